This design comes from an exercise in tuning for small area, a short achievable clock period and few clock cycles per item on the open sky130 flow, not from production work.
RTL that was checked went through simulation tests only; none was proved equivalent to the original.
Order is by start time. A run may have started before the one above it ended, and the first run may already hold edits.
Some runs may be left out. An edit can pass the tests and still lose a function that they never use.
No functional check of the RTL was part of runs 5 to 14, 16, 20 and 23.
Power and IR drop assume default switching activity.

===== flow/design.v =====
module cws_bitenc (
    input  wire        clk,
    input  wire        rst,
    input  wire        cmd_valid,
    output wire        cmd_ready,
    input  wire [1:0]  cmd_hdr,
    input  wire [1:0]  cmd_crc,
    input  wire        cmd_fec,
    input  wire [12:0] cmd_len,
    input  wire [15:0] cmd_bseq,
    input  wire [31:0] cmd_user,
    input  wire        in_valid,
    output wire        in_ready,
    input  wire [7:0]  in_data,
    output wire        out_valid,
    input  wire        out_ready,
    output wire [15:0] out_data,
    output wire [4:0]  out_nbits,
    output wire        out_last
);
    localparam [2:0] S_IDLE  = 3'd0,
                     S_HDR   = 3'd1,
                     S_PAY   = 3'd2,
                     S_CRCLD = 3'd3,
                     S_CRC   = 3'd4,
                     S_TAIL  = 3'd5,
                     S_FLUSH = 3'd6;
    localparam [1:0] CRC_NONE = 2'd0,
                     CRC_16   = 2'd1,
                     CRC_32   = 2'd2;
    reg  [2:0]  state;
    reg  [1:0]  crc_mode;
    reg         fec;
    reg  [12:0] len;           
    reg  [12:0] bytes_left;    
    reg  [3:0]  hdr_left;      
    reg  [63:0] sr;            
    reg  [5:0]  sr_left;       
    reg  [7:0]  cur;           
    reg         cur_valid;
    reg  [2:0]  bit_idx;       
    reg  [2:0]  tail_left;
    reg  [31:0] crc;
    reg  [5:0]  enc;           
    reg  [15:0] pack;
    reg  [4:0]  pack_cnt;
    reg         out_valid_r;
    reg  [15:0] out_data_r;
    reg  [4:0]  out_nbits_r;
    reg         out_last_r;
    function [2:0] after_crc(input f);
        after_crc = f ? S_TAIL : S_FLUSH;
    endfunction
    function [2:0] after_pay(input [1:0] cm, input f);
        after_pay = (cm != CRC_NONE) ? S_CRCLD : after_crc(f);
    endfunction
    function [2:0] after_hdr(input [12:0] l, input [1:0] cm, input f);
        after_hdr = (l != 13'd0) ? S_PAY : after_pay(cm, f);
    endfunction
    wire out_free  = !out_valid_r || out_ready;
    wire pack_full = (pack_cnt == 5'd16);
    reg have_bit;
    always @* begin
        case (state)
            S_HDR, S_PAY:   have_bit = cur_valid;
            S_CRC, S_TAIL:  have_bit = 1'b1;
            default:        have_bit = 1'b0;
        endcase
    end
    wire bit_go = have_bit && !pack_full;
    wire air_bit = (state == S_CRC)  ? sr[63] :
                   (state == S_TAIL) ? 1'b0   : cur[3'd7 - bit_idx];
    wire lsb_bit = cur[bit_idx];
    wire crc_en  = bit_go && (state == S_HDR || state == S_PAY);
    reg [31:0] crc_next;
    always @* begin
        crc_next = crc;
        if (crc_mode == CRC_16) begin
            crc_next[15:0] = {crc[14:0], 1'b0} ^ ((crc[15] ^ air_bit) ? 16'h1021 : 16'h0000);
        end else if (crc_mode == CRC_32) begin
            crc_next = {1'b0, crc[31:1]} ^ ((crc[0] ^ lsb_bit) ? 32'hEDB8_8320 : 32'h0000_0000);
        end
    end
    wire [6:0] win = {air_bit, enc};
    wire       g1  = ^(win & 7'o171);
    wire       g2  = ^(win & 7'o133);
    wire [15:0] new_bits = fec ? {14'd0, g2, g1} : {15'd0, air_bit};
    wire [4:0]  new_cnt  = fec ? 5'd2 : 5'd1;
    assign cmd_ready = (state == S_IDLE);
    assign in_ready  = (state == S_PAY) && !cur_valid && (bytes_left != 13'd0);
    wire cmd_fire = cmd_valid && cmd_ready;
    wire in_fire  = in_valid && in_ready;
    assign out_valid = out_valid_r;
    assign out_data  = out_data_r;
    assign out_nbits = out_nbits_r;
    assign out_last  = out_last_r;
    always @(posedge clk) begin
        if (rst) begin
            state       <= S_IDLE;
            crc_mode    <= CRC_NONE;
            fec         <= 1'b0;
            len         <= 13'd0;
            bytes_left  <= 13'd0;
            hdr_left    <= 4'd0;
            sr          <= 64'd0;
            sr_left     <= 6'd0;
            cur         <= 8'd0;
            cur_valid   <= 1'b0;
            bit_idx     <= 3'd0;
            tail_left   <= 3'd0;
            crc         <= 32'd0;
            enc         <= 6'd0;
            pack        <= 16'd0;
            pack_cnt    <= 5'd0;
            out_valid_r <= 1'b0;
            out_data_r  <= 16'd0;
            out_nbits_r <= 5'd0;
            out_last_r  <= 1'b0;
        end else begin
            if (out_valid_r && out_ready)
                out_valid_r <= 1'b0;
            if (out_free && ((pack_full && state != S_FLUSH) || state == S_FLUSH)) begin
                out_valid_r <= 1'b1;
                out_data_r  <= pack;
                out_nbits_r <= pack_cnt;
                out_last_r  <= (state == S_FLUSH);
                pack        <= 16'd0;
                pack_cnt    <= 5'd0;
                if (state == S_FLUSH)
                    state <= S_IDLE;
            end
            if (cmd_fire) begin
                crc_mode   <= cmd_crc;
                fec        <= cmd_fec;
                len        <= cmd_len;
                bytes_left <= cmd_len;
                cur_valid  <= 1'b0;
                bit_idx    <= 3'd0;
                tail_left  <= 3'd6;
                enc        <= 6'd0;
                crc        <= (cmd_crc == CRC_16) ? 32'h0000_FFFF : 32'hFFFF_FFFF;
                sr         <= {3'b000, cmd_len, cmd_bseq,
                               (cmd_hdr == 2'd2) ? cmd_user : 32'd0};
                hdr_left   <= (cmd_hdr == 2'd2) ? 4'd8 : 4'd4;
                if (cmd_hdr == 2'd1 || cmd_hdr == 2'd2)
                    state <= S_HDR;
                else
                    state <= after_hdr(cmd_len, cmd_crc, cmd_fec);
            end
            if (state == S_HDR && !cur_valid) begin
                cur       <= sr[63:56];
                sr        <= {sr[55:0], 8'd0};
                hdr_left  <= hdr_left - 4'd1;
                cur_valid <= 1'b1;
                bit_idx   <= 3'd0;
            end
            if (in_fire) begin
                cur        <= in_data;
                bytes_left <= bytes_left - 13'd1;
                cur_valid  <= 1'b1;
                bit_idx    <= 3'd0;
            end
            if (state == S_CRCLD) begin
                if (crc_mode == CRC_16) begin
                    sr      <= {crc[15:0], 48'd0};
                    sr_left <= 6'd16;
                end else begin
                    sr      <= {~crc, 32'd0};
                    sr_left <= 6'd32;
                end
                state <= S_CRC;
            end
            if (bit_go) begin
                if (fec)
                    enc <= win[6:1];
                pack     <= pack | (new_bits << pack_cnt);
                pack_cnt <= pack_cnt + new_cnt;
                if (crc_en)
                    crc <= crc_next;
                case (state)
                    S_HDR: begin
                        bit_idx <= bit_idx + 3'd1;
                        if (bit_idx == 3'd7) begin
                            cur_valid <= 1'b0;
                            if (hdr_left == 4'd0)
                                state <= after_hdr(len, crc_mode, fec);
                        end
                    end
                    S_PAY: begin
                        bit_idx <= bit_idx + 3'd1;
                        if (bit_idx == 3'd7) begin
                            cur_valid <= 1'b0;
                            if (bytes_left == 13'd0)
                                state <= after_pay(crc_mode, fec);
                        end
                    end
                    S_CRC: begin
                        sr      <= {sr[62:0], 1'b0};
                        sr_left <= sr_left - 6'd1;
                        if (sr_left == 6'd1)
                            state <= after_crc(fec);
                    end
                    S_TAIL: begin
                        tail_left <= tail_left - 3'd1;
                        if (tail_left == 3'd1)
                            state <= S_FLUSH;
                    end
                    default: ;
                endcase
            end
        end
    end
endmodule

===== flow/run.sh =====
#!/bin/bash
# synth_recipe.tcl (not shown) runs the flow's synth.tcl, then flattens the netlist and writes it again
# the make line also repeats each setting of config.mk as NAME=value (left out here)
make -C /OpenROAD-flow-scripts/flow DESIGN_CONFIG=/design/flow/config.mk WORK_HOME=/design/flow/orfs CLKGATE_MAP_FILE= SYNTH_SCRIPT=/design/flow/synth_recipe.tcl finish

===== flow/config.mk =====
export PLATFORM = sky130hd
export DESIGN_NAME = cws_bitenc
export DESIGN_NICKNAME = cws_bitenc
export VERILOG_FILES = /design/flow/design.v
export SDC_FILE = /design/flow/constraint.sdc
export NUM_CORES = 4
export LEC_CHECK = 0
export CAP_MARGIN = 20
export CORE_MARGIN = 2
export CORE_UTILIZATION = 40
export PLACE_DENSITY = 0.6
export SLEW_MARGIN = 20

===== flow/constraint.sdc =====
create_clock -name core_clock -period 5.0 [get_ports {clk}]
set_input_delay 1.0000 -clock core_clock [delete_from_list [all_inputs] [get_ports {clk}]]
set_output_delay 1.0000 -clock core_clock [all_outputs]
set_load 0.01 [all_outputs]

==> notes.md, run 1 <==
Main flop type after synthesis - dfxtp_1
Unique masters post-synth - 75
Overflow after GRT - 0
Top achievable clock speed - 0.2730 GHz
Share of post-route cells with drive strength above 1 - 0.05898
Clk buf depth - 3
# IOs - 104
Vias in the first global route - 9,577
Final period util - 0.7326
Critical path buffers and inverters - 1
Reg clk slew, reported paths - 60 ps
Drt first pass iters - 5
Largest net degree at the start of global routing - 89
Number of max-cap violations - 0
FFs w/ async S/R, synth - 0
Vias - 10,370
ANT nets after route - 0
Slew headroom - 0.2550
ANT cells - 0
Worst hold path class - reg -> reg
Die width - 166.2 um
CP Class - reg -> out
Post-CTS Hold Fix Bufs - 0
Cts repair resizes - 0
Total core area - 0.02591 mm2
Shortest period the worst path allows - 3663 ps
RSZ-0062 raised after global routing - no
Placed instance count - 1,748
Number of synthesized flops with an enable pin - 0
Post-synthesis cell count - 1,408
VDD IR max - 0.3005 mV
CP top delay family - flip-flops
Drt total wl - 32,100 um
Clock skew - 8.066 ps
Status - finished clean
Area Overhead vs Synth - 18.41%
Critical Path RT - 4000 ps
I/O Buffers - 103
CP Capture Type - output port
Initial antenna violation count - 0
Cell Area, Synth - 0.01052 mm2
Die area - 0.02762 mm2
RePlAce Congestion - 0.8583
Cell-internal power - 0.003826 W
Crit-path max cell delay - 820 ps
Fillers - 2,564
Mean Syn Cell Area - 7.473 um2
Die height - 166.2 um
Worst EP arrival - 2660 ps
CTS Buf Count - 24
Util after Layout - 0.4808
Switch share - 0.3885
Flops & latches, synth - 203
CTS tree - built
First-pass GRT wire length - 52,170 um
Final Hold Violating Endpoints - 0
CTS Sinks - 203
Nets - 1,537
PD cells - 502.2 mW/mm2
Crit path max-delay cell type - dfxtp_1
WHS - 451.8 ps
TNS Setup - 0 ps
Switching pwr - 0.002431 W
Comb pwr share - 0.344
WL/cell - 17.90 um
HPWL after DPL - 21,720 um
DRC violations left - 0
Actual slew at the worst max-slew pin - 1112 ps
Synth warn - 1
Worst-Skew Late Latency - 520 ps
Clock Power Share - 0.280
Slew Viols, Final - 0
Crit path cell chain - or4b_4 > a31oi_1 > clkdlybuf4s50_1
Sequential power share - 0.376
Register area share after synthesis - 0.3863
CTS HTree Levels - 1
Row count - 59
Startpoint types - flip-flop
Starting Density - 0.4061
Setup Buffers After CTS - 0
Vias/cell - 5.781
Finish-stage setup viols - 0
Root buf cell - clkbuf_16
Final Non-Filler Cells - 1,793
DR iter-0 viols - 968
CP max FO - 20
Total GRT Usage - 0.2262
Leak - 4.307 nW
-- cells by family (layout without fill, tap and decap cells) --
family | count (synthesis) | after routing | synth area share
xor gates and xnor gates | 20 | 20 | 0.01867
adders and majority gates | 17 | 17 | 0.02093
muxes | 18 | 18 | 0.01962
AOI/OAI and AO/OA | 379 | 379 | 0.2280
DFF | 203 | 203 | 0.3863
and+or+nand+nor | 621 | 621 | 0.2660
buffers and inverters | 150 | 200 | 0.06053
-- worst paths after layout --
kind	from	end	slack, ps	depth (start not counted)
setup / recovery	state[1]$_SDFF_PP0_	in_ready	1340	3
setup reg to reg	bit_idx[0]$_SDFF_PP0_	state[1]$_SDFF_PP0_	1790	8
hold reg to reg	out_nbits_r[4]$_SDFFE_PP0N_	out_nbits_r[4]$_SDFFE_PP0N_	450	2
hold / removal	out_nbits_r[4]$_SDFFE_PP0N_	out_nbits_r[4]$_SDFFE_PP0N_	450	2
-- through the flow --
stage | area [um2] | setup WS (ps) | total power, W
2_1_floorplan | 10520 | 2717 | 0.003873
3_5_place_dp | 11640 | 1603 | 0.004493
3_3_place_gp | 11640 | 1596 | 0.004454
5_1_grt | 12460 | 1262 | 0.006652
4_1_cts | 12430 | 1337 | 0.006248
6_report | 12460 | 1337 | 0.006257
-- synth_stat cells, types with 5 or more instances --
master	count	area [um2]
a2111oi_0	16	140.1
a211oi_1	23	172.7
a21oi_1	144	720.7
a311oi_1	26	227.7
a31oi_1	38	237.7
and3_1	11	68.82
buf_1	8	30.03
buf_2	28	140.1
clkbuf_1	73	274.0
dfxtp_1	203	4064
ha_1	16	200.2
inv_1	33	123.9
mux2i_1	15	150.1
nand2_1	285	1070
nand2b_1	13	81.33
nand3_1	80	400.4
nand3b_1	6	45.04
nand4_1	5	31.28
nor2_1	111	416.7
nor2b_1	6	37.54
nor3_1	50	250.2
nor4_1	14	87.58
o211ai_1	20	150.1
o21a_1	7	52.55
o21ai_0	59	295.3
o31ai_1	6	45.04
or2_2	5	31.28
or3_1	10	62.56
or4_1	6	45.04
xnor2_1	13	113.9
xor2_1	5	43.79
-- power by group through the flow --
| stage | combinational, W | sequential, W | clock (W) |
|---|---|---|---|
| 2_1_floorplan | 0.00170 | 0.00217 | 0 |
| 3_3_place_gp | 0.00209 | 0.00237 | 0 |
| 3_5_place_dp | 0.00212 | 0.00237 | 0 |
| 4_1_cts | 0.00213 | 0.00234 | 0.00178 |
| 5_1_grt | 0.00241 | 0.00240 | 0.00184 |
| 6_report | 0.00215 | 0.00235 | 0.00175 |
-- routing by layer --
layer  track usage  routed length [um]  vias up
li1              -                   -     5070
met1        0.3312               15210     4895
met2        0.3518               14130      340
met3       0.02502                1899       61
met4       0.06465                 866        0
met5             0                   0        -
-- placed cells by master, fill, tap and decap left out, drive strengths merged, types with 7 or more instances in the layout --
cell | synthesis | routed
o21a | 7 | 7
a21oi | 145 | 145
a211oi | 24 | 24
dfxtp | 203 | 203
or3 | 10 | 10
nor2 | 111 | 111
and3 | 11 | 11
o21ai | 63 | 63
nand2b | 13 | 13
inv | 33 | 33
nor4 | 14 | 14
xnor2 | 14 | 14
nand3 | 80 | 80
ha | 16 | 16
nand2 | 286 | 286
a31oi | 38 | 38
clkbuf | 74 | 38
o211ai | 21 | 21
buf | 43 | 22
a311oi | 26 | 26
clkdlybuf4s50 | 0 | 102
nor3 | 52 | 52
mux2i | 15 | 15
a2111oi | 16 | 16
-- sequential cells by signal (all words and copies together) (netlist names), 3 cells and up --
signal	cells
enc	6
state	3
len	13
pack	16
cur	8
bit_idx	3
crc	32
bytes_left	13
out_nbits_r	5
hdr_left	4
sr_left	6
sr	64
out_data_r	16
pack_cnt	5
tail_left	3
-- worst min-delay path: stages (launching register included) --
cell,delay [ps]
dfxtp_1,300
nand2_1,50
a21oi_1,50
-- area by class of cell --
class / instances / area (um2) / area share
clock inverters: 5 / 55.05 / 0.004419
inverters: 33 / 123.9 / 0.009943
clock buffers: 38 / 734.5 / 0.05895
multi-input cells: 1055 / 5859 / 0.4703
repair buffers: 124 / 1202 / 0.09651
flip-flops and latches: 203 / 4064 / 0.3262
well taps: 335 / 419.2 / 0.03364
Testbench counts, summed over its fixed seeds: cycles 808,457, items 1,077,244.
==> inputs of run 2 (changes only) <==
==> flow/design.v (replaced) <==
module cws_bitenc (
    input  wire        clk,
    input  wire        rst,
    input  wire        cmd_valid,
    output wire        cmd_ready,
    input  wire [1:0]  cmd_hdr,
    input  wire [1:0]  cmd_crc,
    input  wire        cmd_fec,
    input  wire [12:0] cmd_len,
    input  wire [15:0] cmd_bseq,
    input  wire [31:0] cmd_user,
    input  wire        in_valid,
    output wire        in_ready,
    input  wire [7:0]  in_data,
    output wire        out_valid,
    input  wire        out_ready,
    output wire [15:0] out_data,
    output wire [4:0]  out_nbits,
    output wire        out_last
);
    reg        ph_idle, ph_h0, ph_h, ph_pay, ph_crc, ph_tail, ph_empty;
    reg        hlong, has_pay, ck16, ck32, fec;
    reg  [4:0] h0b;            
    reg [55:0] hsr;            
    reg  [2:0] cnt;            
    reg [31:0] crc;            
    reg  [5:0] enc;            
    reg [12:0] in_left;        
    reg        in_ready_r;
    reg        q0_v, q1_v, q0_l, q1_l;
    reg  [7:0] q0_d, q1_d;
    reg [15:0] pk;             
    reg        pk_full, pk_half, pk_last;
    reg  [2:0] pk_nb;          
    reg [15:0] od;
    reg        ov, ol;
    reg  [2:0] onb;
    wire [7:0] ab = ({3'b000, h0b}            & {8{ph_h0}})
                  | (hsr[55:48]               & {8{ph_h}})
                  | (q0_d                     & {8{ph_pay}})
                  | ((crc[31:24] ^ {8{ck32}}) & {8{ph_crc}});
    wire go = !pk_full && (ph_h0 || ph_h || ph_crc || ph_tail || ph_empty ||
                           (ph_pay && q0_v));
    wire nocrc = !ck16 && !ck32;
    wire h_end = ph_h && (hlong ? (cnt == 3'd7) : (cnt == 3'd3));
    wire p_end = ph_pay && q0_l;
    wire c_end = ph_crc && (ck32 ? (cnt == 3'd3) : (cnt == 3'd1));
    wire to_pay  = h_end && has_pay;
    wire to_crc  = (h_end && !has_pay && !nocrc) || (p_end && !nocrc);
    wire to_tail = ((h_end && !has_pay && nocrc) || (p_end && nocrc) || c_end) && fec;
    wire is_last = ph_tail || ph_empty ||
                   (((h_end && !has_pay && nocrc) || (p_end && nocrc) || c_end) && !fec);
    function [15:0] crc16_byte(input [15:0] c, input [7:0] b);
        integer i;
        reg [15:0] r;
        begin
            r = c;
            for (i = 7; i >= 0; i = i - 1)
                r = {r[14:0], 1'b0} ^ ((r[15] ^ b[i]) ? 16'h1021 : 16'h0000);
            crc16_byte = r;
        end
    endfunction
    function [31:0] crc32_byte(input [31:0] c, input [7:0] b);
        integer i;
        reg [31:0] r;
        begin
            r = c;
            for (i = 0; i < 8; i = i + 1)
                r = {1'b0, r[31:1]} ^ ((r[0] ^ b[i]) ? 32'hEDB8_8320 : 32'h0000_0000);
            crc32_byte = r;
        end
    endfunction
    wire [31:0] c32n = crc32_byte(crc, ab);
    wire [15:0] c16n = crc16_byte(crc[31:16], ab);
    wire [31:0] crc_upd = {ck32 ? c32n[31:16] : c16n, c32n[15:0]};
    reg [15:0] fw;
    reg  [5:0] enc_n;
    always @* begin : conv
        integer i;
        reg [6:0] w;
        reg [5:0] s;
        s = enc;
        for (i = 0; i < 8; i = i + 1) begin
            w = {ab[7 - i], s};
            fw[2 * i]     = ^(w & 7'o171);
            fw[2 * i + 1] = ^(w & 7'o133);
            s = w[6:1];
        end
        enc_n = s;
    end
    wire [7:0] rb = {ab[0], ab[1], ab[2], ab[3], ab[4], ab[5], ab[6], ab[7]};
    wire        complete = fec || ph_tail || ph_empty || pk_half || is_last;
    wire [15:0] cb = fec     ? {fw[15:12] & {4{!ph_tail}}, fw[11:0]} :
                     pk_half ? {rb, pk[7:0]} : {8'h00, rb};
    wire [2:0]  cb_nb = fec     ? (ph_tail ? 3'b011 : 3'b100) :
                        pk_half ? 3'b100 :
                        ph_empty ? 3'b000 : 3'b010;
    wire out_free = !ov || out_ready;
    wire pop    = go && ph_pay;
    wire push   = in_valid && in_ready_r;
    wire keep0  = q0_v && !pop;
    wire accept = ph_idle && cmd_valid;
    wire q_last = (in_left == 13'd1);
    wire q1_v_n = keep0 ? (q1_v || push) : (q1_v && push);
    wire left_nz_n = accept ? (cmd_len != 13'd0) :
                     ph_idle ? 1'b0 :
                     push ? !q_last : (in_left != 13'd0);
    assign cmd_ready = ph_idle;
    assign in_ready  = in_ready_r;
    assign out_valid = ov;
    assign out_data  = od;
    assign out_nbits = {onb, 2'b00};
    assign out_last  = ol;
    always @(posedge clk) begin
        if (ph_idle) begin
            hlong   <= (cmd_hdr == 2'd2);
            has_pay <= (cmd_len != 13'd0);
            ck16    <= (cmd_crc == 2'd1);
            ck32    <= (cmd_crc == 2'd2);
            fec     <= cmd_fec;
            h0b     <= cmd_len[12:8];
            hsr     <= {cmd_len[7:0], cmd_bseq, cmd_user};
            in_left <= cmd_len;
            crc     <= 32'hFFFF_FFFF;
            enc     <= 6'd0;
            cnt     <= 3'd0;
        end else begin
            if (push)
                in_left <= in_left - 13'd1;
            if (go) begin
                cnt <= (to_crc ? 3'd0 : cnt + 3'd1);
                if (ph_h)
                    hsr <= {hsr[47:0], 8'd0};
                if (ph_h0 || ph_h || ph_pay)
                    crc <= crc_upd;
                if (ph_crc)
                    crc <= {crc[23:0], 8'd0};
                enc <= enc_n;
            end
        end
        if (rst) begin
            ph_idle  <= 1'b1;
            ph_h0    <= 1'b0;
            ph_h     <= 1'b0;
            ph_pay   <= 1'b0;
            ph_crc   <= 1'b0;
            ph_tail  <= 1'b0;
            ph_empty <= 1'b0;
        end else if (accept) begin
            ph_idle  <= 1'b0;
            ph_h0    <= (cmd_hdr != 2'd0);
            ph_pay   <= (cmd_hdr == 2'd0) && (cmd_len != 13'd0);
            ph_crc   <= (cmd_hdr == 2'd0) && (cmd_len == 13'd0) && (cmd_crc != 2'd0);
            ph_tail  <= (cmd_hdr == 2'd0) && (cmd_len == 13'd0) && (cmd_crc == 2'd0) && cmd_fec;
            ph_empty <= (cmd_hdr == 2'd0) && (cmd_len == 13'd0) && (cmd_crc == 2'd0) && !cmd_fec;
        end else if (go) begin
            ph_idle  <= is_last;
            ph_h0    <= 1'b0;
            ph_h     <= ph_h0 || (ph_h && !h_end);
            ph_pay   <= to_pay || (ph_pay && !p_end);
            ph_crc   <= to_crc || (ph_crc && !c_end);
            ph_tail  <= to_tail;
            ph_empty <= 1'b0;
        end
        if (!keep0) begin
            q0_d <= q1_v ? q1_d : in_data;
            q0_l <= q1_v ? q1_l : q_last;
        end
        if (!(keep0 && q1_v)) begin
            q1_d <= in_data;
            q1_l <= q_last;
        end
        if (rst) begin
            q0_v       <= 1'b0;
            q1_v       <= 1'b0;
            in_ready_r <= 1'b0;
        end else begin
            q0_v       <= keep0 || q1_v || push;
            q1_v       <= q1_v_n;
            in_ready_r <= left_nz_n && !q1_v_n;
        end
        if (go) begin
            pk      <= cb;
            pk_nb   <= cb_nb;
            pk_last <= is_last;
        end
        if (rst) begin
            pk_full <= 1'b0;
            pk_half <= 1'b0;
        end else begin
            if (go)
                pk_half <= !complete;
            if (go && complete && !out_free)
                pk_full <= 1'b1;
            else if (out_free)
                pk_full <= 1'b0;
        end
        if (out_free) begin
            od  <= pk_full ? pk      : cb;
            onb <= pk_full ? pk_nb   : cb_nb;
            ol  <= pk_full ? pk_last : is_last;
        end
        if (rst)
            ov <= 1'b0;
        else if (out_free)
            ov <= pk_full || (go && complete);
    end
endmodule
==> run 2 against run 1 <==
  * Fmax up 5.9%
  * Global-route usage down 5.0 points
  * Via count down 34%
  * Design area down 4.7%
  * First-iteration DRC count down 48%
  * Still clean
==> notes.md, run 2 <==
Status - finished clean
Cell taking the most area after synthesis - edfxtp_1
WHS - 516.7 ps (+64.90 ps)
Clock skew - 17.54 ps (+9.471 ps)
Cts repair resizes - 0 (unchanged)
Stages on worst setup path - 8 (+5)
Post-CTS Hold Fix Bufs - 0 (unchanged)
ANT cells - 0 (unchanged)
ANT nets after route - 0 (unchanged)
WL/cell - 17.22 um (-3.8%)
RSZ-0062 raised after global routing - no
CP Class - reg -> reg
Share of post-route cells with drive strength above 1 - 0.1320 (+0.07299)
Top flop regs - hsr: 56 flops, crc: 32 flops
Crit-path max cell delay - 1060 ps (+240 ps)
Worst hold path class - reg -> reg
Worst EP arrival - 3840 ps (+1180 ps)
Final Non-Filler Cells - 1,309 (-27%)
Top achievable clock speed - 0.2890 GHz (+5.9%)
First-pass GRT wire length - 36,270 um (-30%)
Crit path max-delay cell type - edfxtp_1
Die height - 162 um (-2.5%)
I/O Buffers - 101 (-1.9%)
Vias/cell - 5.235 (-9.4%)
Synth warn - 1 (unchanged)
Starting Density - 0.4094 (+0.003353)
CTS tree - built
DRC violations left - 0 (unchanged)
Startpoint types - flip-flop
Die width - 162 um (-2.5%)
Largest net degree at the start of global routing - 95 (+6.7%)
Placed instance count - 1,276 (-27%)
Worst-Skew Late Latency - 440 ps (-80 ps)
Clk buf depth - 2 (-1)
Synth top area share - 0.4120 (+0.02573)
DR iter-0 viols - 506 (-48%)
Commonest cells after routing, fill and taps aside - 137 x edfxtp_1, 102 x xnor2_1, 101 x clkdlybuf4s50_1, 76 x nor2_1, 62 x mux2_2
CP top delay family - XOR/XNOR gates
Drt first pass iters - 5 (unchanged)
Most used cell, CP - xnor2_1
Slew Viols, Final - 0 (unchanged)
Main flop type after synthesis - edfxtp_1
Die area - 0.02624 mm2 (-5.0%)
Post-synthesis cell count - 891 (-37%)
Critical Path RT - 5380 ps (+1380 ps)
Number of synthesized flops with an enable pin - 137 (+137)
Top reg by flops - hsr
Total core area - 0.02439 mm2 (-5.9%)
R2r worst-path depth - 8 (unchanged)
Top-count cell post-synth - edfxtp_1
Nets - 1,057 (-31%)
# IOs - 104 (unchanged)
Total GRT Usage - 0.1761 (-0.05011)
Cell Area, Synth - 0.009986 mm2 (-5.1%)
Synth cell count leaders - 137 x edfxtp_1, 102 x xnor2_1, 76 x nor2_1
R2r endpoint - crc[30]$_SDFFE_PP1P_
Overflow after GRT - 0 (unchanged)
Reg2reg start - ck32$_DFFE_PP_
Drt total wl - 22,540 um (-30%)
Finish-stage setup viols - 0 (unchanged)
Area Overhead vs Synth - 18.93%
CTS HTree Levels - 4 (+3)
Initial antenna violation count - 0 (unchanged)
Worst R2R Setup Slack - 1540 ps (-250 ps)
Final Hold Violating Endpoints - 0 (unchanged)
Final period util - 0.6919 (-0.04065)
RePlAce Congestion - 0.8510 (-0.85%)
Row count - 57 (-3.4%)
TNS Setup - 0 ps (unchanged)
Leak - 4.256 nW (-1.2%)
CP max FO - 28 (+40%)
Critical Path Sink - crc[30]$_SDFFE_PP1P_
CTS Buf Count - 17 (-29%)
Vias in the first global route - 6,704 (-30%)
Mean Syn Cell Area - 11.21 um2 (+50%)
Register area share after synthesis - 0.5202 (+0.1340)
Vias - 6,853 (-34%)
Most common cell after layout, fill and taps aside - edfxtp_1
Setup Buffers After CTS - 0 (unchanged)
Number of max-cap violations - 0 (unchanged)
Reg clk slew, reported paths - 80 ps (+20 ps)
Actual slew at the worst max-slew pin - 1063 ps (-48.97 ps)
Critical path buffers and inverters - 0 (-1)
Flops & latches, synth - 191 (-5.9%)
Shortest period the worst path allows - 3460 ps (-203.2 ps)
Root buf cell - clkbuf_16
VDD IR max - 0.2876 mV (-4.3%)
Util after Layout - 0.4869 (+0.006114)
Worst Setup SP - ck32$_DFFE_PP_
CP Capture Type - flip-flop
Synth top area cells - edfxtp_1 41%, dfxtp_1 11%, xnor2_1 8.9%, mux2_2 7.0%, xor2_1 3.2%
Max reg flops - 56 (-13%)
HPWL after DPL - 16,040 um (-26%)
Slew headroom - 0.2913 (+0.03630)
CTS Sinks - 191 (-5.9%)
Crit path cell chain - xor2_1 > a21boi_2 > xnor2_1 > xnor3_2 > xnor2_1 > a21oi_1 > o221ai_1 > o31a_1
FFs w/ async S/R, synth - 0 (unchanged)
PD cells - 528.9 mW/mm2 (+5.3%)
Unique masters post-synth - 64 (-15%)
-- run 2: per-layer routing --
| layer | routed length, um | track usage | vias to the layer above |
|---|---|---|---|
| li1 | - | - | 3353 |
| met2 | 10380 | 0.2762 | 158 |
| met5 | 0 | 0 | - |
| met1 | 10810 | 0.2526 | 3323 |
| met4 | 255 | 0.04264 | 0 |
| met3 | 1101 | 0.03371 | 19 |
-- run 2: cells by family after synthesis --
kind of cell,synth area share
AND/OR/NAND/NOR,0.08934
multiplexers,0.08195
adder cells (fa/ha/maj),0.007518
AO/OA/AOI/OAI,0.1230
other,0.0003755
flip-flops,0.5202
buffers and inverters,0.03233
XOR/XNOR,0.1452
-- run 2: power by group --
group          leakage, nW  internal, W  switching [W]  total [W]
Clock                0.279     0.000666       0.000667    0.00133
Sequential            1.86      0.00215       0.000263    0.00241
Combinational         2.12      0.00122        0.00131    0.00254
-- run 2: stage by stage --
step / power (W) / worst slack, ps / cell area, um2
floorplan: 0.004308 / 1872 / 9990
global placement: 0.004968 / 1584 / 11290
detailed placement: 0.004977 / 1561 / 11290
CTS: 0.006330 / 1550 / 11870
global route: 0.006676 / 1300 / 11880
finish: 0.006282 / 1540 / 11880
-- run 2: how the worst min path moves through the flow --
stage / startpoint / slack, ps / to / depth (start not counted)
after floorplan: crc[8]$_SDFFE_PP1P_ / 480 / crc[8]$_SDFFE_PP1P_ / 2
after global placement: cnt[1]$_SDFFE_PP0P_ / 500 / cnt[1]$_SDFFE_PP0P_ / 2
after detailed placement: enc[0]$_SDFFE_PP0P_ / 510 / enc[0]$_SDFFE_PP0P_ / 2
after CTS: enc[0]$_SDFFE_PP0P_ / 520 / enc[0]$_SDFFE_PP0P_ / 2
after global routing: hsr[24]$_DFFE_PP_ / 570 / hsr[32]$_DFFE_PP_ / 1
final: enc[0]$_SDFFE_PP0P_ / 520 / enc[0]$_SDFFE_PP0P_ / 2
-- run 2: layout make-up --
| cell class | count | area (um2) |
|---|---|---|
| Fill cell | 2286 | 12510 |
| Multi-Input combinational cell | 621 | 4479 |
| Clock buffer | 18 | 429.2 |
| Timing Repair Buffer | 116 | 1127 |
| Sequential cell | 191 | 5199 |
| Tap cell | 324 | 405.4 |
| Inverter | 25 | 93.84 |
| Clock inverter | 14 | 142.6 |
-- run 2: worst register-to-register path, cell delays in order, from the launching register on --
cell and delay, ps:
edfxtp_1 1060, xor2_1 240, a21boi_2 170, xnor2_1 610, xnor3_2 540, xnor2_1 300, a21oi_1 120, o221ai_1 220
o31a_1 160
Testbench counts for the RTL of run 2, summed over its fixed seeds: cycles 90,288, items 1,077,244.
==> inputs of run 3 (changes only) <==
--- a/flow/config.mk
+++ b/flow/config.mk
@@ -11,2 +11,3 @@
 export PLACE_DENSITY = 0.6
+export SETUP_SLACK_MARGIN = 2.5
 export SLEW_MARGIN = 20
==> run 3 against run 2 <==
  * Still clean
  * Clock-buffer cell count down 1
  * Combinational power up 35%
  * Global-route usage up 1.1 points
  * Clock power up 4%
  * Design area up 11%
  * First-iteration DRC count up 15%
  * Non-clock buffer count up 75
  * Sequential share of layout area down 4.3 points
  * Total power up 15%
  * Largest cell class unchanged
  * Highest routed layer unchanged
==> notes.md, run 3 <==
Status - finished clean
Number of synthesized flops with an enable pin - 137 (unchanged)
Overflow after GRT - 0 (unchanged)
VDD IR max - 0.2362 mV (-18%)
Die area - 0.02624 mm2 (unchanged)
CTS Buf Count - 17 (unchanged)
Row count - 57 (unchanged)
Cell Area, Synth - 0.009986 mm2 (unchanged)
CP max FO - 3 (-89%)
CP Class - reg -> reg
ANT nets after route - 0 (unchanged)
Critical Path RT - 5190 ps (-190 ps)
Drt first pass iters - 5 (unchanged)
Worst-Skew Late Latency - 440 ps (about the same)
Most used cell, CP - buf_12
WL/cell - 18.03 um (+4.7%)
Slew headroom - 0.4857 (+0.1944)
Commonest cells after routing, fill and taps aside - 137 x edfxtp_1, 101 x clkdlybuf4s50_1, 77 x xnor2_1, 75 x nor2_1, 69 x buf_4
HPWL after DPL - 15,670 um (-2.3%)
Worst EP arrival - 2790 ps (-1050 ps)
CP Capture Type - flip-flop
Slew Viols, Final - 0 (unchanged)
Vias in the first global route - 6,927 (+3.3%)
CTS tree - built
Total core area - 0.02439 mm2 (unchanged)
Fillers - 2,088 (-8.7%)
Root buf cell - clkbuf_16
Drt total wl - 24,960 um (+11%)
Synth warn - 1 (unchanged)
Post-synthesis cell count - 891 (unchanged)
R2r worst-path depth - 10 (+2)
Final Hold Violating Endpoints - 0 (unchanged)
Synth cell count leaders - 137 x edfxtp_1, 102 x xnor2_1, 76 x nor2_1
Nets - 1,132 (+7.1%)
RePlAce Congestion - 0.8382 (-1.5%)
Vias/cell - 5.277 (+0.79%)
PD cells - 545.9 mW/mm2 (+3.2%)
Overall Power - 0.007214 W (+15%)
Max reg flops - 56 (unchanged)
I/O Buffers - 101 (unchanged)
Crit-path max cell delay - 370 ps (-690 ps)
Initial antenna violation count - 0 (unchanged)
Vias - 7,303 (+6.6%)
Stages on worst setup path - 10 (+2)
Startpoint types - flip-flop
Post-route cell area - 0.01322 mm2 (+11%)
ANT cells - 0 (unchanged)
CP top delay family - compound AO/OA/AOI/OAI gates
Setup slack after layout - 2393 ps (+852.9 ps)
RSZ-0062 raised after global routing - yes
Multi-input combinational cell area - 0.005051 mm2 (+13%)
Top-count cell post-synth - edfxtp_1
Starting Density - 0.4094 (unchanged)
Clk buf depth - 2 (unchanged)
DRC violations left - 0 (unchanged)
Hold path cells - 2 (unchanged)
Clock skew - 11.93 ps (-5.611 ps)
Crit path max-delay cell type - edfxtp_1
First-pass GRT wire length - 38,450 um (+6.0%)
Unique masters post-synth - 64 (unchanged)
DR iter-0 viols - 580 (+15%)
Top achievable clock speed - 0.3836 GHz (+33%)
Synth top area share - 0.4120 (unchanged)
Most common cell after layout, fill and taps aside - edfxtp_1
Top reg by flops - hsr
Critical path buffers and inverters - 3 (+3)
Actual slew at the worst max-slew pin - 771.4 ps (-291.5 ps)
Crit path cell chain - a222oi_1 > buf_4 > a21boi_4 > buf_12 > buf_12 > xor2_4 > xnor2_4 > xor2_1 > o22ai_2 > mux2_4
FFs w/ async S/R, synth - 0 (unchanged)
# IOs - 104 (unchanged)
Largest net degree at the start of global routing - 80 (-16%)
Die width - 162 um (unchanged)
Final period util - 0.5213 (-0.1706)
Mean Syn Cell Area - 11.21 um2 (unchanged)
Leak - 4.961 nW (+17%)
Worst hold path class - reg -> reg
Number of max-cap violations - 0 (unchanged)
Shortest period the worst path allows - 2607 ps (-852.9 ps)
Die height - 162 um (unchanged)
Finish-stage setup viols - 0 (unchanged)
Reg area - 0.005213 mm2 (+0.26%)
Place WS - 1635 ps (+74.43 ps)
CTS HTree Levels - 4 (unchanged)
Cell taking the most area after synthesis - edfxtp_1
Flops & latches, synth - 191 (unchanged)
Cell Area, Placed - 0.01142 mm2 (+1.1%)
Reg clk slew, reported paths - 80 ps (about the same)
CTS Sinks - 191 (unchanged)
Area Overhead vs Synth - 32.35%
Main flop type after synthesis - edfxtp_1
Total GRT Usage - 0.1875 (+0.01139)
Share of post-route cells with drive strength above 1 - 0.2462 (+0.1142)
TNS Setup - 0 ps (unchanged)
Post-CTS Hold Fix Bufs - 0 (unchanged)
Register area share after synthesis - 0.5202 (unchanged)
Synth top area cells - edfxtp_1 41%, dfxtp_1 11%, xnor2_1 8.9%, mux2_2 7.0%, xor2_1 3.2%
Top flop regs - hsr: 56 flops, crc: 32 flops
-- run 3: cell counts after synthesis --
No cell type changed its count.
-- run 3: through the flow --
step                      instances  utilization  hold slack, ps
after floorplan                 892            -           479.0
after global placement         1273       0.4680           502.2
after detailed placement       1273       0.4680           519.9
after CTS                      1353       0.5169           536.8
after global routing           1384       0.5419           555.1
final                          1384       0.5419           528.4
-- run 3: logic make-up (layout without fill, tap and decap cells) --
logic type      Yosys count  after routing  synth area share
other cells               1              2         0.0003755
buf+inv                  80            248           0.03233
mux                      74             74           0.08195
compound gates          192            192            0.1230
simple gates            197            197           0.08934
fa+ha+maj                 6              6          0.007518
xor+xnor                150            150            0.1452
flops                   191            191            0.5202
-- run 3: power breakdown --
group	total (W)	leakage (nW)	internal, W	switching, W
logic	0.00344	2.81	0.00180	0.00164
registers	0.00239	1.86	0.00215	0.000244
clock network	0.00138	0.287	0.000713	0.000666
total	0.00721	4.96	0.00466	0.00256
-- run 3: area by class of cell --
cell class / count / share of cell area
sequential: 191 / 0.3944
multi-input combinational: 621 / 0.3822
timing repair buffer: 191 / 0.1411
clock buffer: 17 / 0.03219
tap: 324 / 0.03067
clock inverter: 15 / 0.01221
inverter: 25 / 0.007290
-- run 3: what timing repair did --
item	CTS	global route
setup buffers	47	30
gates cloned	1	0
endpoints found under the setup margin	151	48
pin swaps	23	36
resized for setup	33	59
-- run 3: path summary, 6_finish.rpt --
| kind | startpoint | end | slack (ps) |
|---|---|---|---|
| worst min register to register | cnt[1]$_SDFFE_PP0P_ | cnt[1]$_SDFFE_PP0P_ | 530 |
| worst min-delay path | cnt[1]$_SDFFE_PP0P_ | cnt[1]$_SDFFE_PP0P_ | 530 |
| worst max register to register | h0b[3]$_DFFE_PP_ | od[15]$_DFFE_PP_ | 2390 |
| worst max-delay path | h0b[3]$_DFFE_PP_ | od[15]$_DFFE_PP_ | 2390 |
-- run 3: per-layer routing --
| metal | wire length, um | vias to the layer above | GRT usage |
|---|---|---|---|
| met5 | 0 | - | 0 |
| met3 | 1277 | 27 | 0.03575 |
| met1 | 11620 | 3562 | 0.2697 |
| li1 | - | 3503 | - |
| met2 | 11660 | 211 | 0.2880 |
| met4 | 397 | 0 | 0.05632 |
-- run 3: worst reg2reg max path, stage by stage (launching register included) --
cell	delay, ps
edfxtp_1	370
a222oi_1	350
buf_4	180
a21boi_4	240
buf_12	140
buf_12	110
xor2_4	190
xnor2_4	170
xor2_1	230
o22ai_2	100
mux2_4	270
==> inputs of run 4 (changes only) <==
--- a/flow/config.mk
+++ b/flow/config.mk
@@ -11,3 +11,3 @@
 export PLACE_DENSITY = 0.6
-export SETUP_SLACK_MARGIN = 2.5
+export SETUP_SLACK_MARGIN = 3.2
 export SLEW_MARGIN = 20
==> run 4 against run 3 <==
  * Via count increased by 4.3%
  * Core utilization is 3.4 points higher
  * Combinational power grew 9.9%
  * Design area up 6.3%
  * Critical path type unchanged
  * Critical endpoint unchanged
  * Largest cell class is now multi-input combinational cells
==> notes.md, run 4 <==
Status - finished clean
Register area share after synthesis - 0.5202 (unchanged)
Synth top area cells - edfxtp_1 41%, dfxtp_1 11%, xnor2_1 8.9%, mux2_2 7.0%, xor2_1 3.2%
VDD IR max - 0.3096 mV (+31%)
FFs w/ async S/R, synth - 0 (unchanged)
Synth warn - 1 (unchanged)
HPWL after DPL - 15,950 um (+1.8%)
Top flop regs - hsr: 56 flops, crc: 32 flops
Vias - 7,616 (+4.3%)
Cell Area, Synth - 0.009986 mm2 (unchanged)
WL/cell - 18.99 um (+5.3%)
Finish-stage setup viols - 0 (unchanged)
CP Class - reg -> reg
Top achievable clock speed - 0.3865 GHz (+0.76%)
Final Hold Violating Endpoints - 0 (unchanged)
Total GRT Usage - 0.1962 (+0.008728)
Xor/xnor cell area share of the yosys netlist - 0.1452 (unchanged)
Commonest cells after routing, fill and taps aside - 137 x edfxtp_1, 85 x buf_4, 70 x nor2_1, 70 x xnor2_1, 62 x clkdlybuf4s50_1
Area share of fa/ha/maj cells after synthesis - 0.007518 (unchanged)
Worst-Skew Late Latency - 460 ps (+20 ps)
WHS - 537.6 ps (+9.240 ps)
Startpoint types - flip-flop
Total core area - 0.02439 mm2 (unchanged)
Number of synthesized flops with an enable pin - 137 (unchanged)
Top reg by flops - hsr
Initial antenna violation count - 0 (unchanged)
Die area - 0.02624 mm2 (unchanged)
I/O Buffers - 101 (unchanged)
Slew Viols, Final - 0 (unchanged)
Unique masters post-synth - 64 (unchanged)
Worst hold path class - reg -> reg
RePlAce Congestion - 0.8237 (-1.7%)
Sequential power share - 0.315 (-0.017)
CTS tree - built
Critical Path RT - 5200 ps (about the same)
CTS HTree Levels - 4 (unchanged)
Switch share - 0.3693 (+0.01514)
Cell-internal power - 0.004808 W (+3.2%)
Clock skew - 16.19 ps (+4.262 ps)
Leak - 5.393 nW (+8.7%)
ANT cells - 0 (unchanged)
Final period util - 0.5174 (-0.003934)
Share of post-route cells with drive strength above 1 - 0.3588 (+0.1126)
Top-count cell post-synth - edfxtp_1
Cell taking the most area after synthesis - edfxtp_1
First-pass GRT wire length - 39,810 um (+3.5%)
Number of max-cap violations - 0 (unchanged)
Row count - 57 (unchanged)
Reg clk slew, reported paths - 80 ps (about the same)
Worst EP arrival - 2790 ps (about the same)
DRC violations left - 0 (unchanged)
Synth cell count leaders - 137 x edfxtp_1, 102 x xnor2_1, 76 x nor2_1
Synth top area share - 0.4120 (unchanged)
Clk buf depth - 2 (unchanged)
TNS Setup - 0 ps (unchanged)
Slew headroom - 0.4108 (-0.07489)
Die width - 162 um (unchanged)
Largest net degree at the start of global routing - 100 (+25%)
Drt first pass iters - 5 (unchanged)
# IOs - 104 (unchanged)
Main flop type after synthesis - edfxtp_1
Die height - 162 um (unchanged)
PD cells - 542.4 mW/mm2 (-0.63%)
Vias in the first global route - 7,114 (+2.7%)
Starting Density - 0.4094 (unchanged)
CTS Buf Count - 17 (unchanged)
DR iter-0 viols - 710 (+22%)
Actual slew at the worst max-slew pin - 880.5 ps (+109.1 ps)
Fillers - 1,997 (-4.4%)
Simple-gate share of the synthesized area - 0.08934 (unchanged)
Comb pwr share - 0.496 (+0.019)
Main combinational cell family by area after synthesis - XOR/XNOR gates
Post-synthesis cell count - 891 (unchanged)
Root buf cell - clkbuf_16
CP max FO - 3 (unchanged)
Post-CTS Hold Fix Bufs - 0 (unchanged)
CP Capture Type - flip-flop
Post-synthesis compound-gate area fraction - 0.1230 (unchanged)
Drt total wl - 27,010 um (+8.2%)
Flops & latches, synth - 191 (unchanged)
Overflow after GRT - 0 (unchanged)
Mean Syn Cell Area - 11.21 um2 (unchanged)
ANT nets after route - 0 (unchanged)
Mux cell area share after synthesis - 0.08194 (unchanged)
CTS Sinks - 191 (unchanged)
Switching pwr - 0.002816 W (+10%)
Area Overhead vs Synth - 40.75%
RSZ-0062 raised after global routing - yes
Shortest period the worst path allows - 2587 ps (-19.67 ps)
Max reg flops - 56 (unchanged)
Clock Power Share - 0.189 (-0.002)
Vias/cell - 5.356 (+1.5%)
Nets - 1,170 (+3.4%)
Most common cell after layout, fill and taps aside - edfxtp_1
==> run 4: cell counts after synthesis <==
Identical to the previous run, type by type.
==> run 4: cells by family (layout without fill, tap and decap cells) <==
| family | count (synthesis) | in the layout |
|---|---|---|
| adders and majority gates | 6 | 6 |
| and+or+nand+nor | 197 | 197 |
| other | 1 | 2 |
| buffers and inverters | 80 | 285 |
| xor gates and xnor gates | 150 | 150 |
| AOI/OAI and AO/OA | 192 | 193 |
| DFF | 191 | 191 |
| muxes | 74 | 74 |
==> run 4: final timing paths <==
path | start | end | slack, ps | cells after the start
worst min register to register | enc[0]$_SDFFE_PP0P_ | enc[0]$_SDFFE_PP0P_ | 540 | 2
worst max register to register | hsr[51]$_DFFE_PP_ | od[15]$_DFFE_PP_ | 2410 | 9
worst max-delay path | hsr[51]$_DFFE_PP_ | od[15]$_DFFE_PP_ | 2410 | 9
worst min-delay path | enc[0]$_SDFFE_PP0P_ | enc[0]$_SDFFE_PP0P_ | 540 | 2
==> run 4: cell type report <==
class	count	area, um2	area share
clock buffer	17	425.4	0.03027
clock inverter	15	196.4	0.01398
inverter	25	101.3	0.007211
multi-input combinational	622	5583	0.3972
sequential	191	5229	0.3720
tap	324	405.4	0.02884
timing repair buffer	228	2115	0.1505
==> run 4: repair_timing <==
action | in CTS | in global routing
pin swaps | 72 | 47
gates cloned | 0 | 1
setup buffers | 73 | 44
gates resized for setup | 229 | 105
endpoints found under the setup margin | 318 | 192
hold endpoints to repair | 0 | 0
==> run 4: metrics by stage <==
stage                       util  cells  area, um2  worst slack, ps  power [W]
after CTS                 0.5442   1377      13270             2472   0.007066
after detailed placement  0.4740   1272      11560             1648   0.005090
final                     0.5762   1422      14050             2413   0.007624
after floorplan                -    892      10330             2242   0.004440
after global placement    0.4740   1272      11560             1706   0.005075
after global routing      0.5762   1422      14050             2334   0.007994
==> run 4: worst max-delay path: stages, from the launching register on <==
cell      delay (ps)
edfxtp_1         410
a222oi_1         320
buf_4            200
a21boi_4         240
buf_12           160
xor2_4           190
xnor2_4          170
xor2_1           230
o22ai_1          130
mux2_2           290
==> run 4: power by group through the flow <==
| stage | logic, W | registers [W] | clock network, W |
|---|---|---|---|
| after floorplan | 0.00208 | 0.00236 | 0 |
| after global placement | 0.00263 | 0.00245 | 0 |
| after detailed placement | 0.00264 | 0.00245 | 0 |
| after CTS | 0.00322 | 0.00240 | 0.00145 |
| after global routing | 0.00403 | 0.00244 | 0.00152 |
| final | 0.00378 | 0.00240 | 0.00144 |
==> run 4: layer usage <==
| metal | track usage | vias to the layer above | part of all wire |
|---|---|---|---|
| met5 | 0 | - | 0 |
| met4 | 0.05833 | 0 | 0.022 |
| met3 | 0.03090 | 49 | 0.061 |
| met2 | 0.3074 | 273 | 0.48 |
| met1 | 0.2817 | 3711 | 0.44 |
| li1 | - | 3583 | - |
==> inputs of run 5 (changes only) <==
==> flow/design.v (replaced) <==
module cws_bitenc (
    input  wire        clk,
    input  wire        rst,
    input  wire        cmd_valid,
    output wire        cmd_ready,
    input  wire [1:0]  cmd_hdr,
    input  wire [1:0]  cmd_crc,
    input  wire        cmd_fec,
    input  wire [12:0] cmd_len,
    input  wire [15:0] cmd_bseq,
    input  wire [31:0] cmd_user,
    input  wire        in_valid,
    output wire        in_ready,
    input  wire [7:0]  in_data,
    output wire        out_valid,
    input  wire        out_ready,
    output wire [15:0] out_data,
    output wire [4:0]  out_nbits,
    output wire        out_last
);
    reg        ph_idle, ph_data, ph_crc, ph_tail, ph_empty;
    reg        f_h1, f_h, f_pay;
    reg  [2:0] fcnt;           
    reg  [1:0] cnt;            
    reg        hlong, has_pay, ck16, ck32, fec;
    reg [47:0] hsr;            
    reg [31:0] crc;            
    reg  [5:0] enc;            
    reg [12:0] in_left;        
    reg        in_ready_r;
    reg  [7:0] cur;            
    reg        cur_v, cur_l;   
    reg  [7:0] q1_d;           
    reg        q1_v;
    reg [15:0] pk;             
    reg        pk_full, pk_half, pk_last;
    reg  [2:0] pk_nb;          
    reg [15:0] od;
    reg        ov, ol;
    reg  [2:0] onb;
    wire go = !pk_full && (ph_crc || ph_tail || ph_empty || (ph_data && cur_v));
    wire nocrc = !ck16 && !ck32;
    wire d_end = ph_data && cur_l;
    wire c_end = ph_crc && (ck32 ? (cnt == 2'd3) : (cnt == 2'd1));
    wire to_crc  = d_end && !nocrc;
    wire to_tail = ((d_end && nocrc) || c_end) && fec;
    wire is_last = ph_tail || ph_empty || (((d_end && nocrc) || c_end) && !fec);
    wire [7:0] ab = (cur & {8{ph_data}}) | ((crc[31:24] ^ {8{ck32}}) & {8{ph_crc}});
    function [15:0] crc16_byte(input [15:0] c, input [7:0] b);
        integer i;
        reg [15:0] r;
        begin
            r = c;
            for (i = 7; i >= 0; i = i - 1)
                r = {r[14:0], 1'b0} ^ ((r[15] ^ b[i]) ? 16'h1021 : 16'h0000);
            crc16_byte = r;
        end
    endfunction
    function [31:0] crc32_byte(input [31:0] c, input [7:0] b);
        integer i;
        reg [31:0] r;
        begin
            r = c;
            for (i = 0; i < 8; i = i + 1)
                r = {1'b0, r[31:1]} ^ ((r[0] ^ b[i]) ? 32'hEDB8_8320 : 32'h0000_0000);
            crc32_byte = r;
        end
    endfunction
    wire [31:0] c32n = crc32_byte(crc, cur);
    wire [15:0] c16n = crc16_byte(crc[31:16], cur);
    wire [31:0] crc_upd = {ck32 ? c32n[31:16] : c16n, c32n[15:0]};
    reg [15:0] fw;
    reg  [5:0] enc_n;
    always @* begin : conv
        integer i;
        reg [6:0] w;
        reg [5:0] s;
        s = enc;
        for (i = 0; i < 8; i = i + 1) begin
            w = {ab[7 - i], s};
            fw[2 * i]     = ^(w & 7'o171);
            fw[2 * i + 1] = ^(w & 7'o133);
            s = w[6:1];
        end
        enc_n = s;
    end
    wire [7:0] rb = {ab[0], ab[1], ab[2], ab[3], ab[4], ab[5], ab[6], ab[7]};
    wire        complete = fec || ph_tail || ph_empty || pk_half || is_last;
    wire [15:0] cb = fec     ? {fw[15:12] & {4{!ph_tail}}, fw[11:0]} :
                     pk_half ? {rb, pk[7:0]} : {8'h00, rb};
    wire [2:0]  cb_nb = fec      ? (ph_tail ? 3'b011 : 3'b100) :
                        pk_half  ? 3'b100 :
                        ph_empty ? 3'b000 : 3'b010;
    wire out_free = !ov || out_ready;
    wire pop    = go && ph_data;
    wire keep0  = cur_v && !pop;
    wire push   = in_valid && in_ready_r;
    wire accept = ph_idle && cmd_valid;
    wire left_z = (in_left == 13'd0);
    wire left_1 = (in_left == 13'd1);
    wire h_end  = (fcnt == (hlong ? 3'd7 : 3'd3));
    wire fetch_h1  = !keep0 && f_h1;
    wire fetch_h   = !keep0 && f_h;
    wire fetch_pay = !keep0 && f_pay;
    wire q1_v_n = fetch_pay ? (q1_v && push) : (q1_v || push);
    wire f_h1_n = accept ? (cmd_hdr != 2'd0) : (f_h1 && !fetch_h1);
    wire left_nz_n = accept ? (cmd_len != 13'd0) :
                     ph_idle ? 1'b0 :
                     push ? !left_1 : !left_z;
    assign cmd_ready = ph_idle;
    assign in_ready  = in_ready_r;
    assign out_valid = ov;
    assign out_data  = od;
    assign out_nbits = {onb, 2'b00};
    assign out_last  = ol;
    always @(posedge clk) begin
        if (ph_idle) begin
            hlong   <= (cmd_hdr == 2'd2);
            has_pay <= (cmd_len != 13'd0);
            ck16    <= (cmd_crc == 2'd1);
            ck32    <= (cmd_crc == 2'd2);
            fec     <= cmd_fec;
            hsr     <= {cmd_bseq, cmd_user};
            in_left <= cmd_len;
            crc     <= 32'hFFFF_FFFF;
            enc     <= 6'd0;
            fcnt    <= 3'd2;
            cur     <= {3'b000, cmd_len[12:8]};
            cur_l   <= 1'b0;
        end else begin
            if (push)
                in_left <= in_left - 13'd1;
            if (go) begin
                if (ph_data)
                    crc <= crc_upd;
                if (ph_crc)
                    crc <= {crc[23:0], 8'd0};
                enc <= enc_n;
            end
            if (fetch_h1) begin
                cur   <= in_left[7:0];
                cur_l <= 1'b0;
            end
            if (fetch_h) begin
                cur   <= hsr[47:40];
                cur_l <= h_end && !has_pay;
                hsr   <= {hsr[39:0], 8'd0};
                fcnt  <= fcnt + 3'd1;
            end
            if (fetch_pay) begin
                cur   <= q1_v ? q1_d : in_data;
                cur_l <= q1_v ? left_z : left_1;
            end
        end
        cnt <= ph_crc ? cnt + {1'b0, go} : 2'd0;
        if (!(q1_v && !fetch_pay))
            q1_d <= in_data;
        if (rst) begin
            ph_idle    <= 1'b1;
            ph_data    <= 1'b0;
            ph_crc     <= 1'b0;
            ph_tail    <= 1'b0;
            ph_empty   <= 1'b0;
            f_h1       <= 1'b0;
            f_h        <= 1'b0;
            f_pay      <= 1'b0;
            cur_v      <= 1'b0;
            q1_v       <= 1'b0;
            in_ready_r <= 1'b0;
        end else begin
            if (accept) begin
                ph_idle  <= 1'b0;
                ph_data  <= (cmd_hdr != 2'd0) || (cmd_len != 13'd0);
                ph_crc   <= (cmd_hdr == 2'd0) && (cmd_len == 13'd0) && (cmd_crc != 2'd0);
                ph_tail  <= (cmd_hdr == 2'd0) && (cmd_len == 13'd0) && (cmd_crc == 2'd0) && cmd_fec;
                ph_empty <= (cmd_hdr == 2'd0) && (cmd_len == 13'd0) && (cmd_crc == 2'd0) && !cmd_fec;
                f_pay    <= (cmd_hdr == 2'd0) && (cmd_len != 13'd0);
            end else if (go) begin
                ph_idle  <= is_last;
                ph_data  <= ph_data && !d_end;
                ph_crc   <= to_crc || (ph_crc && !c_end);
                ph_tail  <= to_tail;
                ph_empty <= 1'b0;
            end
            if (fetch_h && h_end)
                f_pay <= has_pay;
            if (fetch_pay && (q1_v ? left_z : (push && left_1)))
                f_pay <= 1'b0;
            f_h1 <= f_h1_n;
            if (fetch_h1)
                f_h <= 1'b1;
            if (fetch_h && h_end)
                f_h <= 1'b0;
            cur_v      <= accept ? (cmd_hdr != 2'd0) :
                          (keep0 || fetch_h1 || fetch_h || (fetch_pay && (q1_v || push)));
            q1_v       <= q1_v_n;
            in_ready_r <= left_nz_n && !q1_v_n && !f_h1_n;
        end
        if (go) begin
            pk      <= cb;
            pk_nb   <= cb_nb;
            pk_last <= is_last;
        end
        if (rst) begin
            pk_full <= 1'b0;
            pk_half <= 1'b0;
        end else begin
            if (go)
                pk_half <= !complete;
            if (go && complete && !out_free)
                pk_full <= 1'b1;
            else if (out_free)
                pk_full <= 1'b0;
        end
        if (out_free) begin
            od  <= pk_full ? pk      : cb;
            onb <= pk_full ? pk_nb   : cb_nb;
            ol  <= pk_full ? pk_last : is_last;
        end
        if (rst)
            ov <= 1'b0;
        else if (out_free)
            ov <= pk_full || (go && complete);
    end
endmodule
--- a/flow/config.mk
+++ b/flow/config.mk
@@ -11,3 +11,3 @@
 export PLACE_DENSITY = 0.6
-export SETUP_SLACK_MARGIN = 3.2
+export SETUP_SLACK_MARGIN = 2.8
 export SLEW_MARGIN = 20
==> run 5 against run 4 <==
  * Worst setup slack better by 340 ps
  * Global-route usage is 0.63 points lower
  * Synthesized area is 2.0% lower
  * Clock skew is 3.0 ps lower
  * Clock power is 4% lower
  * Design area is 12% lower
==> notes.md, run 5 <==
Total core area - 0.02418 mm2 (-0.88%)
Slew headroom - 0.5079 (+0.09709)
Max reg flops - 48 (-14%)
Worst EP arrival - 2440 ps (-350 ps)
Worst-Skew Late Latency - 440 ps (-20 ps)
CTS HTree Levels - 4 (unchanged)
Synth cell count leaders - 119 x edfxtp_1, 88 x xnor2_1, 78 x nand2_1
Flops & latches, synth - 180 (-5.8%)
Shortest period the worst path allows - 2248 ps (-339.0 ps)
VDD IR max - 0.2395 mV (-23%)
Number of synthesized flops with an enable pin - 119 (-13%)
Row count - 57 (unchanged)
Post-synthesis compound-gate area fraction - 0.1400 (+0.01698)
Final period util - 0.4496 (-0.06779)
Top achievable clock speed - 0.4448 GHz (+15%)
Crit path max-delay cell type - edfxtp_1
Reg2reg start - ck32$_DFFE_PP_
Starting Density - 0.4047 (-0.004709)
I/O Buffers - 101 (unchanged)
Most common cell after layout, fill and taps aside - edfxtp_1
Switch share - 0.3397 (-0.02959)
HPWL after DPL - 15,760 um (-1.2%)
Fillers - 2,124 (+6.4%)
CP Capture Type - flip-flop
CP Class - reg -> reg
Register area share after synthesis - 0.4900 (-0.03021)
R2r worst-path depth - 9 (unchanged)
Synth top area share - 0.3652 (-0.04676)
Initial antenna violation count - 1 (+1)
Area share of fa/ha/maj cells after synthesis - 0.006394 (-0.001124)
Critical path buffers and inverters - 3 (+1)
WL/cell - 18.29 um (-3.7%)
Share of post-route cells with drive strength above 1 - 0.2144 (-0.1444)
Overflow after GRT - 0 (unchanged)
DR iter-0 viols - 435 (-39%)
Top reg by flops - hsr
Switching pwr - 0.001849 W (-34%)
Hold_sp - fcnt[1]$_SDFFE_PP1P_
CP max FO - 4 (+1)
Overall Power - 0.005443 W (-29%)
Sequential power share - 0.386 (+0.071)
R2r endpoint - od[10]$_DFFE_PP_
FFs w/ async S/R, synth - 0 (unchanged)
Vias - 7,030 (-7.7%)
Worst Setup SP - ck32$_DFFE_PP_
Commonest cells after routing, fill and taps aside - 119 x edfxtp_1, 79 x xnor2_1, 74 x nand2_1, 68 x clkdlybuf4s50_1, 57 x dfxtp_1
Critical Path RT - 5190 ps (about the same)
Crit-path max cell delay - 460 ps (+50 ps)
Status - finished clean
Post-CTS Hold Fix Bufs - 0 (unchanged)
Post-route cell area - 0.01244 mm2 (-12%)
Worst R2R Setup Slack - 2750 ps (+340 ps)
Area Overhead vs Synth - 27.11%
# IOs - 104 (unchanged)
Vias in the first global route - 6,936 (-2.5%)
Final Hold Violating Endpoints - 0 (unchanged)
Die height - 160.4 um (-0.99%)
Cell Area, Placed - 0.01105 mm2 (-4.4%)
Main flop type after synthesis - edfxtp_1
CTS Sinks - 180 (-5.8%)
PD cells - 437.6 mW/mm2 (-19%)
Clk buf depth - 2 (unchanged)
Synth warn - 1 (unchanged)
Die width - 160.4 um (-0.99%)
Main combinational cell family by area after synthesis - XOR/XNOR gates
CP top delay family - compound AO/OA/AOI/OAI gates
Largest net degree at the start of global routing - 64 (-36%)
Cell taking the most area after synthesis - edfxtp_1
Comb pwr share - 0.360 (-0.136)
Finish-stage setup viols - 0 (unchanged)
Top flop regs - hsr: 48 flops, crc: 32 flops
Place WS - 2143 ps (+494.2 ps)
Drt first pass iters - 5 (unchanged)
ANT nets after route - 0 (unchanged)
Root buf cell - clkbuf_16
Mux cell area share after synthesis - 0.07481 (-0.007136)
Simple-gate share of the synthesized area - 0.08657 (-0.002764)
RePlAce Congestion - 0.8574 (+4.1%)
WHS - 481.4 ps (-56.16 ps)
Number of max-cap violations - 0 (unchanged)
Hold Path Sink - fcnt[1]$_SDFFE_PP1P_
Nets - 1,069 (-8.6%)
Synth top area cells - edfxtp_1 37%, dfxtp_1 12%, xnor2_1 7.9%, mux2_2 6.3%, xor2_1 3.8%
Top-count cell post-synth - edfxtp_1
First-pass GRT wire length - 38,520 um (-3.2%)
Post-synthesis cell count - 860 (-3.5%)
Setup slack after layout - 2752 ps (+339.0 ps)
Mean Syn Cell Area - 11.38 um2 (+1.5%)
Clock skew - 13.21 ps (-2.974 ps)
CTS Buf Count - 17 (unchanged)
TNS Setup - 0 ps (unchanged)
DRC violations left - 0 (unchanged)
Drt total wl - 24,200 um (-10%)
Cell-internal power - 0.003594 W (-25%)
CTS tree - built
Actual slew at the worst max-slew pin - 737.3 ps (-143.2 ps)
Worst hold path class - reg -> reg
Slew Viols, Final - 0 (unchanged)
Xor/xnor cell area share of the yosys netlist - 0.1747 (+0.02946)
RSZ-0062 raised after global routing - yes
Crit path cell chain - buf_6 > xor2_2 > a22oi_4 > buf_12 > xnor2_4 > buf_4 > xnor2_2 > xnor2_1 > a221o_1
Clock Power Share - 0.254 (+0.065)
Die area - 0.02573 mm2 (-2.0%)
Vias/cell - 5.314 (-0.79%)
Leak - 4.741 nW (-12%)
Unique masters post-synth - 69 (+7.8%)
Total GRT Usage - 0.1899 (-0.006316)
Cell Area, Synth - 0.009784 mm2 (-2.0%)
Hold path cells - 2 (unchanged)
Reg clk slew, reported paths - 80 ps (about the same)
Startpoint types - flip-flop
-- run 5: per-layer routing --
metal  part of all wire  vias to the layer above  wire length, um  track usage
met2               0.47                      205            11290       0.3027
li1                   -                     3367                -            -
met3              0.059                       33             1424      0.04804
met1               0.45                     3425            10820       0.2510
met5                  0                        -                0            0
met4              0.028                        0              670      0.06962
-- run 5: worst max path at each step --
stage / to / cells after the start
after floorplan: od[15]$_DFFE_PP_ / 6
after global placement: ph_crc$_SDFFE_PP0P_ / 7
after detailed placement: ph_crc$_SDFFE_PP0P_ / 7
after CTS: cmd_ready / 1
after global routing: in_ready_r$_SDFF_PP0_ / 6
final: od[10]$_DFFE_PP_ / 9
-- run 5: metrics by stage --
| stage | cells | util |
|---|---|---|
| after CTS | 1315 | 0.5015 |
| after global placement | 1243 | 0.4571 |
| after detailed placement | 1243 | 0.4571 |
| after global routing | 1323 | 0.5144 |
| final | 1323 | 0.5144 |
| after floorplan | 861 | - |
-- run 5: cell type report --
type,instances,area (um2),share of cell area
antenna,1,2.502,0.0002012
multi-input combinational,618,5019,0.4035
timing repair buffer,155,1551,0.1247
sequential,180,4805,0.3863
tap,324,405.4,0.03260
clock buffer,17,425.4,0.03421
inverter,13,50.05,0.004024
clock inverter,15,178.9,0.01439
-- run 5: worst min-delay path: cells and delay by family (launching register included) --
| family | cells | cell delay (ps) |
|---|---|---|
| simple gates | 2 | 120 |
| flops | 1 | 320 |
-- run 5: kinds of logic (layout without fill, tap and decap cells) --
logic type                 count (synthesis)  count (layout)
AOI/OAI and AO/OA                        199             199
DFF                                      180             180
buffers and inverters                     63             200
xor gates and xnor gates                 156             156
other                                      1               3
and+or+nand+nor                          190             190
adders and majority gates                  5               5
muxes                                     66              66
-- run 5: power groups by stage --
stage,sequential [W],clock [W],combinational [W]
global placement,0.00217,0,0.00171
floorplan,0.00209,0,0.00132
CTS,0.00210,0.00140,0.00187
finish,0.00210,0.00138,0.00196
global route,0.00213,0.00146,0.00211
detailed placement,0.00218,0,0.00173
-- run 5: timing repair --
action | 4_1_cts | 5_1_grt
endpoints found under the setup margin | 213 | 60
gates cloned | 1 | 0
pin swaps | 16 | 14
resized for setup | 45 | 47
setup buffers | 39 | 7
==> inputs of run 6 (changes only) <==
--- a/flow/config.mk
+++ b/flow/config.mk
@@ -11,3 +11,3 @@
 export PLACE_DENSITY = 0.6
-export SETUP_SLACK_MARGIN = 2.8
+export SETUP_SLACK_MARGIN = 2.4
 export SLEW_MARGIN = 20
==> run 6 against run 5 <==
  * Still clean
  * Critical path depth decreased by 5
  * Via count decreased by 3.4%
  * Synthesized cell count unchanged
  * Non-clock buffer count decreased by 42
  * Combinational power decreased by about 10%
  * First-iteration DRC count increased by 26%
  * Global-route usage decreased by 1.1 points
  * Worst setup slack got worse by 220 ps
  * Critical path type unchanged
  * Largest cell class is now sequential cells
==> notes.md, run 6 <==
Root buf cell - clkbuf_16
Total GRT Usage - 0.1790 (-0.01091)
VDD IR max - 0.2246 mV (-6.2%)
Vias - 6,789 (-3.4%)
RePlAce Congestion - 0.8367 (-2.4%)
Synth cell count leaders - 119 x edfxtp_1, 88 x xnor2_1, 78 x nand2_1
Clock Power Share - 0.256 (+0.002)
Post-synthesis cell count - 860 (unchanged)
Row count - 57 (unchanged)
Critical Path RT - 5190 ps (about the same)
Number of synthesized flops with an enable pin - 119 (unchanged)
Mean Syn Cell Area - 11.38 um2 (unchanged)
Slew Viols, Final - 0 (unchanged)
Cell Area, Placed - 0.01105 mm2 (about the same)
Startpoint types - flip-flop
Drt total wl - 22,490 um (-7.0%)
Area Overhead vs Synth - 19.46%
Top-count cell post-synth - edfxtp_1
Leak - 4.220 nW (-11%)
Nets - 1,027 (-3.9%)
Status - finished clean
Switching pwr - 0.001764 W (-4.6%)
Commonest cells after routing, fill and taps aside - 119 x edfxtp_1, 101 x clkdlybuf4s50_1, 88 x xnor2_1, 76 x nand2_1, 59 x dfxtp_1
CP Capture Type - flip-flop
Top flop regs - hsr: 48 flops, crc: 32 flops
Post-CTS Hold Fix Bufs - 0 (unchanged)
Actual slew at the worst max-slew pin - 1014 ps (+276.5 ps)
PD cells - 445.6 mW/mm2 (+1.8%)
RSZ-0062 raised after global routing - no
Worst hold path class - reg -> reg
Drt first pass iters - 5 (unchanged)
Cell Area, Synth - 0.009784 mm2 (unchanged)
Top achievable clock speed - 0.4054 GHz (-8.9%)
Vias/cell - 5.304 (-0.18%)
Max reg flops - 48 (unchanged)
Worst-Skew Late Latency - 430 ps (about the same)
DR iter-0 viols - 547 (+26%)
Slew headroom - 0.3241 (-0.1838)
Overflow after GRT - 0 (unchanged)
Worst R2R Setup Slack - 2530 ps (-220 ps)
Comb pwr share - 0.338 (-0.022)
Switch share - 0.3386 (-0.001066)
Sequential power share - 0.406 (+0.020)
Clock skew - 10.23 ps (-2.988 ps)
Register area share after synthesis - 0.4900 (unchanged)
Die height - 160.4 um (unchanged)
Synth top area share - 0.3652 (unchanged)
First-pass GRT wire length - 36,300 um (-5.8%)
Clk buf depth - 2 (unchanged)
DRC violations left - 0 (unchanged)
Most common cell after layout, fill and taps aside - edfxtp_1
TNS Setup - 0 ps (unchanged)
Main flop type after synthesis - edfxtp_1
Reg area - 0.004800 mm2 (-0.10%)
ANT cells - 0 (-1)
Die area - 0.02573 mm2 (unchanged)
CP Class - reg -> reg
WL/cell - 17.57 um (-3.9%)
Cell-internal power - 0.003445 W (-4.2%)
Vias in the first global route - 6,723 (-3.1%)
Die width - 160.4 um (unchanged)
Number of max-cap violations - 0 (unchanged)
# IOs - 104 (unchanged)
Starting Density - 0.4047 (unchanged)
Worst EP arrival - 2650 ps (+210 ps)
Largest net degree at the start of global routing - 81 (+27%)
Unique masters post-synth - 69 (unchanged)
FFs w/ async S/R, synth - 0 (unchanged)
Post-route cell area - 0.01169 mm2 (-6.0%)
CTS HTree Levels - 4 (unchanged)
CP max FO - 19 (+15)
Fillers - 2,213 (+4.2%)
CTS Buf Count - 17 (unchanged)
Finish-stage setup viols - 0 (unchanged)
ANT nets after route - 0 (unchanged)
Top reg by flops - hsr
CTS Sinks - 180 (unchanged)
Flops & latches, synth - 180 (unchanged)
Total core area - 0.02418 mm2 (unchanged)
Multi-input combinational cell area - 0.004745 mm2 (-5.5%)
I/O Buffers - 101 (unchanged)
Final period util - 0.4934 (+0.04375)
Cell taking the most area after synthesis - edfxtp_1
Share of post-route cells with drive strength above 1 - 0.1475 (-0.06694)
Shortest period the worst path allows - 2467 ps (+218.7 ps)
Final Hold Violating Endpoints - 0 (unchanged)
Reg clk slew, reported paths - 80 ps (about the same)
Synth top area cells - edfxtp_1 37%, dfxtp_1 12%, xnor2_1 7.9%, mux2_2 6.3%, xor2_1 3.8%
Initial antenna violation count - 0 (-1)
Synth warn - 1 (unchanged)
CTS tree - built
HPWL after DPL - 15,910 um (+0.95%)
-- run 6: cell counts after synthesis --
Identical to the previous run, type by type.
-- run 6: critical path, stage by stage (launching register included) --
cell and delay, ps:
edfxtp_1 770, inv_1 460, nand2_1 460, o22ai_1 200, mux2_1 330
-- run 6: power by group through the flow --
stage | Clock, W | Sequential, W | Combinational (W)
final | 0.00133 | 0.00212 | 0.00176
after global routing | 0.00141 | 0.00215 | 0.00194
after CTS | 0.00136 | 0.00212 | 0.00176
after detailed placement | 0 | 0.00216 | 0.00174
after global placement | 0 | 0.00215 | 0.00173
after floorplan | 0 | 0.00209 | 0.00132
-- run 6: per-layer routing --
metal	vias to the layer above	GRT usage	share of wire
li1	3280	-	-
met1	3289	0.2393	0.46
met2	191	0.2778	0.45
met3	29	0.05475	0.061
met4	0	0.05897	0.024
met5	-	0	0
-- run 6: layout make-up --
type                            count  share of cell area
Timing Repair Buffer              113             0.09473
Clock inverter                     15             0.01349
Sequential cell                   180              0.4106
Inverter                           13            0.004175
Clock buffer                       17             0.03639
Multi-Input combinational cell    618              0.4059
Tap cell                          324             0.03468
-- run 6: path summary, 6_finish.rpt --
check / from / to / depth (start not counted)
worst min-delay path: fcnt[1]$_SDFFE_PP1P_ / fcnt[1]$_SDFFE_PP1P_ / 2
worst max-delay path: fec$_DFFE_PP_ / od[9]$_DFFE_PP_ / 4
worst max register to register: fec$_DFFE_PP_ / od[9]$_DFFE_PP_ / 4
worst min register to register: fcnt[1]$_SDFFE_PP1P_ / fcnt[1]$_SDFFE_PP1P_ / 2
-- run 6: logic make-up after synthesis --
kind of cell / synth area share
buf+inv: 0.02711
flops: 0.4900
simple gates: 0.08657
xor+xnor: 0.1747
other cells: 0.0003833
mux: 0.07481
compound gates: 0.1400
fa+ha+maj: 0.006394
-- run 6: repair_timing --
| item | 4_1_cts | 5_1_grt |
|---|---|---|
| gates resized for setup | 2 | 4 |
| setup buffers | 4 | 0 |
| setup endpoints to repair | 51 | 30 |
| cloned | 0 | 0 |
| hold endpoints to repair | 0 | 0 |
-- run 6: stage by stage --
step / power, W / cells / utilization / hold slack, ps / worst slack, ps
floorplan: 0.003411 / 861 / - / 444.7 / 2437
global placement: 0.003881 / 1244 / 0.4572 / 456.1 / 2150
detailed placement: 0.003894 / 1244 / 0.4572 / 460.9 / 2109
CTS: 0.005243 / 1280 / 0.4828 / 475.0 / 2506
global route: 0.005496 / 1280 / 0.4835 / 514.2 / 2411
finish: 0.005208 / 1280 / 0.4835 / 471.8 / 2533
==> inputs of run 7 (changes only) <==
--- a/flow/config.mk
+++ b/flow/config.mk
@@ -11,3 +11,3 @@
 export PLACE_DENSITY = 0.6
-export SETUP_SLACK_MARGIN = 2.4
+export SETUP_SLACK_MARGIN = 3.1
 export SLEW_MARGIN = 20
==> run 7 against run 6 <==
  * Cell count up 8.0%
  * Routed wire length up 14%
  * Clock skew up 4.5 ps
  * Total power up 12%
  * Clock power about the same
  * Critical path depth up 3
  * Highest routed layer is now met5
  * Synthesized cell count unchanged
  * Via count up 7.3%
  * Worst setup slack better by 160 ps
  * Design area up 15%
==> notes.md, run 7 <==
Status - finished clean
Total GRT Usage - 0.1915 (+0.01257)
Clock skew - 14.70 ps (+4.473 ps)
Clock Power Share - 0.227 (-0.029)
Critical Path RT - 5190 ps (about the same)
WL/cell - 18.48 um (+5.1%)
Top flop regs - hsr: 48 flops, crc: 32 flops
Startpoint types - flip-flop
TNS Setup - 0 ps (unchanged)
Row count - 57 (unchanged)
Vias - 7,287 (+7.3%)
CP max FO - 7 (-12)
Top achievable clock speed - 0.4332 GHz (+6.9%)
Register area share after synthesis - 0.4900 (unchanged)
Synth top area share - 0.3652 (unchanged)
Crit-path max cell delay - 440 ps (-330 ps)
RePlAce Congestion - 0.8174 (-2.3%)
Switch share - 0.3456 (+0.006988)
Max reg flops - 48 (unchanged)
Sequential power share - 0.356 (-0.050)
Synth cell count leaders - 119 x edfxtp_1, 88 x xnor2_1, 78 x nand2_1
Actual slew at the worst max-slew pin - 594.3 ps (-419.5 ps)
Total core area - 0.02418 mm2 (unchanged)
Final period util - 0.4617 (-0.03168)
Drt first pass iters - 6 (+1)
Worst hold path class - reg -> reg
I/O Buffers - 101 (unchanged)
Largest net degree at the start of global routing - 74 (-8.6%)
First-pass GRT wire length - 38,850 um (+7.0%)
Most common cell after layout, fill and taps aside - edfxtp_1
CP Class - reg -> reg
Placed instance count - 1,243 (-0.080%)
RSZ-0062 raised after global routing - yes
Die area - 0.02573 mm2 (unchanged)
Share of post-route cells with drive strength above 1 - 0.3384 (+0.1909)
Die width - 160.4 um (unchanged)
Fillers - 2,027 (-8.4%)
Cell Area, Synth - 0.009784 mm2 (unchanged)
ANT nets after route - 0 (unchanged)
HPWL after DPL - 15,780 um (-0.79%)
Crit path max-delay cell type - edfxtp_1
PD cells - 437.1 mW/mm2 (-1.9%)
Shortest period the worst path allows - 2308 ps (-158.4 ps)
Stages on worst setup path - 7 (+3)
Top reg by flops - hsr
VDD IR max - 0.2052 mV (-8.6%)
Vias in the first global route - 7,117 (+5.9%)
Clk buf depth - 2 (unchanged)
DRC violations left - 0 (unchanged)
CP Capture Type - flip-flop
Area Overhead vs Synth - 36.97%
Cell-internal power - 0.003833 W (+11%)
Overall Power - 0.005858 W (+12%)
Hold path cells - 2 (unchanged)
Worst-Skew Late Latency - 440 ps (about the same)
Top-count cell post-synth - edfxtp_1
CTS HTree Levels - 4 (unchanged)
Initial antenna violation count - 1 (+1)
Synth top area cells - edfxtp_1 37%, dfxtp_1 12%, xnor2_1 7.9%, mux2_2 6.3%, xor2_1 3.8%
Vias/cell - 5.273 (-0.59%)
Place WS - 2226 ps (+117.4 ps)
Cell taking the most area after synthesis - edfxtp_1
Starting Density - 0.4047 (unchanged)
Leak - 5.112 nW (+21%)
Final Hold Violating Endpoints - 0 (unchanged)
Switching pwr - 0.002025 W (+15%)
Drt total wl - 25,530 um (+14%)
Mean Syn Cell Area - 11.38 um2 (unchanged)
Comb pwr share - 0.417 (+0.079)
Flops & latches, synth - 180 (unchanged)
Post-synthesis cell count - 860 (unchanged)
Synth warn - 1 (unchanged)
Multi-input combinational cell area - 0.005557 mm2 (+17%)
CTS Sinks - 180 (unchanged)
Crit path cell chain - buf_8 > xor2_1 > a22oi_2 > xnor3_1 > xor2_1 > o22ai_2 > mux2_2
Worst EP arrival - 2500 ps (-150 ps)
Number of synthesized flops with an enable pin - 119 (unchanged)
Main flop type after synthesis - edfxtp_1
Reg clk slew, reported paths - 80 ps (about the same)
Slew headroom - 0.6010 (+0.2768)
# IOs - 104 (unchanged)
Die height - 160.4 um (unchanged)
WHS - 491.0 ps (+19.16 ps)
Unique masters post-synth - 69 (unchanged)
Overflow after GRT - 0 (unchanged)
Commonest cells after routing, fill and taps aside - 119 x edfxtp_1, 75 x buf_4, 68 x nand2_1, 62 x clkdlybuf4s50_1, 61 x xnor2_1
Final Non-Filler Cells - 1,382 (+8.0%)
Setup slack after layout - 2692 ps (+158.4 ps)
Slew Viols, Final - 0 (unchanged)
FFs w/ async S/R, synth - 0 (unchanged)
Number of max-cap violations - 0 (unchanged)
Reg area - 0.004820 mm2 (+0.42%)
ANT cells - 0 (unchanged)
CP top delay family - XOR/XNOR gates
Critical path buffers and inverters - 1 (unchanged)
R2r worst-path depth - 7 (+3)
CTS tree - built
Nets - 1,129 (+9.9%)
Root buf cell - clkbuf_16
CTS Buf Count - 17 (unchanged)
Finish-stage setup viols - 0 (unchanged)
DR iter-0 viols - 487 (-11%)
Most used cell, CP - xor2_1
run 7: cell counts after synthesis:
No cell type changed its count.
run 7: power by group through the flow:
stage	sequential, W	combinational (W)	clock (W)
floorplan	0.00209	0.00134	0
global placement	0.00217	0.00174	0
detailed placement	0.00218	0.00174	0
CTS	0.00208	0.00208	0.00135
global route	0.00211	0.00261	0.00142
finish	0.00209	0.00244	0.00133
run 7: repair_timing:
action / 4_1_cts / 5_1_grt
gates resized for setup: 194 / 97
setup buffers: 58 / 48
hold buffers: 0 / 0
cloned: 1 / 0
endpoints found under the hold margin: 0 / 0
pin swaps: 36 / 53
setup endpoints to repair: 244 / 195
run 7: area by class of cell:
| type | instances | share of cell area |
|---|---|---|
| multi-input cells | 619 | 0.4146 |
| flip-flops and latches | 180 | 0.3596 |
| repair buffers | 214 | 0.1482 |
| clock buffers | 17 | 0.03174 |
| well taps | 324 | 0.03025 |
| clock inverters | 15 | 0.01130 |
| inverters | 13 | 0.004295 |
run 7: kinds of logic after synthesis:
logic type | share of synthesized area
DFF | 0.4900
other | 0.0003833
and+or+nand+nor | 0.08657
buffers and inverters | 0.02711
AOI/OAI and AO/OA | 0.1400
adders and majority gates | 0.006394
muxes | 0.07481
xor gates and xnor gates | 0.1747
run 7: metal layers:
| metal | GRT usage | vias to the layer above | routed length (um) |
|---|---|---|---|
| li1 | - | 3484 | - |
| met2 | 0.3080 | 200 | 12490 |
| met4 | 0.06183 | 2 | 543 |
| met1 | 0.2545 | 3568 | 11000 |
| met3 | 0.04830 | 33 | 1488 |
| met5 | 0 | - | 13 |
run 7: final timing paths:
kind	from	to	slack, ps
worst max-delay path	ck32$_DFFE_PP_	od[15]$_DFFE_PP_	2690
worst min-delay path	fcnt[1]$_SDFFE_PP1P_	fcnt[1]$_SDFFE_PP1P_	490
worst max register to register	ck32$_DFFE_PP_	od[15]$_DFFE_PP_	2690
worst min register to register	fcnt[1]$_SDFFE_PP1P_	fcnt[1]$_SDFFE_PP1P_	490
run 7: tightest hold or removal path: cells and delay by family (launching register included):
kind / cells / cell delay [ps]
flip-flops: 1 / 330
AND/OR/NAND/NOR: 2 / 130
run 7: stage by stage:
stage                       util  instance area [um2]
after global placement    0.4607                11140
final                     0.5543                13400
after detailed placement  0.4607                11140
after CTS                 0.5172                12500
after global routing      0.5543                13400
after floorplan                -                 9889
==> inputs of run 8 (changes only) <==
==> flow/design.v (replaced) <==
module cws_bitenc (
    input  wire        clk,
    input  wire        rst,
    input  wire        cmd_valid,
    output wire        cmd_ready,
    input  wire [1:0]  cmd_hdr,
    input  wire [1:0]  cmd_crc,
    input  wire        cmd_fec,
    input  wire [12:0] cmd_len,
    input  wire [15:0] cmd_bseq,
    input  wire [31:0] cmd_user,
    input  wire        in_valid,
    output wire        in_ready,
    input  wire [7:0]  in_data,
    output wire        out_valid,
    input  wire        out_ready,
    output wire [15:0] out_data,
    output wire [4:0]  out_nbits,
    output wire        out_last
);
    reg        idle;           
    reg        f_h1, f_h, f_pay, f_c0, f_c, f_tail;
    reg  [2:0] fcnt;           
    reg  [1:0] ccnt;           
    reg        hlong, has_pay, ck16, ck32, fec;
    reg [47:0] hsr;            
    reg [31:0] crc;            
    reg  [5:0] enc;            
    reg [12:0] in_left;        
    reg        in_ready_r;
    reg  [7:0] cur;            
    reg        cur_v;
    reg        cur_d;          
    reg        cur_t;          
    reg        cur_e;          
    reg        cur_l;          
    reg  [7:0] q1_d;           
    reg        q1_v;
    reg [15:0] pk;             
    reg        pk_full, pk_half, pk_last;
    reg  [2:0] pk_nb;          
    reg [15:0] od;
    reg        ov, ol;
    reg  [2:0] onb;
    function [15:0] crc16_byte(input [15:0] c, input [7:0] b);
        integer i;
        reg [15:0] r;
        begin
            r = c;
            for (i = 7; i >= 0; i = i - 1)
                r = {r[14:0], 1'b0} ^ ((r[15] ^ b[i]) ? 16'h1021 : 16'h0000);
            crc16_byte = r;
        end
    endfunction
    function [31:0] crc32_byte(input [31:0] c, input [7:0] b);
        integer i;
        reg [31:0] r;
        begin
            r = ~c;
            for (i = 0; i < 8; i = i + 1)
                r = {1'b0, r[31:1]} ^ ((r[0] ^ b[i]) ? 32'hEDB8_8320 : 32'h0000_0000);
            crc32_byte = ~r;
        end
    endfunction
    wire [31:0] c32n = crc32_byte(crc, cur);
    wire [15:0] c16n = crc16_byte(crc[31:16], cur);
    wire [31:0] crc_upd = {ck32 ? c32n[31:16] : c16n, c32n[15:0]};
    wire go = cur_v && !pk_full;
    reg [15:0] fw;
    reg  [5:0] enc_n;
    always @* begin : conv
        integer i;
        reg [6:0] w;
        reg [5:0] s;
        s = enc;
        for (i = 0; i < 8; i = i + 1) begin
            w = {cur[7 - i], s};
            fw[2 * i]     = ^(w & 7'o171);
            fw[2 * i + 1] = ^(w & 7'o133);
            s = w[6:1];
        end
        enc_n = s;
    end
    wire [7:0] rb = {cur[0], cur[1], cur[2], cur[3], cur[4], cur[5], cur[6], cur[7]};
    wire        complete = fec || cur_e || pk_half || cur_l;
    wire [15:0] cb = fec     ? {fw[15:12] & {4{!cur_t}}, fw[11:0]} :
                     pk_half ? {rb, pk[7:0]} : {8'h00, rb};
    wire [2:0]  cb_nb = fec     ? (cur_t ? 3'b011 : 3'b100) :
                        pk_half ? 3'b100 :
                        cur_e   ? 3'b000 : 3'b010;
    wire out_free = !ov || out_ready;
    wire keep0  = cur_v && !go;
    wire push   = in_valid && in_ready_r;
    wire accept = idle && cmd_valid;
    wire left_z = (in_left == 13'd0);
    wire left_1 = (in_left == 13'd1);
    wire h_end  = (fcnt == (hlong ? 3'd7 : 3'd3));
    wire c_end  = (ccnt == (ck32 ? 2'd3 : 2'd1));
    wire nocrc  = !ck16 && !ck32;
    wire fetch_h1   = !keep0 && f_h1;
    wire fetch_h    = !keep0 && f_h;
    wire fetch_pay  = !keep0 && f_pay;
    wire fetch_c0   = !keep0 && f_c0;
    wire fetch_c    = !keep0 && f_c;
    wire fetch_tail = !keep0 && f_tail;
    wire pay_got  = fetch_pay && (q1_v || push);
    wire pay_last = q1_v ? left_z : left_1;
    wire data_end = (fetch_h && h_end && !has_pay) || (pay_got && pay_last);
    wire q1_v_n = fetch_pay ? (q1_v && push) : (q1_v || push);
    wire f_h1_n = accept ? (cmd_hdr != 2'd0) : (f_h1 && !fetch_h1);
    wire left_nz_n = accept ? (cmd_len != 13'd0) :
                     idle ? 1'b0 :
                     push ? !left_1 : !left_z;
    wire cmd_empty = (cmd_hdr == 2'd0) && (cmd_len == 13'd0) &&
                     (cmd_crc == 2'd0) && !cmd_fec;
    assign cmd_ready = idle;
    assign in_ready  = in_ready_r;
    assign out_valid = ov;
    assign out_data  = od;
    assign out_nbits = {onb, 2'b00};
    assign out_last  = ol;
    always @(posedge clk) begin
        if (idle) begin
            hlong   <= (cmd_hdr == 2'd2);
            has_pay <= (cmd_len != 13'd0);
            ck16    <= (cmd_crc == 2'd1);
            ck32    <= (cmd_crc == 2'd2);
            fec     <= cmd_fec;
            hsr     <= {cmd_bseq, cmd_user};
            in_left <= cmd_len;
            crc     <= (cmd_crc == 2'd2) ? 32'h0000_0000 : 32'hFFFF_FFFF;
            enc     <= 6'd0;
            fcnt    <= 3'd2;
            ccnt    <= 2'd0;
            cur     <= {3'b000, cmd_len[12:8]};
            cur_d   <= 1'b1;
            cur_t   <= 1'b0;
            cur_e   <= cmd_empty;
            cur_l   <= cmd_empty;
        end else begin
            if (push)
                in_left <= in_left - 13'd1;
            if (go) begin
                if (cur_d)
                    crc <= crc_upd;
                enc <= enc_n;
            end
            if (fetch_h1) begin
                cur   <= in_left[7:0];
                cur_d <= 1'b1;
                cur_l <= 1'b0;
            end
            if (fetch_h) begin
                cur   <= hsr[47:40];
                cur_d <= 1'b1;
                cur_l <= h_end && !has_pay && nocrc && !fec;
                hsr   <= {hsr[39:0], 8'd0};
                fcnt  <= fcnt + 3'd1;
            end
            if (fetch_pay) begin
                cur   <= q1_v ? q1_d : in_data;
                cur_d <= 1'b1;
                cur_l <= pay_last && nocrc && !fec;
            end
            if (fetch_c0) begin
                cur   <= crc_upd[31:24];
                cur_d <= 1'b0;
                cur_l <= 1'b0;
                ccnt  <= ccnt + 2'd1;
            end
            if (fetch_c) begin
                cur   <= crc[23:16];
                cur_d <= 1'b0;
                cur_l <= c_end && !fec;
                crc   <= {crc[23:0], 8'd0};
                ccnt  <= ccnt + 2'd1;
            end
            if (fetch_tail) begin
                cur   <= 8'd0;
                cur_d <= 1'b0;
                cur_t <= 1'b1;
                cur_l <= 1'b1;
            end
        end
        if (!(q1_v && !fetch_pay))
            q1_d <= in_data;
        if (rst) begin
            idle       <= 1'b1;
            f_h1       <= 1'b0;
            f_h        <= 1'b0;
            f_pay      <= 1'b0;
            f_c0       <= 1'b0;
            f_c        <= 1'b0;
            f_tail     <= 1'b0;
            cur_v      <= 1'b0;
            q1_v       <= 1'b0;
            in_ready_r <= 1'b0;
        end else begin
            if (accept) begin
                idle   <= 1'b0;
                f_pay  <= (cmd_hdr == 2'd0) && (cmd_len != 13'd0);
                f_c    <= (cmd_hdr == 2'd0) && (cmd_len == 13'd0) && (cmd_crc != 2'd0);
                f_tail <= (cmd_hdr == 2'd0) && (cmd_len == 13'd0) && (cmd_crc == 2'd0) && cmd_fec;
            end else begin
                if (go && cur_l)
                    idle <= 1'b1;
                if (fetch_h && h_end && has_pay)
                    f_pay <= 1'b1;
                else if (pay_got && pay_last)
                    f_pay <= 1'b0;
                if (data_end && !nocrc)
                    f_c0 <= 1'b1;
                else if (fetch_c0)
                    f_c0 <= 1'b0;
                if (fetch_c0)
                    f_c <= 1'b1;
                else if (fetch_c && c_end)
                    f_c <= 1'b0;
                if ((data_end && nocrc && fec) || (fetch_c && c_end && fec))
                    f_tail <= 1'b1;
                else if (fetch_tail)
                    f_tail <= 1'b0;
            end
            f_h1 <= f_h1_n;
            if (fetch_h1)
                f_h <= 1'b1;
            else if (fetch_h && h_end)
                f_h <= 1'b0;
            cur_v      <= accept ? ((cmd_hdr != 2'd0) || cmd_empty) :
                          (keep0 || fetch_h1 || fetch_h || pay_got ||
                           fetch_c0 || fetch_c || fetch_tail);
            q1_v       <= q1_v_n;
            in_ready_r <= left_nz_n && !q1_v_n && !f_h1_n;
        end
        if (go) begin
            pk      <= cb;
            pk_nb   <= cb_nb;
            pk_last <= cur_l;
        end
        if (rst) begin
            pk_full <= 1'b0;
            pk_half <= 1'b0;
        end else begin
            if (go)
                pk_half <= !complete;
            if (go && complete && !out_free)
                pk_full <= 1'b1;
            else if (out_free)
                pk_full <= 1'b0;
        end
        if (out_free) begin
            od  <= pk_full ? pk      : cb;
            onb <= pk_full ? pk_nb   : cb_nb;
            ol  <= pk_full ? pk_last : cur_l;
        end
        if (rst)
            ov <= 1'b0;
        else if (out_free)
            ov <= pk_full || (go && complete);
    end
endmodule
--- a/flow/config.mk
+++ b/flow/config.mk
@@ -11,3 +11,3 @@
 export PLACE_DENSITY = 0.6
-export SETUP_SLACK_MARGIN = 3.1
+export SETUP_SLACK_MARGIN = 3.0
 export SLEW_MARGIN = 20
==> run 8 against run 7 <==
  * Core utilization down 2.2 points
  * Worst hold slack worse by 6.0 ps
  * Via count is 2.6% higher
  * Synthesized cell count is 5.3% higher
  * Die area rose by 4.2%
  * Clock-buffer cell count unchanged
  * Non-clock buffer count is 27 lower
  * Worst setup slack got worse by 18 ps
  * Critical endpoint is now cur_l$_DFFE_PP_
  * Still clean on timing, DRC and antenna
  * Fmax fell by 0.75%
  * Total power grew 9.7%
==> notes.md, run 8 <==
Synth warn - 1 (unchanged)
Synth cell count leaders - 153 x edfxtp_1, 99 x xnor2_1, 81 x nand2_1
Startpoint types - flip-flop
Top flop regs - hsr: 48 flops, crc: 32 flops
Row count - 58 (+1.8%)
I/O Buffers - 101 (unchanged)
Register area share after synthesis - 0.5069 (+0.01690)
Top reg by flops - hsr
Vias/cell - 5.354 (+1.5%)
Fillers - 2,200 (+8.5%)
Shortest period the worst path allows - 2326 ps (+17.52 ps)
Worst-Skew Late Latency - 440 ps (about the same)
Root buf cell - clkbuf_16
Clock Power Share - 0.222 (-0.005)
ANT cells - 0 (unchanged)
RSZ-0062 raised after global routing - yes
CTS Sinks - 182 (+1.1%)
DR iter-0 viols - 523 (+7.4%)
Final period util - 0.4652 (+0.003504)
Drt first pass iters - 6 (unchanged)
Status - finished clean
Post-synthesis cell count - 906 (+5.3%)
Largest net degree at the start of global routing - 62 (-16%)
Drt total wl - 26,830 um (+5.1%)
Total core area - 0.02511 mm2 (+3.9%)
Cell Area, Placed - 0.01150 mm2 (+3.2%)
Leak - 4.943 nW (-3.3%)
Worst EP arrival - 2550 ps (+50 ps)
Slew headroom - 0.5124 (-0.08856)
Total GRT Usage - 0.2032 (+0.01172)
Switching pwr - 0.002271 W (+12%)
Sequential power share - 0.337 (-0.019)
Final Hold Violating Endpoints - 0 (unchanged)
Util after Layout - 0.5322 (-0.02207)
Most common cell after layout, fill and taps aside - edfxtp_1
Nets - 1,137 (+0.71%)
Area Overhead vs Synth - 30.91%
Share of post-route cells with drive strength above 1 - 0.2933 (-0.04503)
Cell-internal power - 0.004155 W (+8.4%)
Setup slack after layout - 2674 ps (-17.52 ps)
Overflow after GRT - 0 (unchanged)
ANT nets after route - 0 (unchanged)
Unique masters post-synth - 63 (-8.7%)
Starting Density - 0.4066 (+0.001869)
Die width - 163.8 um (+2.1%)
Top achievable clock speed - 0.4299 GHz (-0.75%)
Met2 Wirelength - 12,910 um (+3.4%)
CTS tree - built
Post-CTS Hold Fix Bufs - 0 (unchanged)
DR top layer - met4
DRC violations left - 0 (unchanged)
Actual slew at the worst max-slew pin - 729.9 ps (+135.6 ps)
Initial antenna violation count - 0 (-1)
Die area - 0.02682 mm2 (+4.2%)
Number of synthesized flops with an enable pin - 153 (+29%)
Cell taking the most area after synthesis - edfxtp_1
Met3 Routed Length - 1277 um (-14%)
Clock skew - 13.35 ps (-1.349 ps)
FFs w/ async S/R, synth - 0 (unchanged)
Switch share - 0.3534 (+0.007778)
CP Capture Type - flip-flop
Flops & latches, synth - 182 (+1.1%)
Vias in the first global route - 7,337 (+3.1%)
Worst hold path class - reg -> reg
Cell Area, Synth - 0.01021 mm2 (+4.3%)
M1 wire length - 11,930 um (+8.4%)
Die height - 163.8 um (+2.1%)
Main flop type after synthesis - edfxtp_1
Mean Syn Cell Area - 11.27 um2 (-0.96%)
Reg clk slew, reported paths - 80 ps (about the same)
Clk buf depth - 2 (unchanged)
Commonest cells after routing, fill and taps aside - 153 x edfxtp_1, 74 x nand2_1, 73 x xnor2_1, 64 x buf_4, 61 x clkdlybuf4s50_1
RePlAce Congestion - 0.8010 (-2.0%)
VDD IR max - 0.2895 mV (+41%)
CTS Buf Count - 17 (unchanged)
Critical Path RT - 5230 ps (+40 ps)
# IOs - 104 (unchanged)
PD cells - 480.9 mW/mm2 (+10%)
Max reg flops - 48 (unchanged)
First-pass GRT wire length - 41,520 um (+6.9%)
CTS HTree Levels - 4 (unchanged)
TNS Setup - 0 ps (unchanged)
Place WS - 1851 ps (-375.5 ps)
Top-count cell post-synth - edfxtp_1
Finish-stage setup viols - 0 (unchanged)
Slew Viols, Final - 0 (unchanged)
Synth top area share - 0.4501 (+0.08484)
HPWL after DPL - 16,900 um (+7.0%)
Vias - 7,480 (+2.6%)
CP max FO - 2 (-5)
WL/cell - 19.20 um (+3.9%)
Post-route cell area - 0.01336 mm2 (-0.28%)
CP Class - reg -> reg
Comb pwr share - 0.441 (+0.024)
Number of max-cap violations - 0 (unchanged)
Synth top area cells - edfxtp_1 45%, xnor2_1 8.5%, mux2_2 6.5%, dfxtp_1 5.7%, xor2_1 3.3%
run 8: power groups by stage:
stage | Combinational, W | Sequential (W) | Clock (W)
2_1_floorplan | 0.00158 | 0.00214 | 0
5_1_grt | 0.00302 | 0.00219 | 0.00151
4_1_cts | 0.00240 | 0.00216 | 0.00145
6_report | 0.00284 | 0.00216 | 0.00143
3_5_place_dp | 0.00205 | 0.00223 | 0
3_3_place_gp | 0.00205 | 0.00222 | 0
run 8: what timing repair did:
| item | in CTS | in global routing |
|---|---|---|
| pin swaps | 26 | 24 |
| setup buffers | 47 | 31 |
| gates cloned | 1 | 0 |
| endpoints found under the setup margin | 238 | 101 |
| resized for setup | 194 | 71 |
run 8: logic make-up (layout without fill, tap and decap cells):
logic type	count (synthesis)	count (layout)	share of synthesized area
and+or+nand+nor	233	234	0.1079
DFF	182	182	0.5069
AOI/OAI and AO/OA	174	174	0.1064
xor gates and xnor gates	157	157	0.1558
muxes	80	80	0.08567
buffers and inverters	75	234	0.03211
adders and majority gates	4	4	0.004903
other	1	2	0.0003673
run 8: metrics by stage:
stage	hold WS, ps	total power (W)	instances
2_1_floorplan	439.6	0.003713	907
3_3_place_gp	448.1	0.004270	1286
3_5_place_dp	472.1	0.004278	1286
4_1_cts	483.0	0.006003	1366
5_1_grt	508.3	0.006724	1397
6_report	485.0	0.006427	1397
run 8: area by class of cell:
class                           instances  area, um2  area share
Clock buffer                           17      425.4     0.03183
Sequential cell                       182       5191      0.3884
Inverter                               15      61.31    0.004588
Timing Repair Buffer                  187       1634      0.1223
Multi-Input combinational cell        651       5441      0.4072
Clock inverter                         15      197.7     0.01479
Tap cell                              330      412.9     0.03090
run 8: layer usage:
| metal | vias up | GRT usage |
|---|---|---|
| met5 | - | 0 |
| met4 | 0 | 0.06938 |
| met3 | 48 | 0.03232 |
| met2 | 219 | 0.3379 |
| met1 | 3681 | 0.2709 |
| li1 | 3532 | - |
run 8: worst max-delay path, cell delays in order, from the launching register on:
cell      delay (ps)
edfxtp_1         440
nor4_4           350
nand4b_1         260
nor3_1           220
a21oi_1           70
or4_1            480
a222oi_1         310
run 8: worst paths after layout:
kind              depth (start not counted)                    to  slack (ps)                  start
setup / recovery                          6       cur_l$_DFFE_PP_        2670  in_left[10]$_DFFE_PP_
hold / removal                            1  fcnt[1]$_SDFFE_PP1N_         490   fcnt[1]$_SDFFE_PP1N_
setup reg to reg                          6       cur_l$_DFFE_PP_        2670  in_left[10]$_DFFE_PP_
hold reg to reg                           1  fcnt[1]$_SDFFE_PP1N_         490   fcnt[1]$_SDFFE_PP1N_
==> inputs of run 9 (changes only) <==
--- a/flow/design.v
+++ b/flow/design.v
@@ -21,3 +21,3 @@
     reg        idle;           
-    reg        f_h1, f_h, f_pay, f_c0, f_c, f_tail;
+    reg        f_h1, f_h, f_pay, f_c, f_tail;
     reg  [2:0] fcnt;           
@@ -29,2 +29,3 @@
     reg [12:0] in_left;        
+    reg        left_z, left_1;  
     reg        in_ready_r;
@@ -94,4 +95,3 @@
     wire accept = idle && cmd_valid;
-    wire left_z = (in_left == 13'd0);
-    wire left_1 = (in_left == 13'd1);
+    wire left_2 = (in_left == 13'd2);
     wire h_end  = (fcnt == (hlong ? 3'd7 : 3'd3));
@@ -102,4 +102,3 @@
     wire fetch_pay  = !keep0 && f_pay;
-    wire fetch_c0   = !keep0 && f_c0;
-    wire fetch_c    = !keep0 && f_c;
+    wire fetch_c    = f_c && (!cur_v || (go && !cur_d));
     wire fetch_tail = !keep0 && f_tail;
@@ -134,2 +133,4 @@
             ccnt    <= 2'd0;
+            left_z  <= (cmd_len == 13'd0);
+            left_1  <= (cmd_len == 13'd1);
             cur     <= {3'b000, cmd_len[12:8]};
@@ -140,4 +141,7 @@
         end else begin
-            if (push)
+            if (push) begin
                 in_left <= in_left - 13'd1;
+                left_z  <= left_1;
+                left_1  <= left_2;
+            end
             if (go) begin
@@ -164,10 +168,4 @@
             end
-            if (fetch_c0) begin
-                cur   <= crc_upd[31:24];
-                cur_d <= 1'b0;
-                cur_l <= 1'b0;
-                ccnt  <= ccnt + 2'd1;
-            end
             if (fetch_c) begin
-                cur   <= crc[23:16];
+                cur   <= crc[31:24];
                 cur_d <= 1'b0;
@@ -191,3 +189,2 @@
             f_pay      <= 1'b0;
-            f_c0       <= 1'b0;
             f_c        <= 1'b0;
@@ -211,6 +208,2 @@
                 if (data_end && !nocrc)
-                    f_c0 <= 1'b1;
-                else if (fetch_c0)
-                    f_c0 <= 1'b0;
-                if (fetch_c0)
                     f_c <= 1'b1;
@@ -230,3 +223,3 @@
                           (keep0 || fetch_h1 || fetch_h || pay_got ||
-                           fetch_c0 || fetch_c || fetch_tail);
+                           fetch_c || fetch_tail);
             q1_v       <= q1_v_n;
--- a/flow/config.mk
+++ b/flow/config.mk
@@ -11,3 +11,3 @@
 export PLACE_DENSITY = 0.6
-export SETUP_SLACK_MARGIN = 3.0
+export SETUP_SLACK_MARGIN = 2.8
 export SLEW_MARGIN = 20
==> run 9 against run 8 <==
  * Total power shrank 9.6%
  * Routed wire length shrank 12%
  * Critical endpoint is now crc[23]$_DFFE_PP_
  * Still clean
  * Flip-flop and latch count increased by 1
  * Clock skew about the same
  * Via count shrank 9.5%
  * Clock power hardly changed
  * Cell count down 7.1%
  * Die area decreased by 3.8%
  * Register-to-register slack better by 120 ps
  * Synthesized area fell by 3.9%
  * Clock-buffer cell count is the same
  * Critical path depth up 1
  * Highest routed layer unchanged
==> notes.md, run 9 <==
Worst-Skew Late Latency - 440 ps (about the same)
Setup slack after layout - 2799 ps (+124.6 ps)
Slew Viols, Final - 0 (unchanged)
CP Class - reg -> reg
Critical Path RT - 5180 ps (-50 ps)
RePlAce Congestion - 0.8258 (+3.1%)
Starting Density - 0.4057 (-0.0008853)
ANT cells - 0 (unchanged)
Total core area - 0.02418 mm2 (-3.7%)
Startpoint types - flip-flop
Vias/cell - 5.216 (-2.6%)
Mean Syn Cell Area - 11.58 um2 (+2.8%)
Worst hold path class - reg -> reg
PD cells - 471.3 mW/mm2 (-2.0%)
Place WS - 1914 ps (+63.33 ps)
Die height - 160.6 um (-1.9%)
Largest net degree at the start of global routing - 81 (+31%)
Vias - 6,770 (-9.5%)
CTS tree - built
Initial antenna violation count - 0 (unchanged)
CP max FO - 5 (+3)
Die area - 0.02579 mm2 (-3.8%)
Critical Path Sink - crc[23]$_DFFE_PP_
Most common cell after layout, fill and taps aside - edfxtp_1
Synth top area cells - edfxtp_1 47%, xnor2_1 9.7%, mux2_2 6.9%, dfxtp_1 5.7%, nand2_1 2.7%
Clock skew - 12.92 ps (-0.4279 ps)
TNS Setup - 0 ps (unchanged)
Cell Area, Synth - 0.009808 mm2 (-3.9%)
Top-count cell post-synth - edfxtp_1
Top achievable clock speed - 0.4543 GHz (+5.7%)
CTS Sinks - 183 (+0.55%)
Post-synthesis cell count - 847 (-6.5%)
CTS HTree Levels - 4 (unchanged)
Area Overhead vs Synth - 25.67%
WL/cell - 18.14 um (-5.6%)
Actual slew at the worst max-slew pin - 1060 ps (+329.9 ps)
Worst Setup SP - cur[4]$_DFFE_PP_
CTS Buf Count - 17 (unchanged)
# IOs - 104 (unchanged)
Placed instance count - 1,224 (-4.8%)
Flops & latches, synth - 183 (+0.55%)
HPWL after DPL - 15,410 um (-8.8%)
Post-route cell area - 0.01233 mm2 (-7.8%)
Drt total wl - 23,540 um (-12%)
Shortest period the worst path allows - 2201 ps (-124.6 ps)
Clk buf depth - 2 (unchanged)
Util after Layout - 0.5098 (-0.02243)
ANT nets after route - 0 (unchanged)
Register area share after synthesis - 0.5317 (+0.02478)
Worst R2R Setup Slack - 2800 ps (+120 ps)
I/O Buffers - 101 (unchanged)
Hold_sp - enc[0]$_SDFFE_PP0N_
CP Capture Type - flip-flop
Synth top area share - 0.4746 (+0.02450)
DR iter-0 viols - 444 (-15%)
Root buf cell - clkbuf_16
Reg2reg start - cur[4]$_DFFE_PP_
Status - finished clean
Row count - 57 (-1.7%)
Main flop type after synthesis - edfxtp_1
Drt first pass iters - 5 (-1)
Reg clk slew, reported paths - 80 ps (about the same)
Synth warn - 1 (unchanged)
Final period util - 0.4403 (-0.02493)
Finish-stage setup viols - 0 (unchanged)
Die width - 160.6 um (-1.9%)
Synth cell count leaders - 155 x edfxtp_1, 109 x xnor2_1, 71 x nand2_1
Unique masters post-synth - 65 (+3.2%)
Worst EP arrival - 2380 ps (-170 ps)
Overflow after GRT - 0 (unchanged)
Final Hold Violating Endpoints - 0 (unchanged)
RSZ-0062 raised after global routing - yes
Cell Area, Placed - 0.01104 mm2 (-4.0%)
Nets - 1,043 (-8.3%)
Total GRT Usage - 0.1846 (-0.01868)
R2r worst-path depth - 7 (+1)
Commonest cells after routing, fill and taps aside - 155 x edfxtp_1, 94 x xnor2_1, 67 x nand2_1, 66 x clkdlybuf4s50_1, 60 x mux2_2
Cell taking the most area after synthesis - edfxtp_1
Vias in the first global route - 6,711 (-8.5%)
Leak - 4.448 nW (-10%)
Share of post-route cells with drive strength above 1 - 0.2012 (-0.09211)
Number of synthesized flops with an enable pin - 155 (+1.3%)
FFs w/ async S/R, synth - 0 (unchanged)
Top flop regs - hsr: 48 flops, crc: 32 flops
First-pass GRT wire length - 37,170 um (-10%)
Max reg flops - 48 (unchanged)
R2r endpoint - crc[23]$_DFFE_PP_
DRC violations left - 0 (unchanged)
Top reg by flops - hsr
Slew headroom - 0.2935 (-0.2189)
VDD IR max - 0.2547 mV (-12%)
Number of max-cap violations - 0 (unchanged)
Final Non-Filler Cells - 1,298 (-7.1%)
[run 9: cell types whose count changed after synthesis, sizes merged, moves of 5 or more]
| cell | change |
|---|---|
| o31ai | +5 |
| or3 | -5 |
| buf | -9 |
| o21ai | -17 |
| mux2i | -6 |
| a21oi | +10 |
| nand2 | -10 |
| xor2 | -15 |
| xnor2 | +7 |
[run 9: per-stage QoR]
step | power [W] | hold slack (ps)
floorplan | 0.003599 | 439.6
global placement | 0.004063 | 446.7
detailed placement | 0.004064 | 460.6
CTS | 0.005654 | 477.3
global route | 0.006103 | 510.4
finish | 0.005809 | 471.6
[run 9: worst min path at each step]
stage,to,slack [ps],cells past startpoint
5_1_grt,fcnt[1]$_SDFFE_PP1N_,510,1
2_1_floorplan,fcnt[1]$_SDFFE_PP1N_,440,1
3_3_place_gp,fcnt[1]$_SDFFE_PP1N_,450,1
3_5_place_dp,fcnt[1]$_SDFFE_PP1N_,460,1
4_1_cts,enc[0]$_SDFFE_PP0N_,480,2
6_report,enc[0]$_SDFFE_PP0N_,470,2
[run 9: critical path, stage by stage, from the launching register on]
cell	delay (ps)
edfxtp_1	380
buf_6	170
xor2_4	210
xnor2_4	200
xnor3_2	490
xor2_2	220
xor2_1	200
o211ai_2	80
[run 9: area by class of cell]
class,instances,area (um2)
multi-input combinational,597,4633
timing repair buffer,149,1370
clock buffer,17,425.4
clock inverter,15,215.2
inverter,13,51.30
tap,324,405.4
sequential,183,5225
fill,2093,11850
[run 9: metal layers]
layer | share of wire | routed length [um] | vias up | global-route usage
met3 | 0.051 | 1199 | 28 | 0.03435
met4 | 0.019 | 436 | 0 | 0.05324
met1 | 0.44 | 10290 | 3252 | 0.2431
li1 | - | - | 3293 | -
met5 | 0 | 0 | - | 0
met2 | 0.49 | 11620 | 197 | 0.3119
[run 9: cell families after synthesis]
group | synth area share
AND/OR/NAND/NOR | 0.09402
flip-flops | 0.5317
AO/OA/AOI/OAI | 0.1105
XOR/XNOR | 0.1422
multiplexers | 0.08419
buffers and inverters | 0.03317
adder cells (fa/ha/maj) | 0.003827
other | 0.0003823
[run 9: where the power goes]
| group | switching (W) | internal [W] | total [W] |
|---|---|---|---|
| clock network | 0.000731 | 0.000701 | 0.00143 |
| registers | 0.000187 | 0.00196 | 0.00215 |
| logic | 0.00107 | 0.00116 | 0.00223 |
[run 9: timing repair]
action / 4_1_cts / 5_1_grt
hold buffers: 0 / 0
pin swaps: 12 / 13
gates resized for setup: 60 / 30
setup buffers: 29 / 13
endpoints found under the setup margin: 120 / 140
==> inputs of run 10 (changes only) <==
--- a/flow/config.mk
+++ b/flow/config.mk
@@ -11,3 +11,3 @@
 export PLACE_DENSITY = 0.6
-export SETUP_SLACK_MARGIN = 2.8
+export SETUP_SLACK_MARGIN = 3.2
 export SLEW_MARGIN = 20
==> run 10 against run 9 <==
  * Critical path depth unchanged
  * Total power up 14%
  * Global-route usage up 1.6 points
  * Worst setup slack worse by 38 ps
  * Synthesized area unchanged
  * Non-clock buffer count up 56
  * Via count up 6.9%
==> notes.md, run 10 <==
Reg clk slew, reported paths - 90 ps (about the same)
TNS Setup - 0 ps (unchanged)
Main flop type after synthesis - edfxtp_1
M1 wire length - 11,080 um (+7.7%)
R2r worst-path depth - 7 (unchanged)
Reg2reg start - cur[3]$_DFFE_PP_
WL/cell - 19.28 um (+6.3%)
Drt first pass iters - 5 (unchanged)
CTS Sinks - 183 (unchanged)
Worst EP arrival - 2430 ps (+50 ps)
Post-synthesis compound-gate area fraction - 0.1105 (unchanged)
Register area share after synthesis - 0.5317 (unchanged)
Top-count cell post-synth - edfxtp_1
Vias - 7,239 (+6.9%)
VDD IR max - 0.3158 mV (+24%)
Total GRT Usage - 0.2005 (+0.01597)
Post-synthesis cell count - 847 (unchanged)
Slew headroom - 0.5182 (+0.2247)
Share of post-route cells with drive strength above 1 - 0.3633 (+0.1621)
CP Capture Type - flip-flop
Startpoint types - flip-flop
Synth warn - 1 (unchanged)
Synth top area cells - edfxtp_1 47%, xnor2_1 9.7%, mux2_2 6.9%, dfxtp_1 5.7%, nand2_1 2.7%
Crit path max-delay cell type - edfxtp_1
Simple-gate share of the synthesized area - 0.09402 (unchanged)
WHS - 473.4 ps (+1.777 ps)
PD cells - 484.9 mW/mm2 (+2.9%)
Top reg by flops - hsr
Most common cell after layout, fill and taps aside - edfxtp_1
Die height - 160.6 um (unchanged)
Cell-internal power - 0.004307 W (+13%)
ANT nets after route - 0 (unchanged)
Switching pwr - 0.002313 W (+17%)
Shortest period the worst path allows - 2239 ps (+37.87 ps)
Actual slew at the worst max-slew pin - 722.7 ps (-337.1 ps)
Number of max-cap violations - 0 (unchanged)
Finish-stage setup viols - 0 (unchanged)
Starting Density - 0.4057 (unchanged)
CP max FO - 3 (-2)
Unique masters post-synth - 65 (unchanged)
Row count - 57 (unchanged)
Max reg flops - 48 (unchanged)
Synth top area share - 0.4746 (unchanged)
R2r endpoint - crc[23]$_DFFE_PP_
Post-CTS Hold Fix Bufs - 0 (unchanged)
Critical Path RT - 5190 ps (about the same)
RePlAce Congestion - 0.8117 (-1.7%)
# IOs - 104 (unchanged)
Final period util - 0.4478 (+0.007574)
Worst hold path class - reg -> reg
Hold_sp - fcnt[1]$_SDFFE_PP1N_
Xor/xnor cell area share of the yosys netlist - 0.1422 (unchanged)
Leak - 5.021 nW (+13%)
CTS Buf Count - 17 (unchanged)
Die area - 0.02579 mm2 (unchanged)
Hold Path Sink - fcnt[1]$_SDFFE_PP1N_
CP top delay family - XOR/XNOR gates
Worst R2R Setup Slack - 2760 ps (-40 ps)
Largest net degree at the start of global routing - 89 (+9.9%)
First-pass GRT wire length - 39,990 um (+7.6%)
Slew Viols, Final - 0 (unchanged)
Drt total wl - 26,210 um (+11%)
Switch share - 0.3494 (+0.007834)
Met3 Routed Length - 1392 um (+16%)
FFs w/ async S/R, synth - 0 (unchanged)
RSZ-0062 raised after global routing - yes
Die width - 160.6 um (unchanged)
Crit-path max cell delay - 470 ps (-20 ps)
Met2 Wirelength - 12,990 um (+12%)
Initial antenna violation count - 0 (unchanged)
Comb pwr share - 0.452 (+0.068)
Main combinational cell family by area after synthesis - XOR/XNOR gates
Mux cell area share after synthesis - 0.08419 (unchanged)
Commonest cells after routing, fill and taps aside - 155 x edfxtp_1, 69 x xnor2_1, 64 x nand2_1, 63 x buf_4, 57 x mux2_2
Clock Power Share - 0.222 (-0.024)
Synth cell count leaders - 155 x edfxtp_1, 109 x xnor2_1, 71 x nand2_1
Area Overhead vs Synth - 39.19%
DR top layer - met4
Setup slack after layout - 2761 ps (-37.87 ps)
Final Non-Filler Cells - 1,360 (+4.8%)
Top achievable clock speed - 0.4466 GHz (-1.7%)
Crit path cell chain - buf_6 > xor2_4 > xnor2_4 > xnor3_2 > xor2_4 > xor2_2 > o211ai_2
Flops & latches, synth - 183 (unchanged)
Total core area - 0.02418 mm2 (unchanged)
Number of synthesized flops with an enable pin - 155 (unchanged)
CP Class - reg -> reg
DRC violations left - 0 (unchanged)
Clk buf depth - 2 (unchanged)
I/O Buffers - 101 (unchanged)
Overflow after GRT - 0 (unchanged)
Placed instance count - 1,223 (-0.082%)
Clock skew - 15.31 ps (+2.387 ps)
DR iter-0 viols - 546 (+23%)
Area share of fa/ha/maj cells after synthesis - 0.003827 (unchanged)
Vias/cell - 5.323 (+2.1%)
Stages on worst setup path - 7 (unchanged)
Root buf cell - clkbuf_16
Sequential power share - 0.326 (-0.044)
Worst-Skew Late Latency - 460 ps (+20 ps)
Place WS - 2033 ps (+118.9 ps)
CTS tree - built
Nets - 1,104 (+5.8%)
Vias in the first global route - 7,111 (+6.0%)
Critical path buffers and inverters - 1 (unchanged)
Top flop regs - hsr: 48 flops, crc: 32 flops
Hold path cells - 1 (-1)
Cell Area, Synth - 0.009808 mm2 (unchanged)
CTS HTree Levels - 4 (unchanged)
Cell taking the most area after synthesis - edfxtp_1
HPWL after DPL - 15,240 um (-1.1%)
Status - finished clean
Mean Syn Cell Area - 11.58 um2 (unchanged)
Most used cell, CP - xor2_4
Final Hold Violating Endpoints - 0 (unchanged)
## run 10: cell counts after synthesis
Identical to the previous run, type by type.
## run 10: power by group through the flow
stage               sequential (W)  combinational [W]  clock, W
finish                     0.00216            0.00299   0.00147
global route               0.00219            0.00316   0.00155
CTS                        0.00215            0.00255   0.00149
detailed placement         0.00222            0.00191         0
global placement           0.00222            0.00191         0
floorplan                  0.00213            0.00154         0
## run 10: cell type report
class                   count  area (um2)
inverters                  13       56.30
clock buffers              17       425.4
repair buffers            205        1898
multi-input cells         602        5385
flip-flops and latches    183        5254
diodes                      1       2.502
fillers                  1960       10530
clock inverters            15       225.2
well taps                 324       405.4
## run 10: through the flow
stage	util	cell area, um2	power [W]
detailed placement	0.4645	11230	0.004129
floorplan	-	10090	0.003672
CTS	0.5371	12990	0.006193
global route	0.5646	13650	0.006899
global placement	0.4644	11230	0.004131
finish	0.5647	13650	0.006620
## run 10: cell families (layout without fill, tap and decap cells)
| family | Yosys count | after routing |
|---|---|---|
| AOI/OAI and AO/OA | 172 | 172 |
| xor gates and xnor gates | 147 | 147 |
| adders and majority gates | 3 | 3 |
| buffers and inverters | 68 | 250 |
| DFF | 183 | 183 |
| muxes | 75 | 75 |
| other | 1 | 3 |
| and+or+nand+nor | 198 | 203 |
## run 10: repair_timing
action	4_1_cts	5_1_grt
pin swaps	64	54
endpoints found under the setup margin	295	180
gates resized for setup	275	84
cloned	3	2
hold endpoints to repair	0	0
setup buffers	66	33
## run 10: worst max-delay path by stage
stage / startpoint / to / slack (ps)
after floorplan: cur[1]$_DFFE_PP_ / crc[23]$_DFFE_PP_ / 2870
after global placement: cmd_len[7] / cur_v$_SDFF_PP0_ / 1990
after detailed placement: cmd_len[7] / cur_v$_SDFF_PP0_ / 2030
after CTS: cur[1]$_DFFE_PP_ / crc[18]$_DFFE_PP_ / 2820
after global routing: cur[3]$_DFFE_PP_ / crc[19]$_DFFE_PP_ / 2700
final: cur[3]$_DFFE_PP_ / crc[23]$_DFFE_PP_ / 2760
## run 10: layer usage
layer,global-route usage,up-vias
li1,-,3412
met1,0.2623,3533
met2,0.3341,239
met3,0.03487,55
met4,0.07699,0
met5,0,-
==> inputs of run 11 (changes only) <==
==> flow/flow/run.sh (new file) <==
#!/bin/bash
# The standard layout, with plain buffers (buf_1) on the ports instead of
# the delay-cell buffers that buffer_ports picks by default. Every port
# still gets its own buffer.
set -euo pipefail
bash standard.sh finish "BUFFER_PORTS_ARGS=-buffer_cell sky130_fd_sc_hd__buf_1" > flow_make.log 2>&1
==> flow/standard.sh (new file) <==
#!/bin/bash
# synth_recipe.tcl (not shown) runs the flow's synth.tcl, then flattens the netlist and writes it again
# the make line also repeats each setting of config.mk as NAME=value (left out here)
make -C /OpenROAD-flow-scripts/flow DESIGN_CONFIG=/design/flow/config.mk WORK_HOME=/design/flow/orfs CLKGATE_MAP_FILE= SYNTH_SCRIPT=/design/flow/synth_recipe.tcl "${@:-finish}"
--- a/flow/config.mk
+++ b/flow/config.mk
@@ -11,3 +11,3 @@
 export PLACE_DENSITY = 0.6
-export SETUP_SLACK_MARGIN = 3.2
+export SETUP_SLACK_MARGIN = 2.8
 export SLEW_MARGIN = 20
removed: flow/run.sh
==> run 11 against run 10 <==
  * Global-route usage is 1.9 points lower
  * Fmax increased by 1.5%
  * Synthesized area did not move
  * Clock power decreased by 4%
  * Sequential power about the same
  * Clock skew is 4.0 ps lower
  * Flip-flop and latch count is the same
  * Non-clock buffer count decreased by 66
  * Cell count decreased by 5.3%
  * Register-to-register slack gained 30 ps
  * Design area fell by 14%
  * Combinational power shrank 25%
==> notes.md, run 11 <==
Critical path buffers and inverters - 0 (-1)
Worst-Skew Late Latency - 430 ps (-30 ps)
Reg clk slew, reported paths - 80 ps (about the same)
Post-synthesis compound-gate area fraction - 0.1105 (unchanged)
Simple-gate share of the synthesized area - 0.09402 (unchanged)
Die width - 160.6 um (unchanged)
Register area share after synthesis - 0.5317 (unchanged)
Share of post-route cells with drive strength above 1 - 0.1888 (-0.1745)
DR iter-0 viols - 575 (+5.3%)
Critical Path RT - 5170 ps (-20 ps)
Final Hold Violating Endpoints - 0 (unchanged)
Root buf cell - clkbuf_16
CP top delay family - XOR/XNOR gates
Row count - 57 (unchanged)
Drt first pass iters - 5 (unchanged)
Commonest cells after routing, fill and taps aside - 155 x edfxtp_1, 101 x buf_1, 92 x xnor2_1, 69 x nand2_1, 60 x mux2_2
Unique masters post-synth - 65 (unchanged)
Mux cell area share after synthesis - 0.08419 (unchanged)
Clk buf depth - 2 (unchanged)
Fillers - 2,172 (+11%)
Synth top area cells - edfxtp_1 47%, xnor2_1 9.7%, mux2_2 6.9%, dfxtp_1 5.7%, nand2_1 2.7%
CP Class - reg -> reg
DRC violations left - 0 (unchanged)
Synth top area share - 0.4746 (unchanged)
Area Overhead vs Synth - 19.25%
FFs w/ async S/R, synth - 0 (unchanged)
CTS Buf Count - 17 (unchanged)
HPWL after DPL - 14,960 um (-1.8%)
TNS Setup - 0 ps (unchanged)
Switch share - 0.3407 (-0.008670)
RSZ-0062 raised after global routing - yes
Switching pwr - 0.001981 W (-14%)
PD cells - 497.1 mW/mm2 (+2.5%)
Max reg flops - 48 (unchanged)
Largest net degree at the start of global routing - 80 (-10%)
Top achievable clock speed - 0.4534 GHz (+1.5%)
Mean Syn Cell Area - 11.58 um2 (unchanged)
Cell taking the most area after synthesis - edfxtp_1
Initial antenna violation count - 0 (unchanged)
CP max FO - 3 (unchanged)
Slew Viols, Final - 0 (unchanged)
WL/cell - 17.92 um (-7.0%)
Clock Power Share - 0.243 (+0.021)
Leak - 4.039 nW (-20%)
Overall Power - 0.005814 W (-12%)
Status - finished clean
Number of synthesized flops with an enable pin - 155 (unchanged)
Worst EP arrival - 2380 ps (-50 ps)
# IOs - 104 (unchanged)
Top flop regs - hsr: 48 flops, crc: 32 flops
Overflow after GRT - 0 (unchanged)
Vias/cell - 5.262 (-1.1%)
Post-CTS Hold Fix Bufs - 0 (unchanged)
Crit path cell chain - xnor2_4 > xnor2_4 > xnor3_2 > xor2_4 > xor2_1 > o211ai_2
Die area - 0.02579 mm2 (unchanged)
Slew headroom - 0.2690 (-0.2492)
CTS HTree Levels - 4 (unchanged)
Final period util - 0.4411 (-0.006708)
WHS - 476.4 ps (+3.049 ps)
Crit-path max cell delay - 510 ps (+40 ps)
Main combinational cell family by area after synthesis - XOR/XNOR gates
Synth cell count leaders - 155 x edfxtp_1, 109 x xnor2_1, 71 x nand2_1
Total GRT Usage - 0.1815 (-0.01900)
Number of max-cap violations - 0 (unchanged)
Area share of fa/ha/maj cells after synthesis - 0.003827 (unchanged)
Vias in the first global route - 6,614 (-7.0%)
Post-synthesis cell count - 847 (unchanged)
Hold_sp - fcnt[1]$_SDFFE_PP1N_
Most common cell after layout, fill and taps aside - edfxtp_1
Most used cell, CP - xnor2_4
Xor/xnor cell area share of the yosys netlist - 0.1422 (unchanged)
Die height - 160.6 um (unchanged)
Startpoint types - flip-flop
Cell Area, Synth - 0.009808 mm2 (unchanged)
Sequential power share - 0.371 (+0.045)
CP Capture Type - flip-flop
CTS Sinks - 183 (unchanged)
Util after Layout - 0.4838 (-0.08089)
Shortest period the worst path allows - 2206 ps (-33.54 ps)
Worst Setup SP - crc[1]$_DFFE_PP_
Worst hold path class - reg -> reg
VDD IR max - 0.2848 mV (-9.8%)
Reg2reg start - crc[1]$_DFFE_PP_
Starting Density - 0.4057 (unchanged)
Flops & latches, synth - 183 (unchanged)
CTS tree - built
Total core area - 0.02418 mm2 (unchanged)
ANT cells - 0 (-1)
First-pass GRT wire length - 36,460 um (-8.8%)
RePlAce Congestion - 0.8138 (+0.26%)
Nets - 1,033 (-6.4%)
Actual slew at the worst max-slew pin - 1097 ps (+373.9 ps)
Drt total wl - 23,080 um (-12%)
I/O Buffers - 101 (unchanged)
Top reg by flops - hsr
ANT nets after route - 0 (unchanged)
Cell-internal power - 0.003833 W (-11%)
Comb pwr share - 0.386 (-0.066)
Crit path max-delay cell type - edfxtp_1
Synth warn - 1 (unchanged)
Clock skew - 11.30 ps (-4.005 ps)
Top-count cell post-synth - edfxtp_1
Vias - 6,777 (-6.4%)
Main flop type after synthesis - edfxtp_1
Finish-stage setup viols - 0 (unchanged)
-- run 11: power groups by stage --
stage	Clock (W)	Sequential, W	Combinational, W
final	0.00141	0.00216	0.00225
after global routing	0.00149	0.00218	0.00243
after CTS	0.00143	0.00215	0.00203
after detailed placement	0	0.00221	0.00177
after global placement	0	0.00221	0.00175
after floorplan	0	0.00212	0.00148
-- run 11: cell type report --
type                       instances  area [um2]  area share
timing repair buffer             139       724.4     0.06194
clock buffer                      17       425.4     0.03637
multi-input combinational        597        4654      0.3979
tap                              324       405.4     0.03466
sequential                       183        5228      0.4469
inverter                          13       53.80    0.004600
clock inverter                    15       205.2     0.01754
-- run 11: kinds of logic after synthesis --
family | Yosys count
AND/OR/NAND/NOR | 198
flip-flops | 183
AO/OA/AOI/OAI | 172
XOR/XNOR | 147
multiplexers | 75
buffers and inverters | 68
adder cells (fa/ha/maj) | 3
other | 1
-- run 11: worst reg2reg max path, cell delays in order, from the launching register on --
cell and delay [ps]:
edfxtp_1 510, xnor2_4 340, xnor2_4 190, xnor3_2 430, xor2_4 200, xor2_1 200, o211ai_2 90
-- run 11: path summary, 6_finish.rpt --
kind                                              to  slack [ps]  depth (start not counted)
worst max-delay path               crc[23]$_DFFE_PP_        2790                          6
worst min-delay path            fcnt[1]$_SDFFE_PP1N_         480                          1
worst max register to register     crc[23]$_DFFE_PP_        2790                          6
worst min register to register  fcnt[1]$_SDFFE_PP1N_         480                          1
-- run 11: timing repair --
| action | CTS | global route |
|---|---|---|
| setup buffers | 25 | 8 |
| pin swaps | 10 | 5 |
| endpoints found under the setup margin | 219 | 66 |
| resized for setup | 23 | 33 |
-- run 11: metal layers --
layer	vias to the layer above	share of wire	global-route usage
li1	3255	-	-
met1	3274	0.44	0.2384
met2	211	0.49	0.3070
met3	37	0.049	0.03099
met4	0	0.021	0.05815
met5	-	0	0
-- run 11: through the flow --
step           setup slack, ps  std cells  area, um2
5_1_grt                   2734       1288      11700
3_5_place_dp              1949       1223      10400
3_3_place_gp              2082       1223      10400
6_report                  2794       1288      11700
4_1_cts                   2781       1280      11400
2_1_floorplan             2817        848       9854
==> inputs of run 12 (changes only) <==
--- a/flow/design.v
+++ b/flow/design.v
@@ -39,5 +39,4 @@
     reg        q1_v;
-    reg [15:0] pk;             
-    reg        pk_full, pk_half, pk_last;
-    reg  [2:0] pk_nb;          
+    reg  [7:0] pk;             
+    reg        pk_half;
     reg [15:0] od;
@@ -68,3 +67,4 @@
     wire [31:0] crc_upd = {ck32 ? c32n[31:16] : c16n, c32n[15:0]};
-    wire go = cur_v && !pk_full;
+    wire out_free = !ov || out_ready;
+    wire go = cur_v && out_free;
     reg [15:0] fw;
@@ -87,3 +87,3 @@
     wire [15:0] cb = fec     ? {fw[15:12] & {4{!cur_t}}, fw[11:0]} :
-                     pk_half ? {rb, pk[7:0]} : {8'h00, rb};
+                     pk_half ? {rb, pk} : {8'h00, rb};
     wire [2:0]  cb_nb = fec     ? (cur_t ? 3'b011 : 3'b100) :
@@ -91,3 +91,2 @@
                         cur_e   ? 3'b000 : 3'b010;
-    wire out_free = !ov || out_ready;
     wire keep0  = cur_v && !go;
@@ -227,22 +226,12 @@
         end
-        if (go) begin
-            pk      <= cb;
-            pk_nb   <= cb_nb;
-            pk_last <= cur_l;
-        end
-        if (rst) begin
-            pk_full <= 1'b0;
+        if (go)
+            pk <= rb;
+        if (rst)
             pk_half <= 1'b0;
-        end else begin
-            if (go)
-                pk_half <= !complete;
-            if (go && complete && !out_free)
-                pk_full <= 1'b1;
-            else if (out_free)
-                pk_full <= 1'b0;
-        end
+        else if (go)
+            pk_half <= !complete;
         if (out_free) begin
-            od  <= pk_full ? pk      : cb;
-            onb <= pk_full ? pk_nb   : cb_nb;
-            ol  <= pk_full ? pk_last : cur_l;
+            od  <= cb;
+            onb <= cb_nb;
+            ol  <= cur_l;
         end
@@ -251,3 +240,3 @@
         else if (out_free)
-            ov <= pk_full || (go && complete);
+            ov <= go && complete;
     end
==> flow/run.sh (new file) <==
#!/bin/bash
# synth_recipe.tcl (not shown) runs the flow's synth.tcl, then flattens the netlist and writes it again
# the make line also repeats each setting of config.mk as NAME=value (left out here)
make -C /OpenROAD-flow-scripts/flow DESIGN_CONFIG=/design/flow/config.mk WORK_HOME=/design/flow/orfs CLKGATE_MAP_FILE= SYNTH_SCRIPT=/design/flow/synth_recipe.tcl finish
removed: flow/flow/run.sh
removed: flow/standard.sh
==> run 12 against run 11 <==
  * Critical endpoint is now crc[27]$_DFFE_PP_
  * Die area is 5.5% lower
  * Non-clock buffer count is 39 higher
  * Cell count is 1.2% lower
  * Worst hold slack better by 19 ps
  * Design area increased by 4.9%
  * Worst setup slack gained 42 ps
  * Flip-flop and latch count down 13
  * Via count grew 1.1%
  * Critical path depth rose by 1
  * First-iteration DRC count shrank 8.2%
  * Still clean
  * Register-to-register slack improved by 40 ps
==> notes.md, run 12 <==
Vias/cell - 5.385 (+2.3%)
Clock skew - 10.67 ps (-0.6344 ps)
Post-CTS Hold Fix Bufs - 0 (unchanged)
Startpoint types - flip-flop
Die area - 0.02438 mm2 (-5.5%)
Starting Density - 0.4077 (+0.002031)
PD cells - 456.5 mW/mm2 (-8.2%)
Top flop regs - hsr: 48 flops, crc: 32 flops, od: 16 flops
Most used cell, CP - xnor2_1
Final period util - 0.4327 (-0.008456)
Main flop type after synthesis - edfxtp_1
CP Capture Type - flip-flop
Finish-stage setup viols - 0 (unchanged)
Worst R2R Setup Slack - 2840 ps (+40 ps)
FFs w/ async S/R, synth - 0 (unchanged)
Synth warn - 1 (unchanged)
ANT nets after route - 0 (unchanged)
Top achievable clock speed - 0.4622 GHz (+2.0%)
Top reg by flops - hsr
R2r worst-path depth - 7 (+1)
Setup slack after layout - 2837 ps (+42.28 ps)
Root buf cell - clkbuf_16
ANT cells - 0 (unchanged)
HPWL after DPL - 14,910 um (-0.32%)
Worst EP arrival - 2450 ps (+70 ps)
Hold Path Sink - enc[1]$_SDFFE_PP0P_
Place WS - 1518 ps (-430.9 ps)
DR iter-0 viols - 528 (-8.2%)
Worst-Skew Late Latency - 440 ps (about the same)
Die height - 156.1 um (-2.8%)
DRC violations left - 0 (unchanged)
Cell taking the most area after synthesis - edfxtp_1
Critical Path RT - 5280 ps (+110 ps)
Slew Viols, Final - 0 (unchanged)
Cell Area, Synth - 0.009259 mm2 (-5.6%)
Overall Power - 0.005599 W (-3.7%)
Synth cell count leaders - 143 x edfxtp_1, 105 x xnor2_1, 88 x nand2_1
Drt first pass iters - 5 (unchanged)
Area Overhead vs Synth - 32.46%
CTS Buf Count - 17 (unchanged)
Nets - 1,056 (+2.2%)
Largest net degree at the start of global routing - 53 (-34%)
Vias - 6,850 (+1.1%)
First-pass GRT wire length - 37,650 um (+3.3%)
WL/cell - 19.06 um (+6.4%)
Reg clk slew, reported paths - 70 ps (about the same)
Worst hold path class - reg -> reg
Status - finished clean
Hold path cells - 2 (+1)
Crit path cell chain - xnor2_4 > xnor2_2 > buf_4 > xnor2_1 > xnor2_1 > a211o_1 > a31oi_1
R2r endpoint - crc[27]$_DFFE_PP_
I/O Buffers - 101 (unchanged)
Drt total wl - 24,240 um (+5.0%)
RePlAce Congestion - 0.8270 (+1.6%)
CTS tree - built
Crit path max-delay cell type - edfxtp_1
Unique masters post-synth - 62 (-4.6%)
# IOs - 104 (unchanged)
Flops & latches, synth - 170 (-7.1%)
Mean Syn Cell Area - 11.29 um2 (-2.5%)
Register area share after synthesis - 0.5222 (-0.009538)
Max reg flops - 48 (unchanged)
Die width - 156.1 um (-2.8%)
Number of max-cap violations - 0 (unchanged)
Slew headroom - 0.4890 (+0.2201)
RSZ-0062 raised after global routing - yes
Number of synthesized flops with an enable pin - 143 (-7.7%)
Commonest cells after routing, fill and taps aside - 143 x edfxtp_1, 89 x xnor2_1, 79 x nand2_1, 66 x clkdlybuf4s50_1, 62 x buf_4
Crit-path max cell delay - 530 ps (+20 ps)
Leak - 4.509 nW (+12%)
Clk buf depth - 2 (unchanged)
Share of post-route cells with drive strength above 1 - 0.2442 (+0.05538)
Overflow after GRT - 0 (unchanged)
Vias in the first global route - 6,833 (+3.3%)
CTS HTree Levels - 4 (unchanged)
Reg2reg start - crc[5]$_DFFE_PP_
Total core area - 0.02271 mm2 (-6.1%)
Synth top area cells - edfxtp_1 46%, xnor2_1 9.9%, dfxtp_1 5.8%, mux2_2 4.9%, nand2_1 3.6%
Final Hold Violating Endpoints - 0 (unchanged)
Hold_sp - enc[1]$_SDFFE_PP0P_
Actual slew at the worst max-slew pin - 765.4 ps (-331.1 ps)
CP Class - reg -> reg
Post-synthesis cell count - 820 (-3.2%)
Shortest period the worst path allows - 2163 ps (-42.28 ps)
Row count - 55 (-3.5%)
Initial antenna violation count - 1 (+1)
Most common cell after layout, fill and taps aside - edfxtp_1
CP max FO - 4 (+1)
Total GRT Usage - 0.2022 (+0.02066)
Synth top area share - 0.4638 (-0.01077)
VDD IR max - 0.2331 mV (-18%)
TNS Setup - 0 ps (unchanged)
CTS Sinks - 170 (-7.1%)
Top-count cell post-synth - edfxtp_1
run 12: worst max-delay path by stage:
| stage | startpoint | to | slack, ps | cells after the start |
|---|---|---|---|---|
| final | crc[5]$_DFFE_PP_ | crc[27]$_DFFE_PP_ | 2840 | 7 |
| after global placement | out_ready | cur[7]$_SDFFE_PP0P_ | 1580 | 7 |
| after CTS | cur[3]$_DFFE_PP_ | crc[31]$_DFFE_PP_ | 2780 | 8 |
| after global routing | crc[5]$_DFFE_PP_ | crc[21]$_DFFE_PP_ | 2750 | 7 |
| after floorplan | cmd_len[11] | cur_l$_DFFE_PP_ | 2670 | 7 |
| after detailed placement | out_ready | cur[0]$_DFFE_PP_ | 1520 | 7 |
run 12: cells by family after synthesis:
kind of cell / share of synthesized area
buffers and inverters: 0.03081
xor gates and xnor gates: 0.1605
and+or+nand+nor: 0.1095
muxes: 0.06486
other: 0.0004050
DFF: 0.5222
AOI/OAI and AO/OA: 0.1077
adders and majority gates: 0.004054
run 12: through the flow:
step                      hold slack, ps  cell area, um2  std cells    util
after floorplan                    409.5            9420        821       -
after global placement             459.0           10590       1164  0.4661
after detailed placement           462.4           10590       1164  0.4661
after CTS                          495.3           11750       1240  0.5174
after global routing               520.2           12260       1272  0.5401
final                              495.0           12260       1272  0.5401
run 12: timing repair:
item	CTS	global route
gates resized for setup	88	46
setup buffers	40	29
cloned	4	3
pin swaps	18	20
endpoints found under the setup margin	206	125
run 12: critical path: cells and delay by family, from the launching register on:
family | cells | cell delay (ps)
buffers and inverters | 1 | 170
XOR/XNOR | 4 | 850
flip-flops | 1 | 530
AO/OA/AOI/OAI | 2 | 470
run 12: layout make-up:
cell class                      count  area, um2
Multi-Input combinational cell    594       4732
Timing Repair Buffer              178       1674
Fill cell                        1970      10450
Clock inverter                     15      171.4
Clock buffer                       17      425.4
Tap cell                          285      356.6
Sequential cell                   170       4842
Inverter                           13      62.56
run 12: report_power, final:
| part | internal, W | switching (W) |
|---|---|---|
| sequential | 0.00181 | 0.000166 |
| combinational | 0.00121 | 0.00105 |
| clock | 0.000714 | 0.000635 |
run 12: per-layer routing:
layer | GRT usage | part of all wire | up-vias
met4 | 0.05767 | 0.017 | 2
li1 | - | - | 3263
met5 | 0 | 0.00054 | -
met2 | 0.3323 | 0.48 | 180
met1 | 0.2640 | 0.45 | 3376
met3 | 0.05333 | 0.054 | 29
==> inputs of run 13 (changes only) <==
--- a/flow/design.v
+++ b/flow/design.v
@@ -96,2 +96,13 @@
     wire h_end  = (fcnt == (hlong ? 3'd7 : 3'd3));
+    reg  [7:0] hbyte;          
+    always @* begin
+        case (fcnt)
+            3'd2:    hbyte = hsr[47:40];
+            3'd3:    hbyte = hsr[39:32];
+            3'd4:    hbyte = hsr[31:24];
+            3'd5:    hbyte = hsr[23:16];
+            3'd6:    hbyte = hsr[15:8];
+            default: hbyte = hsr[7:0];
+        endcase
+    end
     wire c_end  = (ccnt == (ck32 ? 2'd3 : 2'd1));
@@ -156,6 +167,5 @@
             if (fetch_h) begin
-                cur   <= hsr[47:40];
+                cur   <= hbyte;
                 cur_d <= 1'b1;
                 cur_l <= h_end && !has_pay && nocrc && !fec;
-                hsr   <= {hsr[39:0], 8'd0};
                 fcnt  <= fcnt + 3'd1;
==> flow/flow/run.sh (new file) <==
#!/bin/bash
# The standard layout, with plain buffers (buf_1) on the ports instead of
# the delay-cell buffers that buffer_ports picks by default. Every port
# still gets its own buffer.
set -euo pipefail
bash standard.sh finish "BUFFER_PORTS_ARGS=-buffer_cell sky130_fd_sc_hd__buf_1" > flow_make.log 2>&1
==> flow/standard.sh (new file) <==
#!/bin/bash
# synth_recipe.tcl (not shown) runs the flow's synth.tcl, then flattens the netlist and writes it again
# the make line also repeats each setting of config.mk as NAME=value (left out here)
make -C /OpenROAD-flow-scripts/flow DESIGN_CONFIG=/design/flow/config.mk WORK_HOME=/design/flow/orfs CLKGATE_MAP_FILE= SYNTH_SCRIPT=/design/flow/synth_recipe.tcl "${@:-finish}"
removed: flow/run.sh
==> run 13 against run 12 <==
  * Critical path depth increased by 1
  * Combinational power increased by about 10%
  * First-iteration DRC count increased by 26%
  * Still clean on timing, DRC and antenna
  * Synthesized area decreased by 1.4%
==> notes.md, run 13 <==
Status - finished clean
Mean Syn Cell Area - 11.21 um2 (-0.71%)
Place WS - 1717 ps (+198.9 ps)
Leak - 4.206 nW (-6.7%)
Worst EP arrival - 2550 ps (+100 ps)
Overflow after GRT - 0 (unchanged)
Post-route cell area - 0.01183 mm2 (-3.6%)
Flops & latches, synth - 170 (unchanged)
Clk buf depth - 2 (unchanged)
Nets - 1,067 (+1.0%)
Finish-stage setup viols - 0 (unchanged)
Met1 usage - 0.2925 (+0.02846)
Sequential power share - 0.338 (-0.016)
CTS HTree Levels - 4 (unchanged)
Worst hold path class - reg -> reg
Main flop type after synthesis - edfxtp_1
Max reg flops - 48 (unchanged)
Vias/cell - 5.521 (+2.5%)
Number of max-cap violations - 0 (unchanged)
Slew headroom - 0.5125 (+0.02345)
HPWL after DPL - 16,030 um (+7.5%)
Fillers - 1,935 (-1.8%)
Switch share - 0.3496 (+0.01823)
Reg clk slew, reported paths - 70 ps (about the same)
Post-synthesis cell count - 814 (-0.73%)
ANT cells - 0 (unchanged)
Die height - 155.1 um (-0.70%)
Total GRT Usage - 0.2098 (+0.007637)
Worst-Skew Late Latency - 440 ps (about the same)
Synth top area cells - edfxtp_1 47%, xnor2_1 9.2%, dfxtp_1 5.9%, xor2_1 3.4%, o21ai_0 3.2%
Initial antenna violation count - 0 (-1)
Shortest period the worst path allows - 2250 ps (+87.10 ps)
Synth top area share - 0.4705 (+0.006740)
Number of synthesized flops with an enable pin - 143 (unchanged)
Root buf cell - clkbuf_16
Final Hold Violating Endpoints - 0 (unchanged)
Top flop regs - hsr: 48 flops, crc: 32 flops, od: 16 flops
Actual slew at the worst max-slew pin - 722.1 ps (-43.29 ps)
PD cells - 489.9 mW/mm2 (+7.3%)
Starting Density - 0.4056 (-0.002153)
Area Overhead vs Synth - 29.57%
CTS tree - built
CTS Buf Count - 17 (unchanged)
Cell taking the most area after synthesis - edfxtp_1
Top reg by flops - hsr
Setup slack after layout - 2750 ps (-87.10 ps)
First-pass GRT wire length - 38,120 um (+1.2%)
Synth cell count leaders - 143 x edfxtp_1, 96 x xnor2_1, 77 x nand2_1
WHS - 468.0 ps (-27.02 ps)
Top achievable clock speed - 0.4444 GHz (-3.9%)
CP Capture Type - flip-flop
# IOs - 104 (unchanged)
ANT nets after route - 0 (unchanged)
I/O Buffers - 101 (unchanged)
GRT busiest layer - met2
Vias - 7,061 (+3.1%)
Most common cell after layout, fill and taps aside - edfxtp_1
Vias in the first global route - 6,591 (-3.5%)
Largest net degree at the start of global routing - 39 (-26%)
Cell Area, Placed - 0.009793 mm2 (-7.5%)
Row count - 55 (unchanged)
Drt first pass iters - 5 (unchanged)
Critical Path RT - 5300 ps (+20 ps)
RSZ-0062 raised after global routing - yes
Util after Layout - 0.5255 (-0.01456)
Final period util - 0.4501 (+0.01742)
Total core area - 0.02250 mm2 (-0.91%)
DRC violations left - 0 (unchanged)
CTS Sinks - 170 (unchanged)
Die area - 0.02404 mm2 (-1.4%)
Met2 Use GR - 0.3234 (-0.008894)
Drt total wl - 25,470 um (+5.1%)
Share of post-route cells with drive strength above 1 - 0.2394 (-0.004738)
WL/cell - 19.91 um (+4.5%)
Cell-internal power - 0.003768 W (+0.66%)
Switching pwr - 0.002026 W (+9.2%)
Synth warn - 1 (unchanged)
VDD IR max - 0.2250 mV (-3.5%)
Comb pwr share - 0.431 (+0.026)
RePlAce Congestion - 0.8396 (+1.5%)
Top-count cell post-synth - edfxtp_1
Register area share after synthesis - 0.5298 (+0.007588)
DR iter-0 viols - 664 (+26%)
Commonest cells after routing, fill and taps aside - 143 x edfxtp_1, 99 x buf_1, 81 x xnor2_1, 80 x buf_4, 68 x nand2_1
Startpoint types - flip-flop
Cell Area, Synth - 0.009126 mm2 (-1.4%)
TNS Setup - 0 ps (unchanged)
Clock Power Share - 0.231 (-0.010)
FFs w/ async S/R, synth - 0 (unchanged)
Clock skew - 16.30 ps (+5.634 ps)
Die width - 155.1 um (-0.70%)
Slew Viols, Final - 0 (unchanged)
CP max FO - 5 (+1)
Unique masters post-synth - 64 (+3.2%)
M3 GR Usage - 0.03844 (-0.01489)
CP Class - reg -> reg
[run 13: final timing paths]
kind                        from             endpoint  slack (ps)  cells past startpoint
max             cur[1]$_DFFE_PP_    crc[26]$_DFFE_PP_        2750                      8
min          enc[3]$_SDFFE_PP0P_  enc[3]$_SDFFE_PP0P_         470                      2
max reg2reg     cur[1]$_DFFE_PP_    crc[26]$_DFFE_PP_        2750                      8
min reg2reg  enc[3]$_SDFFE_PP0P_  enc[3]$_SDFFE_PP0P_         470                      2
[run 13: cell type report]
| class | count | area [um2] | area share |
|---|---|---|---|
| inverter | 16 | 73.82 | 0.006243 |
| clock inverter | 15 | 171.4 | 0.01450 |
| multi-input combinational | 576 | 4651 | 0.3933 |
| timing repair buffer | 200 | 1291 | 0.1092 |
| tap | 285 | 356.6 | 0.03016 |
| clock buffer | 17 | 425.4 | 0.03598 |
| sequential | 170 | 4856 | 0.4106 |
[run 13: power groups by stage]
stage	Sequential [W]	Combinational, W	Clock, W
floorplan	0.00195	0.00144	0
global placement	0.00204	0.00175	0
detailed placement	0.00204	0.00176	0
CTS	0.00196	0.00207	0.00135
global route	0.00198	0.00266	0.00141
finish	0.00196	0.00250	0.00134
[run 13: worst max-delay path, cell delays in order, from the launching register on]
cell and delay [ps]:
edfxtp_1 530, xnor2_4 240, buf_4 160, xor2_4 190, buf_6 180, xor3_1 430
a21oi_1 170, o221ai_1 110, nand2_1 90
[run 13: through the flow]
step           total power, W  std cells
2_1_floorplan        0.003388        815
3_3_place_gp         0.003786       1153
3_5_place_dp         0.003794       1153
4_1_cts              0.005376       1229
5_1_grt              0.006047       1279
6_report             0.005794       1279
[run 13: logic make-up after synthesis]
kind of cell / count (synthesis) / share of synthesized area
AND/OR/NAND/NOR: 203 / 0.1002
buffers and inverters: 71 / 0.03181
XOR/XNOR: 149 / 0.1666
other: 1 / 0.0004109
adder cells (fa/ha/maj): 8 / 0.01069
AO/OA/AOI/OAI: 195 / 0.1412
flip-flops: 170 / 0.5298
multiplexers: 17 / 0.01933
[run 13: layer usage]
layer / up-vias / part of all wire
met5: - / 0
met4: 0 / 0.024
met3: 42 / 0.076
met2: 290 / 0.47
met1: 3440 / 0.43
li1: 3289 / -
[run 13: repair_timing]
item | CTS | global route
gates resized for setup | 63 | 60
setup buffers | 42 | 49
pin swaps | 15 | 32
cloned | 2 | 1
endpoints found under the setup margin | 109 | 65
hold buffers | 0 | 0
==> inputs of run 14 (changes only) <==
--- a/flow/design.v
+++ b/flow/design.v
@@ -39,4 +39,3 @@
     reg        q1_v;
-    reg  [7:0] pk;             
-    reg        pk_half;
+    reg        pk_half;        
     reg [15:0] od;
@@ -87,3 +86,3 @@
     wire [15:0] cb = fec     ? {fw[15:12] & {4{!cur_t}}, fw[11:0]} :
-                     pk_half ? {rb, pk} : {8'h00, rb};
+                     pk_half ? {rb, od[7:0]} : {8'h00, rb};
     wire [2:0]  cb_nb = fec     ? (cur_t ? 3'b011 : 3'b100) :
@@ -236,4 +235,2 @@
         end
-        if (go)
-            pk <= rb;
         if (rst)
==> run 14 against run 13 <==
  * Still clean
  * Sequential power decreased by 4%
  * First-iteration DRC count decreased by 3.5%
  * Worst hold slack improved by 5.1 ps
  * Critical path type unchanged
==> notes.md, run 14 <==
Status - finished clean
Slew Viols, Final - 0 (unchanged)
Worst hold path class - reg -> reg
# IOs - 104 (unchanged)
DRC violations left - 0 (unchanged)
CTS Sinks - 162 (-4.7%)
Top flop regs - hsr: 48 flops, crc: 32 flops, od: 16 flops
Flops & latches, synth - 162 (-4.7%)
I/O Buffers - 101 (unchanged)
Nets - 1,020 (-4.4%)
Starting Density - 0.4036 (-0.001914)
Total core area - 0.02162 mm2 (-3.9%)
Finish-stage setup viols - 0 (unchanged)
Leak - 3.867 nW (-8.1%)
Unique masters post-synth - 69 (+7.8%)
M3 GR Usage - 0.03054 (-0.007901)
Top achievable clock speed - 0.4529 GHz (+1.9%)
Row count - 54 (-1.8%)
Vias - 6,740 (-4.5%)
Hold_sp - enc[2]$_SDFFE_PP0P_
CP max FO - 2 (-3)
Startpoint types - flip-flop
Placed instance count - 1,120 (-2.9%)
PD cells - 495.7 mW/mm2 (+1.2%)
Met2 Use GR - 0.3559 (+0.03247)
Met1 usage - 0.2988 (+0.006261)
DR iter-0 viols - 641 (-3.5%)
CTS Buf Count - 17 (unchanged)
Vias in the first global route - 6,587 (-0.061%)
Worst-Skew Late Latency - 440 ps (about the same)
ANT nets after route - 0 (unchanged)
Clock skew - 11.27 ps (-5.036 ps)
CP Capture Type - flip-flop
Vias/cell - 5.493 (-0.50%)
Actual slew at the worst max-slew pin - 729.5 ps (+7.388 ps)
Worst R2R Setup Slack - 2790 ps (+40 ps)
Worst EP arrival - 2370 ps (-180 ps)
Reg clk slew, reported paths - 70 ps (about the same)
Mean Syn Cell Area - 11.09 um2 (-1.1%)
Clk buf depth - 2 (unchanged)
Final Non-Filler Cells - 1,227 (-4.1%)
Shortest period the worst path allows - 2208 ps (-42.54 ps)
CTS tree - built
RSZ-0062 raised after global routing - yes
Root buf cell - clkbuf_16
Die area - 0.02302 mm2 (-4.3%)
Top-count cell post-synth - edfxtp_1
Total GRT Usage - 0.2175 (+0.007680)
VDD IR max - 0.2866 mV (+27%)
Top reg by flops - hsr
Die height - 151.7 um (-2.2%)
Reg2reg start - cur[1]$_DFFE_PP_
Synth top area share - 0.4645 (-0.006008)
Hold Path Sink - enc[2]$_SDFFE_PP0P_
Largest net degree at the start of global routing - 61 (+56%)
Final Hold Violating Endpoints - 0 (unchanged)
CTS HTree Levels - 4 (unchanged)
Number of synthesized flops with an enable pin - 135 (-5.6%)
Final period util - 0.4416 (-0.008508)
Initial antenna violation count - 0 (unchanged)
Drt total wl - 24,180 um (-5.1%)
Post-synthesis cell count - 787 (-3.3%)
Max reg flops - 48 (unchanged)
Slew headroom - 0.5125 (about the same)
R2r endpoint - crc[23]$_DFFE_PP_
Synth cell count leaders - 135 x edfxtp_1, 108 x xnor2_1, 73 x nand2_1
Drt first pass iters - 5 (unchanged)
Synth warn - 1 (unchanged)
CP Class - reg -> reg
Area Overhead vs Synth - 27.78%
Share of post-route cells with drive strength above 1 - 0.2091 (-0.03036)
Most common cell after layout, fill and taps aside - edfxtp_1
Main flop type after synthesis - edfxtp_1
FFs w/ async S/R, synth - 0 (unchanged)
Cell Area, Synth - 0.008727 mm2 (-4.4%)
GRT busiest layer - met2
RePlAce Congestion - 0.8137 (-3.1%)
Commonest cells after routing, fill and taps aside - 135 x edfxtp_1, 100 x buf_1, 94 x xnor2_1, 70 x buf_4, 69 x nand2_1
Cell taking the most area after synthesis - edfxtp_1
Number of max-cap violations - 0 (unchanged)
WL/cell - 19.71 um (-1.0%)
Hold path cells - 2 (unchanged)
Register area share after synthesis - 0.5265 (-0.003299)
TNS Setup - 0 ps (unchanged)
ANT cells - 0 (unchanged)
HPWL after DPL - 15,740 um (-1.8%)
R2r worst-path depth - 7 (-1)
Die width - 151.7 um (-2.2%)
First-pass GRT wire length - 37,280 um (-2.2%)
Post-CTS Hold Fix Bufs - 0 (unchanged)
Synth top area cells - edfxtp_1 46%, xnor2_1 11%, dfxtp_1 6.2%, xor2_1 3.2%, nand2_1 3.1%
Overflow after GRT - 0 (unchanged)
Critical Path RT - 5160 ps (-140 ps)
==> run 14: cell types whose count changed after synthesis, moves of 6 or more <==
cell | before | now
a211oi_1 | 11 | 5
a21boi_0 | 6 | 0
a21oi_1 | 36 | 48
a222oi_1 | 7 | 14
edfxtp_1 | 143 | 135
nand2b_1 | 10 | 16
nand3_1 | 7 | 15
nor2_1 | 58 | 39
o31ai_1 | 11 | 5
xnor2_1 | 96 | 108
==> run 14: layout make-up <==
| class | count | area [um2] |
|---|---|---|
| tap | 280 | 350.3 |
| clock buffer | 18 | 429.2 |
| multi-input combinational | 562 | 4487 |
| inverter | 13 | 53.80 |
| sequential | 162 | 4618 |
| fill | 1902 | 10470 |
| timing repair buffer | 178 | 1011 |
| clock inverter | 14 | 202.7 |
==> run 14: worst max-delay path, stage by stage (launching register included) <==
cell	delay [ps]
edfxtp_1	530
xnor2_4	200
buf_6	130
xnor2_2	120
xnor3_2	480
a21oi_4	160
xor2_2	200
o211ai_1	110
==> run 14: logic make-up after synthesis <==
kind of cell	share of synthesized area
mux	0.01864
buf+inv	0.03197
compound gates	0.1331
xor+xnor	0.1679
simple gates	0.1104
other cells	0.0004297
flops	0.5265
fa+ha+maj	0.01118
==> run 14: repair_timing <==
action	in CTS	in global routing
endpoints found under the hold margin	0	0
endpoints found under the setup margin	93	69
gates cloned	1	1
setup buffers	40	33
pin swaps	15	26
resized for setup	53	29
==> run 14: where the power goes <==
part           internal, W  switching, W  total, W
Clock             0.000845      0.000587   0.00143
Combinational      0.00113       0.00108   0.00221
Sequential         0.00171      0.000184   0.00189
Total              0.00368       0.00185   0.00553
==> run 14: worst max path at each step <==
stage | slack (ps) | depth (start not counted) | end | start
2_1_floorplan | 2610 | 7 | cur[3]$_DFFE_PP_ | out_ready
3_3_place_gp | 1900 | 5 | cur[2]$_DFFE_PP_ | out_ready
3_5_place_dp | 1900 | 5 | cur[2]$_DFFE_PP_ | out_ready
4_1_cts | 2690 | 7 | crc[23]$_DFFE_PP_ | cur[7]$_SDFFE_PP0P_
5_1_grt | 2700 | 8 | cur[2]$_DFFE_PP_ | fcnt[1]$_SDFFE_PP1N_
6_report | 2790 | 7 | crc[23]$_DFFE_PP_ | cur[1]$_DFFE_PP_
==> run 14: metal layers <==
layer / wire length [um] / share of wire
met1: 10880 / 0.45
met4: 465 / 0.019
met5: 0 / 0
met2: 11520 / 0.48
met3: 1315 / 0.054
==> run 14: stage by stage <==
step | setup slack [ps] | power (W) | cell area [um2] | hold slack, ps | utilization
CTS | 2693 | 0.005262 | 10700 | 472.3 | 0.4949
finish | 2792 | 0.005528 | 11150 | 473.1 | 0.5158
floorplan | 2614 | 0.003279 | 8960 | 441.7 | -
global placement | 1895 | 0.003644 | 9430 | 461.9 | 0.4362
detailed placement | 1898 | 0.003650 | 9430 | 463.5 | 0.4362
global route | 2695 | 0.005786 | 11150 | 498.5 | 0.5158
==> inputs of run 15 (changes only) <==
--- a/flow/design.v
+++ b/flow/design.v
@@ -29,3 +29,3 @@
     reg [12:0] in_left;        
-    reg        left_z, left_1;  
+    reg        hi_z;           
     reg        in_ready_r;
@@ -57,6 +57,6 @@
         begin
-            r = ~c;
+            r = c;
             for (i = 0; i < 8; i = i + 1)
                 r = {1'b0, r[31:1]} ^ ((r[0] ^ b[i]) ? 32'hEDB8_8320 : 32'h0000_0000);
-            crc32_byte = ~r;
+            crc32_byte = r;
         end
@@ -93,4 +93,16 @@
     wire accept = idle && cmd_valid;
-    wire left_2 = (in_left == 13'd2);
+    wire left_z = hi_z && (in_left[3:0] == 4'd0);
+    wire left_1 = hi_z && (in_left[3:0] == 4'd1);
+    wire hi_1   = (in_left[12:4] == 9'd1);
     wire h_end  = (fcnt == (hlong ? 3'd7 : 3'd3));
+    reg  [7:0] cbyte;
+    always @* begin
+        case (ccnt)
+            2'd0:    cbyte = crc[31:24];
+            2'd1:    cbyte = crc[23:16];
+            2'd2:    cbyte = crc[15:8];
+            default: cbyte = crc[7:0];
+        endcase
+        cbyte = cbyte ^ {8{ck32}};
+    end
     reg  [7:0] hbyte;          
@@ -138,3 +150,3 @@
             in_left <= cmd_len;
-            crc     <= (cmd_crc == 2'd2) ? 32'h0000_0000 : 32'hFFFF_FFFF;
+            crc     <= 32'hFFFF_FFFF;
             enc     <= 6'd0;
@@ -142,4 +154,3 @@
             ccnt    <= 2'd0;
-            left_z  <= (cmd_len == 13'd0);
-            left_1  <= (cmd_len == 13'd1);
+            hi_z    <= (cmd_len[12:4] == 9'd0);
             cur     <= {3'b000, cmd_len[12:8]};
@@ -152,4 +163,4 @@
                 in_left <= in_left - 13'd1;
-                left_z  <= left_1;
-                left_1  <= left_2;
+                if (in_left[3:0] == 4'd0)
+                    hi_z <= hi_1;
             end
@@ -177,6 +188,5 @@
             if (fetch_c) begin
-                cur   <= crc[31:24];
+                cur   <= cbyte;
                 cur_d <= 1'b0;
                 cur_l <= c_end && !fec;
-                crc   <= {crc[23:0], 8'd0};
                 ccnt  <= ccnt + 2'd1;
==> run 15 against run 14 <==
  * Total power shrank 23%
  * Clock power shrank 8%
  * Non-clock buffer count shrank 30
  * Via count grew 3.5%
  * Cell count grew 1.4%
  * Global-route usage shrank 0.94 points
  * Combinational power shrank 45%
  * Still clean
==> notes.md, run 15 <==
Startpoint types - primary input
Multi-input combinational cell area - 0.004561 mm2 (+1.6%)
Unique masters post-synth - 73 (+5.8%)
CP top delay family - simple AND/OR/NAND/NOR gates
HPWL after DPL - 15,680 um (-0.34%)
# IOs - 104 (unchanged)
Die height - 153.4 um (+1.1%)
Setup slack after layout - 2841 ps (+48.63 ps)
Initial antenna violation count - 0 (unchanged)
CTS Buf Count - 17 (unchanged)
Switch share - 0.3149 (-0.01932)
Drt total wl - 24,480 um (+1.2%)
Cell-internal power - 0.002912 W (-21%)
Area share of fa/ha/maj cells after synthesis - 0.01682 (+0.005638)
Status - finished clean
CP max FO - 9 (+7)
Finish-stage setup viols - 0 (unchanged)
Root buf cell - clkbuf_16
Top flop regs - hsr: 48 flops, crc: 32 flops, od: 16 flops
First-pass GRT wire length - 37,860 um (+1.6%)
Comb pwr share - 0.288 (-0.111)
Top reg by flops - hsr
Post-route cell area - 0.01070 mm2 (-4.1%)
Worst hold path class - reg -> reg
Total core area - 0.02189 mm2 (+1.3%)
CP Class - in -> reg
Clock skew - 9.533 ps (-1.734 ps)
Switching pwr - 0.001338 W (-28%)
Vias in the first global route - 6,518 (-1.0%)
Sequential power share - 0.402 (+0.060)
Reg clk slew, reported paths - 70 ps (about the same)
Flops & latches, synth - 161 (-0.62%)
Mean Syn Cell Area - 10.63 um2 (-4.2%)
Actual slew at the worst max-slew pin - 751.6 ps (+22.07 ps)
Most used cell, CP - buf_12
DRC violations left - 0 (unchanged)
RSZ-0062 raised after global routing - yes
Number of synthesized flops with an enable pin - 102 (-24%)
Drt first pass iters - 8 (+3)
Number of max-cap violations - 0 (unchanged)
I/O Buffers - 101 (unchanged)
FFs w/ async S/R, synth - 0 (unchanged)
CP Capture Type - flip-flop
CTS HTree Levels - 4 (unchanged)
Post-synthesis cell count - 840 (+6.7%)
Cell Area, Synth - 0.008926 mm2 (+2.3%)
Simple-gate share of the synthesized area - 0.1255 (+0.01506)
Vias/cell - 5.606 (+2.1%)
Slew headroom - 0.4990 (-0.01353)
Crit path max-delay cell type - or3_4
Main flop type after synthesis - edfxtp_1
Shortest period the worst path allows - 2159 ps (-48.63 ps)
Mux cell area share after synthesis - 0.02299 (+0.004351)
PD cells - 397.4 mW/mm2 (-20%)
Synth top area cells - edfxtp_1 34%, dfxtp_1 13%, xnor2_1 9.9%, nand2_1 3.7%, xor2_1 2.6%
Slew Viols, Final - 0 (unchanged)
Worst EP arrival - 2480 ps (+110 ps)
Area Overhead vs Synth - 19.82%
Cell Area, Placed - 0.009490 mm2 (+0.64%)
CTS tree - built
Cell taking the most area after synthesis - edfxtp_1
Fillers - 2,047 (+7.6%)
Vias - 6,974 (+3.5%)
ANT cells - 0 (unchanged)
Met2 Use GR - 0.3225 (-0.03336)
Commonest cells after routing, fill and taps aside - 102 x edfxtp_1, 100 x buf_1, 97 x xnor2_1, 84 x nand2_1, 52 x dfxtp_1
Critical Path RT - 5320 ps (+160 ps)
M3 GR Usage - 0.04310 (+0.01256)
Synth warn - 1 (unchanged)
Top-count cell post-synth - edfxtp_1
Die area - 0.02353 mm2 (+2.2%)
Crit-path max cell delay - 360 ps (-170 ps)
GRT busiest layer - met2
VDD IR max - 0.4219 mV (+47%)
Final period util - 0.4319 (-0.009726)
Total GRT Usage - 0.2081 (-0.009380)
Place WS - 1841 ps (-57.31 ps)
Post-synthesis compound-gate area fraction - 0.1445 (+0.01147)
Final Hold Violating Endpoints - 0 (unchanged)
Met1 usage - 0.2921 (-0.006639)
Register area share after synthesis - 0.4755 (-0.05098)
RePlAce Congestion - 0.8557 (+5.2%)
Most common cell after layout, fill and taps aside - edfxtp_1
Reg area - 0.004263 mm2 (-7.7%)
Worst-Skew Late Latency - 440 ps (about the same)
Crit path cell chain - buf_4 > nor2b_2 > inv_2 > buf_12 > nand3_4 > buf_12 > or3_4 > or3b_1 > nor3b_1
WHS - 480.4 ps (+7.286 ps)
Largest net degree at the start of global routing - 63 (+3.3%)
ANT nets after route - 0 (unchanged)
Synth top area share - 0.3431 (-0.1214)
Row count - 54 (unchanged)
Share of post-route cells with drive strength above 1 - 0.1483 (-0.06074)
Clk buf depth - 2 (unchanged)
WL/cell - 19.67 um (-0.18%)
Xor/xnor cell area share of the yosys netlist - 0.1775 (+0.009575)
Nets - 1,042 (+2.2%)
Top achievable clock speed - 0.4631 GHz (+2.3%)
Die width - 153.4 um (+1.1%)
CTS Sinks - 161 (-0.62%)
TNS Setup - 0 ps (unchanged)
Critical path buffers and inverters - 4 (+3)
Clock Power Share - 0.310 (+0.051)
Synth cell count leaders - 102 x edfxtp_1, 101 x xnor2_1, 88 x nand2_1
Main combinational cell family by area after synthesis - XOR/XNOR gates
Post-CTS Hold Fix Bufs - 0 (unchanged)
Starting Density - 0.4078 (+0.004105)
Max reg flops - 48 (unchanged)
Overflow after GRT - 0 (unchanged)
Leak - 3.975 nW (+2.8%)
DR iter-0 viols - 622 (-3.0%)
==> run 15: cell count changes in the layout (fill, tap and decap cells not counted), moves of 13 or more <==
cell	before	now
nand3_1	14	27
dfxtp_1	20	52
a21oi_1	47	30
edfxtp_1	135	102
buf_4	70	39
nand2_1	69	84
o211ai_1	4	20
==> run 15: layout make-up <==
class | instances | area share
Clock buffer | 17 | 0.03978
Clock inverter | 15 | 0.01497
Inverter | 21 | 0.007721
Multi-Input combinational cell | 602 | 0.4264
Sequential cell | 161 | 0.3986
Tap cell | 280 | 0.03276
Timing Repair Buffer | 148 | 0.07978
==> run 15: power by group through the flow <==
stage          combinational (W)  clock, W  sequential [W]
2_1_floorplan           0.000861         0         0.00171
3_3_place_gp             0.00107         0         0.00176
3_5_place_dp             0.00107         0         0.00176
4_1_cts                  0.00118   0.00133         0.00172
5_1_grt                  0.00133   0.00139         0.00172
6_report                 0.00122   0.00132         0.00171
==> run 15: worst min-delay path: stages (launching register included) <==
cell and delay, ps:
dfxtp_1 330, nand2_1 60, a21oi_1 50
==> run 15: kinds of logic (layout without fill, tap and decap cells) <==
group                      Yosys count  after routing
adders and majority gates           12             12
muxes                               20             20
DFF                                161            161
xor gates and xnor gates           148            148
and+or+nand+nor                    236            237
buffers and inverters               79            201
other                                1              2
AOI/OAI and AO/OA                  183            183
==> run 15: through the flow <==
stage	utilization	cells	power (W)
after global placement	0.4335	1170	0.002827
after detailed placement	0.4335	1170	0.002835
after floorplan	-	841	0.002570
after global routing	0.4886	1244	0.004437
after CTS	0.4777	1226	0.004229
final	0.4886	1244	0.004250
==> run 15: metal layers <==
| layer | wire length (um) | vias up |
|---|---|---|
| met3 | 1795 | 31 |
| li1 | - | 3291 |
| met2 | 11260 | 305 |
| met5 | 0 | - |
| met4 | 475 | 0 |
| met1 | 10940 | 3347 |
==> run 15: worst paths after layout <==
path | depth (start not counted) | slack, ps | startpoint | end
max | 9 | 2840 | out_ready | crc[23]$_SDFFE_PP1P_
min | 2 | 480 | enc[0]$_SDFFE_PP0N_ | enc[0]$_SDFFE_PP0N_
max reg2reg | 5 | 2860 | cur[0]$_DFFE_PP_ | crc[25]$_SDFFE_PP1P_
min reg2reg | 2 | 480 | enc[0]$_SDFFE_PP0N_ | enc[0]$_SDFFE_PP0N_
==> run 15: repair_timing <==
| item | in CTS | in global routing |
|---|---|---|
| gates cloned | 4 | 0 |
| setup endpoints to repair | 46 | 31 |
| setup buffers | 20 | 18 |
| pin swaps | 10 | 8 |
| gates resized for setup | 30 | 28 |
Testbench counts for the RTL of run 15, summed over its fixed seeds: cycles 90,573, items 1,077,244.
==> inputs of run 16 (changes only) <==
--- a/flow/design.v
+++ b/flow/design.v
@@ -37,2 +37,3 @@
     reg        cur_l;          
+    reg        cur_c;          
     reg  [7:0] q1_d;           
@@ -120,9 +121,21 @@
     wire nocrc  = !ck16 && !ck32;
-    wire fetch_h1   = !keep0 && f_h1;
-    wire fetch_h    = !keep0 && f_h;
-    wire fetch_pay  = !keep0 && f_pay;
-    wire fetch_c    = f_c && (!cur_v || (go && !cur_d));
-    wire fetch_tail = !keep0 && f_tail;
-    wire pay_got  = fetch_pay && (q1_v || push);
+    wire take = !keep0;
     wire pay_last = q1_v ? left_z : left_1;
+    wire c_ok  = f_c && !(cur_v && cur_d);
+    wire crc_en = cur_v && cur_d && !cur_c;
+    wire p_ok  = f_pay && (q1_v || push);
+    wire [7:0] nxt = f_h1 ? in_left[7:0] :
+                     f_h  ? hbyte :
+                     f_c  ? cbyte :
+                     f_pay ? (q1_v ? q1_d : in_data) : 8'd0;
+    wire nxt_d = f_h1 || f_h || f_pay;
+    wire nxt_l = (((f_h && h_end && !has_pay) || (f_pay && pay_last)) && nocrc && !fec) ||
+                 (f_c && c_end && !fec) || f_tail;
+    wire nxt_v = f_h1 || f_h || c_ok || f_tail || p_ok;
+    wire fetch_h1   = take && f_h1;
+    wire fetch_h    = take && f_h;
+    wire fetch_pay  = take && f_pay;
+    wire fetch_c    = take && c_ok;
+    wire fetch_tail = take && f_tail;
+    wire pay_got    = take && p_ok;
     wire data_end = (fetch_h && h_end && !has_pay) || (pay_got && pay_last);
@@ -166,35 +179,16 @@
             end
-            if (go) begin
-                if (cur_d)
-                    crc <= crc_upd;
+            if (crc_en)
+                crc <= crc_upd;
+            if (go)
                 enc <= enc_n;
+            if (take) begin
+                cur   <= nxt;
+                cur_d <= nxt_d;
+                cur_t <= f_tail;
+                cur_l <= nxt_l;
             end
-            if (fetch_h1) begin
-                cur   <= in_left[7:0];
-                cur_d <= 1'b1;
-                cur_l <= 1'b0;
-            end
-            if (fetch_h) begin
-                cur   <= hbyte;
-                cur_d <= 1'b1;
-                cur_l <= h_end && !has_pay && nocrc && !fec;
-                fcnt  <= fcnt + 3'd1;
-            end
-            if (fetch_pay) begin
-                cur   <= q1_v ? q1_d : in_data;
-                cur_d <= 1'b1;
-                cur_l <= pay_last && nocrc && !fec;
-            end
-            if (fetch_c) begin
-                cur   <= cbyte;
-                cur_d <= 1'b0;
-                cur_l <= c_end && !fec;
-                ccnt  <= ccnt + 2'd1;
-            end
-            if (fetch_tail) begin
-                cur   <= 8'd0;
-                cur_d <= 1'b0;
-                cur_t <= 1'b1;
-                cur_l <= 1'b1;
-            end
+            if (fetch_h)
+                fcnt <= fcnt + 3'd1;
+            if (fetch_c)
+                ccnt <= ccnt + 2'd1;
         end
@@ -210,2 +204,3 @@
             cur_v      <= 1'b0;
+            cur_c      <= 1'b0;
             q1_v       <= 1'b0;
@@ -240,4 +235,4 @@
             cur_v      <= accept ? ((cmd_hdr != 2'd0) || cmd_empty) :
-                          (keep0 || fetch_h1 || fetch_h || pay_got ||
-                           fetch_c || fetch_tail);
+                          (take ? nxt_v : 1'b1);
+            cur_c      <= !take && (cur_c || crc_en);
             q1_v       <= q1_v_n;
==> run 16 against run 15 <==
  * Combinational power down 18%
  * Non-clock buffer count fell by 15
  * Flip-flop and latch count rose by 1
  * Clock power grew 5%
  * Cell count shrank 1.9%
  * Clock skew decreased by 3.1 ps
  * Critical path depth fell by 2
  * Routed wire length down 12%
  * Sequential power hardly changed
  * Critical endpoint is now cur_v$_SDFF_PP0_
  * Largest power group unchanged
  * Highest routed layer unchanged
==> notes.md, run 16 <==
CP Capture Type - flip-flop
Worst-Skew Late Latency - 420 ps (-20 ps)
Vias - 6,446 (-7.6%)
Most common cell after layout, fill and taps aside - xnor2_1
Overflow after GRT - 0 (unchanged)
Die height - 152.4 um (-0.66%)
CP Class - in -> reg
Total core area - 0.02169 mm2 (-0.93%)
TNS Setup - 0 ps (unchanged)
Clock skew - 6.394 ps (-3.139 ps)
Util after Layout - 0.4787 (-0.009914)
Cell Area, Synth - 0.008805 mm2 (-1.4%)
Largest net degree at the start of global routing - 56 (-11%)
Max reg flops - 48 (unchanged)
Synth warn - 1 (unchanged)
Starting Density - 0.4060 (-0.001785)
DR iter-0 viols - 470 (-24%)
Shortest period the worst path allows - 2175 ps (+15.54 ps)
Initial antenna violation count - 0 (unchanged)
RSZ-0062 raised after global routing - yes
Switching pwr - 0.001221 W (-8.8%)
Synth top area share - 0.3479 (+0.004730)
Drt first pass iters - 5 (-3)
I/O Buffers - 101 (unchanged)
Worst EP arrival - 2500 ps (+20 ps)
# IOs - 104 (unchanged)
Worst hold path class - reg -> reg
ANT nets after route - 0 (unchanged)
Leak - 3.605 nW (-9.3%)
Cell taking the most area after synthesis - edfxtp_1
WL/cell - 17.75 um (-9.8%)
Top-count cell post-synth - xnor2_1
Total GRT Usage - 0.1827 (-0.02546)
Number of max-cap violations - 0 (unchanged)
Met3 Routed Length - 1172 um (-35%)
CTS tree - built
CTS Sinks - 162 (+0.62%)
Flops & latches, synth - 162 (+0.62%)
Row count - 54 (unchanged)
RePlAce Congestion - 0.8261 (-3.5%)
HPWL after DPL - 14,910 um (-4.9%)
Finish-stage setup viols - 0 (unchanged)
Number of synthesized flops with an enable pin - 102 (unchanged)
Root buf cell - clkbuf_16
First-pass GRT wire length - 33,710 um (-11%)
Share of post-route cells with drive strength above 1 - 0.1287 (-0.01962)
Mean Syn Cell Area - 10.66 um2 (+0.31%)
FFs w/ async S/R, synth - 0 (unchanged)
Top achievable clock speed - 0.4598 GHz (-0.71%)
Commonest cells after routing, fill and taps aside - 103 x xnor2_1, 102 x edfxtp_1, 101 x buf_1, 92 x nand2_1
Status - finished clean
Clock Power Share - 0.340 (+0.030)
Synth cell count leaders - 104 x xnor2_1, 102 x edfxtp_1, 94 x nand2_1
Post-synthesis cell count - 826 (-1.7%)
Synth top area cells - edfxtp_1 35%, dfxtp_1 14%, xnor2_1 10%, nand2_1 4.0%, xor2_1 3.4%
Switch share - 0.3002 (-0.01467)
CTS HTree Levels - 4 (unchanged)
Nets - 1,018 (-2.3%)
Slew headroom - 0.5451 (+0.04610)
Final Hold Violating Endpoints - 0 (unchanged)
Most used cell, CP - nor4_4
Reg clk slew, reported paths - 70 ps (about the same)
Comb pwr share - 0.245 (-0.043)
Crit path max-delay cell type - or3_4
Final period util - 0.4350 (+0.003108)
Top flop regs - hsr: 48 flops, crc: 32 flops, od: 16 flops
Slew Viols, Final - 0 (unchanged)
Clk buf depth - 2 (unchanged)
Sequential power share - 0.415 (+0.013)
DR top layer - met4
Crit-path max cell delay - 410 ps (+50 ps)
Vias in the first global route - 6,202 (-4.8%)
ANT cells - 0 (unchanged)
M1 wire length - 9497 um (-13%)
Unique masters post-synth - 65 (-11%)
Area Overhead vs Synth - 17.91%
Die area - 0.02322 mm2 (-1.3%)
Post-CTS Hold Fix Bufs - 0 (unchanged)
Cell-internal power - 0.002846 W (-2.3%)
Crit path cell chain - buf_1 > nor4_4 > nand2_1 > nor4_4 > nand2_2 > or3_4 > a211oi_1
CTS Buf Count - 17 (unchanged)
Critical Path RT - 5330 ps (about the same)
Startpoint types - primary input
Drt total wl - 21,660 um (-12%)
VDD IR max - 0.2524 mV (-40%)
DRC violations left - 0 (unchanged)
Main flop type after synthesis - edfxtp_1
Top reg by flops - hsr
PD cells - 391.7 mW/mm2 (-1.4%)
Actual slew at the worst max-slew pin - 682.4 ps (-69.14 ps)
Vias/cell - 5.284 (-5.8%)
Met2 Wirelength - 10,670 um (-5.2%)
Die width - 152.4 um (-0.66%)
CP max FO - 3 (-6)
Register area share after synthesis - 0.4843 (+0.008828)
==> run 16: changes by cell type in the layout (fill, tap and decap cells not counted), moves of 8 or more <==
cell and change:
o211ai_1 -19, a211o_1 +18, nand3_1 -15, nand2_1 +8, buf_4 -10, nor2_1 +8
==> run 16: routing by layer <==
layer	global-route usage	vias to the layer above
met5	0	-
met4	0.05029	0
met3	0.04693	22
met2	0.3121	192
met1	0.2301	3068
li1	-	3164
==> run 16: logic make-up (layout without fill, tap and decap cells) <==
logic type	Yosys count	in the layout	synth area share
simple gates	226	226	0.1161
fa+ha+maj	12	12	0.01705
buf+inv	73	186	0.03880
mux	20	20	0.02330
xor+xnor	155	155	0.1791
flops	162	162	0.4843
compound gates	177	177	0.1410
other cells	1	2	0.0004259
==> run 16: cell type report <==
cell class | count | area, um2
fillers | 1969 | 11310
multi-input cells | 592 | 4390
inverters | 19 | 78.83
clock inverters | 15 | 196.4
repair buffers | 133 | 651.9
repair inverters | 2 | 10.01
clock buffers | 17 | 425.4
flip-flops and latches | 162 | 4278
well taps | 280 | 350.3
==> run 16: worst max-delay path: cells and delay by family <==
kind / cells / cell delay [ps]
buf+inv: 1 / 110
compound gates: 1 / 250
simple gates: 5 / 1140
==> run 16: final timing paths <==
path	startpoint	end	slack (ps)	cells after the start
min	enc[2]$_SDFFE_PP0P_	enc[2]$_SDFFE_PP0P_	490	2
min reg2reg	enc[2]$_SDFFE_PP0P_	enc[2]$_SDFFE_PP0P_	490	2
max reg2reg	ccnt[0]$_SDFFE_PP0P_	cur[6]$_SDFFE_PP0N_	2860	8
max	cmd_len[6]	cur_v$_SDFF_PP0_	2830	7
==> run 16: repair_timing <==
action	CTS	global route
setup buffers	14	15
pin swaps	4	7
cloned	1	1
gates resized for setup	18	22
endpoints found under the setup margin	37	34
==> run 16: power by group through the flow <==
stage | combinational [W] | sequential (W) | clock, W
after floorplan | 0.000728 | 0.00169 | 0
after global placement | 0.000883 | 0.00174 | 0
after detailed placement | 0.000885 | 0.00174 | 0
after CTS | 0.000946 | 0.00169 | 0.00140
after global routing | 0.00109 | 0.00170 | 0.00146
final | 0.000996 | 0.00169 | 0.00138
==> run 16: through the flow <==
step | setup WS (ps) | std cells | hold slack, ps | total power, W | area [um2]
finish | 2825 | 1220 | 488.5 | 0.004066 | 10380
global route | 2727 | 1220 | 508.2 | 0.004250 | 10380
CTS | 2718 | 1204 | 491.0 | 0.004040 | 10130
detailed placement | 2216 | 1157 | 481.8 | 0.002630 | 9320
global placement | 2268 | 1157 | 477.2 | 0.002625 | 9320
floorplan | 2678 | 827 | 435.2 | 0.002423 | 8838
==> inputs of run 17 (changes only) <==
--- a/flow/design.v
+++ b/flow/design.v
@@ -37,3 +37,2 @@
     reg        cur_l;          
-    reg        cur_c;          
     reg  [7:0] q1_d;           
@@ -124,3 +123,2 @@
     wire c_ok  = f_c && !(cur_v && cur_d);
-    wire crc_en = cur_v && cur_d && !cur_c;
     wire p_ok  = f_pay && (q1_v || push);
@@ -179,6 +177,7 @@
             end
-            if (crc_en)
-                crc <= crc_upd;
-            if (go)
+            if (go) begin
+                if (cur_d)
+                    crc <= crc_upd;
                 enc <= enc_n;
+            end
             if (take) begin
@@ -204,3 +203,2 @@
             cur_v      <= 1'b0;
-            cur_c      <= 1'b0;
             q1_v       <= 1'b0;
@@ -236,3 +234,2 @@
                           (take ? nxt_v : 1'b1);
-            cur_c      <= !take && (cur_c || crc_en);
             q1_v       <= q1_v_n;
--- a/flow/config.mk
+++ b/flow/config.mk
@@ -10,2 +10,3 @@
 export CORE_UTILIZATION = 40
+export CTS_BUF_LIST = sky130_fd_sc_hd__clkbuf_8
 export PLACE_DENSITY = 0.6
==> run 17 against run 16 <==
  * Critical endpoint is now cur[2]$_DFFE_PP_
  * Still clean
  * Fmax grew 1.9%
  * Clock power shrank about 20%
  * Global-route usage grew 1.7 points
  * Largest power group unchanged
  * Critical path type is now reg -> reg
  * Largest cell class unchanged
==> notes.md, run 17 <==
CP max FO - 10 (+7)
First-pass GRT wire length - 36,630 um (+8.7%)
Synth top area share - 0.3466 (-0.001232)
Final Hold Violating Endpoints - 0 (unchanged)
Reg area - 0.004253 mm2 (-0.58%)
Sequential power share - 0.445 (+0.030)
Area Overhead vs Synth - 15.70%
Number of max-cap violations - 0 (unchanged)
Unique masters post-synth - 65 (unchanged)
Util after Layout - 0.4699 (-0.008733)
Die width - 152.6 um (+0.17%)
Cell-internal power - 0.002579 W (-9.4%)
Finish-stage setup viols - 0 (unchanged)
Switching pwr - 0.001203 W (-1.4%)
Synth top area cells - edfxtp_1 35%, dfxtp_1 13%, xnor2_1 8.3%, xor2_1 4.8%, nand2_1 4.1%
Slew headroom - 0.3872 (-0.1578)
Drt first pass iters - 7 (+2)
RePlAce Congestion - 0.9075 (+9.9%)
Setup slack after layout - 2865 ps (+40.09 ps)
Row count - 54 (unchanged)
Multi-input combinational cell area - 0.004464 mm2 (+1.7%)
PD cells - 370.0 mW/mm2 (-5.5%)
Fillers - 2,068 (+5.0%)
Register area share after synthesis - 0.4803 (-0.003980)
# IOs - 104 (unchanged)
Initial antenna violation count - 0 (unchanged)
Clock skew - 12.83 ps (+6.435 ps)
Drt total wl - 23,290 um (+7.5%)
CTS HTree Levels - 4 (unchanged)
CP Capture Type - flip-flop
TNS Setup - 0 ps (unchanged)
Post-route cell area - 0.01022 mm2 (-1.5%)
WHS - 480.8 ps (-7.675 ps)
Worst hold path class - reg -> reg
Vias - 6,673 (+3.5%)
Switch share - 0.3181 (+0.01795)
Clock Power Share - 0.291 (-0.049)
I/O Buffers - 101 (unchanged)
Flops & latches, synth - 161 (-0.62%)
Die height - 152.6 um (+0.17%)
R2r worst-path depth - 8 (unchanged)
Shortest period the worst path allows - 2135 ps (-40.09 ps)
Cell Area, Placed - 0.009403 mm2 (+0.89%)
Vias in the first global route - 6,427 (+3.6%)
Total core area - 0.02176 mm2 (+0.31%)
Synth cell count leaders - 102 x edfxtp_1, 97 x nand2_1, 84 x xnor2_1
Mean Syn Cell Area - 10.54 um2 (-1.1%)
Actual slew at the worst max-slew pin - 917.1 ps (+234.7 ps)
Leak - 3.592 nW (-0.37%)
Slew Viols, Final - 0 (unchanged)
HPWL after DPL - 16,350 um (+9.7%)
Die area - 0.02329 mm2 (+0.34%)
Main flop type after synthesis - edfxtp_1
Commonest cells after routing, fill and taps aside - 102 x edfxtp_1, 101 x buf_1, 97 x nand2_1, 81 x xnor2_1, 54 x dfxtp_1
Root buf cell - clkbuf_8
Vias/cell - 5.447 (+3.1%)
DRC violations left - 0 (unchanged)
CP Class - reg -> reg
Top reg by flops - hsr
Cell taking the most area after synthesis - edfxtp_1
Hold path cells - 2 (unchanged)
Comb pwr share - 0.264 (+0.019)
CTS Sinks - 161 (-0.62%)
Top achievable clock speed - 0.4684 GHz (+1.9%)
Worst EP arrival - 2360 ps (-140 ps)
RSZ-0062 raised after global routing - yes
Critical Path RT - 5220 ps (-110 ps)
WL/cell - 19.01 um (+7.1%)
VDD IR max - 0.1887 mV (-25%)
Status - finished clean
Total GRT Usage - 0.1997 (+0.01700)
Overflow after GRT - 0 (unchanged)
Number of synthesized flops with an enable pin - 102 (unchanged)
FFs w/ async S/R, synth - 0 (unchanged)
Top flop regs - hsr: 48 flops, crc: 32 flops, od: 16 flops
Startpoint types - flip-flop
Most common cell after layout, fill and taps aside - edfxtp_1
Clk buf depth - 2 (unchanged)
DR iter-0 viols - 461 (-1.9%)
Reg clk slew, reported paths - 100 ps (+30 ps)
Top-count cell post-synth - edfxtp_1
CTS tree - built
Starting Density - 0.4061 (about the same)
Final period util - 0.4269 (-0.008018)
Synth warn - 1 (unchanged)
ANT nets after route - 0 (unchanged)
ANT cells - 0 (unchanged)
Largest net degree at the start of global routing - 62 (+11%)
Nets - 1,023 (+0.49%)
CTS Buf Count - 17 (unchanged)
Share of post-route cells with drive strength above 1 - 0.1270 (-0.001739)
Cell Area, Synth - 0.008836 mm2 (+0.36%)
Post-CTS Hold Fix Bufs - 0 (unchanged)
Place WS - 2000 ps (-216.0 ps)
Post-synthesis cell count - 838 (+1.5%)
Max reg flops - 48 (unchanged)
Worst-Skew Late Latency - 470 ps (+50 ps)
## run 17: kinds of logic (layout without fill, tap and decap cells)
kind of cell | Yosys count | count (layout) | share of synthesized area
flip-flops | 161 | 161 | 0.4803
adder cells (fa/ha/maj) | 12 | 12 | 0.01699
AO/OA/AOI/OAI | 168 | 168 | 0.1303
other | 1 | 2 | 0.0004244
XOR/XNOR | 149 | 149 | 0.1729
AND/OR/NAND/NOR | 250 | 250 | 0.1354
multiplexers | 25 | 25 | 0.02974
buffers and inverters | 72 | 178 | 0.03399
## run 17: metrics by stage
step,instances,power [W]
after floorplan,839,0.002403
after global placement,1169,0.002646
after detailed placement,1169,0.002649
after CTS,1211,0.003781
after global routing,1225,0.003957
final,1225,0.003783
## run 17: final timing paths
kind	start	to	slack [ps]
setup / recovery	fcnt[0]$_SDFFE_PP0P_	cur[2]$_DFFE_PP_	2870
hold / removal	enc[0]$_SDFFE_PP0P_	enc[0]$_SDFFE_PP0P_	480
setup reg to reg	fcnt[0]$_SDFFE_PP0P_	cur[2]$_DFFE_PP_	2870
hold reg to reg	enc[0]$_SDFFE_PP0P_	enc[0]$_SDFFE_PP0P_	480
## run 17: layer usage
layer  track usage  wire length (um)  vias up
li1              -                 -     3216
met1        0.2686             10580     3211
met2        0.3299             11180      209
met3       0.03925              1091       37
met4       0.05556               445        0
met5             0                 0        -
## run 17: area by class of cell
type | instances | area share
timing repair buffer | 133 | 0.06450
clock inverter | 15 | 0.02093
tap | 280 | 0.03427
clock buffer | 17 | 0.02289
multi-input combinational | 606 | 0.4367
inverter | 13 | 0.004773
sequential | 161 | 0.4160
## run 17: repair_timing
item                                   CTS  global route
setup buffers                           10            14
endpoints found under the hold margin    0             0
gates resized for setup                 19            19
setup endpoints to repair               47            39
pin swaps                                4             8
## run 17: worst max-delay path, stage by stage (launching register included)
cell	delay [ps]
dfxtp_2	360
inv_1	100
ha_4	220
nor2b_1	130
buf_4	180
a222oi_1	310
a31oi_1	140
a2111oi_2	330
a2bb2oi_1	110
## run 17: power by group through the flow
| stage | sequential [W] | clock (W) | combinational, W |
|---|---|---|---|
| 6_report | 0.00168 | 0.00110 | 0.000999 |
| 5_1_grt | 0.00170 | 0.00117 | 0.00108 |
| 4_1_cts | 0.00169 | 0.00112 | 0.000962 |
| 3_5_place_dp | 0.00174 | 0 | 0.000907 |
| 3_3_place_gp | 0.00174 | 0 | 0.000905 |
| 2_1_floorplan | 0.00168 | 0 | 0.000718 |
Testbench counts for the RTL of run 17, summed over its fixed seeds: cycles 90,573, items 1,077,244.
==> inputs of run 18 (changes only) <==
--- a/flow/config.mk
+++ b/flow/config.mk
@@ -10,3 +10,2 @@
 export CORE_UTILIZATION = 40
-export CTS_BUF_LIST = sky130_fd_sc_hd__clkbuf_8
 export PLACE_DENSITY = 0.6
==> run 18 against run 17 <==
  * Synthesized cell count stayed put
  * Cell count grew 0.24%
  * Sequential power about the same
  * Worst hold slack got worse by 4.1 ps
  * Routed wire length is essentially flat
  * Register-to-register slack about the same
  * Global-route usage up 0.30 points
  * Sequential share of layout area decreased by 0.78 points
  * Fmax shrank 1.9%
  * Clock skew down 4.8 ps
  * Largest power group unchanged
==> notes.md, run 18 <==
Crit path cell chain - buf_1
Top flop regs - hsr: 48 flops, crc: 32 flops, od: 16 flops
Number of synthesized flops with an enable pin - 102 (unchanged)
Reg clk slew, reported paths - 60 ps (-40 ps)
DR top layer - met4
Hold Path Sink - enc[0]$_SDFFE_PP0P_
Crit-path max cell delay - 560 ps (+200 ps)
ANT cells - 0 (unchanged)
Drt total wl - 23,300 um (about the same)
Final Non-Filler Cells - 1,228 (+0.24%)
CP top delay family - flip-flops
ANT nets after route - 0 (unchanged)
I/O Buffers - 101 (unchanged)
Stages on worst setup path - 1 (-7)
Crit path max-delay cell type - dfxtp_4
Total GRT Usage - 0.2026 (+0.002958)
R2r endpoint - crc[23]$_SDFFE_PP1P_
Met2 Wirelength - 11,200 um (+0.18%)
Comb pwr share - 0.242 (-0.022)
Finish-stage setup viols - 0 (unchanged)
Switching pwr - 0.001242 W (+3.2%)
Clock Power Share - 0.348 (+0.057)
Slew Viols, Final - 0 (unchanged)
Number of max-cap violations - 0 (unchanged)
HPWL after DPL - 16,350 um (unchanged)
FFs w/ async S/R, synth - 0 (unchanged)
PD cells - 395.0 mW/mm2 (+6.8%)
Critical Path RT - 4000 ps (-1220 ps)
Clk buf depth - 2 (unchanged)
CTS HTree Levels - 4 (unchanged)
First-pass GRT wire length - 36,990 um (+1.0%)
Worst-Skew Late Latency - 430 ps (-40 ps)
Actual slew at the worst max-slew pin - 918.7 ps (+1.558 ps)
R2r worst-path depth - 5 (-3)
Register area share after synthesis - 0.4803 (unchanged)
Overflow after GRT - 0 (unchanged)
Fillers - 2,046 (-1.1%)
Die area - 0.02329 mm2 (unchanged)
Hold_sp - enc[0]$_SDFFE_PP0P_
Reg2reg start - cur[4]$_DFFE_PP_
Clock skew - 8.006 ps (-4.823 ps)
TNS Setup - 0 ps (unchanged)
Post-synthesis cell count - 838 (unchanged)
Worst hold path class - reg -> reg
Sequential power share - 0.411 (-0.034)
Critical path buffers and inverters - 1 (-1)
Switch share - 0.3018 (-0.01636)
Top achievable clock speed - 0.4597 GHz (-1.9%)
CP Class - reg -> out
Largest net degree at the start of global routing - 62 (unchanged)
Unique masters post-synth - 65 (unchanged)
Synth top area share - 0.3466 (unchanged)
CP Capture Type - output port
CTS Buf Count - 17 (unchanged)
Top-count cell post-synth - edfxtp_1
Post-CTS Hold Fix Bufs - 0 (unchanged)
Vias - 6,645 (-0.42%)
Startpoint types - flip-flop
Commonest cells after routing, fill and taps aside - 102 x edfxtp_1, 101 x buf_1, 97 x nand2_1, 81 x xnor2_1, 53 x dfxtp_1
Mean Syn Cell Area - 10.54 um2 (unchanged)
Row count - 54 (unchanged)
RSZ-0062 raised after global routing - no
Placed instance count - 1,169 (unchanged)
# IOs - 104 (unchanged)
Most common cell after layout, fill and taps aside - edfxtp_1
Main flop type after synthesis - edfxtp_1
Area Overhead vs Synth - 17.94%
DRC violations left - 0 (unchanged)
Leak - 3.694 nW (+2.8%)
Nets - 1,026 (+0.29%)
Share of post-route cells with drive strength above 1 - 0.1319 (+0.004872)
Met3 Routed Length - 1323 um (+21%)
Cell taking the most area after synthesis - edfxtp_1
Shortest period the worst path allows - 2175 ps (+40.44 ps)
Util after Layout - 0.4790 (+0.009087)
Root buf cell - clkbuf_16
Status - finished clean
Flops & latches, synth - 161 (unchanged)
Worst EP arrival - 1180 ps (-1180 ps)
Vias/cell - 5.411 (-0.66%)
Max reg flops - 48 (unchanged)
Final Hold Violating Endpoints - 0 (unchanged)
Die width - 152.6 um (unchanged)
Top reg by flops - hsr
Starting Density - 0.4061 (unchanged)
Cell-internal power - 0.002874 W (+11%)
DR iter-0 viols - 510 (+11%)
VDD IR max - 0.2138 mV (+13%)
WHS - 476.7 ps (-4.130 ps)
RePlAce Congestion - 0.9075 (unchanged)
Total core area - 0.02176 mm2 (unchanged)
Drt first pass iters - 5 (-2)
Vias in the first global route - 6,513 (+1.3%)
Hold path cells - 2 (unchanged)
CP max FO - 17 (+7)
Slew headroom - 0.3862 (-0.001041)
Worst R2R Setup Slack - 2880 ps (about the same)
Die height - 152.6 um (unchanged)
Synth top area cells - edfxtp_1 35%, dfxtp_1 13%, xnor2_1 8.3%, xor2_1 4.8%, nand2_1 4.1%
WL/cell - 18.97 um (-0.21%)
Final period util - 0.4350 (+0.008088)
CTS tree - built
Cell Area, Synth - 0.008836 mm2 (unchanged)
Initial antenna violation count - 0 (unchanged)
Synth cell count leaders - 102 x edfxtp_1, 97 x nand2_1, 84 x xnor2_1
Synth warn - 1 (unchanged)
M1 wire length - 10,300 um (-2.6%)
CTS Sinks - 161 (unchanged)
==> run 18: cell counts after synthesis <==
Identical to the previous run, type by type.
==> run 18: worst max-delay path by stage <==
stage                               from                    to  slack [ps]
finish                 idle$_SDFFE_PP1P_             cmd_ready        2820
global route        fcnt[0]$_SDFFE_PP0P_      cur[2]$_DFFE_PP_        2800
global placement               out_ready  crc[21]$_SDFFE_PP1P_        2050
CTS                          cmd_len[10]      cur_v$_SDFF_PP0_        2800
floorplan           fcnt[2]$_SDFFE_PP0P_      cur[2]$_DFFE_PP_        2830
detailed placement             out_ready  crc[21]$_SDFFE_PP1P_        2000
==> run 18: area by class of cell <==
class	count	area, um2	share of cell area
Clock inverter	15	214.0	0.02053
Clock buffer	17	425.4	0.04082
Tap cell	280	350.3	0.03362
Timing Repair Buffer	136	681.9	0.06543
Inverter	13	48.80	0.004682
Multi-Input combinational cell	606	4447	0.4267
Sequential cell	161	4254	0.4082
==> run 18: layer usage <==
layer | global-route usage | vias up
li1 | - | 3225
met3 | 0.04522 | 30
met5 | 0 | -
met2 | 0.3316 | 223
met4 | 0.06129 | 0
met1 | 0.2698 | 3167
==> run 18: repair_timing <==
| action | CTS | global route |
|---|---|---|
| setup buffers | 11 | 16 |
| endpoints found under the setup margin | 48 | 36 |
| pin swaps | 3 | 9 |
| cloned | 0 | 0 |
| resized for setup | 22 | 17 |
==> run 18: tightest hold or removal path, cell delays in order (launching register included) <==
cell and delay [ps]:
dfxtp_1 320, nand2_1 60, a21oi_1 50
==> run 18: logic make-up (layout without fill, tap and decap cells) <==
group                      after synthesis  after routing  synth area share
and+or+nand+nor                        250            250            0.1354
AOI/OAI and AO/OA                      168            168            0.1303
DFF                                    161            161            0.4803
xor gates and xnor gates               149            149            0.1729
buffers and inverters                   72            181           0.03399
muxes                                   25             25           0.02974
adders and majority gates               12             12           0.01699
other                                    1              2         0.0004244
==> run 18: power by group through the flow <==
stage | logic (W) | clock network (W) | registers, W
2_1_floorplan | 0.000718 | 0 | 0.00168
3_3_place_gp | 0.000905 | 0 | 0.00174
3_5_place_dp | 0.000907 | 0 | 0.00174
4_1_cts | 0.000970 | 0.00146 | 0.00169
5_1_grt | 0.00108 | 0.00151 | 0.00171
6_report | 0.000995 | 0.00143 | 0.00169
==> run 18: per-stage QoR <==
stage                     worst slack [ps]  total power [W]  instance area, um2
final                                 2825         0.004116               10420
after global routing                  2795         0.004300               10420
after CTS                             2801         0.004123               10240
after detailed placement              2000         0.002649                9403
after global placement                2048         0.002646                9403
after floorplan                       2834         0.002403                8869
==> inputs of run 19 (changes only) <==
--- a/flow/config.mk
+++ b/flow/config.mk
@@ -7,2 +7,3 @@
 export LEC_CHECK = 0
+export ABC_AREA = 1
 export CAP_MARGIN = 20
@@ -10,2 +11,3 @@
 export CORE_UTILIZATION = 40
+export CTS_BUF_LIST = sky130_fd_sc_hd__clkbuf_8
 export PLACE_DENSITY = 0.6
==> run 19 against run 18 <==
  * Critical path type unchanged
  * Critical endpoint unchanged
  * Synthesized area grew 4.6%
  * Largest cell class unchanged
  * Clock-buffer cell count is the same
  * Largest power group unchanged
  * Design area grew 0.18%
==> notes.md, run 19 <==
Status - finished clean
CP Capture Type - output port
Area Overhead vs Synth - 13.00%
Synth warn - 1 (unchanged)
Reg area - 0.004252 mm2 (about the same)
HPWL after DPL - 18,310 um (+12%)
Die width - 156.0 um (+2.2%)
Largest net degree at the start of global routing - 50 (-19%)
Most common cell after layout, fill and taps aside - nand2_1
CP Class - reg -> out
Synth top area cells - edfxtp_1 33%, nand2_1 15%, dfxtp_1 13%, xor2_1 4.8%, o21ai_0 4.1%
Commonest cells after routing, fill and taps aside - 375 x nand2_1, 102 x edfxtp_1, 101 x buf_1, 90 x inv_1, 88 x nor2_1
Top flop regs - hsr: 48 flops, crc: 32 flops, od: 16 flops
CP top delay family - flip-flops
Worst hold path class - reg -> reg
Mean Syn Cell Area - 7.797 um2 (-26%)
Leak - 4.584 nW (+24%)
Root buf cell - clkbuf_8
Vias/cell - 5.135 (-5.1%)
Number of max-cap violations - 0 (unchanged)
Overall Power - 0.003682 W (-11%)
TNS Setup - 0 ps (unchanged)
Final Hold Violating Endpoints - 0 (unchanged)
Row count - 55 (+1.9%)
Flops & latches, synth - 161 (unchanged)
Die area - 0.02433 mm2 (+4.4%)
Register area share after synthesis - 0.4594 (-0.02095)
Synth top area share - 0.3315 (-0.01512)
Initial antenna violation count - 1 (+1)
Overflow after GRT - 0 (unchanged)
Clock Power Share - 0.269 (-0.079)
Finish-stage setup viols - 0 (unchanged)
Vias in the first global route - 7,373 (+13%)
Max reg flops - 48 (unchanged)
Startpoint types - flip-flop
Top reg by flops - hsr
Total core area - 0.02264 mm2 (+4.1%)
FFs w/ async S/R, synth - 0 (unchanged)
Starting Density - 0.4081 (+0.001926)
Total GRT Usage - 0.2144 (+0.01175)
PD cells - 352.7 mW/mm2 (-11%)
Number of synthesized flops with an enable pin - 102 (unchanged)
Fillers - 2,233 (+9.1%)
Cell taking the most area after synthesis - edfxtp_1
Nets - 1,375 (+34%)
Worst EP arrival - 1100 ps (-80 ps)
Placed instance count - 1,531 (+31%)
Critical Path RT - 4000 ps (about the same)
Crit path cell chain - buf_1
Post-route cell area - 0.01044 mm2 (+0.18%)
Final Non-Filler Cells - 1,583 (+29%)
I/O Buffers - 101 (unchanged)
Main flop type after synthesis - edfxtp_1
Critical path buffers and inverters - 1 (unchanged)
Area share of fa/ha/maj cells after synthesis - 0.01625 (-0.0007410)
Main combinational cell family by area after synthesis - simple AND/OR/NAND/NOR gates
Slew headroom - 0.3810 (-0.005204)
Shortest period the worst path allows - 2105 ps (-70.37 ps)
VDD IR max - 0.2097 mV (-1.9%)
Clk buf depth - 2 (unchanged)
Sequential power share - 0.459 (+0.048)
DR iter-0 viols - 783 (+54%)
Clock skew - 16.12 ps (+8.115 ps)
Switching pwr - 0.001381 W (+11%)
Share of post-route cells with drive strength above 1 - 0.08173 (-0.05013)
Actual slew at the worst max-slew pin - 925.1 ps (+6.374 ps)
WL/cell - 16.21 um (-15%)
RSZ-0062 raised after global routing - no
Drt total wl - 25,670 um (+10%)
Crit path max-delay cell type - dfxtp_4
Synth cell count leaders - 378 x nand2_1, 102 x edfxtp_1, 91 x inv_1, 91 x nor2_1, 76 x o21ai_0
Post-synthesis cell count - 1,185 (+41%)
Top-count cell post-synth - nand2_1
CTS tree - built
Multi-input combinational cell area - 0.004434 mm2 (-0.28%)
CTS Sinks - 161 (unchanged)
CP max FO - 7 (-10)
Die height - 156.0 um (+2.2%)
ANT nets after route - 0 (unchanged)
Slew Viols, Final - 0 (unchanged)
Simple-gate share of the synthesized area - 0.2603 (+0.1249)
Switch share - 0.3751 (+0.07332)
Final period util - 0.4210 (-0.01407)
Cell Area, Placed - 0.009803 mm2 (+4.3%)
Post-synthesis compound-gate area fraction - 0.1204 (-0.009879)
CTS HTree Levels - 4 (unchanged)
Drt first pass iters - 5 (unchanged)
Reg clk slew, reported paths - 110 ps (+50 ps)
DRC violations left - 0 (unchanged)
Vias - 8,128 (+22%)
Comb pwr share - 0.272 (+0.030)
Crit-path max cell delay - 450 ps (-110 ps)
Unique masters post-synth - 42 (-35%)
Worst-Skew Late Latency - 470 ps (+40 ps)
# IOs - 104 (unchanged)
RePlAce Congestion - 0.8659 (-4.6%)
CTS Buf Count - 17 (unchanged)
Cell-internal power - 0.002301 W (-20%)
Mux cell area share after synthesis - 0 (-0.02974)
First-pass GRT wire length - 40,300 um (+8.9%)
Top achievable clock speed - 0.4751 GHz (+3.3%)
Xor/xnor cell area share of the yosys netlist - 0.07733 (-0.09557)
Cell Area, Synth - 0.009239 mm2 (+4.6%)
run 19: cells by family (layout without fill, tap and decap cells):
logic type,after synthesis,in the layout
xor gates and xnor gates,79,79
buffers and inverters,151,262
AOI/OAI and AO/OA,198,198
and+or+nand+nor,583,583
other,1,3
adders and majority gates,12,12
DFF,161,161
run 19: final timing paths:
path	from	end	slack, ps	depth (start not counted)
max reg2reg	cur[5]$_SDFFE_PP0N_	crc[18]$_SDFFE_PP1P_	2910	10
min	cur_t$_SDFFE_PP0N_	cur_t$_SDFFE_PP0N_	510	2
min reg2reg	cur_t$_SDFFE_PP0N_	cur_t$_SDFFE_PP0N_	510	2
max	idle$_SDFFE_PP1P_	cmd_ready	2900	1
run 19: repair_timing:
| action | in CTS | in global routing |
|---|---|---|
| setup buffers | 1 | 18 |
| endpoints found under the setup margin | 31 | 37 |
| resized for setup | 6 | 13 |
| hold buffers | 0 | 0 |
run 19: cell type report:
type | instances | share of cell area
clock buffer | 17 | 0.02241
timing repair buffer | 124 | 0.05477
clock inverter | 15 | 0.01762
sequential | 161 | 0.4072
inverter | 106 | 0.03883
antenna | 1 | 0.0002397
tap | 285 | 0.03416
multi-input combinational | 874 | 0.4247
run 19: power groups by stage:
stage | combinational, W | sequential (W) | clock, W
final | 0.00100 | 0.00169 | 0.000989
after CTS | 0.000957 | 0.00170 | 0.00101
after floorplan | 0.000688 | 0.00170 | 0
after global routing | 0.00113 | 0.00171 | 0.00106
after global placement | 0.000936 | 0.00173 | 0
after detailed placement | 0.000939 | 0.00174 | 0
run 19: stage by stage:
step / hold slack [ps] / util / worst slack [ps]
floorplan: 450.3 / - / 2878
global placement: 494.0 / 0.4330 / 2436
detailed placement: 498.5 / 0.4330 / 2395
CTS: 512.1 / 0.4533 / 2663
global route: 544.0 / 0.4610 / 2800
finish: 508.4 / 0.4611 / 2895
run 19: per-layer routing:
layer  GRT usage  wire length (um)  share of wire
met1      0.2909             11620           0.45
met2      0.3489             12040           0.47
met3     0.04361              1639          0.064
met4     0.05941               370          0.014
met5           0                 0              0
==> inputs of run 20 (changes only) <==
--- a/flow/design.v
+++ b/flow/design.v
@@ -22,4 +22,4 @@
     reg        f_h1, f_h, f_pay, f_c, f_tail;
-    reg  [2:0] fcnt;           
-    reg  [1:0] ccnt;           
+    reg  [5:0] hsel;           
+    reg  [3:0] csel;           
     reg        hlong, has_pay, ck16, ck32, fec;
@@ -27,2 +27,3 @@
     reg [31:0] crc;            
+    reg [15:0] c16;            
     reg  [5:0] enc;            
@@ -64,4 +65,3 @@
     wire [31:0] c32n = crc32_byte(crc, cur);
-    wire [15:0] c16n = crc16_byte(crc[31:16], cur);
-    wire [31:0] crc_upd = {ck32 ? c32n[31:16] : c16n, c32n[15:0]};
+    wire [15:0] c16n = crc16_byte(c16, cur);
     wire out_free = !ov || out_ready;
@@ -96,25 +96,16 @@
     wire hi_1   = (in_left[12:4] == 9'd1);
-    wire h_end  = (fcnt == (hlong ? 3'd7 : 3'd3));
-    reg  [7:0] cbyte;
-    always @* begin
-        case (ccnt)
-            2'd0:    cbyte = crc[31:24];
-            2'd1:    cbyte = crc[23:16];
-            2'd2:    cbyte = crc[15:8];
-            default: cbyte = crc[7:0];
-        endcase
-        cbyte = cbyte ^ {8{ck32}};
+    wire h_end  = hlong ? hsel[5] : hsel[1];
+    wire [7:0] cbyte = ck32 ? ~((crc[31:24] & {8{csel[0]}}) | (crc[23:16] & {8{csel[1]}}) |
+                                (crc[15:8]  & {8{csel[2]}}) | (crc[7:0]   & {8{csel[3]}})) :
+                              ((c16[15:8] & {8{csel[0]}}) | (c16[7:0] & {8{csel[1]}}));
+    wire [7:0] hbyte = (hsr[47:40] & {8{hsel[0]}}) | (hsr[39:32] & {8{hsel[1]}}) |
+                       (hsr[31:24] & {8{hsel[2]}}) | (hsr[23:16] & {8{hsel[3]}}) |
+                       (hsr[15:8]  & {8{hsel[4]}}) | (hsr[7:0]   & {8{hsel[5]}});
+    wire c_end  = ck32 ? csel[3] : csel[1];
+    reg [12:0] left_dec;
+    always @* begin : dec
+        integer i;
+        for (i = 0; i < 13; i = i + 1)
+            left_dec[i] = in_left[i] ^ ~|(in_left & ((13'd1 << i) - 13'd1));
     end
-    reg  [7:0] hbyte;          
-    always @* begin
-        case (fcnt)
-            3'd2:    hbyte = hsr[47:40];
-            3'd3:    hbyte = hsr[39:32];
-            3'd4:    hbyte = hsr[31:24];
-            3'd5:    hbyte = hsr[23:16];
-            3'd6:    hbyte = hsr[15:8];
-            default: hbyte = hsr[7:0];
-        endcase
-    end
-    wire c_end  = (ccnt == (ck32 ? 2'd3 : 2'd1));
     wire nocrc  = !ck16 && !ck32;
@@ -162,5 +153,6 @@
             crc     <= 32'hFFFF_FFFF;
+            c16     <= 16'hFFFF;
             enc     <= 6'd0;
-            fcnt    <= 3'd2;
-            ccnt    <= 2'd0;
+            hsel    <= 6'b000001;
+            csel    <= 4'b0001;
             hi_z    <= (cmd_len[12:4] == 9'd0);
@@ -173,3 +165,3 @@
             if (push) begin
-                in_left <= in_left - 13'd1;
+                in_left <= left_dec;
                 if (in_left[3:0] == 4'd0)
@@ -178,4 +170,6 @@
             if (go) begin
-                if (cur_d)
-                    crc <= crc_upd;
+                if (cur_d) begin
+                    crc <= c32n;
+                    c16 <= c16n;
+                end
                 enc <= enc_n;
@@ -189,5 +183,5 @@
             if (fetch_h)
-                fcnt <= fcnt + 3'd1;
+                hsel <= {hsel[4:0], 1'b0};
             if (fetch_c)
-                ccnt <= ccnt + 2'd1;
+                csel <= {csel[2:0], 1'b0};
         end
--- a/flow/config.mk
+++ b/flow/config.mk
@@ -7,3 +7,2 @@
 export LEC_CHECK = 0
-export ABC_AREA = 1
 export CAP_MARGIN = 20
==> run 20 against run 19 <==
  * Combinational power is 5% lower
  * Still clean
  * Routed wire length is 14% lower
  * Synthesized area is 1.4% lower
  * Clock skew is 1.8 ps higher
  * Largest cell class is now sequential cells
  * Non-clock buffer count is 4 lower
  * Cell count is 23% lower
  * Flip-flop and latch count is 21 higher
  * Core utilization is 0.61 points lower
  * Clock-buffer cell count stayed put
  * Global-route usage is 2.5 points lower
  * Design area is 1.9% lower
==> notes.md, run 20 <==
Die width - 154.9 um (-0.67%)
Clock Power Share - 0.258 (-0.011)
Cell taking the most area after synthesis - edfxtp_1
Top-count cell post-synth - nand2_1
ANT cells - 0 (-1)
Unique masters post-synth - 60 (+43%)
Crit path max-delay cell type - or4_4
RePlAce Congestion - 0.7944 (-8.3%)
Synth warn - 1 (unchanged)
Cell Area, Synth - 0.009112 mm2 (-1.4%)
Status - finished clean
Number of synthesized flops with an enable pin - 102 (unchanged)
Place WS - 1819 ps (-576.6 ps)
Worst-Skew Late Latency - 470 ps (about the same)
VDD IR max - 0.2607 mV (+24%)
Most common cell after layout, fill and taps aside - nand2_1
DRC violations left - 0 (unchanged)
Worst hold path class - reg -> reg
Main flop type after synthesis - edfxtp_1
Top flop regs - hsr: 48 flops, crc: 32 flops
Crit path cell chain - inv_2 > ha_4 > or3b_4 > or4_4 > nor3_4 > xnor2_1 > mux2i_1
Total GRT Usage - 0.1891 (-0.02526)
Slew Viols, Final - 0 (unchanged)
Overflow after GRT - 0 (unchanged)
Initial antenna violation count - 0 (-1)
HPWL after DPL - 14,840 um (-19%)
Vias in the first global route - 6,094 (-17%)
# IOs - 104 (unchanged)
Setup slack after layout - 2800 ps (-95.20 ps)
Drt first pass iters - 9 (+4)
Switching pwr - 0.001243 W (-10%)
Shortest period the worst path allows - 2200 ps (+95.20 ps)
I/O Buffers - 101 (unchanged)
PD cells - 370.1 mW/mm2 (+5.0%)
Vias/cell - 5.342 (+4.0%)
Top achievable clock speed - 0.4545 GHz (-4.3%)
Share of post-route cells with drive strength above 1 - 0.1085 (+0.02676)
Cell-internal power - 0.002547 W (+11%)
Crit-path max cell delay - 490 ps (+40 ps)
R2r worst-path depth - 7 (-3)
Final period util - 0.4400 (+0.01904)
Finish-stage setup viols - 0 (unchanged)
Die height - 154.9 um (-0.67%)
Flops & latches, synth - 182 (+13%)
TNS Setup - 0 ps (unchanged)
Synth top area share - 0.3361 (+0.004598)
Post-CTS Hold Fix Bufs - 0 (unchanged)
Reg clk slew, reported paths - 110 ps (about the same)
Row count - 55 (unchanged)
Final Hold Violating Endpoints - 0 (unchanged)
Critical Path Sink - in_left[10]$_DFFE_PP_
Startpoint types - flip-flop
Comb pwr share - 0.250 (-0.022)
RSZ-0062 raised after global routing - yes
Nets - 1,002 (-27%)
WL/cell - 18.11 um (+12%)
Synth top area cells - edfxtp_1 34%, dfxtp_1 18%, xnor2_1 9.0%, nand2_1 4.8%, o211ai_1 3.4%
Root buf cell - clkbuf_8
WHS - 500.0 ps (-8.372 ps)
First-pass GRT wire length - 35,100 um (-13%)
CP Class - reg -> reg
Reg2reg start - in_left[1]$_DFFE_PP_
Slew headroom - 0.3599 (-0.02105)
Overall Power - 0.003790 W (+2.9%)
CTS tree - built
Sequential power share - 0.492 (+0.033)
Drt total wl - 22,020 um (-14%)
ANT nets after route - 0 (unchanged)
Starting Density - 0.4049 (-0.003120)
Max reg flops - 48 (unchanged)
Leak - 3.691 nW (-19%)
Actual slew at the worst max-slew pin - 950.0 ps (+24.96 ps)
R2r endpoint - in_left[10]$_DFFE_PP_
Mean Syn Cell Area - 10.81 um2 (+39%)
Vias - 6,496 (-20%)
CTS HTree Levels - 4 (unchanged)
DR iter-0 viols - 535 (-32%)
Switch share - 0.3279 (-0.04716)
Register area share after synthesis - 0.5119 (+0.05251)
FFs w/ async S/R, synth - 0 (unchanged)
CP Capture Type - flip-flop
Synth cell count leaders - 117 x nand2_1, 102 x edfxtp_1, 94 x xnor2_1
Number of max-cap violations - 0 (unchanged)
CTS Buf Count - 17 (unchanged)
Total core area - 0.02250 mm2 (-0.61%)
Worst R2R Setup Slack - 2800 ps (-110 ps)
Critical Path RT - 5210 ps (+1210 ps)
Hold_sp - cur_l$_DFFE_PP_
Post-synthesis cell count - 843 (-29%)
Worst EP arrival - 2410 ps (+1310 ps)
CP max FO - 3 (-4)
Commonest cells after routing, fill and taps aside - 115 x nand2_1, 102 x edfxtp_1, 101 x buf_1, 91 x xnor2_1, 73 x dfxtp_1
Clk buf depth - 2 (unchanged)
CTS Sinks - 182 (+13%)
Largest net degree at the start of global routing - 91 (+82%)
Die area - 0.02400 mm2 (-1.3%)
Top reg by flops - hsr
Area Overhead vs Synth - 12.37%
Clock skew - 17.93 ps (+1.813 ps)
Worst Setup SP - in_left[1]$_DFFE_PP_
==> run 20: cell types whose count changed in the layout (fill, tap and decap cells not counted), sizes merged, moves of 17 or more <==
cell    delta
inv       -83
mux2i     +17
dfxtp     +21
o211ai    +29
nand3     -50
o21ai     -63
nor2      -63
nand2    -275
a21oi     -21
xnor2     +78
==> run 20: power by group through the flow <==
stage | logic [W] | registers [W] | clock network [W]
2_1_floorplan | 0.000714 | 0.00187 | 0
3_3_place_gp | 0.000870 | 0.00192 | 0
3_5_place_dp | 0.000876 | 0.00192 | 0
4_1_cts | 0.000933 | 0.00187 | 0.00100
5_1_grt | 0.00105 | 0.00188 | 0.00106
6_report | 0.000947 | 0.00187 | 0.000978
==> run 20: final cells by class <==
class	instances	area, um2
repair inverters	1	5.005
flip-flops and latches	182	4676
clock inverters	15	152.6
repair buffers	120	559.3
well taps	285	356.6
clock buffers	17	234.0
multi-input cells	579	4187
inverters	17	70.07
fillers	2111	12260
==> run 20: timing repair <==
item,in CTS,in global routing
gates cloned,1,0
setup buffers,12,3
endpoints found under the setup margin,56,23
pin swaps,4,3
gates resized for setup,18,9
==> run 20: critical path, delay by kind of cell, from the launching register on <==
family	cells	cell delay (ps)
flip-flops	1	420
multiplexers	1	90
XOR/XNOR	1	140
buffers and inverters	1	100
AND/OR/NAND/NOR	3	1060
adder cells (fa/ha/maj)	1	130
==> run 20: cells by family (layout without fill, tap and decap cells) <==
family	Yosys count	count (layout)	share of synthesized area
AOI/OAI and AO/OA	195	195	0.1525
buffers and inverters	83	170	0.03831
other	1	2	0.0004115
adders and majority gates	5	5	0.006865
muxes	22	22	0.02485
and+or+nand+nor	210	210	0.1050
xor gates and xnor gates	145	145	0.1601
DFF	182	182	0.5119
==> run 20: worst min path at each step <==
| stage | end | slack [ps] | cells past startpoint |
|---|---|---|---|
| finish | ol$_DFFE_PP_ | 500 | 0 |
| global route | ol$_DFFE_PP_ | 510 | 0 |
| CTS | ol$_DFFE_PP_ | 500 | 0 |
| detailed placement | enc[2]$_SDFFE_PP0P_ | 490 | 2 |
| global placement | ol$_DFFE_PP_ | 490 | 0 |
| floorplan | cur_t$_SDFFE_PP0N_ | 450 | 2 |
==> run 20: per-layer routing <==
layer / routed length, um / global-route usage / up-vias / part of all wire
li1: - / - / 3189 / -
met1: 10150 / 0.2682 / 3055 / 0.46
met2: 10020 / 0.2950 / 234 / 0.46
met3: 1610 / 0.04234 / 18 / 0.073
met4: 232 / 0.04718 / 0 / 0.011
met5: 0 / 0 / - / 0
==> run 20: through the flow <==
stage          instances    util  cell area (um2)
3_3_place_gp        1168  0.4270             9608
2_1_floorplan        844       -             9124
5_1_grt             1216  0.4550            10240
4_1_cts             1213  0.4523            10180
3_5_place_dp        1168  0.4270             9608
6_report            1216  0.4550            10240
==> inputs of run 21 (changes only) <==
--- a/flow/design.v
+++ b/flow/design.v
@@ -27,3 +27,2 @@
     reg [31:0] crc;            
-    reg [15:0] c16;            
     reg  [5:0] enc;            
@@ -65,3 +64,4 @@
     wire [31:0] c32n = crc32_byte(crc, cur);
-    wire [15:0] c16n = crc16_byte(c16, cur);
+    wire [15:0] c16n = crc16_byte(crc[31:16], cur);
+    wire [31:0] crc_upd = {ck32 ? c32n[31:16] : c16n, c32n[15:0]};
     wire out_free = !ov || out_ready;
@@ -97,5 +97,4 @@
     wire h_end  = hlong ? hsel[5] : hsel[1];
-    wire [7:0] cbyte = ck32 ? ~((crc[31:24] & {8{csel[0]}}) | (crc[23:16] & {8{csel[1]}}) |
-                                (crc[15:8]  & {8{csel[2]}}) | (crc[7:0]   & {8{csel[3]}})) :
-                              ((c16[15:8] & {8{csel[0]}}) | (c16[7:0] & {8{csel[1]}}));
+    wire [7:0] cbyte = ((crc[31:24] & {8{csel[0]}}) | (crc[23:16] & {8{csel[1]}}) |
+                        (crc[15:8]  & {8{csel[2]}}) | (crc[7:0]   & {8{csel[3]}})) ^ {8{ck32}};
     wire [7:0] hbyte = (hsr[47:40] & {8{hsel[0]}}) | (hsr[39:32] & {8{hsel[1]}}) |
@@ -153,3 +152,2 @@
             crc     <= 32'hFFFF_FFFF;
-            c16     <= 16'hFFFF;
             enc     <= 6'd0;
@@ -170,6 +168,4 @@
             if (go) begin
-                if (cur_d) begin
-                    crc <= c32n;
-                    c16 <= c16n;
-                end
+                if (cur_d)
+                    crc <= crc_upd;
                 enc <= enc_n;
==> flow/flow/run.sh (replaced) <==
#!/bin/bash
# The standard layout, with plain buffers (buf_1) on the ports instead of
# the delay-cell buffers that buffer_ports picks by default, and resizing
# not held to the same cell footprint. Every port still gets its own buffer.
set -euo pipefail
bash standard.sh finish "BUFFER_PORTS_ARGS=-buffer_cell sky130_fd_sc_hd__buf_1" \
    MATCH_CELL_FOOTPRINT=0 > flow_make.log 2>&1
==> run 21 against run 20 <==
  * Still clean
  * Synthesized area fell by 3.0%
  * Register-to-register slack improved by 80 ps
  * Routed wire length rose by 4.9%
  * Cell count fell by 0.25%
  * Critical path type is now in -> reg
  * Critical endpoint is now cur_v$_SDFF_PP0_
  * Largest cell class unchanged
==> notes.md, run 21 <==
Total core area - 0.02176 mm2 (-3.3%)
Row count - 54 (-1.8%)
Final period util - 0.4396 (about the same)
Overall Power - 0.003713 W (-2.0%)
CTS Sinks - 166 (-8.8%)
Mean Syn Cell Area - 10.77 um2 (-0.37%)
Reg clk slew, reported paths - 100 ps (about the same)
Crit-path max cell delay - 550 ps (+60 ps)
Clk buf depth - 2 (unchanged)
Starting Density - 0.4064 (+0.001481)
Die height - 152.7 um (-1.5%)
Synth top area cells - edfxtp_1 35%, dfxtp_1 14%, xnor2_1 7.6%, nand2_1 4.4%, xnor3_1 3.6%
Main flop type after synthesis - edfxtp_1
Top-count cell post-synth - nand2_1
Synth cell count leaders - 103 x nand2_1, 102 x edfxtp_1, 77 x xnor2_1
Largest net degree at the start of global routing - 52 (-43%)
Post-CTS Hold Fix Bufs - 0 (unchanged)
CP max FO - 3 (unchanged)
Share of post-route cells with drive strength above 1 - 0.1211 (+0.01263)
Setup slack after layout - 2802 ps (+2.050 ps)
Vias/cell - 5.474 (+2.5%)
Actual slew at the worst max-slew pin - 831.8 ps (-118.2 ps)
Cell-internal power - 0.002477 W (-2.7%)
Register area share after synthesis - 0.4913 (-0.02058)
Clock skew - 20.47 ps (+2.534 ps)
Sequential power share - 0.461 (-0.031)
Most common cell after layout, fill and taps aside - nand2_1
Unique masters post-synth - 68 (+13%)
Area Overhead vs Synth - 15.06%
I/O Buffers - 101 (unchanged)
Die area - 0.02331 mm2 (-2.9%)
Top reg by flops - hsr
Util after Layout - 0.4676 (+0.01258)
Top achievable clock speed - 0.4550 GHz (about the same)
Status - finished clean
CP Capture Type - flip-flop
Cell Area, Synth - 0.008842 mm2 (-3.0%)
Cell taking the most area after synthesis - edfxtp_1
Synth top area share - 0.3464 (+0.01027)
VDD IR max - 0.2017 mV (-23%)
Crit path cell chain - buf_1 > or4_4 > nor4_4 > and4_4 > nand2b_4 > a211oi_2
Overflow after GRT - 0 (unchanged)
Root buf cell - clkbuf_8
Comb pwr share - 0.273 (+0.023)
Finish-stage setup viols - 0 (unchanged)
Drt total wl - 23,100 um (+4.9%)
Top flop regs - hsr: 48 flops, crc: 32 flops, od: 16 flops
Final Hold Violating Endpoints - 0 (unchanged)
ANT cells - 0 (unchanged)
Shortest period the worst path allows - 2198 ps (-2.050 ps)
Switching pwr - 0.001236 W (-0.59%)
Slew headroom - 0.4446 (+0.08470)
Total GRT Usage - 0.1958 (+0.006709)
Crit path max-delay cell type - or4_4
ANT nets after route - 0 (unchanged)
FFs w/ async S/R, synth - 0 (unchanged)
Vias in the first global route - 6,342 (+4.1%)
First-pass GRT wire length - 35,650 um (+1.6%)
PD cells - 365.0 mW/mm2 (-1.4%)
Placed instance count - 1,148 (-1.7%)
DRC violations left - 0 (unchanged)
Commonest cells after routing, fill and taps aside - 103 x nand2_1, 102 x edfxtp_1, 101 x buf_1, 76 x xnor2_1, 57 x dfxtp_1
Die width - 152.7 um (-1.5%)
RSZ-0062 raised after global routing - yes
Number of max-cap violations - 0 (unchanged)
CTS Buf Count - 17 (unchanged)
Max reg flops - 48 (unchanged)
DR iter-0 viols - 571 (+6.7%)
Worst EP arrival - 2600 ps (+190 ps)
Critical Path RT - 5400 ps (+190 ps)
Final Non-Filler Cells - 1,213 (-0.25%)
Initial antenna violation count - 0 (unchanged)
Vias - 6,640 (+2.2%)
Drt first pass iters - 5 (-4)
CP Class - in -> reg
HPWL after DPL - 15,850 um (+6.8%)
Worst-Skew Late Latency - 480 ps (about the same)
Flops & latches, synth - 166 (-8.8%)
RePlAce Congestion - 0.8564 (+7.8%)
Post-synthesis cell count - 821 (-2.6%)
Number of synthesized flops with an enable pin - 102 (unchanged)
Startpoint types - primary input
# IOs - 104 (unchanged)
Synth warn - 1 (unchanged)
WL/cell - 19.05 um (+5.2%)
Critical path buffers and inverters - 1 (unchanged)
Place WS - 1942 ps (+123.3 ps)
Worst hold path class - reg -> reg
CTS tree - built
Nets - 1,004 (+0.20%)
Clock Power Share - 0.266 (+0.008)
CP top delay family - simple AND/OR/NAND/NOR gates
CTS HTree Levels - 4 (unchanged)
Switch share - 0.3328 (+0.004811)
Slew Viols, Final - 0 (unchanged)
TNS Setup - 0 ps (unchanged)
Leak - 3.713 nW (+0.60%)
-- run 21: changes by cell type after synthesis, moves of 10 or more --
cell	previous run	this run
a21oi_1	39	49
dfxtp_1	80	64
o211ai_1	41	18
xnor2_1	94	77
o21ai_0	23	10
o21ai_1	1	26
xnor3_1	2	14
nand2_1	117	103
-- run 21: logic make-up after synthesis --
logic type,share of synthesized area
AND/OR/NAND/NOR,0.1201
multiplexers,0.01896
AO/OA/AOI/OAI,0.1506
XOR/XNOR,0.1759
buffers and inverters,0.03566
flip-flops,0.4913
adder cells (fa/ha/maj),0.007075
other,0.0004241
-- run 21: power groups by stage --
stage          Clock [W]  Combinational [W]  Sequential, W
6_report        0.000987            0.00102        0.00171
5_1_grt          0.00106            0.00110        0.00173
4_1_cts          0.00101           0.000974        0.00171
3_5_place_dp           0           0.000920        0.00176
3_3_place_gp           0           0.000917        0.00176
2_1_floorplan          0           0.000746        0.00171
-- run 21: path summary, 6_finish.rpt --
kind,from,to,slack [ps],depth (start not counted)
worst max-delay path,cmd_len[9],cur_v$_SDFF_PP0_,2800,6
worst min-delay path,enc[0]$_SDFFE_PP0P_,enc[0]$_SDFFE_PP0P_,480,2
worst max register to register,cur[4]$_DFFE_PP_,crc[24]$_SDFFE_PP1P_,2880,6
worst min register to register,enc[0]$_SDFFE_PP0P_,enc[0]$_SDFFE_PP0P_,480,2
-- run 21: repair_timing --
action	in CTS	in global routing
gates resized for setup	13	15
pin swaps	2	6
gates cloned	0	0
setup buffers	14	19
endpoints found under the setup margin	63	16
-- run 21: stage by stage --
step	hold slack (ps)	cell area, um2
floorplan	435.2	8869
global placement	460.9	9370
detailed placement	470.8	9370
CTS	485.4	9945
global route	501.6	10170
finish	484.8	10170
-- run 21: area by class of cell --
| type | count | area, um2 |
|---|---|---|
| clock buffer | 17 | 234.0 |
| sequential | 166 | 4358 |
| fill | 2029 | 11580 |
| tap | 280 | 350.3 |
| timing repair buffer | 139 | 696.9 |
| clock inverter | 15 | 176.4 |
| multi-input combinational | 581 | 4295 |
| inverter | 15 | 62.56 |
-- run 21: layer usage --
layer / wire (um) / GRT usage / share of wire / vias up
li1: - / - / - / 3192
met1: 10220 / 0.2614 / 0.44 / 3180
met2: 10840 / 0.3143 / 0.47 / 238
met3: 1443 / 0.04636 / 0.062 / 30
met4: 604 / 0.06614 / 0.026 / 0
met5: 0 / 0 / 0 / -
-- run 21: worst min-delay path: stages (launching register included) --
cell     delay [ps]
dfxtp_1         340
nand2_1          60
a21oi_1          60
Testbench counts for the RTL of run 21, summed over its fixed seeds: cycles 90,573, items 1,077,244.
==> inputs of run 22 (changes only) <==
==> flow/flow/run.sh (replaced) <==
#!/bin/bash
# The standard layout, with plain buffers (buf_1) on the ports instead of
# the delay-cell buffers that buffer_ports picks by default. Every port
# still gets its own buffer.
set -euo pipefail
bash standard.sh finish "BUFFER_PORTS_ARGS=-buffer_cell sky130_fd_sc_hd__buf_1" > flow_make.log 2>&1
--- a/flow/config.mk
+++ b/flow/config.mk
@@ -12,3 +12,3 @@
 export PLACE_DENSITY = 0.6
-export SETUP_SLACK_MARGIN = 2.8
+export SETUP_SLACK_MARGIN = 2.6
 export SLEW_MARGIN = 20
==> run 22 against run 21 <==
  * Flip-flop and latch count did not move
  * Non-clock buffer count decreased by 23
  * Core utilization down 1.3 points
  * Still clean
  * Global-route usage decreased by 0.55 points
  * Largest cell class unchanged
==> notes.md, run 22 <==
Status - finished clean
Slew Viols, Final - 0 (unchanged)
Final Hold Violating Endpoints - 0 (unchanged)
Drt total wl - 22,210 um (-3.9%)
Vias - 6,457 (-2.8%)
CP Class - in -> reg
Drt first pass iters - 5 (unchanged)
Worst-Skew Late Latency - 470 ps (about the same)
Vias in the first global route - 6,199 (-2.3%)
Synth top area share - 0.3464 (unchanged)
Die area - 0.02331 mm2 (unchanged)
CTS Buf Count - 17 (unchanged)
Leak - 3.586 nW (-3.4%)
DR iter-0 viols - 600 (+5.1%)
Clk buf depth - 2 (unchanged)
Top-count cell post-synth - nand2_1
TNS Setup - 0 ps (unchanged)
Max reg flops - 48 (unchanged)
Final Non-Filler Cells - 1,190 (-1.9%)
Post-route cell area - 0.009888 mm2 (-2.8%)
Initial antenna violation count - 0 (unchanged)
I/O Buffers - 101 (unchanged)
DRC violations left - 0 (unchanged)
Fillers - 2,093 (+3.2%)
Top reg by flops - hsr
Most common cell after layout, fill and taps aside - nand2_1
Flops & latches, synth - 166 (unchanged)
Register area share after synthesis - 0.4913 (unchanged)
Nets - 981 (-2.3%)
CP max FO - 4 (+1)
FFs w/ async S/R, synth - 0 (unchanged)
First-pass GRT wire length - 34,780 um (-2.4%)
Synth warn - 1 (unchanged)
Largest net degree at the start of global routing - 54 (+3.8%)
Slew headroom - 0.4369 (-0.007755)
Top flop regs - hsr: 48 flops, crc: 32 flops, od: 16 flops
Total core area - 0.02176 mm2 (unchanged)
CTS tree - built
Finish-stage setup viols - 0 (unchanged)
Overflow after GRT - 0 (unchanged)
Post-CTS Hold Fix Bufs - 0 (unchanged)
PD cells - 370.1 mW/mm2 (+1.4%)
Area Overhead vs Synth - 11.83%
ANT cells - 0 (unchanged)
Cell taking the most area after synthesis - edfxtp_1
Post-synthesis cell count - 821 (unchanged)
Multi-input combinational cell area - 0.004220 mm2 (-1.7%)
HPWL after DPL - 15,490 um (-2.2%)
CTS Sinks - 166 (unchanged)
Placed instance count - 1,148 (unchanged)
Cell Area, Placed - 0.009366 mm2 (about the same)
Starting Density - 0.4064 (unchanged)
Synth top area cells - edfxtp_1 35%, dfxtp_1 14%, xnor2_1 7.6%, nand2_1 4.4%, xnor3_1 3.6%
Worst EP arrival - 2620 ps (+20 ps)
Critical Path RT - 5320 ps (-80 ps)
Startpoint types - primary input
Worst hold path class - reg -> reg
Die width - 152.7 um (unchanged)
Root buf cell - clkbuf_8
Clock skew - 15.86 ps (-4.610 ps)
Unique masters post-synth - 68 (unchanged)
ANT nets after route - 0 (unchanged)
Number of max-cap violations - 0 (unchanged)
Vias/cell - 5.426 (-0.88%)
# IOs - 104 (unchanged)
Number of synthesized flops with an enable pin - 102 (unchanged)
RSZ-0062 raised after global routing - no
CP Capture Type - flip-flop
Cell Area, Synth - 0.008842 mm2 (unchanged)
Synth cell count leaders - 103 x nand2_1, 102 x edfxtp_1, 77 x xnor2_1
Die height - 152.7 um (unchanged)
Reg clk slew, reported paths - 100 ps (about the same)
RePlAce Congestion - 0.8734 (+2.0%)
Share of post-route cells with drive strength above 1 - 0.08132 (-0.03980)
Final period util - 0.4608 (+0.02121)
Row count - 54 (unchanged)
Main flop type after synthesis - edfxtp_1
WL/cell - 18.66 um (-2.0%)
Mean Syn Cell Area - 10.77 um2 (unchanged)
VDD IR max - 0.2474 mV (+23%)
CTS HTree Levels - 4 (unchanged)
Shortest period the worst path allows - 2304 ps (+106.0 ps)
Total GRT Usage - 0.1904 (-0.005451)
Commonest cells after routing, fill and taps aside - 103 x nand2_1, 102 x edfxtp_1, 101 x buf_1, 76 x xnor2_1, 62 x dfxtp_1
Actual slew at the worst max-slew pin - 843.5 ps (+11.69 ps)
Top achievable clock speed - 0.4340 GHz (-4.6%)
Reg area - 0.004349 mm2 (-0.20%)
-- run 22: cell types whose count changed in the layout (fill, tap and decap cells not counted), sizes merged --
cell      previous run  this run
bufinv               0         1
buf                139       116
clkinv               6         3
inv                 21        24
clkinvlp             3         2
-- run 22: critical path: stages --
cell and delay, ps:
buf_1 90, or4_1 590, nor4_4 310, and4_1 330
nand2b_1 120, a22oi_1 190
-- run 22: kinds of logic (layout without fill, tap and decap cells) --
logic type / after synthesis / count (layout) / synth area share
AO/OA/AOI/OAI: 197 / 197 / 0.1506
other: 1 / 2 / 0.0004241
buffers and inverters: 75 / 163 / 0.03566
flip-flops: 166 / 166 / 0.4913
multiplexers: 16 / 16 / 0.01896
XOR/XNOR: 132 / 132 / 0.1759
AND/OR/NAND/NOR: 229 / 229 / 0.1201
adder cells (fa/ha/maj): 5 / 5 / 0.007075
-- run 22: through the flow --
step                total power (W)  hold WS, ps    util  worst slack [ps]
finish                     0.003659        483.7  0.4545              2696
detailed placement         0.002681        470.0  0.4305              1897
global placement           0.002677        463.2  0.4305              1997
floorplan                  0.002458        435.2       -              2603
CTS                        0.003666        484.3  0.4507              2619
global route               0.003839        516.7  0.4545              2611
-- run 22: timing repair --
| item | 4_1_cts | 5_1_grt |
|---|---|---|
| endpoints found under the setup margin | 37 | 19 |
| pin swaps | 0 | 3 |
| resized for setup | 3 | 6 |
| setup buffers | 2 | 8 |
-- run 22: area by class of cell --
cell class                 instances  area share
clock buffer                      17     0.02366
clock inverter                    15     0.01620
inverter                          15    0.005947
multi-input combinational        581      0.4268
sequential                       166      0.4398
tap                              280     0.03543
timing repair buffer             116     0.05213
-- run 22: layer usage --
metal / up-vias / global-route usage / wire, um
met2: 232 / 0.2945 / 10140
met3: 35 / 0.04750 / 1423
met1: 3052 / 0.2582 / 9925
met5: - / 0 / 0
li1: 3138 / - / -
met4: 0 / 0.07407 / 719
-- run 22: report_power, final --
part | total (W) | leakage, nW | internal [W] | switching, W
clock | 0.000985 | 0.198 | 0.000416 | 0.000569
sequential | 0.00172 | 1.59 | 0.00160 | 0.000120
combinational | 0.000958 | 1.80 | 0.000468 | 0.000490
total | 0.00366 | 3.59 | 0.00248 | 0.00118
-- run 22: final timing paths --
kind | start | end | slack (ps) | cells after the start
hold reg to reg | enc[0]$_SDFFE_PP0P_ | enc[0]$_SDFFE_PP0P_ | 480 | 2
setup / recovery | cmd_len[5] | cur_l$_DFFE_PP_ | 2700 | 6
setup reg to reg | cur[7]$_SDFFE_PP0N_ | crc[19]$_SDFFE_PP1P_ | 2700 | 5
hold / removal | enc[0]$_SDFFE_PP0P_ | enc[0]$_SDFFE_PP0P_ | 480 | 2
==> inputs of run 23 (changes only) <==
--- a/flow/design.v
+++ b/flow/design.v
@@ -21,3 +21,3 @@
     reg        idle;           
-    reg        f_h1, f_h, f_pay, f_c, f_tail;
+    reg        f_h1, f_h, f_pay, f_c, f_tail, f_empty;
     reg  [5:0] hsel;           
@@ -120,4 +120,4 @@
     wire nxt_l = (((f_h && h_end && !has_pay) || (f_pay && pay_last)) && nocrc && !fec) ||
-                 (f_c && c_end && !fec) || f_tail;
-    wire nxt_v = f_h1 || f_h || c_ok || f_tail || p_ok;
+                 (f_c && c_end && !fec) || f_tail || f_empty;
+    wire nxt_v = f_h1 || f_h || c_ok || f_tail || f_empty || p_ok;
     wire fetch_h1   = take && f_h1;
@@ -159,4 +159,4 @@
             cur_t   <= 1'b0;
-            cur_e   <= cmd_empty;
-            cur_l   <= cmd_empty;
+            cur_e   <= 1'b0;
+            cur_l   <= 1'b0;
         end else begin
@@ -176,2 +176,3 @@
                 cur_t <= f_tail;
+                cur_e <= f_empty;
                 cur_l <= nxt_l;
@@ -192,2 +193,3 @@
             f_tail     <= 1'b0;
+            f_empty    <= 1'b0;
             cur_v      <= 1'b0;
@@ -201,2 +203,3 @@
                 f_tail <= (cmd_hdr == 2'd0) && (cmd_len == 13'd0) && (cmd_crc == 2'd0) && cmd_fec;
+                f_empty <= cmd_empty;
             end else begin
@@ -216,2 +219,4 @@
                     f_tail <= 1'b0;
+                if (take && f_empty)
+                    f_empty <= 1'b0;
             end
@@ -222,3 +227,3 @@
                 f_h <= 1'b0;
-            cur_v      <= accept ? ((cmd_hdr != 2'd0) || cmd_empty) :
+            cur_v      <= accept ? (cmd_hdr != 2'd0) :
                           (take ? nxt_v : 1'b1);
--- a/flow/config.mk
+++ b/flow/config.mk
@@ -12,3 +12,3 @@
 export PLACE_DENSITY = 0.6
-export SETUP_SLACK_MARGIN = 2.6
+export SETUP_SLACK_MARGIN = 2.8
 export SLEW_MARGIN = 20
==> run 23 against run 22 <==
  * Total power rose by 2.7%
  * Clock-buffer cell count unchanged
  * Sequential power about the same
  * Via count grew 1.1%
  * Register-to-register slack improved by 150 ps
  * Clock power rose by 6%
  * Largest cell class unchanged
==> notes.md, run 23 <==
Overflow after GRT - 0 (unchanged)
Fillers - 2,062 (-1.5%)
Area Overhead vs Synth - 16.46%
Worst-Skew Late Latency - 480 ps (about the same)
Cell taking the most area after synthesis - edfxtp_1
CTS Sinks - 167 (+0.60%)
Number of synthesized flops with an enable pin - 100 (-2.0%)
Top achievable clock speed - 0.4652 GHz (+7.2%)
Mean Syn Cell Area - 10.55 um2 (-2.1%)
Initial antenna violation count - 0 (unchanged)
Cell Area, Synth - 0.008743 mm2 (-1.1%)
FFs w/ async S/R, synth - 0 (unchanged)
Final period util - 0.4300 (-0.03084)
CP Capture Type - flip-flop
RSZ-0062 raised after global routing - yes
Setup slack after layout - 2850 ps (+154.2 ps)
Final Non-Filler Cells - 1,221 (+2.6%)
CTS HTree Levels - 4 (unchanged)
Starting Density - 0.4044 (-0.002032)
Multi-input combinational cell area - 0.004277 mm2 (+1.3%)
Synth warn - 1 (unchanged)
Drt first pass iters - 5 (unchanged)
Number of max-cap violations - 0 (unchanged)
Max reg flops - 48 (unchanged)
Leak - 3.562 nW (-0.69%)
Drt total wl - 22,480 um (+1.2%)
Main flop type after synthesis - edfxtp_1
Finish-stage setup viols - 0 (unchanged)
Clk buf depth - 2 (unchanged)
Post-route cell area - 0.01018 mm2 (+3.0%)
Root buf cell - clkbuf_8
Most common cell after layout, fill and taps aside - buf_1
Nets - 1,012 (+3.2%)
Post-CTS Hold Fix Bufs - 0 (unchanged)
Commonest cells after routing, fill and taps aside - 101 x buf_1, 100 x edfxtp_1, 95 x nand2_1, 85 x xnor2_1, 62 x dfxtp_1
Crit path max-delay cell type - xnor3_1
R2r endpoint - crc[19]$_SDFFE_PP1P_
Place WS - 1835 ps (-61.93 ps)
VDD IR max - 0.1758 mV (-29%)
Synth cell count leaders - 100 x edfxtp_1, 97 x nand2_1, 89 x xnor2_1
# IOs - 104 (unchanged)
TNS Setup - 0 ps (unchanged)
ANT cells - 0 (unchanged)
Reg2reg start - cur[2]$_DFFE_PP_
Status - finished clean
Hold path cells - 2 (unchanged)
Flops & latches, synth - 167 (+0.60%)
Shortest period the worst path allows - 2150 ps (-154.2 ps)
Unique masters post-synth - 60 (-12%)
Final Hold Violating Endpoints - 0 (unchanged)
Row count - 54 (unchanged)
Largest net degree at the start of global routing - 64 (+19%)
Worst R2R Setup Slack - 2850 ps (+150 ps)
Total core area - 0.02162 mm2 (-0.62%)
Critical Path RT - 5370 ps (+50 ps)
Top-count cell post-synth - edfxtp_1
Vias/cell - 5.344 (-1.5%)
Vias in the first global route - 6,373 (+2.8%)
WL/cell - 18.41 um (-1.3%)
DRC violations left - 0 (unchanged)
I/O Buffers - 101 (unchanged)
Crit path cell chain - buf_4 > xor2_4 > xnor2_4 > xnor2_2 > xnor3_1 > nor4b_2 > nor3_1
Top flop regs - hsr: 48 flops, crc: 32 flops, od: 16 flops
Worst EP arrival - 2520 ps (-100 ps)
Reg clk slew, reported paths - 110 ps (about the same)
R2r worst-path depth - 7 (+2)
Share of post-route cells with drive strength above 1 - 0.1360 (+0.05471)
Reg area - 0.004358 mm2 (+0.20%)
Total GRT Usage - 0.1947 (+0.004362)
Slew headroom - 0.5153 (+0.07844)
Synth top area cells - edfxtp_1 34%, dfxtp_1 15%, xnor2_1 8.9%, nand2_1 4.2%, xor2_1 3.9%
RePlAce Congestion - 0.8327 (-4.7%)
HPWL after DPL - 15,200 um (-1.9%)
Actual slew at the worst max-slew pin - 726.0 ps (-117.5 ps)
Cell Area, Placed - 0.009275 mm2 (-0.98%)
Top reg by flops - hsr
Die height - 151.8 um (-0.55%)
CP Class - reg -> reg
CTS tree - built
Die area - 0.02306 mm2 (-1.1%)
Synth top area share - 0.3434 (-0.002953)
Startpoint types - flip-flop
First-pass GRT wire length - 35,640 um (+2.5%)
Hold_sp - enc[0]$_SDFFE_PP0P_
Worst hold path class - reg -> reg
Placed instance count - 1,156 (+0.70%)
DR iter-0 viols - 441 (-27%)
CTS Buf Count - 17 (unchanged)
PD cells - 369.0 mW/mm2 (-0.30%)
Hold Path Sink - enc[0]$_SDFFE_PP0P_
CP max FO - 5 (+1)
Vias - 6,525 (+1.1%)
Clock skew - 22.05 ps (+6.188 ps)
Crit-path max cell delay - 390 ps (-200 ps)
Post-synthesis cell count - 829 (+0.97%)
Slew Viols, Final - 0 (unchanged)
Register area share after synthesis - 0.4969 (+0.005554)
Die width - 151.8 um (-0.55%)
ANT nets after route - 0 (unchanged)
-- run 23: cell count changes after synthesis, sizes merged, moves of 7 or more --
cell	delta
o211ai	-11
xor2	+14
xnor2	+15
a22oi	-14
o21ai	+14
xnor3	-11
a221oi	+11
nand3	-7
-- run 23: how the worst max path moves through the flow --
stage                     startpoint                   end  slack (ps)  cells after the start
floorplan                cmd_len[10]  f_empty$_SDFFE_PP0P_        2650                      6
global placement           out_ready  crc[22]$_SDFFE_PP1P_        1910                      8
detailed placement         out_ready  crc[20]$_SDFFE_PP1P_        1840                      8
CTS                        out_ready    f_pay$_SDFFE_PP0P_        2760                      7
global route        cur[4]$_DFFE_PP_  crc[21]$_SDFFE_PP1P_        2770                      6
finish              cur[2]$_DFFE_PP_  crc[19]$_SDFFE_PP1P_        2850                      7
-- run 23: layout make-up --
cell class	count	area share
clock buffer	17	0.02298
clock inverter	15	0.02052
inverter	15	0.005898
multi-input combinational	588	0.4200
sequential	167	0.4280
tap	280	0.03441
timing repair buffer	138	0.06771
timing repair inverter	1	0.0004915
-- run 23: worst max-delay path: cells and delay by family (launching register included) --
kind / cells / cell delay, ps
buffers and inverters: 1 / 190
and+or+nand+nor: 2 / 340
xor gates and xnor gates: 4 / 1150
DFF: 1 / 380
-- run 23: timing repair --
| action | 4_1_cts | 5_1_grt |
|---|---|---|
| endpoints found under the setup margin | 39 | 34 |
| cloned | 1 | 0 |
| pin swaps | 1 | 9 |
| hold endpoints to repair | 0 | 0 |
| gates resized for setup | 16 | 25 |
| setup buffers | 14 | 18 |
-- run 23: per-stage QoR --
stage	util	hold slack, ps	power (W)
final	0.4709	479.7	0.003757
after global routing	0.4709	503.7	0.003936
after CTS	0.4594	482.2	0.003726
after detailed placement	0.4290	467.3	0.002647
after global placement	0.4290	457.7	0.002640
after floorplan	-	435.2	0.002430
-- run 23: logic make-up (layout without fill, tap and decap cells) --
kind of cell	Yosys count	in the layout	share of synthesized area
and+or+nand+nor	221	221	0.1196
AOI/OAI and AO/OA	192	192	0.1434
DFF	167	167	0.4969
xor gates and xnor gates	149	149	0.1720
buffers and inverters	75	186	0.03735
muxes	19	19	0.02318
adders and majority gates	5	5	0.007155
other	1	2	0.0004289
-- run 23: power by group --
group / switching (W) / internal (W) / total, W
logic: 0.000543 / 0.000465 / 0.00101
registers: 0.000107 / 0.00160 / 0.00171
clock network: 0.000639 / 0.000399 / 0.00104
-- run 23: metal layers --
metal,GRT usage,part of all wire
met2,0.3183,0.48
met3,0.04392,0.058
met5,0,0
met4,0.06943,0.027
met1,0.2551,0.43
==> inputs of run 24 (changes only) <==
--- a/flow/design.v
+++ b/flow/design.v
@@ -21,3 +21,3 @@
     reg        idle;           
-    reg        f_h1, f_h, f_pay, f_c, f_tail, f_empty;
+    reg        f_h1, f_h, f_pay, f_c, f_tail;
     reg  [5:0] hsel;           
@@ -120,4 +120,4 @@
     wire nxt_l = (((f_h && h_end && !has_pay) || (f_pay && pay_last)) && nocrc && !fec) ||
-                 (f_c && c_end && !fec) || f_tail || f_empty;
-    wire nxt_v = f_h1 || f_h || c_ok || f_tail || f_empty || p_ok;
+                 (f_c && c_end && !fec) || f_tail;
+    wire nxt_v = f_h1 || f_h || c_ok || f_tail || p_ok;
     wire fetch_h1   = take && f_h1;
@@ -159,4 +159,4 @@
             cur_t   <= 1'b0;
-            cur_e   <= 1'b0;
-            cur_l   <= 1'b0;
+            cur_e   <= cmd_empty;
+            cur_l   <= cmd_empty;
         end else begin
@@ -176,3 +176,2 @@
                 cur_t <= f_tail;
-                cur_e <= f_empty;
                 cur_l <= nxt_l;
@@ -193,3 +192,2 @@
             f_tail     <= 1'b0;
-            f_empty    <= 1'b0;
             cur_v      <= 1'b0;
@@ -203,3 +201,2 @@
                 f_tail <= (cmd_hdr == 2'd0) && (cmd_len == 13'd0) && (cmd_crc == 2'd0) && cmd_fec;
-                f_empty <= cmd_empty;
             end else begin
@@ -219,4 +216,2 @@
                     f_tail <= 1'b0;
-                if (take && f_empty)
-                    f_empty <= 1'b0;
             end
@@ -227,3 +222,3 @@
                 f_h <= 1'b0;
-            cur_v      <= accept ? (cmd_hdr != 2'd0) :
+            cur_v      <= accept ? ((cmd_hdr != 2'd0) || cmd_empty) :
                           (take ? nxt_v : 1'b1);
--- a/flow/config.mk
+++ b/flow/config.mk
@@ -9,5 +9,5 @@
 export CORE_MARGIN = 2
-export CORE_UTILIZATION = 40
+export CORE_UTILIZATION = 60
 export CTS_BUF_LIST = sky130_fd_sc_hd__clkbuf_8
-export PLACE_DENSITY = 0.6
+export PLACE_DENSITY = 0.75
 export SETUP_SLACK_MARGIN = 2.8
==> run 24 against run 23 <==
  * Still clean
  * Core utilization increased by 22 points
  * Sequential share of layout area increased by 0.97 points
  * Cell count decreased by 9.1%
  * Worst setup slack got worse by 97 ps
  * Fmax decreased by 4.3%
  * Routed wire length decreased by 3.5%
  * Critical path depth decreased by 1
  * Highest routed layer unchanged
==> notes.md, run 24 <==
Status - finished clean
Most common cell after layout, fill and taps aside - nand2_1
Util after Layout - 0.6873 (+0.2163)
Die width - 125.4 um (-17%)
RSZ-0062 raised after global routing - yes
Overflow after GRT - 0 (unchanged)
Cell Area, Synth - 0.008842 mm2 (+1.1%)
Leak - 3.679 nW (+3.3%)
Final Hold Violating Endpoints - 0 (unchanged)
Post-CTS Hold Fix Bufs - 0 (unchanged)
CP Class - in -> reg
Hold_sp - cur_t$_SDFFE_PP0N_
Nets - 997 (-1.5%)
CTS tree - built
Die height - 125.4 um (-17%)
TNS Setup - 0 ps (unchanged)
Finish-stage setup viols - 0 (unchanged)
Overall Power - 0.003700 W (-1.5%)
Register area share after synthesis - 0.4913 (-0.005554)
Area Overhead vs Synth - 12.54%
Mean Syn Cell Area - 10.77 um2 (+2.1%)
FFs w/ async S/R, synth - 0 (unchanged)
Slew headroom - 0.4245 (-0.09079)
# IOs - 104 (unchanged)
Final period util - 0.4494 (+0.01946)
Synth top area cells - edfxtp_1 35%, dfxtp_1 14%, xnor2_1 7.6%, nand2_1 4.4%, xnor3_1 3.6%
Total core area - 0.01448 mm2 (-33%)
Top flop regs - hsr: 48 flops, crc: 32 flops, od: 16 flops
Synth top area share - 0.3464 (+0.002953)
Drt total wl - 21,690 um (-3.5%)
Vias/cell - 6.111 (+14%)
Actual slew at the worst max-slew pin - 862.0 ps (+136.0 ps)
Number of synthesized flops with an enable pin - 102 (+2.0%)
Startpoint types - primary input
Starting Density - 0.6107 (+0.2063)
Unique masters post-synth - 68 (+13%)
Shortest period the worst path allows - 2247 ps (+97.32 ps)
Share of post-route cells with drive strength above 1 - 0.1069 (-0.02911)
I/O Buffers - 101 (unchanged)
Root buf cell - clkbuf_8
VDD IR max - 0.2396 mV (+36%)
DR iter-0 viols - 712 (+61%)
Cell Area, Placed - 0.009243 mm2 (-0.35%)
R2r endpoint - crc[16]$_SDFFE_PP1P_
Fillers - 1,101 (-47%)
Critical Path RT - 5390 ps (+20 ps)
Worst hold path class - reg -> reg
Worst-Skew Late Latency - 480 ps (about the same)
CP Capture Type - flip-flop
Flops & latches, synth - 166 (-0.60%)
Die area - 0.01572 mm2 (-32%)
Drt first pass iters - 6 (+1)
PD cells - 371.8 mW/mm2 (+0.77%)
Synth warn - 1 (unchanged)
CTS Buf Count - 17 (unchanged)
Top reg by flops - hsr
Largest net degree at the start of global routing - 84 (+31%)
HPWL after DPL - 14,880 um (-2.1%)
Slew Viols, Final - 0 (unchanged)
Max reg flops - 48 (unchanged)
Main flop type after synthesis - edfxtp_1
Cell taking the most area after synthesis - edfxtp_1
Initial antenna violation count - 0 (unchanged)
Top-count cell post-synth - nand2_1
Number of max-cap violations - 0 (unchanged)
Vias - 6,783 (+4.0%)
DRC violations left - 0 (unchanged)
ANT nets after route - 0 (unchanged)
WL/cell - 19.54 um (+6.1%)
First-pass GRT wire length - 34,450 um (-3.3%)
CTS Sinks - 166 (-0.60%)
Hold Path Sink - cur_t$_SDFFE_PP0N_
R2r worst-path depth - 6 (-1)
CP max FO - 4 (-1)
RePlAce Congestion - 0.9472 (+14%)
Hold path cells - 2 (unchanged)
Total GRT Usage - 0.2799 (+0.08517)
Row count - 44 (-19%)
Worst EP arrival - 2640 ps (+120 ps)
Post-synthesis cell count - 821 (-0.97%)
Reg2reg start - cur[4]$_DFFE_PP_
Synth cell count leaders - 103 x nand2_1, 102 x edfxtp_1, 77 x xnor2_1
Commonest cells after routing, fill and taps aside - 103 x nand2_1, 102 x edfxtp_1, 101 x buf_1, 76 x xnor2_1, 59 x dfxtp_1
Worst R2R Setup Slack - 2830 ps (-20 ps)
Post-route cell area - 0.009951 mm2 (-2.3%)
Worst Setup SP - cmd_len[4]
Reg clk slew, reported paths - 100 ps (about the same)
Clock skew - 14.70 ps (-7.351 ps)
Vias in the first global route - 6,516 (+2.2%)
CTS HTree Levels - 4 (unchanged)
ANT cells - 0 (unchanged)
Clk buf depth - 2 (unchanged)
Top achievable clock speed - 0.4450 GHz (-4.3%)
[run 24: worst max path at each step]
| stage | endpoint | slack (ps) | cells after the start |
|---|---|---|---|
| after floorplan | cur_l$_DFFE_PP_ | 2650 | 5 |
| after detailed placement | crc[19]$_SDFFE_PP1P_ | 1480 | 7 |
| final | cur_v$_SDFF_PP0_ | 2750 | 6 |
| after CTS | f_pay$_SDFFE_PP0P_ | 2810 | 5 |
| after global placement | crc[19]$_SDFFE_PP1P_ | 1680 | 7 |
| after global routing | f_pay$_SDFFE_PP0P_ | 2670 | 7 |
[run 24: worst max-delay path: stages]
cell and delay (ps):
buf_1 90, or4_4 540, nor4_4 370, and4_4 330
nand2b_4 70, a211oi_1 240
[run 24: kinds of logic (layout without fill, tap and decap cells)]
logic type      count (synthesis)  after routing  share of synthesized area
compound gates                197            197                     0.1506
xor+xnor                      132            132                     0.1759
fa+ha+maj                       5              5                   0.007075
buf+inv                        75            178                    0.03566
flops                         166            166                     0.4913
mux                            16             16                    0.01896
other cells                     1              2                  0.0004241
simple gates                  229            230                     0.1201
[run 24: area by class of cell]
type                            instances  area, um2  area share
Sequential cell                       166       4355      0.4377
Multi-Input combinational cell        582       4284      0.4305
Timing Repair Buffer                  131      615.6     0.06186
Clock buffer                           17      234.0     0.02351
Tap cell                              184      230.2     0.02314
Clock inverter                         15      172.7     0.01735
Inverter                               15      58.81    0.005910
[run 24: layer usage]
metal	global-route usage	up-vias	share of wire
met4	0.1065	0	0.027
met1	0.3796	3214	0.41
met2	0.4488	347	0.48
met5	0	-	0
li1	-	3178	-
met3	0.05605	44	0.079
[run 24: where the power goes]
group	switching, W	total, W	internal (W)
Sequential	0.000117	0.00171	0.00160
Combinational	0.000511	0.00100	0.000490
Clock	0.000561	0.000986	0.000424
[run 24: what timing repair did]
item | in CTS | in global routing
endpoints found under the setup margin | 44 | 25
gates resized for setup | 14 | 7
setup buffers | 16 | 10
pin swaps | 5 | 8
cloned | 0 | 1
[run 24: per-stage QoR]
step                setup WS [ps]  instances  hold WS (ps)
floorplan                    2646        822         435.2
CTS                          2814       1099         487.2
finish                       2753       1110         486.7
global placement             1681       1051         462.3
global route                 2671       1110         507.5
detailed placement           1475       1051         475.5
Testbench counts for the RTL of run 24, summed over its fixed seeds: cycles 90,573, items 1,077,244.
==> inputs of run 25 (changes only) <==
--- a/flow/config.mk
+++ b/flow/config.mk
@@ -9,5 +9,5 @@
 export CORE_MARGIN = 2
-export CORE_UTILIZATION = 60
+export CORE_UTILIZATION = 40
 export CTS_BUF_LIST = sky130_fd_sc_hd__clkbuf_8
-export PLACE_DENSITY = 0.75
+export PLACE_DENSITY = 0.6
 export SETUP_SLACK_MARGIN = 2.8
==> run 25 against run 24 <==
  * Via count decreased by 1.8%
  * Highest routed layer unchanged
  * Clock power hardly changed
  * Clock skew increased by 1.6 ps
  * Critical path type unchanged
==> notes.md, run 25 <==
RSZ-0062 raised after global routing - yes
I/O Buffers - 101 (unchanged)
Shortest period the worst path allows - 2133 ps (-114.3 ps)
Hold path cells - 2 (unchanged)
Worst Setup SP - cmd_len[5]
Startpoint types - primary input
Area Overhead vs Synth - 14.35%
Total core area - 0.02176 mm2 (+50%)
Actual slew at the worst max-slew pin - 874.6 ps (+12.60 ps)
Flops & latches, synth - 166 (unchanged)
Clock skew - 16.26 ps (+1.568 ps)
CTS Sinks - 166 (unchanged)
Die width - 152.7 um (+22%)
Final period util - 0.4266 (-0.02286)
DRC violations left - 0 (unchanged)
Share of post-route cells with drive strength above 1 - 0.1122 (+0.005278)
Top-count cell post-synth - nand2_1
# IOs - 104 (unchanged)
Number of synthesized flops with an enable pin - 102 (unchanged)
Critical Path RT - 5310 ps (-80 ps)
First-pass GRT wire length - 35,600 um (+3.3%)
Fillers - 2,043 (+86%)
CTS tree - built
PD cells - 369.8 mW/mm2 (-0.53%)
FFs w/ async S/R, synth - 0 (unchanged)
Overflow after GRT - 0 (unchanged)
Status - finished clean
Nets - 998 (+0.10%)
Total GRT Usage - 0.1968 (-0.08308)
Worst R2R Setup Slack - 2880 ps (+50 ps)
WL/cell - 19.08 um (-2.4%)
Root buf cell - clkbuf_8
Critical Path Sink - cur_l$_DFFE_PP_
DR iter-0 viols - 614 (-14%)
Max reg flops - 48 (unchanged)
Clock Power Share - 0.272 (+0.006)
Starting Density - 0.4064 (-0.2043)
Vias in the first global route - 6,248 (-4.1%)
Top reg by flops - hsr
CP Capture Type - flip-flop
Worst hold path class - reg -> reg
R2r worst-path depth - 5 (-1)
Largest net degree at the start of global routing - 66 (-21%)
Synth top area cells - edfxtp_1 35%, dfxtp_1 14%, xnor2_1 7.6%, nand2_1 4.4%, xnor3_1 3.6%
Clk buf depth - 2 (unchanged)
Slew headroom - 0.4161 (-0.008415)
Hold_sp - enc[0]$_SDFFE_PP0P_
Cell-internal power - 0.002518 W (+0.31%)
Finish-stage setup viols - 0 (unchanged)
Unique masters post-synth - 68 (unchanged)
Vias - 6,664 (-1.8%)
Main flop type after synthesis - edfxtp_1
Die area - 0.02331 mm2 (+48%)
Comb pwr share - 0.270 (about the same)
Die height - 152.7 um (+22%)
CTS HTree Levels - 4 (unchanged)
Mean Syn Cell Area - 10.77 um2 (unchanged)
TNS Setup - 0 ps (unchanged)
Place WS - 2170 ps (+695.0 ps)
Row count - 54 (+23%)
CTS Buf Count - 17 (unchanged)
Drt total wl - 23,020 um (+6.1%)
Synth warn - 1 (unchanged)
Leak - 3.690 nW (+0.29%)
CP Class - in -> reg
Drt first pass iters - 5 (-1)
Switching pwr - 0.001221 W (+2.7%)
Switch share - 0.3266 (+0.005077)
Register area share after synthesis - 0.4913 (unchanged)
ANT nets after route - 0 (unchanged)
Sequential power share - 0.458 (-0.005)
Commonest cells after routing, fill and taps aside - 103 x nand2_1, 102 x edfxtp_1, 101 x buf_1, 76 x xnor2_1, 56 x dfxtp_1
RePlAce Congestion - 0.8598 (-9.2%)
ANT cells - 0 (unchanged)
Post-CTS Hold Fix Bufs - 0 (unchanged)
Most common cell after layout, fill and taps aside - nand2_1
Worst-Skew Late Latency - 480 ps (about the same)
Post-synthesis cell count - 821 (unchanged)
Final Hold Violating Endpoints - 0 (unchanged)
Cell Area, Synth - 0.008842 mm2 (unchanged)
HPWL after DPL - 15,880 um (+6.7%)
Top achievable clock speed - 0.4689 GHz (+5.4%)
Initial antenna violation count - 0 (unchanged)
Top flop regs - hsr: 48 flops, crc: 32 flops, od: 16 flops
Vias/cell - 5.521 (-9.6%)
Overall Power - 0.003739 W (+1.1%)
Synth top area share - 0.3464 (unchanged)
Worst EP arrival - 2440 ps (-200 ps)
Slew Viols, Final - 0 (unchanged)
CP max FO - 3 (-1)
Setup slack after layout - 2867 ps (+114.3 ps)
Reg clk slew, reported paths - 100 ps (about the same)
Cell taking the most area after synthesis - edfxtp_1
Reg2reg start - cur[2]$_DFFE_PP_
Synth cell count leaders - 103 x nand2_1, 102 x edfxtp_1, 77 x xnor2_1
Number of max-cap violations - 0 (unchanged)
R2r endpoint - crc[25]$_SDFFE_PP1P_
VDD IR max - 0.2270 mV (-5.3%)
## run 25: cell counts after synthesis
No cell type changed its count.
## run 25: cell type report
cell class	instances	area, um2	share of cell area
Tap cell	280	350.3	0.03465
Sequential cell	166	4359	0.4311
Clock inverter	15	181.4	0.01794
Clock buffer	17	234.0	0.02314
Inverter	15	62.56	0.006187
Timing Repair Buffer	133	659.4	0.06521
Multi-Input combinational cell	581	4264	0.4217
## run 25: per-layer routing
metal | vias up | part of all wire | global-route usage
met4 | 0 | 0.021 | 0.06217
met2 | 276 | 0.48 | 0.3184
met3 | 31 | 0.072 | 0.04608
li1 | 3182 | - | -
met1 | 3175 | 0.43 | 0.2628
met5 | - | 0 | 0
## run 25: how the worst min path moves through the flow
stage | to | slack, ps
global route | enc[0]$_SDFFE_PP0P_ | 490
global placement | enc[0]$_SDFFE_PP0P_ | 460
floorplan | cur_t$_SDFFE_PP0N_ | 440
finish | enc[0]$_SDFFE_PP0P_ | 480
detailed placement | enc[0]$_SDFFE_PP0P_ | 470
CTS | enc[0]$_SDFFE_PP0P_ | 480
## run 25: worst max-delay path, stage by stage
cell and delay (ps):
buf_1 80, or4_4 550, nor4_4 220, and4_4 320, nand2b_4 70, a22oi_1 190
## run 25: stage by stage
stage | hold slack (ps) | std cells | utilization | instance area [um2]
final | 484.8 | 1207 | 0.4647 | 10110
after global routing | 491.6 | 1207 | 0.4647 | 10110
after CTS | 483.1 | 1196 | 0.4591 | 9987
after detailed placement | 468.7 | 1148 | 0.4307 | 9370
after global placement | 460.4 | 1148 | 0.4307 | 9370
after floorplan | 435.2 | 822 | - | 8869
## run 25: cell families (layout without fill, tap and decap cells)
group | count (synthesis) | count (layout) | synth area share
AO/OA/AOI/OAI | 197 | 197 | 0.1506
XOR/XNOR | 132 | 132 | 0.1759
adder cells (fa/ha/maj) | 5 | 5 | 0.007075
buffers and inverters | 75 | 180 | 0.03566
flip-flops | 166 | 166 | 0.4913
multiplexers | 16 | 16 | 0.01896
other | 1 | 2 | 0.0004241
AND/OR/NAND/NOR | 229 | 229 | 0.1201
## run 25: power by group through the flow
stage | clock [W] | combinational (W) | sequential (W)
floorplan | 0 | 0.000746 | 0.00171
global placement | 0 | 0.000921 | 0.00176
detailed placement | 0 | 0.000928 | 0.00176
CTS | 0.00103 | 0.000986 | 0.00171
global route | 0.00109 | 0.00109 | 0.00173
finish | 0.00102 | 0.00101 | 0.00171
## run 25: timing repair
action,in CTS,in global routing
pin swaps,5,5
gates resized for setup,14,10
setup buffers,16,11
setup endpoints to repair,41,32
==> inputs of run 26 (changes only) <==
--- a/flow/config.mk
+++ b/flow/config.mk
@@ -10,3 +10,3 @@
 export CORE_UTILIZATION = 40
-export CTS_BUF_LIST = sky130_fd_sc_hd__clkbuf_8
+export CTS_BUF_LIST = sky130_fd_sc_hd__clkbuf_4 sky130_fd_sc_hd__clkbuf_8
 export PLACE_DENSITY = 0.6
==> run 26 against run 25 <==
  * Global-route usage stayed put
  * Critical endpoint unchanged
  * Critical path depth stayed put
  * Highest routed layer unchanged
  * Design area stayed put
  * Worst hold slack stayed put
  * Synthesized area stayed put
  * Worst setup slack stayed put
  * Synthesized cell count stayed put
  * Largest cell class unchanged
  * Clock-buffer cell count stayed put
  * First-iteration DRC count stayed put
==> notes.md, run 26 <==
Clock Power Share - 0.272 (about the same)
Startpoint types - primary input
Reg clk slew, reported paths - 100 ps (about the same)
Hold path cells - 2 (unchanged)
Most common cell after layout, fill and taps aside - nand2_1
Status - finished clean
VDD IR max - 0.2270 mV (unchanged)
Post-CTS Hold Fix Bufs - 0 (unchanged)
Top flop regs - hsr: 48 flops, crc: 32 flops, od: 16 flops
Flops & latches, synth - 166 (unchanged)
Cell Area, Synth - 0.008842 mm2 (unchanged)
Vias/cell - 5.521 (unchanged)
Comb pwr share - 0.270 (about the same)
Starting Density - 0.4064 (unchanged)
Main flop type after synthesis - edfxtp_1
Die area - 0.02331 mm2 (unchanged)
Area Overhead vs Synth - 14.35% (unchanged)
DRC violations left - 0 (unchanged)
Hold_sp - enc[0]$_SDFFE_PP0P_
Commonest cells after routing, fill and taps aside - 103 x nand2_1, 102 x edfxtp_1, 101 x buf_1, 76 x xnor2_1, 56 x dfxtp_1
ANT nets after route - 0 (unchanged)
DR iter-0 viols - 614 (unchanged)
CTS HTree Levels - 4 (unchanged)
Worst R2R Setup Slack - 2880 ps (about the same)
RSZ-0062 raised after global routing - yes
HPWL after DPL - 15,880 um (unchanged)
Number of synthesized flops with an enable pin - 102 (unchanged)
Total GRT Usage - 0.1968 (unchanged)
Vias - 6,664 (unchanged)
R2r worst-path depth - 5 (unchanged)
CP Capture Type - flip-flop
Overall Power - 0.003739 W (unchanged)
Slew headroom - 0.4161 (unchanged)
PD cells - 369.8 mW/mm2 (unchanged)
Unique masters post-synth - 68 (unchanged)
Final Hold Violating Endpoints - 0 (unchanged)
Leak - 3.690 nW (unchanged)
ANT cells - 0 (unchanged)
Drt first pass iters - 5 (unchanged)
Sequential power share - 0.458 (about the same)
Nets - 998 (unchanged)
Top reg by flops - hsr
Final period util - 0.4266 (unchanged)
Row count - 54 (unchanged)
Overflow after GRT - 0 (unchanged)
Top-count cell post-synth - nand2_1
Synth cell count leaders - 103 x nand2_1, 102 x edfxtp_1, 77 x xnor2_1
Max reg flops - 48 (unchanged)
Hold Path Sink - enc[0]$_SDFFE_PP0P_
FFs w/ async S/R, synth - 0 (unchanged)
Clk buf depth - 2 (unchanged)
Critical Path RT - 5310 ps (about the same)
Clock skew - 16.26 ps (unchanged)
Cell taking the most area after synthesis - edfxtp_1
Drt total wl - 23,020 um (unchanged)
CTS tree - built
I/O Buffers - 101 (unchanged)
Mean Syn Cell Area - 10.77 um2 (unchanged)
Die height - 152.7 um (unchanged)
Reg2reg start - cur[2]$_DFFE_PP_
CP max FO - 3 (unchanged)
Crit-path max cell delay - 550 ps (about the same)
Crit path cell chain - buf_1 > or4_4 > nor4_4 > and4_4 > nand2b_4 > a22oi_1
CP Class - in -> reg
Total core area - 0.02176 mm2 (unchanged)
Finish-stage setup viols - 0 (unchanged)
TNS Setup - 0 ps (unchanged)
Switching pwr - 0.001221 W (unchanged)
R2r endpoint - crc[25]$_SDFFE_PP1P_
Root buf cell - clkbuf_8
Largest net degree at the start of global routing - 66 (unchanged)
Shortest period the worst path allows - 2133 ps (unchanged)
Post-synthesis cell count - 821 (unchanged)
Number of max-cap violations - 0 (unchanged)
Register area share after synthesis - 0.4913 (unchanged)
Switch share - 0.3266 (unchanged)
First-pass GRT wire length - 35,600 um (unchanged)
Top achievable clock speed - 0.4689 GHz (unchanged)
Cell-internal power - 0.002518 W (unchanged)
Synth top area share - 0.3464 (unchanged)
Vias in the first global route - 6,248 (unchanged)
CTS Sinks - 166 (unchanged)
Synth top area cells - edfxtp_1 35%, dfxtp_1 14%, xnor2_1 7.6%, nand2_1 4.4%, xnor3_1 3.6%
# IOs - 104 (unchanged)
Actual slew at the worst max-slew pin - 874.6 ps (unchanged)
Worst hold path class - reg -> reg
Synth warn - 1 (unchanged)
Crit path max-delay cell type - or4_4
Slew Viols, Final - 0 (unchanged)
Die width - 152.7 um (unchanged)
Worst-Skew Late Latency - 480 ps (about the same)
Initial antenna violation count - 0 (unchanged)
Share of post-route cells with drive strength above 1 - 0.1122 (unchanged)
RePlAce Congestion - 0.8598 (unchanged)
WL/cell - 19.08 um (unchanged)
CTS Buf Count - 17 (unchanged)
Worst EP arrival - 2440 ps (about the same)
-- run 26: cell type report --
class / instances / area [um2]
repair buffers: 133 / 659.4
inverters: 15 / 62.56
clock inverters: 15 / 181.4
fillers: 2043 / 11640
multi-input cells: 581 / 4264
clock buffers: 17 / 234.0
flip-flops and latches: 166 / 4359
well taps: 280 / 350.3
-- run 26: critical path: cells and delay by family --
kind | cells | cell delay (ps)
buffers and inverters | 1 | 80
AO/OA/AOI/OAI | 1 | 190
AND/OR/NAND/NOR | 4 | 1160
-- run 26: worst max-delay path by stage --
| stage | from | end | cells past startpoint |
|---|---|---|---|
| 2_1_floorplan | cmd_len[5] | cur_l$_DFFE_PP_ | 5 |
| 3_3_place_gp | out_ready | crc[20]$_SDFFE_PP1P_ | 7 |
| 3_5_place_dp | out_ready | crc[20]$_SDFFE_PP1P_ | 7 |
| 4_1_cts | cur[4]$_DFFE_PP_ | crc[18]$_SDFFE_PP1P_ | 5 |
| 5_1_grt | f_h$_SDFFE_PP0P_ | f_tail$_SDFFE_PP0P_ | 4 |
| 6_report | cmd_len[5] | cur_l$_DFFE_PP_ | 6 |
-- run 26: cell families after synthesis --
family / Yosys count / share of synthesized area
mux: 16 / 0.01896
xor+xnor: 132 / 0.1759
simple gates: 229 / 0.1201
buf+inv: 75 / 0.03566
flops: 166 / 0.4913
fa+ha+maj: 5 / 0.007075
compound gates: 197 / 0.1506
other cells: 1 / 0.0004241
-- run 26: power groups by stage --
stage / sequential, W / combinational, W / clock [W]
2_1_floorplan: 0.00171 / 0.000746 / 0
3_3_place_gp: 0.00176 / 0.000921 / 0
3_5_place_dp: 0.00176 / 0.000928 / 0
4_1_cts: 0.00171 / 0.000986 / 0.00103
5_1_grt: 0.00173 / 0.00109 / 0.00109
6_report: 0.00171 / 0.00101 / 0.00102
-- run 26: stage by stage --
stage | instance area (um2) | util | worst slack, ps | cells | hold slack (ps)
finish | 10110 | 0.4647 | 2867 | 1207 | 484.8
global route | 10110 | 0.4647 | 2713 | 1207 | 491.6
CTS | 9987 | 0.4591 | 2784 | 1196 | 483.1
detailed placement | 9370 | 0.4307 | 2170 | 1148 | 468.7
global placement | 9370 | 0.4307 | 2295 | 1148 | 460.4
floorplan | 8869 | - | 2646 | 822 | 435.2
-- run 26: metal layers --
layer  track usage  up-vias  part of all wire
met5             0        -                 0
met1        0.2628     3175              0.43
li1              -     3182                 -
met2        0.3184      276              0.48
met3       0.04608       31             0.072
met4       0.06217        0             0.021
-- run 26: timing repair --
| item | CTS | global route |
|---|---|---|
| setup endpoints to repair | 41 | 32 |
| endpoints found under the hold margin | 0 | 0 |
| gates resized for setup | 14 | 10 |
| cloned | 0 | 0 |
| pin swaps | 5 | 5 |
| setup buffers | 16 | 11 |
==> inputs of run 27 (changes only) <==
--- a/flow/config.mk
+++ b/flow/config.mk
@@ -10,5 +10,5 @@
 export CORE_UTILIZATION = 40
-export CTS_BUF_LIST = sky130_fd_sc_hd__clkbuf_4 sky130_fd_sc_hd__clkbuf_8
+export CTS_BUF_LIST = sky130_fd_sc_hd__clkbuf_8
 export PLACE_DENSITY = 0.6
-export SETUP_SLACK_MARGIN = 2.8
+export SETUP_SLACK_MARGIN = 3.0
 export SLEW_MARGIN = 20
==> run 27 against run 26 <==
  * Highest routed layer unchanged
  * Cell count grew 2.0%
  * Critical path depth unchanged
  * Sequential share of layout area decreased by 1.8 points
  * Worst hold slack got worse by 10 ps
  * Worst setup slack worse by 42 ps
  * Synthesized area stayed put
  * Still clean on timing, DRC and antenna
  * Sequential power barely moved
  * Core utilization up 2.1 points
  * Total power up 2.4%
  * Register-to-register slack improved by 110 ps
  * Via count grew 1.2%
==> notes.md, run 27 <==
Number of synthesized flops with an enable pin - 102 (unchanged)
Startpoint types - primary input
Largest net degree at the start of global routing - 50 (-24%)
Final Hold Violating Endpoints - 0 (unchanged)
Share of post-route cells with drive strength above 1 - 0.1861 (+0.07393)
Flops & latches, synth - 166 (unchanged)
Status - finished clean
First-pass GRT wire length - 37,000 um (+3.9%)
Unique masters post-synth - 68 (unchanged)
Drt total wl - 23,320 um (+1.3%)
Commonest cells after routing, fill and taps aside - 102 x edfxtp_1, 101 x nand2_1, 83 x buf_1, 66 x xnor2_1, 52 x dfxtp_1
Final Non-Filler Cells - 1,231 (+2.0%)
Starting Density - 0.4064 (unchanged)
FFs w/ async S/R, synth - 0 (unchanged)
Area Overhead vs Synth - 19.58%
Worst EP arrival - 2480 ps (+40 ps)
Actual slew at the worst max-slew pin - 712.2 ps (-162.4 ps)
Top flop regs - hsr: 48 flops, crc: 32 flops, od: 16 flops
Cell Area, Synth - 0.008842 mm2 (unchanged)
WHS - 474.5 ps (-10.34 ps)
Final period util - 0.4350 (+0.008468)
CTS Buf Count - 17 (unchanged)
Slew Viols, Final - 0 (unchanged)
Critical Path RT - 5310 ps (about the same)
Met2 Use GR - 0.3242 (+0.005766)
Die height - 152.7 um (unchanged)
Synth warn - 1 (unchanged)
Overflow after GRT - 0 (unchanged)
Main flop type after synthesis - edfxtp_1
Slew headroom - 0.5252 (+0.1091)
TNS Setup - 0 ps (unchanged)
CP Class - in -> reg
Register area share after synthesis - 0.4913 (unchanged)
Vias - 6,746 (+1.2%)
Nets - 1,022 (+2.4%)
Die width - 152.7 um (unchanged)
WL/cell - 18.94 um (-0.69%)
Root buf cell - clkbuf_8
Post-synthesis cell count - 821 (unchanged)
RePlAce Congestion - 0.8663 (+0.76%)
Worst hold path class - reg -> reg
Met1 usage - 0.2744 (+0.01156)
VDD IR max - 0.1980 mV (-13%)
Clk buf depth - 2 (unchanged)
Crit path max-delay cell type - or4_4
CP max FO - 3 (unchanged)
Top reg by flops - hsr
Top achievable clock speed - 0.4597 GHz (-1.9%)
Synth top area share - 0.3464 (unchanged)
Clock skew - 8.070 ps (-8.193 ps)
ANT nets after route - 0 (unchanged)
Overall Power - 0.003828 W (+2.4%)
Max reg flops - 48 (unchanged)
CTS tree - built
CTS Sinks - 166 (unchanged)
Crit-path max cell delay - 530 ps (-20 ps)
# IOs - 104 (unchanged)
RSZ-0062 raised after global routing - yes
Vias/cell - 5.480 (-0.74%)
HPWL after DPL - 15,660 um (-1.3%)
I/O Buffers - 101 (unchanged)
Die area - 0.02331 mm2 (unchanged)
Worst-Skew Late Latency - 460 ps (-20 ps)
ANT cells - 0 (unchanged)
CP Capture Type - flip-flop
CTS HTree Levels - 4 (unchanged)
Shortest period the worst path allows - 2175 ps (+42.34 ps)
Mean Syn Cell Area - 10.77 um2 (unchanged)
DR iter-0 viols - 638 (+3.9%)
DRC violations left - 0 (unchanged)
PD cells - 362.1 mW/mm2 (-2.1%)
Top-count cell post-synth - nand2_1
Crit path cell chain - buf_6 > or4_4 > nor4_4 > and4_1 > nand2b_1 > a22oi_1
Util after Layout - 0.4860 (+0.02128)
Finish-stage setup viols - 0 (unchanged)
Total core area - 0.02176 mm2 (unchanged)
M3 GR Usage - 0.04551 (-0.0005688)
GRT busiest layer - met2
Number of max-cap violations - 0 (unchanged)
Cell taking the most area after synthesis - edfxtp_1
Total GRT Usage - 0.2011 (+0.004287)
Placed instance count - 1,148 (unchanged)
Vias in the first global route - 6,497 (+4.0%)
Leak - 3.938 nW (+6.7%)
Row count - 54 (unchanged)
Reg clk slew, reported paths - 90 ps (about the same)
Drt first pass iters - 5 (unchanged)
Most common cell after layout, fill and taps aside - edfxtp_1
Synth top area cells - edfxtp_1 35%, dfxtp_1 14%, xnor2_1 7.6%, nand2_1 4.4%, xnor3_1 3.6%
Initial antenna violation count - 0 (unchanged)
Synth cell count leaders - 103 x nand2_1, 102 x edfxtp_1, 77 x xnor2_1
run 27: cell counts after synthesis:
No cell type changed its count.
run 27: area by class of cell:
class                           instances  area [um2]
Timing Repair Buffer                  157       923.4
Fill cell                            2024       11180
Clock buffer                           17       234.0
Sequential cell                       166        4367
Tap cell                              280       350.3
Clock inverter                         15       135.1
Inverter                               15       66.31
Multi-Input combinational cell        581        4498
run 27: worst paths after layout:
kind	slack (ps)	start	end	cells after the start
worst max-delay path	2820	cmd_len[5]	cur_l$_DFFE_PP_	6
worst min-delay path	470	enc[0]$_SDFFE_PP0P_	enc[0]$_SDFFE_PP0P_	2
worst max register to register	2990	in_left[3]$_DFFE_PP_	f_tail$_SDFFE_PP0P_	5
worst min register to register	470	enc[0]$_SDFFE_PP0P_	enc[0]$_SDFFE_PP0P_	2
run 27: where the power goes:
part / total, W / switching [W] / internal, W
combinational: 0.00119 / 0.000579 / 0.000615
sequential: 0.00171 / 0.000113 / 0.00160
clock: 0.000926 / 0.000562 / 0.000364
run 27: per-stage QoR:
stage,instance area (um2),setup WS [ps]
2_1_floorplan,8899,2647
3_5_place_dp,9395,2262
4_1_cts,10240,2852
6_report,10570,2825
5_1_grt,10570,2719
3_3_place_gp,9395,2287
run 27: timing repair:
item	CTS	global route
pin swaps	14	20
endpoints found under the setup margin	89	72
setup buffers	39	12
hold buffers	0	0
gates resized for setup	35	56
gates cloned	0	0
run 27: worst max-delay path, delay by kind of cell:
family / cells / cell delay [ps]
AND/OR/NAND/NOR: 4 / 1200
buffers and inverters: 1 / 90
AO/OA/AOI/OAI: 1 / 180
run 27: kinds of logic (layout without fill, tap and decap cells):
family / count (synthesis) / in the layout / share of synthesized area
AO/OA/AOI/OAI: 197 / 197 / 0.1506
buffers and inverters: 75 / 204 / 0.03566
multiplexers: 16 / 16 / 0.01896
adder cells (fa/ha/maj): 5 / 5 / 0.007075
flip-flops: 166 / 166 / 0.4913
XOR/XNOR: 132 / 132 / 0.1759
AND/OR/NAND/NOR: 229 / 229 / 0.1201
other: 1 / 2 / 0.0004241
run 27: routing by layer:
metal	vias up	part of all wire
met5	-	0
li1	3214	-
met3	28	0.069
met2	250	0.48
met4	0	0.020
met1	3254	0.43

-- what the ideal ports hide --
How much do the figures lean on ideal ports? The routed layouts below were timed once more, with nothing changed but the port constraints. Step 1: set_driving_cell puts a clkbuf_16 on clk and a buf_2 on each other input, an assumption about the parent block. Step 2 times the ports against the registers' clock, not the clock port: input delays grow and output delays shrink by t, the midpoint of the rising clock arrivals with the driver on. Slacks: ideal ports / drivers / drivers and shift; pairs: ideal ports / drivers.
run	t (ns)	slack for setup (ns)	worst hold slack (ns)	latest minus earliest clock arrival (ns)	pins driven straight from the clock port
run 1	0.562	1.337 / 1.289 / 1.530	0.452 / 0.452 / 0.452	0.008 / 0.008	1
run 2	0.477	1.540 / 1.540 / 1.540	0.517 / 0.517 / 0.517	0.023 / 0.022	1
run 3	0.478	2.393 / 2.393 / 2.185	0.528 / 0.528 / 0.528	0.015 / 0.015	1
run 4	0.497	2.413 / 2.413 / 2.413	0.538 / 0.538 / 0.538	0.016 / 0.017	1
run 5	0.477	2.752 / 2.752 / 2.477	0.481 / 0.481 / 0.481	0.018 / 0.018	1
run 6	0.474	2.533 / 2.533 / 2.126	0.472 / 0.472 / 0.472	0.010 / 0.010	1
run 7	0.477	2.692 / 2.692 / 2.685	0.491 / 0.491 / 0.491	0.015 / 0.016	1
run 8	0.478	2.674 / 2.674 / 2.345	0.485 / 0.485 / 0.485	0.016 / 0.016	1
run 9	0.485	2.799 / 2.799 / 2.369	0.472 / 0.472 / 0.472	0.014 / 0.014	1
run 10	0.495	2.761 / 2.761 / 2.527	0.473 / 0.473 / 0.473	0.018 / 0.018	1
run 11	0.478	2.794 / 2.794 / 2.545	0.476 / 0.476 / 0.476	0.018 / 0.017	1
run 12	0.476	2.837 / 2.837 / 2.394	0.495 / 0.495 / 0.495	0.011 / 0.011	1
run 13	0.484	2.750 / 2.750 / 2.302	0.468 / 0.468 / 0.468	0.017 / 0.017	1
run 14	0.485	2.792 / 2.792 / 2.378	0.473 / 0.473 / 0.473	0.011 / 0.012	1
run 15	0.481	2.841 / 2.845 / 2.377	0.480 / 0.480 / 0.480	0.011 / 0.011	1
run 16	0.464	2.825 / 2.816 / 2.386	0.488 / 0.488 / 0.488	0.007 / 0.007	1
run 17	0.502	2.865 / 2.855 / 2.484	0.481 / 0.481 / 0.481	0.013 / 0.013	1
run 18	0.472	2.825 / 2.779 / 2.494	0.477 / 0.477 / 0.477	0.009 / 0.008	1
run 19	0.512	2.895 / 2.851 / 2.538	0.508 / 0.508 / 0.508	0.019 / 0.019	1
run 20	0.505	2.800 / 2.800 / 2.424	0.500 / 0.500 / 0.500	0.019 / 0.018	1
run 21	0.510	2.802 / 2.818 / 2.308	0.485 / 0.485 / 0.485	0.020 / 0.020	1
run 22	0.502	2.696 / 2.700 / 2.213	0.484 / 0.484 / 0.484	0.017 / 0.018	1
run 23	0.504	2.850 / 2.850 / 2.379	0.480 / 0.480 / 0.480	0.023 / 0.023	1
run 24	0.514	2.753 / 2.767 / 2.253	0.487 / 0.487 / 0.487	0.017 / 0.017	1
run 25	0.508	2.867 / 2.838 / 2.380	0.485 / 0.485 / 0.485	0.017 / 0.017	1
run 26	0.508	2.867 / 2.838 / 2.380	0.485 / 0.485 / 0.485	0.017 / 0.017	1
run 27	0.500	2.825 / 2.826 / 2.326	0.474 / 0.474 / 0.474	0.009 / 0.009	1
After both steps every run listed still meets setup and hold. For run 24, which loses most, drivers alone change the setup slack by +0.014 ns; drivers and shift together by -0.500 ns.
